From an optimization exercise on the open Yosys and OpenROAD flow, aimed at small area, a short achievable clock period and few clock cycles per item; shortcuts taken in it are not production practice. The RTL was checked by simulation tests, not by an equivalence proof against the original design. The runs stand in the order in which they began. Some may have run side by side, so a run need not build on the results above it, and the first need not be the original design. Some runs may be left out. An edit can pass the tests and still lose a function that they never use. Power and IR drop assume default switching activity.

==> design/flow/design.v <==
module tmu_stats (
    input  wire         clk,
    input  wire         rst,
    input  wire         in_valid,
    output wire         in_ready,
    input  wire [47:0]  in_count,
    input  wire [95:0]  in_sum,
    input  wire [127:0] in_sumsq,
    output reg          out_valid,
    output reg  [63:0]  out_mean,
    output reg  [63:0]  out_stddev
);
    localparam [2:0] S_IDLE = 3'd0,
                     S_MUL  = 3'd1,
                     S_DIVM = 3'd2,
                     S_DIVV = 3'd3,
                     S_SQRT = 3'd4;
    localparam DW = 137;    
    localparam RW = 67;     
    reg [2:0]   state;
    reg [7:0]   step;
    reg         neg;         
    reg [47:0]  n;           
    reg [63:0]  sabs;        
    reg [63:0]  mul_b;       
    reg [63:0]  mul_bs;
    reg [127:0] mc_q;        
    reg [65:0]  mc_n;        
    reg [127:0] mc_s;        
    reg [127:0] p_nq;
    reg [65:0]  p_nn;
    reg [127:0] p_ss;
    reg [DW-1:0] dv_q;       
    reg [RW-1:0] dv_r;       
    reg [65:0]   dv_d;       
    reg [73:0]  sq_v;        
    reg [38:0]  sq_r;        
    reg [36:0]  sq_t;        
    reg         v_exact;     
    assign in_ready = (state == S_IDLE);
    wire [RW-1:0] dv_sh  = {dv_r[RW-2:0], dv_q[DW-1]};
    wire [RW:0]   dv_sub = {1'b0, dv_sh} - {{(RW+1-66){1'b0}}, dv_d};
    wire          dv_ge  = ~dv_sub[RW];
    wire [RW-1:0] dv_r_nx = dv_ge ? dv_sub[RW-1:0] : dv_sh;
    wire [73:0]   dv_t    = {dv_q[72:0], dv_ge};          
    wire          dv_zero = (dv_r_nx == {RW{1'b0}});      
    wire [63:0]   mean_abs = round_t(dv_t, dv_zero);
    wire [40:0]   sq_sh  = {sq_r, sq_v[73:72]};
    wire [41:0]   sq_sub = {1'b0, sq_sh} - {3'b0, sq_t, 2'b01};
    wire          sq_ge  = ~sq_sub[41];
    function [63:0] round_t;
        input [73:0] t;
        input        exact;
        reg   [73:0] k;
        begin
            k = t >> 1;
            if (t[0] && !(exact && !k[0]))
                k = k + 74'd1;
            round_t = k[63:0];
        end
    endfunction
    wire [127:0] var_num = p_nq - p_ss;    
    always @(posedge clk) begin
        if (rst) begin
            state     <= S_IDLE;
            out_valid <= 1'b0;
            step      <= 8'd0;
        end else begin
            out_valid <= 1'b0;
            case (state)
            S_IDLE: begin
                if (in_valid) begin
                    n    <= in_count;
                    neg  <= in_sum[95];
                    sabs <= in_sum[95] ? (~in_sum[63:0] + 64'd1) : in_sum[63:0];
                    mc_q <= in_sumsq;
                    if (in_count == 48'd0) begin
                        out_valid  <= 1'b1;
                        out_mean   <= 64'd0;
                        out_stddev <= 64'd0;
                    end else begin
                        state <= S_MUL;
                        step  <= 8'd0;
                    end
                end
            end
            S_MUL: begin
                if (step == 8'd0) begin
                    mul_b  <= {16'd0, n};
                    mul_bs <= sabs;
                    mc_n   <= {18'd0, n};
                    mc_s   <= {64'd0, sabs};
                    p_nq   <= 128'd0;
                    p_nn   <= 66'd0;
                    p_ss   <= 128'd0;
                    step   <= 8'd1;
                end else begin
                    if (mul_b[0]) begin
                        p_nq <= p_nq + mc_q;
                        p_nn <= p_nn + mc_n;
                    end
                    if (mul_bs[0])
                        p_ss <= p_ss + mc_s;
                    mul_b  <= mul_b >> 1;
                    mul_bs <= mul_bs >> 1;
                    mc_q   <= mc_q << 1;
                    mc_n   <= mc_n << 1;
                    mc_s   <= mc_s << 1;
                    if (step == 8'd64) begin
                        state <= S_DIVM;
                        step  <= 8'd0;
                        dv_q  <= {{(DW-69){1'b0}}, sabs, 5'd0};
                        dv_r  <= {RW{1'b0}};
                        dv_d  <= {18'd0, n};
                    end else begin
                        step <= step + 8'd1;
                    end
                end
            end
            S_DIVM, S_DIVV: begin
                dv_r <= dv_r_nx;
                dv_q <= {dv_q[DW-2:0], dv_ge};
                if (step == DW - 1) begin
                    step <= 8'd0;
                    if (state == S_DIVM) begin
                        out_mean <= neg ? (64'd0 - mean_abs) : mean_abs;
                        state <= S_DIVV;
                        dv_q  <= {var_num[126:0], 10'd0};
                        dv_r  <= {RW{1'b0}};
                        dv_d  <= p_nn;
                    end else begin
                        state <= S_SQRT;
                        sq_v  <= dv_t;
                        sq_r  <= 39'd0;
                        sq_t  <= 37'd0;
                        v_exact <= dv_zero;
                    end
                end else begin
                    step <= step + 8'd1;
                end
            end
            S_SQRT: begin
                sq_r <= sq_ge ? sq_sub[38:0] : sq_sh[38:0];
                sq_t <= {sq_t[35:0], sq_ge};
                sq_v <= sq_v << 2;
                if (step == 8'd36) begin
                    out_stddev <= round_t({37'd0, sq_t[35:0], sq_ge},
                                          v_exact && ((sq_ge ? sq_sub[38:0] : sq_sh[38:0]) == 39'd0));
                    out_valid  <= 1'b1;
                    state      <= S_IDLE;
                    step       <= 8'd0;
                end else begin
                    step <= step + 8'd1;
                end
            end
            default: state <= S_IDLE;
            endcase
        end
    end
endmodule
==> design/flow/run.sh <==
#!/bin/bash
# synth_recipe.tcl (not shown) runs the flow's synth.tcl, then flattens the netlist and writes it again
# the make line also repeats each setting of config.mk as NAME=value (left out here)
make -C /OpenROAD-flow-scripts/flow DESIGN_CONFIG=/design/flow/config.mk WORK_HOME=/design/flow/orfs CLKGATE_MAP_FILE= SYNTH_SCRIPT=/design/flow/synth_recipe.tcl finish
==> design/flow/config.mk <==
export PLATFORM = sky130hd
export DESIGN_NAME = tmu_stats
export DESIGN_NICKNAME = tmu_stats
export VERILOG_FILES = /design/flow/design.v
export SDC_FILE = /design/flow/constraint.sdc
export NUM_CORES = 4
export LEC_CHECK = 0
export CAP_MARGIN = 20
export CORE_MARGIN = 2
export CORE_UTILIZATION = 40
export SLEW_MARGIN = 20
==> design/flow/constraint.sdc <==
create_clock -name core_clock -period 10.0 [get_ports {clk}]
set_input_delay 2.0000 -clock core_clock [delete_from_list [all_inputs] [get_ports {clk}]]
set_output_delay 2.0000 -clock core_clock [all_outputs]
set_load 0.01 [all_outputs]
==> results of run 1 <==
[power groups by stage]
stage | Sequential (mW) | Clock (mW) | Combinational, mW
after floorplan | 8.64 | 0 | 7.63
after global routing | 8.88 | 6.61 | 11.5
final | 8.80 | 6.23 | 10.3
after CTS | 8.79 | 6.38 | 10.3
after detailed placement | 8.90 | 0 | 10.2
after global placement | 8.89 | 0 | 10.1
[Yosys cell counts (all sizes together), types with 52 or more instances]
master and instances:
or3 52, xnor2 430, a211oi 62, nor3 142, nand3 228, a21oi 746
o21bai 129, o31ai 71, nand2b 88, nand2 1551, nor2 868, a21o 381
and2 183, nor4 77, inv 428, edfxtp 1386, nor2b 98, a31oi 83
clkbuf 417, o21a 73, xor2 252, and3 110, mux2 129, o21ai 531
nand4 147, ha 553
[cells by family after synthesis]
family,Yosys count,share of synthesized area
simple gates,3680,0.182
mux,160,0.0193
compound gates,2393,0.166
flops,1398,0.454
fa+ha+maj,558,0.0762
xor+xnor,682,0.0648
buf+inv,890,0.0377
other cells,1,0.0000407
[sequential cells by signal, summed over array words and instances, names as in the netlist, 66 cells and up]
register and count:
dv_d 66, p_nq 127, dv_r 66, mc_n 66
p_nn 66, p_ss 127, sq_v 74, mc_q 127
dv_q 137, mc_s 127
[routing by layer]
layer | part of all wire | vias to the layer above | wire (um)
met5 | 0.000048 | - | 13
met3 | 0.053 | 354 | 14300
met2 | 0.44 | 2056 | 119000
li1 | - | 35500 | -
met1 | 0.47 | 35100 | 129000
met4 | 0.035 | 2 | 9410
[final cells by class]
| type | instances | area, sq um | share of cell area |
|---|---|---|---|
| diodes | 17 | 42.5 | 0.000409 |
| flip-flops and latches | 1398 | 41900 | 0.403 |
| inverters | 428 | 1610 | 0.0155 |
| multi-input cells | 7500 | 47100 | 0.453 |
| well taps | 3026 | 3790 | 0.0364 |
| clock buffers | 197 | 4310 | 0.0415 |
| clock inverters | 110 | 1240 | 0.0119 |
| repair buffers | 404 | 4020 | 0.0386 |
[worst max-delay path: stages (launching register included)]
cell and delay, ps:
edfxtp_1 500, ha_1 450, nand4_1 200, nor4_1 630, o21ai_0 390, and4_1 300, a21o_1 260, o21ai_4 400
buf_4 600, a31oi_1 260, a2111oi_2 590, and2b_1 600, nand2_1 150, a31oi_1 270, ha_1 220, nand2_1 70
nor2_1 120, a22oi_2 160, and3b_1 290, nand3_1 600, o41ai_1 630, xor2_1 190, nor2_1 50
[worst paths after layout]
| check | start | endpoint | depth (start not counted) |
|---|---|---|---|
| max reg2reg | dv_r[14] | out_mean[54] | 22 |
| min reg2reg | sq_v[46] | sq_v[48] | 2 |
| min | sq_v[46] | sq_v[48] | 2 |
| max | dv_r[14] | out_mean[54] | 22 |
[stage by stage]
step	util	cell area (sq um)	setup slack (ps)
6_report	0.453	104000	1730
5_1_grt	0.453	104000	1240
4_1_cts	0.453	104000	1790
3_5_place_dp	0.429	98400	1530
3_3_place_gp	0.429	98400	1590
2_1_floorplan	-	92300	-1510
==> impl_metrics.env, run 1 <==
export IMPL_outcome="timing/DRC/antenna clean"
export IMPL_post_cts_setup_buffers=0
export IMPL_worstPathMaxFanout=51
export IMPL_die_y_um=484
export IMPL_total_power_mw=25.3
export IMPL_clock_sinks=1398
export IMPL_cts_hold_buf=0
export IMPL_grt_usage=0.227
export IMPL_rsz0062_at_grt="no"
export IMPL_totalWireLength_mm=272
export IMPL_portBuffers=345
export IMPL_setup_worst_path_start_class="flip-flop"
export IMPL_placed_cells=12800
export IMPL_drc=0
export IMPL_coreArea_sq_um=229000
export IMPL_ys_async_sr_fraction=0
export IMPL_netlist_top_cells_area="edfxtp_1, ha_1, nand2_1"
export IMPL_power_frac_seq=0.347
export IMPL_grt_max_degree=188
export IMPL_die_area_sq_um=234000
export IMPL_firstDrtPassIters=6
export IMPL_peakVddDrop_mv=0.191
export IMPL_vias_per_cell=5.59
export IMPL_reg2reg_setup_slack_ps=1730
export IMPL_setup_violations=0
export IMPL_switchingPower_mw=9.91
export IMPL_yosysSeqAreaShare=0.454
export IMPL_routabilityCongestion=0.949
export IMPL_cts_root_buf="clkbuf_16"
export IMPL_wl_per_cell_um=20.8
export IMPL_vias=73100
export IMPL_synth_top_area_frac=0.452
export IMPL_grtUsageMet1=0.329
export IMPL_slew_viol_final=0
export IMPL_insertion_delay_ps=850
export IMPL_synth_main_ff_cell="edfxtp_1"
export IMPL_finalClockSkew_ps=49.8
export IMPL_drive_above_1_share=0.0561
export IMPL_path_clk_slew_ps=60
export IMPL_yosysUniqueCellTypes=108
export IMPL_instances_no_fill=13100
export IMPL_hp_class="reg2reg"
export IMPL_grt_busiest_layer="met2"
export IMPL_crit_type="reg2reg"
export IMPL_cts_resized=0
export IMPL_comb_power_share=0.407
export IMPL_synth_largest_area_cell="edfxtp_1"
export IMPL_yosysWarnings=1
export IMPL_die_w_um=484
export IMPL_grt_overflow=0
export IMPL_synth_seq_cells=1398
export IMPL_fin_nets=10700
export IMPL_finalHoldViolCount=0
export IMPL_met3_usage=0.0257
export IMPL_cp_arrival_ps=8820
export IMPL_final_common_cell="nand2_1"
export IMPL_grt_pass1_wl_mm=418
export IMPL_clockBufferDepth=3
export IMPL_p_leak_nw=40.7
export IMPL_antenna_found_initial=26
export IMPL_netlist_area_sq_um=92200
export IMPL_syn_to_final_growth_pct=12.8
export IMPL_cts_tree="built"
export IMPL_post_route_period_util=0.827
export IMPL_setup_tns_final_ps=0
export IMPL_fin_crit_ps=8270
export IMPL_drv_cap=0
export IMPL_htreeDepth=4
export IMPL_place_hpwl_mm=204
export IMPL_clock_fmax_mhz=121
export IMPL_syn_inst=9762
export IMPL_met2_usage=0.345
export IMPL_synth_edff_count=1386
export IMPL_antenna_left=0
export IMPL_num_rows=176
export IMPL_powerDensity_nw_per_um2=244
export IMPL_initial_core_util=0.402
export IMPL_drt_iter0_markers=6468
export IMPL_grt_pass1_vias=70000
export IMPL_endpoint_kind="flip-flop"
export IMPL_tightest_slew_ps=1190
export IMPL_cts_made_buffers=167
export IMPL_p_sw_frac=0.391
export IMPL_max_slew_margin=0.204
export IMPL_ios=405
export IMPL_fin_hold_ws_ps=503
export IMPL_syn_area_per_cell_sq_um=9.44
export IMPL_critical_path_required_ps=10550
export IMPL_intPower_mw=15.4
export IMPL_p_clk_frac=0.246
export IMPL_fill_cells=22000
export IMPL_final_cell_mix="nand2_1, edfxtp_1, nor2_1"
Testbench counts, summed over its fixed seeds: cycles 904,808, items 2,400.
==> inputs of run 2 (changes only) <==
==> design/flow/design.v (replaced) <==
module tmu_stats (
    input  wire         clk,
    input  wire         rst,
    input  wire         in_valid,
    output reg          in_ready,
    input  wire [47:0]  in_count,
    input  wire [95:0]  in_sum,
    input  wire [127:0] in_sumsq,
    output reg          out_valid,
    output reg  [63:0]  out_mean,
    output reg  [63:0]  out_stddev
);
    localparam C = 36;               
    reg  [5:0] ph;                   
    wire       last = in_ready;      
    reg         m_v, m_neg;
    reg  [32:0] m_n;
    reg  [94:0] m_q;
    reg  [63:0] m_s;                 
    reg  [63:0] m_sx;                
    reg  [95:0] m_acc;               
    wire [33:0] m_nx = {1'b0, m_n};
    wire [1:0]  m_n2 = (ph >= 6'd1 && ph <= 6'd17) ? m_nx[2*(ph-1) +: 2] : 2'b00;
    wire [97:0] m_sum = {{2{m_acc[95]}}, m_acc}
                      + (m_n2[0]  ? {3'b0, m_q}       : 98'd0)
                      + (m_n2[1]  ? {2'b0, m_q, 1'b0} : 98'd0)
                      - (m_sx[0]  ? {34'b0, m_s}       : 98'd0)
                      - (m_sx[1]  ? {33'b0, m_s, 1'b0} : 98'd0);
    wire [63:0] m_abs = m_neg ? (64'd0 - m_s) : m_s;
    reg          s_v, s_neg;
    reg  [32:0]  s_n;
    reg  [63:0]  s_s;
    reg  [129:0] s_x;                
    reg  [69:0]  s_r;                
    reg  [70:0]  s_rem;              
    wire [72:0]  s_sh1 = {s_rem, s_x[129:128]};
    wire [73:0]  s_d1  = {1'b0, s_sh1} - {2'b0, s_r, 2'b01};
    wire         s_g1  = ~s_d1[73];
    wire [70:0]  s_m1  = s_g1 ? s_d1[70:0] : s_sh1[70:0];
    wire [69:0]  s_r1  = {s_r[68:0], s_g1};
    wire [72:0]  s_sh2 = {s_m1, s_x[127:126]};
    wire [73:0]  s_d2  = {1'b0, s_sh2} - {2'b0, s_r1, 2'b01};
    wire         s_g2  = ~s_d2[73];
    wire [70:0]  s_m2  = s_g2 ? s_d2[70:0] : s_sh2[70:0];
    reg          q_v, q_neg, q_sex;
    reg  [32:0]  q_n;
    reg  [37:0]  q_qm, q_qs;         
    reg  [32:0]  q_rm, q_rs;         
    function [71:0] dstep;           
        input [32:0] rem;
        input [37:0] dq;
        input [32:0] dv;
        reg   [33:0] sh;
        reg   [34:0] d;
        reg   [32:0] r1;
        reg   [37:0] q1;
        begin
            sh = {rem, dq[37]};
            d  = {1'b0, sh} - {2'b0, dv};
            r1 = d[34] ? sh[32:0] : d[32:0];
            q1 = {dq[36:0], ~d[34]};
            sh = {r1, q1[37]};
            d  = {1'b0, sh} - {2'b0, dv};
            dstep = {d[34] ? sh[32:0] : d[32:0], q1[36:0], ~d[34]};
        end
    endfunction
    wire [70:0] q_stm = dstep(q_rm, q_qm, q_n);
    wire [70:0] q_sts = dstep(q_rs, q_qs, q_n);
    function [63:0] round_t;
        input [36:0] t;
        input        exact;
        begin
            round_t = {28'd0, t[36:1]} + {63'd0, t[0] & ~(exact & ~t[1])};
        end
    endfunction
    wire        q_zero = (q_n == 33'd0);
    wire [63:0] q_mabs = round_t(q_qm[36:0], q_rm == 33'd0);
    wire [63:0] q_mean = q_neg ? (64'd0 - q_mabs) : q_mabs;
    wire [63:0] q_sd   = round_t(q_qs[36:0], q_sex && (q_rs == 33'd0));
    always @(posedge clk) begin
        if (rst) begin
            ph        <= 6'd0;
            in_ready  <= 1'b0;
            m_v       <= 1'b0;
            s_v       <= 1'b0;
            q_v       <= 1'b0;
            out_valid <= 1'b0;
        end else begin
            ph        <= last ? 6'd0 : ph + 6'd1;
            in_ready  <= (ph == C - 2);
            out_valid <= last & q_v;
            m_v       <= last ? in_valid : m_v;
            s_v       <= last ? m_v : s_v;
            q_v       <= last ? s_v : q_v;
        end
    end
    always @(posedge clk) begin
        out_mean   <= q_zero ? 64'd0 : q_mean;
        out_stddev <= q_zero ? 64'd0 : q_sd;
        if (last) begin
            m_n   <= in_count[32:0];
            m_q   <= in_sumsq[94:0];
            m_s   <= in_sum[63:0];
            m_neg <= in_sum[95];
            s_n   <= m_n;
            s_s   <= m_s;
            s_neg <= m_neg;
            s_x   <= {3'b0, m_acc[62:0], m_sx};
            s_r   <= 70'd0;
            s_rem <= 71'd0;
            q_n   <= s_n;
            q_neg <= s_neg;
            q_sex <= (s_rem == 71'd0);
            q_rm  <= {2'b0, s_s[63:33]};
            q_qm  <= {s_s[32:0], 5'd0};
            q_rs  <= {1'b0, s_r[69:38]};
            q_qs  <= s_r[37:0];
        end else begin
            if (ph == 6'd0) begin
                m_s   <= m_abs;
                m_sx  <= m_abs;
                m_acc <= 96'd0;
            end else if (ph <= 6'd32) begin
                m_acc <= m_sum[97:2];
                m_sx  <= {m_sum[1:0], m_sx[63:2]};
            end
            if (ph <= 6'd34) begin
                s_x   <= {s_x[125:0], 4'd0};
                s_r   <= {s_r[67:0], s_g1, s_g2};
                s_rem <= s_m2;
            end
            if (ph <= 6'd18) begin
                {q_rm, q_qm} <= q_stm;
                {q_rs, q_qs} <= q_sts;
            end
        end
    end
endmodule
==> impl_metrics.env, run 2 <==
export IMPL_outcome="timing/DRC/antenna clean"
export IMPL_netlist_top_cells_area="edfxtp_1, dfxtp_1, ha_1"
export IMPL_syn_inst=7749
export IMPL_insertion_delay_ps=790
export IMPL_coreArea_sq_um=178000
export IMPL_clock_fmax_mhz=111
export IMPL_yosysUniqueCellTypes=92
export IMPL_rsz0062_at_grt="no"
export IMPL_synth_edff_count=747
export IMPL_vias_per_cell=5.47
export IMPL_met3_usage=0.0242
export IMPL_syn_to_final_growth_pct=12.6
export IMPL_die_w_um=428
export IMPL_largest_reg_flops=130
export IMPL_hp_class="reg2reg"
export IMPL_firstDrtPassIters=6
export IMPL_cts_hold_buf=0
export IMPL_grt_pass1_wl_mm=320
export IMPL_top_register="s_x"
export IMPL_ys_async_sr_fraction=0
export IMPL_grt_usage=0.222
export IMPL_clockBufferDepth=3
export IMPL_grt_max_degree=155
export IMPL_yosysSeqAreaShare=0.386
export IMPL_slowest_stage="a21oi_4"
export IMPL_htreeDepth=3
export IMPL_antenna_left=0
export IMPL_synth_seq_cells=1011
export IMPL_worstPathMaxFanout=33
export IMPL_critical_path_required_ps=10490
export IMPL_synth_main_ff_cell="edfxtp_1"
export IMPL_grt_busiest_layer="met2"
export IMPL_synth_common_cells="nand2_1, edfxtp_1, inv_1"
export IMPL_netlist_area_sq_um=71800
export IMPL_initial_core_util=0.403
export IMPL_grtUsageMet1=0.295
export IMPL_synth_most_common_cell="nand2_1"
export IMPL_yosysWarnings=1
export IMPL_ios=405
export IMPL_clock_sinks=1011
export IMPL_place_hpwl_mm=155
export IMPL_slowest_delay_ps=750
export IMPL_reg_top3="s_x: 130 flops, m_acc: 96 flops, m_q: 95 flops"
export IMPL_die_y_um=428
export IMPL_final_cell_mix="nand2_1, edfxtp_1, inv_1"
export IMPL_endpoint_kind="flip-flop"
export IMPL_drt_iter0_markers=3987
export IMPL_drv_cap=0
export IMPL_slew_viol_final=0
export IMPL_totalWireLength_mm=206
export IMPL_fin_hold_ws_ps=421
export IMPL_cts_resized=0
export IMPL_path_clk_slew_ps=70
export IMPL_setup_tns_final_ps=0
export IMPL_final_common_cell="nand2_1"
export IMPL_portBuffers=298
export IMPL_cp_arrival_ps=9480
export IMPL_cts_tree="built"
export IMPL_setup_violations=0
export IMPL_finalClockSkew_ps=86.7
export IMPL_post_cts_setup_buffers=0
export IMPL_drc=0
export IMPL_routabilityCongestion=0.931
export IMPL_grt_pass1_vias=55500
export IMPL_num_rows=155
export IMPL_max_slew_margin=0.298
export IMPL_syn_area_per_cell_sq_um=9.27
export IMPL_fin_nets=8787
export IMPL_antenna_found_initial=6
export IMPL_finalHoldViolCount=0
export IMPL_post_route_period_util=0.899
export IMPL_grt_overflow=0
export IMPL_die_area_sq_um=183000
export IMPL_drive_above_1_share=0.0724
export IMPL_synth_largest_area_cell="edfxtp_1"
export IMPL_wl_per_cell_um=20.0
export IMPL_vias=56500
export IMPL_fin_crit_ps=8990
export IMPL_cts_root_buf="clkbuf_16"
export IMPL_crit_type="reg2reg"
export IMPL_path_common_cell="o21ai_0"
export IMPL_tightest_slew_ps=1030
export IMPL_setup_worst_path_start_class="flip-flop"
export IMPL_cts_made_buffers=116
export IMPL_synth_top_area_frac=0.312
export IMPL_met2_usage=0.374
[run 2: routing by layer]
metal  up-vias  wire [um]
li1      27400          -
met1     27300      91000
met2      1449      98700
met3       310       9190
met4         0       7230
met5         -          0
[run 2: cells by family after synthesis]
family                     synth area share
other                             0.0000522
AOI/OAI and AO/OA                     0.160
and+or+nand+nor                       0.158
muxes                                0.0453
DFF                                   0.386
adders and majority gates             0.135
buffers and inverters                0.0563
xor gates and xnor gates             0.0582
[run 2: final timing paths]
path / startpoint / end / slack (ps) / depth (start not counted)
worst min-delay path: s_n[21] / q_n[21] / 420 / 0
worst max-delay path: q_n[1] / q_rs[6] / 1010 / 28
worst max register to register: q_n[1] / q_rs[6] / 1010 / 28
worst min register to register: s_n[21] / q_n[21] / 420 / 0
[run 2: critical path, delay by kind of cell (launching register included)]
family | cells | cell delay [ps]
compound gates | 19 | 5280
fa+ha+maj | 2 | 810
buf+inv | 3 | 780
simple gates | 3 | 730
flops | 1 | 670
mux | 1 | 410
[run 2: final cells by class]
cell class | instances | area, sq um
Antenna cell | 1 | 2.50
Inverter | 663 | 2500
Fill cell | 17100 | 97600
Sequential cell | 1011 | 27700
Tap cell | 2355 | 2950
Clock inverter | 62 | 727
Timing Repair Buffer | 356 | 3470
Multi-Input combinational cell | 5724 | 40300
Clock buffer | 155 | 3230
[run 2: metrics by stage]
step,setup slack [ps],instances,area (sq um),utilization
after floorplan,1800,7775,71900,-
after global placement,1260,10100,76900,0.431
after detailed placement,1080,10100,76900,0.431
after CTS,1040,10300,80800,0.453
after global routing,495,10300,80900,0.453
final,1010,10300,80900,0.453
Testbench counts for the RTL of run 2, summed over its fixed seeds: cycles 86,992, items 2,400.
Power of run 2 is not shown: the default activity estimate is doubtful for this run.
==> inputs of run 3 (changes only) <==
==> design/flow/design.v (replaced) <==
module tmu_stats (
    input  wire         clk,
    input  wire         rst,
    input  wire         in_valid,
    output reg          in_ready,
    input  wire [47:0]  in_count,
    input  wire [95:0]  in_sum,
    input  wire [127:0] in_sumsq,
    output reg          out_valid,
    output wire [63:0]  out_mean,
    output wire [63:0]  out_stddev
);
    localparam C = 72;               
    reg  [6:0] ph;                   
    wire       last = in_ready;      
    reg         m_v, m_sgn;
    reg  [32:0] m_n;                 
    reg  [94:0] m_q;
    reg  [63:0] m_u;
    reg  [70:0] m_ux;                
    reg  [96:0] m_acc;               
    wire        in_sgn = in_sum[95];
    wire [63:0] in_u   = in_sum[63:0] ^ {64{in_sgn}};
    wire        m_nb   = m_n[0] & (ph < 7'd33);
    wire [97:0] m_sum  = {m_acc[96], m_acc}
                       + (m_nb    ? {3'b0, m_q}  : 98'd0)
                       - (m_ux[0] ? {34'b0, m_u} : 98'd0);
    reg          s_v, s_sgn;
    reg  [32:0]  s_n;
    reg  [63:0]  s_u;
    reg  [131:0] s_x;                
    reg  [70:0]  s_r;                
    reg  [70:0]  s_rem;              
    wire [72:0]  s_sh = {s_rem, s_x[131:130]};
    wire [73:0]  s_d  = {1'b0, s_sh} - {1'b0, s_r, 2'b01};
    wire         s_g  = ~s_d[73];
    wire [63:0]  s_abs = s_u + {63'd0, s_sgn};
    reg          q_v, q_sgn, q_sex;
    reg  [32:0]  q_n;
    reg  [37:0]  q_qm, q_qs;         
    reg  [32:0]  q_rm, q_rs;         
    wire [33:0]  q_shm = {q_rm, q_qm[37]};
    wire [34:0]  q_dm  = {1'b0, q_shm} - {2'b0, q_n};
    wire [33:0]  q_shs = {q_rs, q_qs[37]};
    wire [34:0]  q_ds  = {1'b0, q_shs} - {2'b0, q_n};
    function [36:0] round_t;
        input [36:0] t;
        input        exact;
        begin
            round_t = {1'b0, t[36:1]} + {36'd0, t[0] & ~(exact & ~t[1])};
        end
    endfunction
    wire        q_zero = (q_n == 33'd0);
    wire [36:0] q_mabs = round_t(q_qm[36:0], q_rm == 33'd0);
    wire [36:0] q_sd   = round_t(q_qs[36:0], q_sex && (q_rs == 33'd0));
    reg  [36:0] o_mean;
    reg  [35:0] o_sd;
    assign out_mean   = {{27{o_mean[36]}}, o_mean};
    assign out_stddev = {28'd0, o_sd};
    always @(posedge clk) begin
        if (rst) begin
            ph        <= 7'd0;
            in_ready  <= 1'b0;
            m_v       <= 1'b0;
            s_v       <= 1'b0;
            q_v       <= 1'b0;
            out_valid <= 1'b0;
        end else begin
            ph        <= last ? 7'd0 : ph + 7'd1;
            in_ready  <= (ph == C - 2);
            out_valid <= q_v && (ph == 7'd38);
            m_v       <= last ? in_valid : m_v;
            s_v       <= last ? m_v : s_v;
            q_v       <= last ? s_v : q_v;
        end
    end
    always @(posedge clk) begin
        o_mean <= q_zero ? 37'd0 : (q_sgn ? (37'd0 - q_mabs) : q_mabs);
        o_sd   <= q_zero ? 36'd0 : q_sd[35:0];
        if (last) begin
            m_n   <= in_count[32:0];
            m_q   <= in_sumsq[94:0];
            m_u   <= in_u;
            m_sgn <= in_sgn;
            m_ux  <= {7'd0, in_u};
            m_acc <= in_sgn ? {{32{1'b1}}, in_sum[63:0], 1'b1} : 97'd0;
            s_n   <= m_n;
            s_u   <= m_u;
            s_sgn <= m_sgn;
            s_x   <= {5'b0, m_acc[55:0], m_ux};
            s_r   <= 71'd0;
            s_rem <= 71'd0;
            q_n   <= s_n;
            q_sgn <= s_sgn;
            q_sex <= (s_rem == 71'd0);
            q_rm  <= {2'b0, s_abs[63:33]};
            q_qm  <= {s_abs[32:0], 5'd0};
            q_rs  <= s_r[70:38];
            q_qs  <= s_r[37:0];
        end else begin
            if (ph < 7'd33)
                m_n <= {m_n[0], m_n[32:1]};
            m_acc <= m_sum[97:1];
            m_ux  <= {m_sum[0], m_ux[70:1]};
            s_x   <= {s_x[129:0], 2'd0};
            s_r   <= {s_r[69:0], s_g};
            s_rem <= s_g ? s_d[70:0] : s_sh[70:0];
            q_rm  <= q_dm[34] ? q_shm[32:0] : q_dm[32:0];
            q_qm  <= {q_qm[36:0], ~q_dm[34]};
            q_rs  <= q_ds[34] ? q_shs[32:0] : q_ds[32:0];
            q_qs  <= {q_qs[36:0], ~q_ds[34]};
        end
    end
endmodule
--- a/design/flow/config.mk
+++ b/design/flow/config.mk
@@ -5,7 +5,9 @@
 export SDC_FILE = /design/flow/constraint.sdc
 export NUM_CORES = 4
 export LEC_CHECK = 0
+export ABC_CLOCK_PERIOD_IN_PS = 3000
 export CAP_MARGIN = 20
 export CORE_MARGIN = 2
 export CORE_UTILIZATION = 40
+export SETUP_SLACK_MARGIN = 5
 export SLEW_MARGIN = 20
==> impl_metrics.env, run 3 <==
export IMPL_reg2reg_setup_slack_ps=5130
export IMPL_dpl_cell_area_sq_um=58400
export IMPL_insertion_delay_ps=740
export IMPL_die_y_um=372
export IMPL_reg_top3="s_x: 132 flops, m_acc: 97 flops, m_q: 95 flops"
export IMPL_fin_crit_ps=4870
export IMPL_critical_path_required_ps=10660
export IMPL_setup_tns_final_ps=0
export IMPL_p_clk_frac=0.217
export IMPL_largest_reg_flops=132
export IMPL_vias=40800
export IMPL_slowest_stage="fa_1"
export IMPL_cp_depth=21
export IMPL_netlist_top_cells_area="dfxtp_1, edfxtp_1, ha_1"
export IMPL_yosysWarnings=1
export IMPL_yosysUniqueCellTypes=96
export IMPL_wl_per_cell_um=18.9
export IMPL_portBuffers=297
export IMPL_switchingPower_mw=7.42
export IMPL_die_area_sq_um=139000
export IMPL_finalClockSkew_ps=56.7
export IMPL_synth_edff_count=326
export IMPL_grt_max_degree=139
export IMPL_slew_viol_final=0
export IMPL_crit_path_end="m_acc[63]"
export IMPL_synth_top_area_frac=0.247
export IMPL_cp_arrival_ps=5530
export IMPL_grt_pass1_wl_mm=225
export IMPL_clock_sinks=995
export IMPL_tightest_slew_ps=1040
export IMPL_netlist_area_sq_um=54200
export IMPL_comb_power_share=0.480
export IMPL_grt_overflow=0
export IMPL_htreeDepth=3
export IMPL_grt_pass1_vias=40000
export IMPL_outcome="timing/DRC/antenna clean"
export IMPL_routabilityCongestion=0.938
export IMPL_hp_class="reg2reg"
export IMPL_power_frac_seq=0.303
export IMPL_drive_above_1_share=0.103
export IMPL_firstDrtPassIters=5
export IMPL_fin_nets=6558
export IMPL_grt_usage=0.206
export IMPL_r2r_end="m_acc[63]"
export IMPL_antenna_found_initial=8
export IMPL_intPower_mw=11.2
export IMPL_synth_main_ff_cell="dfxtp_1"
export IMPL_p_sw_frac=0.399
export IMPL_final_cell_mix="dfxtp_1, inv_1, nand2_1"
export IMPL_cp_startpoint="ph[1]"
export IMPL_synth_most_common_cell="dfxtp_1"
export IMPL_ios=405
export IMPL_rsz0062_at_grt="yes"
export IMPL_setup_worst_path_start_class="flip-flop"
export IMPL_syn_to_final_growth_pct=15.8
export IMPL_yosysSeqAreaShare=0.428
export IMPL_vias_per_cell=5.26
export IMPL_cpLargestDelayFamily="compound AO/OA/AOI/OAI gates"
export IMPL_crit_type="reg2reg"
export IMPL_powerDensity_nw_per_um2=296
export IMPL_slowest_delay_ps=510
export IMPL_cts_root_buf="clkbuf_16"
export IMPL_peakVddDrop_mv=0.163
export IMPL_cp_num_buf_inv=4
export IMPL_path_clk_slew_ps=60
export IMPL_place_hpwl_mm=110
export IMPL_clock_fmax_mhz=205
export IMPL_worstPathMaxFanout=7
export IMPL_die_w_um=372
export IMPL_antenna_left=0
export IMPL_syn_area_per_cell_sq_um=9.53
export IMPL_fin_area_sq_um=62800
export IMPL_worstPathCellList="nor3_4 > nand2_1 > a21oi_2 > buf_6 > and2_4 > buf_4 > buf_12 > nand2_1 > fa_1 > inv_1 > ha_1 > a21oi_1 > o21ai_1 > a21bo_2 > a21o_1 > a31o_2 > a41o_2 > o2111ai_2 > a21oi_1 > o21a_1 > o31ai_1"
export IMPL_r2r_start="ph[1]"
export IMPL_drc=0
export IMPL_synth_common_cells="dfxtp_1, nand2_1, inv_1"
export IMPL_ys_async_sr_fraction=0
export IMPL_fill_cells=12800
export IMPL_drv_cap=0
export IMPL_clockBufferDepth=3
export IMPL_synth_largest_area_cell="dfxtp_1"
export IMPL_top_register="s_x"
export IMPL_drt_iter0_markers=2437
export IMPL_totalWireLength_mm=146
export IMPL_endpoint_kind="flip-flop"
export IMPL_synth_seq_cells=995
export IMPL_max_slew_margin=0.305
export IMPL_finalHoldViolCount=0
export IMPL_num_rows=135
export IMPL_coreArea_sq_um=135000
export IMPL_syn_inst=5688
export IMPL_p_leak_nw=25.8
export IMPL_cts_made_buffers=108
export IMPL_initial_core_util=0.402
export IMPL_post_route_period_util=0.487
export IMPL_setup_violations=0
export IMPL_final_common_cell="dfxtp_1"
export IMPL_cts_tree="built"
export IMPL_reg2regPathDepth=21
run 3: changes by cell type after synthesis, moves of 144 or more:
cell / previous run / this run
fa_1: 228 / 66
edfxtp_1: 747 / 326
inv_1: 661 / 457
nand2_1: 1010 / 458
a21oi_1: 634 / 412
nor2_1: 569 / 395
dfxtp_1: 264 / 669
and2_1: 226 / 82
run 3: final cells by class:
class | count | area, sq um | share of cell area
inverter | 457 | 1720 | 0.0273
timing repair buffer | 360 | 3570 | 0.0568
sequential | 995 | 23200 | 0.369
clock buffer | 154 | 3120 | 0.0497
tap | 1781 | 2230 | 0.0355
clock inverter | 50 | 527 | 0.00839
antenna | 3 | 7.51 | 0.000120
multi-input combinational | 3957 | 28400 | 0.453
run 3: logic make-up (layout without fill, tap and decap cells):
| logic type | Yosys count | count (layout) | share of synthesized area |
|---|---|---|---|
| AND/OR/NAND/NOR | 1568 | 1571 | 0.140 |
| buffers and inverters | 766 | 1021 | 0.0580 |
| other | 1 | 31 | 0.0000692 |
| adder cells (fa/ha/maj) | 404 | 404 | 0.102 |
| XOR/XNOR | 352 | 352 | 0.0569 |
| AO/OA/AOI/OAI | 1229 | 1229 | 0.140 |
| multiplexers | 373 | 373 | 0.0750 |
| flip-flops | 995 | 995 | 0.428 |
run 3: how the worst min path moves through the flow:
stage	end	cells past startpoint	startpoint	slack, ps
2_1_floorplan	q_n[0]	0	s_n[0]	400
3_3_place_gp	q_n[0]	0	s_n[0]	400
3_5_place_dp	q_n[2]	0	s_n[2]	400
4_1_cts	q_n[19]	0	s_n[19]	410
5_1_grt	s_sgn	0	m_sgn	420
6_report	q_n[19]	0	s_n[19]	410
run 3: power groups by stage:
stage	sequential, mW	combinational (mW)	clock [mW]
2_1_floorplan	5.54	6.39	0
5_1_grt	5.75	9.92	4.30
4_1_cts	5.65	8.71	4.14
3_3_place_gp	5.72	8.47	0
6_report	5.65	8.93	4.04
3_5_place_dp	5.74	8.51	0
run 3: timing repair:
item | in CTS | in global routing
setup buffers | 19 | 10
resized for setup | 45 | 61
endpoints found under the hold margin | 0 | 0
endpoints found under the setup margin | 70 | 48
cloned | 3 | 1
pin swaps | 11 | 23
hold buffers | 0 | 0
run 3: worst register-to-register path: stages (launching register included):
cell       delay [ps]
dfxtp_4           350
nor3_4            170
nand2_1            80
a21oi_2           170
buf_6             170
and2_4            270
buf_4             160
buf_12            120
nand2_1            90
fa_1              510
inv_1              60
ha_1              360
a21oi_1           150
o21ai_1           120
a21bo_2           230
a21o_1            180
a31o_2            330
a41o_2            350
o2111ai_2         390
a21oi_1           160
o21a_1            200
o31ai_1           220
run 3: through the flow:
step | cells | hold slack [ps] | util | power (mW) | worst slack [ps]
floorplan | 5715 | 400 | - | 11.9 | 5020
global route | 7754 | 424 | 0.465 | 20.0 | 4930
detailed placement | 7516 | 405 | 0.433 | 14.2 | 3270
finish | 7757 | 406 | 0.465 | 18.6 | 5130
global placement | 7516 | 400 | 0.433 | 14.2 | 3330
CTS | 7742 | 412 | 0.463 | 18.5 | 5000
run 3: per-layer routing:
layer / vias to the layer above / track usage / part of all wire
met5: - / 0 / 0.000055
met4: 2 / 0.0653 / 0.031
met3: 228 / 0.0271 / 0.038
met2: 835 / 0.357 / 0.49
met1: 19400 / 0.265 / 0.45
li1: 20300 / - / -
Testbench counts for the RTL of run 3, summed over its fixed seeds: cycles 173,704, items 2,400.
==> inputs of run 4 (changes only) <==
==> design/flow/design.v (replaced) <==
module tmu_stats (
    input  wire         clk,
    input  wire         rst,
    input  wire         in_valid,
    output reg          in_ready,
    input  wire [47:0]  in_count,
    input  wire [95:0]  in_sum,
    input  wire [127:0] in_sumsq,
    output reg          out_valid,
    output wire [63:0]  out_mean,
    output wire [63:0]  out_stddev
);
    localparam C = 36;               
    reg  [5:0] ph;                   
    wire       last = in_ready;      
    reg         m_v, m_sgn;
    reg  [33:0] m_n;                 
    reg  [94:0] m_q;
    reg  [63:0] m_u;
    reg  [69:0] m_ux;                
    reg  [96:0] m_acc;               
    wire        in_sgn = in_sum[95];
    wire [63:0] in_u   = in_sum[63:0] ^ {64{in_sgn}};
    wire        m_on   = (ph < 6'd17);
    wire [1:0]  m_nb   = m_n[1:0] & {2{m_on}};
    wire [98:0] m_sum  = {{2{m_acc[96]}}, m_acc}
                       + (m_nb[0]  ? {4'b0, m_q}        : 99'd0)
                       + (m_nb[1]  ? {3'b0, m_q, 1'b0}  : 99'd0)
                       - (m_ux[0]  ? {35'b0, m_u}       : 99'd0)
                       - (m_ux[1]  ? {34'b0, m_u, 1'b0} : 99'd0);
    reg          s_v, s_sgn;
    reg  [32:0]  s_n;
    reg  [63:0]  s_u;
    reg  [129:0] s_x;                
    reg  [69:0]  s_r;                
    reg  [70:0]  s_rem;              
    wire [74:0]  s_w   = {s_rem, s_x[129:126]};
    wire [73:0]  s_d1  = {1'b0, s_rem, s_x[129:128]} - {2'b0, s_r, 2'b01};
    wire         s_g1  = ~s_d1[73];
    wire [75:0]  s_d2a = {1'b0, s_w} - {3'b0, s_r, 3'b001};
    wire [75:0]  s_d2b = {1'b0, s_w} - {2'b0, s_r, 4'b0} - {3'b0, s_r, 3'b0} - 76'd9;
    wire         s_g2  = s_g1 ? ~s_d2b[75] : ~s_d2a[75];
    wire [70:0]  s_nrem = s_g1 ? (s_g2 ? s_d2b[70:0] : {s_d1[68:0], s_x[127:126]})
                               : (s_g2 ? s_d2a[70:0] : s_w[70:0]);
    wire [63:0]  s_abs = s_u + {63'd0, s_sgn};
    reg          q_v, q_sgn, q_sex;
    reg  [32:0]  q_n;
    reg  [37:0]  q_qm, q_qs;         
    reg  [32:0]  q_rm, q_rs;         
    function [70:0] dstep2;
        input [32:0] rem;
        input [37:0] dq;
        input [32:0] dv;
        reg   [34:0] w;
        reg   [34:0] d1;
        reg   [36:0] d2a, d2b;
        reg          g1, g2;
        begin
            w   = {rem, dq[37:36]};
            d1  = {1'b0, rem, dq[37]} - {2'b0, dv};
            g1  = ~d1[34];
            d2a = {2'b0, w} - {4'b0, dv};
            d2b = {2'b0, w} - {4'b0, dv} - {3'b0, dv, 1'b0};
            g2  = g1 ? ~d2b[36] : ~d2a[36];
            dstep2 = {g1 ? (g2 ? d2b[32:0] : {d1[31:0], dq[36]})
                         : (g2 ? d2a[32:0] : w[32:0]),
                      dq[35:0], g1, g2};
        end
    endfunction
    wire [70:0] q_stm = dstep2(q_rm, q_qm, q_n);
    wire [70:0] q_sts = dstep2(q_rs, q_qs, q_n);
    function [36:0] round_t;
        input [36:0] t;
        input        exact;
        begin
            round_t = {1'b0, t[36:1]} + {36'd0, t[0] & ~(exact & ~t[1])};
        end
    endfunction
    wire        q_zero = (q_n == 33'd0);
    wire [36:0] q_mabs = round_t(q_qm[36:0], q_rm == 33'd0);
    wire [36:0] q_sd   = round_t(q_qs[36:0], q_sex && (q_rs == 33'd0));
    reg  [36:0] o_mean;
    reg  [35:0] o_sd;
    assign out_mean   = {{27{o_mean[36]}}, o_mean};
    assign out_stddev = {28'd0, o_sd};
    always @(posedge clk) begin
        if (rst) begin
            ph        <= 6'd0;
            in_ready  <= 1'b0;
            m_v       <= 1'b0;
            s_v       <= 1'b0;
            q_v       <= 1'b0;
            out_valid <= 1'b0;
        end else begin
            ph        <= last ? 6'd0 : ph + 6'd1;
            in_ready  <= (ph == C - 2);
            out_valid <= q_v && (ph == 6'd19);
            m_v       <= last ? in_valid : m_v;
            s_v       <= last ? m_v : s_v;
            q_v       <= last ? s_v : q_v;
        end
    end
    always @(posedge clk) begin
        o_mean <= q_zero ? 37'd0 : (q_sgn ? (37'd0 - q_mabs) : q_mabs);
        o_sd   <= q_zero ? 36'd0 : q_sd[35:0];
        if (last) begin
            m_n   <= {1'b0, in_count[32:0]};
            m_q   <= in_sumsq[94:0];
            m_u   <= in_u;
            m_sgn <= in_sgn;
            m_ux  <= {6'd0, in_u};
            m_acc <= in_sgn ? {{32{1'b1}}, in_sum[63:0], 1'b1} : 97'd0;
            s_n   <= m_n[32:0];
            s_u   <= m_u;
            s_sgn <= m_sgn;
            s_x   <= {3'b0, m_acc[56:0], m_ux};
            s_r   <= 70'd0;
            s_rem <= 71'd0;
            q_n   <= s_n;
            q_sgn <= s_sgn;
            q_sex <= (s_rem == 71'd0);
            q_rm  <= {2'b0, s_abs[63:33]};
            q_qm  <= {s_abs[32:0], 5'd0};
            q_rs  <= s_r[69:37] >> 1;
            q_qs  <= s_r[37:0];
        end else begin
            if (m_on)
                m_n <= {m_n[1:0], m_n[33:2]};
            m_acc <= m_sum[98:2];
            m_ux  <= {m_sum[1:0], m_ux[69:2]};
            s_x   <= {s_x[125:0], 4'd0};
            s_r   <= {s_r[67:0], s_g1, s_g2};
            s_rem <= s_nrem;
            {q_rm, q_qm} <= q_stm;
            {q_rs, q_qs} <= q_sts;
        end
    end
endmodule
==> impl_metrics.env, run 4 <==
export IMPL_synth_common_cells="inv_1, nand2_1, ha_1"
export IMPL_antenna_left=0
export IMPL_drt_iter0_markers=4467
export IMPL_grt_pass1_wl_mm=390
export IMPL_max_slew_margin=0.189
export IMPL_grt_overflow=0
export IMPL_grt_max_degree=182
export IMPL_synth_most_common_cell="inv_1"
export IMPL_portBuffers=297
export IMPL_reg2reg_setup_slack_ps=4060
export IMPL_worstPathMaxFanout=8
export IMPL_cts_tree="built"
export IMPL_ys_async_sr_fraction=0
export IMPL_endpoint_kind="flip-flop"
export IMPL_slowest_stage="fa_1"
export IMPL_synth_edff_count=326
export IMPL_place_hpwl_mm=192
export IMPL_htreeDepth=3
export IMPL_setup_worst_path_start_class="flip-flop"
export IMPL_final_cell_mix="inv_1, nand2_1, dfxtp_1"
export IMPL_die_y_um=441
export IMPL_clock_sinks=991
export IMPL_setup_violations=0
export IMPL_yosysSeqAreaShare=0.303
export IMPL_r2r_start="ph[0]"
export IMPL_synth_main_ff_cell="dfxtp_1"
export IMPL_clock_fmax_mhz=168
export IMPL_rsz0062_at_grt="yes"
export IMPL_reg2regPathDepth=29
export IMPL_reg_top3="s_x: 130 flops, m_acc: 97 flops, m_q: 95 flops"
export IMPL_syn_inst=8609
export IMPL_syn_area_per_cell_sq_um=8.86
export IMPL_initial_core_util=0.402
export IMPL_top_register="s_x"
export IMPL_drv_cap=0
export IMPL_grt_pass1_vias=64900
export IMPL_hp_class="reg2reg"
export IMPL_synth_seq_cells=991
export IMPL_post_route_period_util=0.594
export IMPL_ios=405
export IMPL_fin_crit_ps=5940
export IMPL_fin_nets=10300
export IMPL_coreArea_sq_um=190000
export IMPL_vias=66000
export IMPL_tightest_slew_ps=1210
export IMPL_drc=0
export IMPL_num_rows=160
export IMPL_crit_type="reg2reg"
export IMPL_clockBufferDepth=3
export IMPL_largest_reg_flops=130
export IMPL_slowest_delay_ps=560
export IMPL_syn_to_final_growth_pct=22.9
export IMPL_netlist_top_cells_area="dfxtp_1, edfxtp_1, ha_1"
export IMPL_r2r_end="m_acc[95]"
export IMPL_routabilityCongestion=0.965
export IMPL_yosysWarnings=1
export IMPL_path_clk_slew_ps=70
export IMPL_insertion_delay_ps=790
export IMPL_setup_tns_final_ps=0
export IMPL_cts_made_buffers=115
export IMPL_outcome="timing/DRC/antenna clean"
export IMPL_slew_viol_final=0
export IMPL_critical_path_required_ps=10630
export IMPL_cp_startpoint="ph[0]"
export IMPL_grt_usage=0.259
export IMPL_totalWireLength_mm=261
export IMPL_die_area_sq_um=194000
export IMPL_vias_per_cell=5.66
export IMPL_wl_per_cell_um=22.4
export IMPL_cts_root_buf="clkbuf_16"
export IMPL_drive_above_1_share=0.175
export IMPL_synth_top_area_frac=0.174
export IMPL_crit_path_end="m_acc[95]"
export IMPL_cp_arrival_ps=6570
export IMPL_synth_largest_area_cell="dfxtp_1"
export IMPL_finalClockSkew_ps=47.2
export IMPL_firstDrtPassIters=6
export IMPL_final_common_cell="inv_1"
export IMPL_netlist_area_sq_um=76300
export IMPL_antenna_found_initial=9
export IMPL_finalHoldViolCount=0
export IMPL_die_w_um=441
export IMPL_yosysUniqueCellTypes=93
## run 4: cell count changes in the layout (fill, tap and decap cells not counted), moves of 66 or more
| cell | before | now |
|---|---|---|
| nor2_1 | 393 | 558 |
| xor2_1 | 156 | 252 |
| a21oi_1 | 396 | 547 |
| fa_1 | 66 | 294 |
| inv_1 | 455 | 766 |
| buf_4 | 53 | 271 |
| nand2_1 | 455 | 660 |
| a211oi_1 | 22 | 88 |
| a21o_1 | 96 | 268 |
| xnor2_1 | 195 | 311 |
| ha_1 | 326 | 607 |
| and3_1 | 63 | 153 |
## run 4: cells by family (layout without fill, tap and decap cells)
logic type / count (synthesis) / in the layout / synth area share
and+or+nand+nor: 2350 / 2351 / 0.147
AOI/OAI and AO/OA: 2120 / 2121 / 0.177
buffers and inverters: 1219 / 1731 / 0.0631
adders and majority gates: 993 / 993 / 0.192
DFF: 991 / 991 / 0.303
xor gates and xnor gates: 605 / 605 / 0.0695
muxes: 330 / 331 / 0.0479
other: 1 / 32 / 0.0000492
## run 4: cell type report
class	instances	area (sq um)
clock buffers	149	3200
multi-input cells	6429	53000
well taps	2511	3140
flip-flops and latches	991	23100
repair buffers	705	7340
diodes	4	10.0
inverters	808	3070
clock inverters	69	810
fillers	17500	96000
## run 4: per-layer routing
metal	global-route usage	routed length, um	up-vias	share of wire
li1	-	-	31200	-
met1	0.326	109000	32300	0.42
met5	0	27	-	0.00010
met3	0.0257	12400	534	0.047
met4	0.132	15200	4	0.058
met2	0.440	124000	1948	0.48
## run 4: stage by stage
step                utilization  area [sq um]  setup slack, ps  instances  hold WS, ps
global route              0.494         93700             3840      11700          414
CTS                       0.479         90900             4160      11500          405
floorplan                     -         77300             4550       8636          400
finish                    0.494         93700             4060      11700          407
detailed placement        0.431         81900             2330      11100          405
global placement          0.431         81800             2220      11100          403
## run 4: worst min-delay path by stage
stage                         end  cells past startpoint  slack (ps)     from
final                      q_n[4]                      0         410   s_n[4]
after global routing       q_n[4]                      0         410   s_n[4]
after CTS                  q_n[4]                      0         410   s_n[4]
after detailed placement  q_n[10]                      0         400  s_n[10]
after global placement     q_n[1]                      0         400   s_n[1]
after floorplan            q_n[0]                      0         400   s_n[0]
## run 4: critical path, delay by kind of cell, from the launching register on
kind,cells,cell delay [ps]
mux,1,260
xor+xnor,1,110
compound gates,8,1380
fa+ha+maj,5,1940
simple gates,5,750
flops,1,320
buf+inv,9,1040
## run 4: what timing repair did
action                     in CTS  in global routing
gates cloned                   26                  3
pin swaps                     266                217
setup endpoints to repair     235                205
hold buffers                    0                  0
setup buffers                 209                123
resized for setup             601                369
Testbench counts for the RTL of run 4, summed over its fixed seeds: cycles 86,864, items 2,400.
Power of run 4 is not shown: default switching activity piles up to over one toggle a cycle in this logic, so the estimate is an artifact.
==> inputs of run 5 (changes only) <==
==> design/flow/design.v: back to that of run 3 <==
==> design/flow/flow/run.sh (new file) <==
#!/bin/bash
# Standard synthesis, then the standard layout with a larger setup margin
# for repair_timing (the SDC is unchanged).
set -euo pipefail
bash standard.sh synth > synth.log 2>&1
bash standard.sh SETUP_SLACK_MARGIN=6.5 finish > layout.log 2>&1
==> design/flow/standard.sh (new file) <==
#!/bin/bash
# synth_recipe.tcl (not shown) runs the flow's synth.tcl, then flattens the netlist and writes it again
# the make line also repeats each setting of config.mk as NAME=value (left out here)
make -C /OpenROAD-flow-scripts/flow DESIGN_CONFIG=/design/flow/config.mk WORK_HOME=/design/flow/orfs CLKGATE_MAP_FILE= SYNTH_SCRIPT=/design/flow/synth_recipe.tcl "${@:-finish}"
--- a/design/flow/config.mk
+++ b/design/flow/config.mk
@@ -9,5 +9,4 @@
 export CAP_MARGIN = 20
 export CORE_MARGIN = 2
 export CORE_UTILIZATION = 40
-export SETUP_SLACK_MARGIN = 5
 export SLEW_MARGIN = 20
removed: design/flow/run.sh
==> impl_metrics.env, run 5 <==
export IMPL_outcome="timing/DRC/antenna clean"
export IMPL_ios=405
export IMPL_syn_area_per_cell_sq_um=9.53
export IMPL_clock_fmax_mhz=209
export IMPL_clockBufferDepth=3
export IMPL_synth_compound_area_frac=0.140
export IMPL_drv_cap=0
export IMPL_initial_core_util=0.402
export IMPL_yosysUniqueCellTypes=96
export IMPL_fin_area_sq_um=68500
export IMPL_synth_main_ff_cell="dfxtp_1"
export IMPL_tightest_slew_ps=1220
export IMPL_yosysWarnings=1
export IMPL_total_power_mw=20.9
export IMPL_p_leak_nw=28.2
export IMPL_final_common_cell="dfxtp_1"
export IMPL_largest_reg_flops=132
export IMPL_instances_no_fill=7964
export IMPL_insertion_delay_ps=730
export IMPL_num_rows=135
export IMPL_syn_inst=5688
export IMPL_top_register="s_x"
export IMPL_fill_cells=12100
export IMPL_die_w_um=372
export IMPL_vias=42700
export IMPL_grt_overflow=0
export IMPL_cts_root_buf="clkbuf_16"
export IMPL_r2r_start="ph[2]"
export IMPL_rsz0062_at_grt="yes"
export IMPL_utilization=0.508
export IMPL_grt_pass1_vias=41800
export IMPL_cts_made_buffers=110
export IMPL_routabilityCongestion=0.914
export IMPL_fin_hold_ws_ps=418
export IMPL_peakVddDrop_mv=0.238
export IMPL_cts_hold_buf=0
export IMPL_crit_type="reg2reg"
export IMPL_fin_nets=6763
export IMPL_hp_class="reg2reg"
export IMPL_die_y_um=372
export IMPL_finalClockSkew_ps=53.6
export IMPL_reg2regPathDepth=21
export IMPL_coreArea_sq_um=135000
export IMPL_crit_path_end="m_acc[96]"
export IMPL_htreeDepth=3
export IMPL_setup_violations=0
export IMPL_die_area_sq_um=139000
export IMPL_antenna_found_initial=6
export IMPL_synth_top_area_frac=0.247
export IMPL_dpl_cell_area_sq_um=59600
export IMPL_synth_seq_cells=995
export IMPL_max_slew_margin=0.190
export IMPL_drive_above_1_share=0.204
export IMPL_yosysSeqAreaShare=0.428
export IMPL_cp_arrival_ps=5360
export IMPL_setup_worst_path_start_class="flip-flop"
export IMPL_ys_async_sr_fraction=0
export IMPL_path_clk_slew_ps=60
export IMPL_grt_max_degree=146
export IMPL_synth_comb_area_leader="compound AO/OA/AOI/OAI gates"
export IMPL_wl_per_cell_um=19.6
export IMPL_portBuffers=297
export IMPL_setup_tns_final_ps=0
export IMPL_netlist_top_cells_area="dfxtp_1, edfxtp_1, ha_1"
export IMPL_fin_crit_ps=4790
export IMPL_placed_cells=7514
export IMPL_cts_tree="built"
export IMPL_vias_per_cell=5.36
export IMPL_netlist_area_sq_um=54200
export IMPL_min_from="s_n[0]"
export IMPL_synth_most_common_cell="dfxtp_1"
export IMPL_grt_usage=0.217
export IMPL_endpoint_kind="flip-flop"
export IMPL_drc=0
export IMPL_synth_common_cells="dfxtp_1, nand2_1, inv_1"
export IMPL_synthAdderAreaFrac=0.102
export IMPL_drt_iter0_markers=2618
export IMPL_totalWireLength_mm=156
export IMPL_antenna_left=0
export IMPL_powerDensity_nw_per_um2=305
export IMPL_clock_sinks=995
export IMPL_final_cell_mix="dfxtp_1, inv_1, nand2_1"
export IMPL_synth_edff_count=326
export IMPL_post_place_ws_ps=3590
export IMPL_place_hpwl_mm=110
export IMPL_post_route_period_util=0.479
export IMPL_cp_startpoint="ph[2]"
export IMPL_reg2reg_setup_slack_ps=5210
export IMPL_r2r_end="m_acc[96]"
export IMPL_grt_pass1_wl_mm=237
export IMPL_slew_viol_final=0
export IMPL_finalHoldViolCount=0
export IMPL_critical_path_required_ps=10580
export IMPL_worstPathMaxFanout=7
export IMPL_fin_ws_ps=5210
export IMPL_firstDrtPassIters=5
export IMPL_reg_top3="s_x: 132 flops, m_acc: 97 flops, m_q: 95 flops"
export IMPL_synth_mux_area_fraction=0.0750
export IMPL_synthXorXnorAreaFrac=0.0569
export IMPL_syn_to_final_growth_pct=26.3
export IMPL_synthSimpleGateAreaFrac=0.140
export IMPL_synth_largest_area_cell="dfxtp_1"
run 5: cell count changes in the layout (fill, tap and decap cells not counted), sizes merged, moves of 147 or more:
cell / before / now
ha: 693 / 338
inv: 811 / 462
nand2: 705 / 458
fa: 300 / 66
a21oi: 634 / 413
nor2: 610 / 396
a21o: 269 / 97
xnor2: 343 / 196
run 5: worst min path at each step:
stage | to | cells after the start
global route | q_n[0] | 0
CTS | q_n[0] | 0
detailed placement | q_n[2] | 0
global placement | q_n[0] | 0
floorplan | q_n[0] | 0
finish | q_n[0] | 0
run 5: layer usage:
metal | vias up | track usage | wire length [um]
li1 | 20800 | - | -
met4 | 0 | 0.0633 | 4870
met5 | - | 0 | 0
met2 | 1062 | 0.370 | 75000
met3 | 268 | 0.0282 | 7020
met1 | 20600 | 0.287 | 68800
run 5: final cells by class:
class                      count  area, sq um  area share
multi-input combinational   3959        32000       0.468
sequential                   995        23200       0.339
timing repair buffer         561         5620      0.0821
clock buffer                 150         3080      0.0449
tap                         1781         2230      0.0325
inverter                     457         1720      0.0251
clock inverter                59          606     0.00884
antenna                        2         5.00   0.0000731
run 5: cells by family after synthesis:
group,after synthesis
buffers and inverters,766
and+or+nand+nor,1568
DFF,995
adders and majority gates,404
xor gates and xnor gates,352
AOI/OAI and AO/OA,1229
muxes,373
other,1
run 5: what timing repair did:
item	in CTS	in global routing
pin swaps	130	159
resized for setup	616	394
gates cloned	13	7
setup buffers	133	86
setup endpoints to repair	406	322
run 5: power breakdown:
group	internal (mW)	switching, mW	total (mW)	leakage, nW
logic	5.04	6.05	11.1	17.9
clock network	2.36	1.75	4.10	1.78
registers	5.05	0.644	5.70	8.49
total	12.4	8.44	20.9	28.2
run 5: worst max-delay path, cell delays in order, from the launching register on:
cell and delay [ps]:
dfxtp_4 340, nor3_2 140, nand2_1 80, a21oi_2 200, buf_12 180, and2_4 200
buf_12 170, nand2_4 50, fa_1 510, inv_2 50, ha_4 260, o211ai_1 100
o21ai_2 280, o2111ai_4 160, a2111o_1 500, a2111oi_4 390, buf_6 170, a21oi_4 80
o21ai_4 270, a21o_4 220, and3_4 190, o21ai_2 50
Testbench counts for the RTL of run 5, summed over its fixed seeds: cycles 173,704, items 2,400.
==> inputs of run 6 (changes only) <==
==> design/flow/design.v (replaced) <==
module tmu_stats (
    input  wire         clk,
    input  wire         rst,
    input  wire         in_valid,
    output reg          in_ready,
    input  wire [47:0]  in_count,
    input  wire [95:0]  in_sum,
    input  wire [127:0] in_sumsq,
    output reg          out_valid,
    output wire [63:0]  out_mean,
    output wire [63:0]  out_stddev
);
    localparam C = 36;               
    reg  [5:0] ph;                   
    wire       last = in_ready;      
    reg         m_v, m_sgn;
    reg         m_on;                
    reg  [33:0] m_n;                 
    reg  [94:0] m_q;
    reg  [63:0] m_u;
    reg  [69:0] m_ux;                
    reg         m_ub;                
    reg  [96:0] m_acc;               
    wire        in_sgn = in_sum[95];
    wire [63:0] in_u   = in_sum[63:0] ^ {64{in_sgn}};
    wire [2:0]  m_bn  = {m_n[1:0], m_n[33]} & {3{m_on}};
    wire [2:0]  m_bu  = {m_ux[1:0], m_ub};
    wire        m_n1  = m_bn[1] ^ m_bn[0];
    wire        m_n2  = (m_bn == 3'b100) | (m_bn == 3'b011);
    wire        m_nn  = m_bn[2];
    wire        m_u1  = m_bu[1] ^ m_bu[0];
    wire        m_u2  = (m_bu == 3'b100) | (m_bu == 3'b011);
    wire        m_un  = ~m_bu[2];
    wire [98:0] m_rn  = ({99{m_n1}} & {4'd0, m_q}) | ({99{m_n2}} & {3'd0, m_q, 1'b0});
    wire [98:0] m_ru  = ({99{m_u1}} & {35'd0, m_u}) | ({99{m_u2}} & {34'd0, m_u, 1'b0});
    wire [98:0] m_a   = {{2{m_acc[96]}}, m_acc};
    wire [98:0] m_b   = m_rn ^ {99{m_nn}};
    wire [98:0] m_c   = m_ru ^ {99{m_un}};
    wire [98:0] m_cs  = m_a ^ m_b ^ m_c;
    wire [98:0] m_cc  = {(m_a[97:0] & m_b[97:0]) | (m_a[97:0] & m_c[97:0]) | (m_b[97:0] & m_c[97:0]), m_nn};
    wire [98:0] m_sum;
    padd #(.W(99)) m_add (.a(m_cs), .b(m_cc), .cin(m_un), .s(m_sum), .cout());
    reg          s_v, s_sgn;
    reg  [32:0]  s_n;
    reg  [63:0]  s_u;
    reg  [129:0] s_x;                
    reg  [69:0]  s_r;                
    reg  [70:0]  s_rem;              
    wire [74:0]  s_w   = {s_rem, s_x[129:126]};
    wire [73:0]  s_d1;
    wire [75:0]  s_d2a, s_d2b;
    wire         s_c1, s_c2a;
    padd #(.W(73)) s_a1 (.a({s_rem, s_x[129:128]}), .b(~{1'b0, s_r, 2'b01}),
                         .cin(1'b1), .s(s_d1[72:0]), .cout(s_c1));
    padd #(.W(75)) s_a2 (.a(s_w), .b(~{2'b0, s_r, 3'b001}),
                         .cin(1'b1), .s(s_d2a[74:0]), .cout(s_c2a));
    wire [74:0]  s_y   = ~{1'b0, s_r, 4'b1000};
    wire [74:0]  s_z   = ~{2'b0, s_r, 3'b001};
    wire [74:0]  s_ps  = s_w ^ s_y ^ s_z;
    wire [74:0]  s_pc  = {(s_w[73:0] & s_y[73:0]) | (s_w[73:0] & s_z[73:0]) | (s_y[73:0] & s_z[73:0]), 1'b1};
    wire         s_k;
    padd #(.W(75)) s_a3 (.a(s_ps), .b(s_pc), .cin(1'b1), .s(s_d2b[74:0]), .cout(s_k));
    wire         s_g1  = s_c1;
    wire         s_c2b = s_k & ((s_w[74] & s_y[74]) | (s_w[74] & s_z[74]) | (s_y[74] & s_z[74]));
    wire         s_g2  = s_g1 ? s_c2b : s_c2a;
    wire [70:0]  s_nrem = s_g1 ? (s_g2 ? s_d2b[70:0] : {s_d1[68:0], s_x[127:126]})
                               : (s_g2 ? s_d2a[70:0] : s_w[70:0]);
    wire [63:0]  s_abs = s_u + {63'd0, s_sgn};
    reg          q_v, q_sgn, q_sex;
    reg  [32:0]  q_n;
    reg  [37:0]  q_qm, q_qs;         
    reg  [32:0]  q_rm, q_rs;         
    wire [70:0]  q_stm, q_sts;
    dstep2 q_dm (.rem(q_rm), .dq(q_qm), .dv(q_n), .out(q_stm));
    dstep2 q_ds (.rem(q_rs), .dq(q_qs), .dv(q_n), .out(q_sts));
    wire        q_zero = (q_n == 33'd0);
    wire [36:0] q_tm   = q_qm[36:0];
    wire [36:0] q_ts   = q_qs[36:0];
    wire        q_im   = q_tm[0] & ~((q_rm == 33'd0) & ~q_tm[1]);
    wire        q_is   = q_ts[0] & ~(q_sex & (q_rs == 33'd0) & ~q_ts[1]);
    wire [36:0] q_mean = ({1'b0, q_tm[36:1]} ^ {37{q_sgn}}) + {36'd0, q_sgn ^ q_im};
    wire [35:0] q_sd   = q_ts[36:1] + {35'd0, q_is};
    reg  [36:0] o_mean;
    reg  [35:0] o_sd;
    assign out_mean   = {{27{o_mean[36]}}, o_mean};
    assign out_stddev = {28'd0, o_sd};
    always @(posedge clk) begin
        if (rst) begin
            ph        <= 6'd0;
            in_ready  <= 1'b0;
            m_on      <= 1'b1;
            m_v       <= 1'b0;
            s_v       <= 1'b0;
            q_v       <= 1'b0;
            out_valid <= 1'b0;
        end else begin
            ph        <= last ? 6'd0 : ph + 6'd1;
            in_ready  <= (ph == C - 2);
            m_on      <= last | (ph < 6'd16);
            out_valid <= q_v && (ph == 6'd19);
            m_v       <= last ? in_valid : m_v;
            s_v       <= last ? m_v : s_v;
            q_v       <= last ? s_v : q_v;
        end
    end
    always @(posedge clk) begin
        o_mean <= q_zero ? 37'd0 : q_mean;
        o_sd   <= q_zero ? 36'd0 : q_sd;
        if (last) begin
            m_n   <= {1'b0, in_count[32:0]};
            m_q   <= in_sumsq[94:0];
            m_u   <= in_u;
            m_sgn <= in_sgn;
            m_ux  <= {6'd0, in_u};
            m_ub  <= 1'b0;
            m_acc <= in_sgn ? {{32{1'b1}}, in_sum[63:0], 1'b1} : 97'd0;
            s_n   <= m_n[32:0];
            s_u   <= m_u;
            s_sgn <= m_sgn;
            s_x   <= {3'b0, m_acc[56:0], m_ux};
            s_r   <= 70'd0;
            s_rem <= 71'd0;
            q_n   <= s_n;
            q_sgn <= s_sgn;
            q_sex <= (s_rem == 71'd0);
            q_rm  <= {2'b0, s_abs[63:33]};
            q_qm  <= {s_abs[32:0], 5'd0};
            q_rs  <= {1'b0, s_r[69:38]};
            q_qs  <= s_r[37:0];
        end else begin
            if (m_on)
                m_n <= {m_n[1:0], m_n[33:2]};
            m_acc <= m_sum[98:2];
            m_ux  <= {m_sum[1:0], m_ux[69:2]};
            m_ub  <= m_ux[1];
            s_x   <= {s_x[125:0], 4'd0};
            s_r   <= {s_r[67:0], s_g1, s_g2};
            s_rem <= s_nrem;
            {q_rm, q_qm} <= q_stm;
            {q_rs, q_qs} <= q_sts;
        end
    end
endmodule
module dstep2 (
    input  wire [32:0] rem,
    input  wire [37:0] dq,
    input  wire [32:0] dv,
    output wire [70:0] out
);
    wire [34:0] w = {rem, dq[37:36]};
    wire [33:0] d1;
    wire [34:0] d2a, d2b;
    wire        g1, c2a, k;
    padd #(.W(34)) a1 (.a({rem, dq[37]}), .b(~{1'b0, dv}), .cin(1'b1), .s(d1), .cout(g1));
    padd #(.W(35)) a2 (.a(w), .b(~{2'b0, dv}), .cin(1'b1), .s(d2a), .cout(c2a));
    wire [34:0] y  = ~{2'b0, dv};
    wire [34:0] z  = ~{1'b0, dv, 1'b0};
    wire [34:0] ps = w ^ y ^ z;
    wire [34:0] pc = {(w[33:0] & y[33:0]) | (w[33:0] & z[33:0]) | (y[33:0] & z[33:0]), 1'b1};
    padd #(.W(35)) a3 (.a(ps), .b(pc), .cin(1'b1), .s(d2b), .cout(k));
    wire c2b = k & ((w[34] & y[34]) | (w[34] & z[34]) | (y[34] & z[34]));
    wire g2  = g1 ? c2b : c2a;
    assign out = {g1 ? (g2 ? d2b[32:0] : {d1[31:0], dq[36]})
                     : (g2 ? d2a[32:0] : w[32:0]),
                  dq[35:0], g1, g2};
endmodule
module padd #(parameter W = 8) (
    input  wire [W-1:0] a,
    input  wire [W-1:0] b,
    input  wire         cin,
    output wire [W-1:0] s,
    output wire         cout
);
    function integer lg2;            
        input integer x;
        integer k;
        begin
            lg2 = 0;
            for (k = 1; k < x; k = k * 2)
                lg2 = lg2 + 1;
        end
    endfunction
    localparam L = lg2(W + 1);
    wire [W:0] g [0:L];
    wire [W:0] p [0:L];
    assign g[0] = {a & b, cin};
    assign p[0] = {a ^ b, 1'b0};
    genvar l, i;
    generate
        for (l = 0; l < L; l = l + 1) begin : lv
            for (i = 0; i <= W; i = i + 1) begin : bt
                if ((i >> l) & 1) begin : c
                    localparam integer J = ((i >> l) << l) - 1;
                    assign g[l+1][i] = g[l][i] | (p[l][i] & g[l][J]);
                    assign p[l+1][i] = p[l][i] & p[l][J];
                end else begin : n
                    assign g[l+1][i] = g[l][i];
                    assign p[l+1][i] = p[l][i];
                end
            end
        end
    endgenerate
    assign s    = p[0][W:1] ^ g[L][W-1:0];
    assign cout = g[L][W];
endmodule
==> design/flow/run.sh (new file) <==
#!/bin/bash
# synth_recipe.tcl (not shown) runs the flow's synth.tcl, then flattens the netlist and writes it again
# the make line also repeats each setting of config.mk as NAME=value (left out here)
make -C /OpenROAD-flow-scripts/flow DESIGN_CONFIG=/design/flow/config.mk WORK_HOME=/design/flow/orfs CLKGATE_MAP_FILE= SYNTH_SCRIPT=/design/flow/synth_recipe.tcl finish
--- a/design/flow/config.mk
+++ b/design/flow/config.mk
@@ -9,4 +9,5 @@
 export CAP_MARGIN = 20
 export CORE_MARGIN = 2
 export CORE_UTILIZATION = 40
+export SETUP_SLACK_MARGIN = 5
 export SLEW_MARGIN = 20
removed: design/flow/flow/run.sh
removed: design/flow/standard.sh
==> impl_metrics.env, run 6 <==
export IMPL_cpLargestDelayFamily="compound AO/OA/AOI/OAI gates"
export IMPL_synthXorXnorAreaFrac=0.0879
export IMPL_synth_seq_cells=993
export IMPL_max_slew_margin=-0.0944
export IMPL_slowest_delay_ps=570
export IMPL_vias_per_cell=5.50
export IMPL_syn_to_final_growth_pct=18.0
export IMPL_yosysSeqAreaShare=0.352
export IMPL_top_register="s_x"
export IMPL_wl_per_cell_um=20.7
export IMPL_antenna_left=0
export IMPL_largest_reg_flops=130
export IMPL_syn_area_per_cell_sq_um=9.93
export IMPL_endpoint_kind="flip-flop"
export IMPL_whs_path_depth=0
export IMPL_final_common_cell="dfxtp_1"
export IMPL_drive_above_1_share=0.129
export IMPL_synth_most_common_cell="dfxtp_1"
export IMPL_post_place_ws_ps=3140
export IMPL_reg2regPathDepth=25
export IMPL_crit_type="reg2reg"
export IMPL_cp_num_buf_inv=6
export IMPL_synth_edff_count=326
export IMPL_clock_fmax_mhz=185
export IMPL_synth_mux_area_fraction=0.0515
export IMPL_grt_pass1_vias=50700
export IMPL_final_cell_mix="dfxtp_1, ha_1, nor2_1"
export IMPL_drc=0
export IMPL_htreeDepth=3
export IMPL_setup_worst_path_start_class="flip-flop"
export IMPL_synth_comb_area_leader="adder cells"
export IMPL_setup_tns_final_ps=0
export IMPL_yosysUniqueCellTypes=98
export IMPL_fin_nets=8075
export IMPL_die_w_um=409
export IMPL_netlist_top_cells_area="dfxtp_1, edfxtp_1, ha_1"
export IMPL_so_violations="max-capacitance violations, max-slew violations"
export IMPL_initial_core_util=0.403
export IMPL_drv_cap=1
export IMPL_setup_violations=0
export IMPL_grt_overflow=0
export IMPL_antenna_found_initial=2
export IMPL_synthAdderAreaFrac=0.197
export IMPL_cts_made_buffers=111
export IMPL_synth_largest_area_cell="dfxtp_1"
export IMPL_syn_inst=6616
export IMPL_fin_ws_ps=4590
export IMPL_coreArea_sq_um=163000
export IMPL_grt_max_degree=221
export IMPL_reg_top3="s_x: 130 flops, m_acc: 97 flops, m_q: 95 flops"
export IMPL_synth_main_ff_cell="dfxtp_1"
export IMPL_netlist_area_sq_um=65700
export IMPL_die_y_um=409
export IMPL_grt_pass1_wl_mm=292
export IMPL_ios=405
export IMPL_die_area_sq_um=168000
export IMPL_cts_tree="built"
export IMPL_tightest_slew_ps=1630
export IMPL_synth_common_cells="dfxtp_1, ha_1, nor2_1"
export IMPL_num_rows=148
export IMPL_portBuffers=297
export IMPL_firstDrtPassIters=5
export IMPL_synthSimpleGateAreaFrac=0.107
export IMPL_slowest_stage="fa_1"
export IMPL_path_clk_slew_ps=70
export IMPL_insertion_delay_ps=760
export IMPL_rsz0062_at_grt="yes"
export IMPL_synth_compound_area_frac=0.160
export IMPL_synth_top_area_frac=0.203
export IMPL_ys_async_sr_fraction=0
export IMPL_yosysWarnings=6
export IMPL_slew_viol_final=4
export IMPL_place_hpwl_mm=137
export IMPL_post_route_period_util=0.541
export IMPL_cp_arrival_ps=6030
export IMPL_drt_iter0_markers=3228
export IMPL_clock_sinks=993
export IMPL_critical_path_required_ps=10620
export IMPL_cp_depth=25
export IMPL_path_common_cell="ha_4"
export IMPL_totalWireLength_mm=190
export IMPL_routabilityCongestion=0.941
export IMPL_fin_crit_ps=5410
export IMPL_clockBufferDepth=3
export IMPL_grt_usage=0.220
export IMPL_finalClockSkew_ps=61.7
export IMPL_worstPathMaxFanout=6
export IMPL_vias=50700
export IMPL_outcome="finished with violations"
export IMPL_hp_class="reg2reg"
export IMPL_finalHoldViolCount=0
export IMPL_cts_root_buf="clkbuf_16"
[run 6: area by class of cell]
| class | count | area (sq um) |
|---|---|---|
| fill | 15100 | 85400 |
| sequential | 993 | 23200 |
| tap | 2175 | 2720 |
| clock inverter | 60 | 790 |
| clock buffer | 149 | 3140 |
| inverter | 412 | 1590 |
| antenna | 3 | 7.51 |
| timing repair buffer | 464 | 4770 |
| multi-input combinational | 4948 | 41400 |
[run 6: metal layers]
| metal | track usage | part of all wire |
|---|---|---|
| met1 | 0.283 | 0.43 |
| met2 | 0.379 | 0.48 |
| met3 | 0.0288 | 0.051 |
| met4 | 0.0760 | 0.037 |
| met5 | 0 | 0 |
[run 6: kinds of logic after synthesis]
kind of cell,after synthesis
compound gates,1599
xor+xnor,660
fa+ha+maj,870
buf+inv,708
other cells,1
simple gates,1480
mux,305
flops,993
[run 6: final timing paths]
path	from	end	slack, ps
worst max-delay path	m_n[33]	m_acc[55]	4590
worst min-delay path	m_sgn	s_sgn	420
worst max register to register	m_n[33]	m_acc[55]	4590
worst min register to register	m_sgn	s_sgn	420
[run 6: repair_timing]
| item | 4_1_cts | 5_1_grt |
|---|---|---|
| gates resized for setup | 272 | 129 |
| pin swaps | 109 | 64 |
| setup buffers | 82 | 33 |
| gates cloned | 11 | 2 |
| setup endpoints to repair | 239 | 187 |
| hold buffers | 0 | 0 |
[run 6: per-stage QoR]
| step | hold slack, ps | cell area, sq um | util | cells |
|---|---|---|---|---|
| final | 415 | 77500 | 0.476 | 9204 |
| after global routing | 415 | 77500 | 0.476 | 9201 |
| after CTS | 413 | 76700 | 0.471 | 9166 |
| after detailed placement | 405 | 70700 | 0.434 | 8864 |
| after global placement | 403 | 70700 | 0.434 | 8864 |
| after floorplan | 400 | 65900 | - | 6643 |
Testbench counts for the RTL of run 6, summed over its fixed seeds: cycles 86,864, items 2,400.
Power of run 6 is left out: the tool's default activity adds up to more than one toggle a clock period on the data nets, which glitch-free logic cannot reach.
==> inputs of run 7 (changes only) <==
--- a/design/flow/design.v
+++ b/design/flow/design.v
@@ -12,34 +12,32 @@
 );
     localparam C = 36;               
     reg  [5:0] ph;                   
-    wire       last = in_ready;      
+    wire       last = (ph == C - 1);  
     reg         m_v, m_sgn;
     reg         m_on;                
     reg  [33:0] m_n;                 
     reg  [94:0] m_q;
     reg  [63:0] m_u;
     reg  [69:0] m_ux;                
-    reg         m_ub;                
-    reg  [96:0] m_acc;               
+    reg  [98:0] m_cs, m_cc;          
+    reg         m_cy;
     wire        in_sgn = in_sum[95];
     wire [63:0] in_u   = in_sum[63:0] ^ {64{in_sgn}};
-    wire [2:0]  m_bn  = {m_n[1:0], m_n[33]} & {3{m_on}};
-    wire [2:0]  m_bu  = {m_ux[1:0], m_ub};
-    wire        m_n1  = m_bn[1] ^ m_bn[0];
-    wire        m_n2  = (m_bn == 3'b100) | (m_bn == 3'b011);
-    wire        m_nn  = m_bn[2];
-    wire        m_u1  = m_bu[1] ^ m_bu[0];
-    wire        m_u2  = (m_bu == 3'b100) | (m_bu == 3'b011);
-    wire        m_un  = ~m_bu[2];
-    wire [98:0] m_rn  = ({99{m_n1}} & {4'd0, m_q}) | ({99{m_n2}} & {3'd0, m_q, 1'b0});
-    wire [98:0] m_ru  = ({99{m_u1}} & {35'd0, m_u}) | ({99{m_u2}} & {34'd0, m_u, 1'b0});
-    wire [98:0] m_a   = {{2{m_acc[96]}}, m_acc};
-    wire [98:0] m_b   = m_rn ^ {99{m_nn}};
-    wire [98:0] m_c   = m_ru ^ {99{m_un}};
-    wire [98:0] m_cs  = m_a ^ m_b ^ m_c;
-    wire [98:0] m_cc  = {(m_a[97:0] & m_b[97:0]) | (m_a[97:0] & m_c[97:0]) | (m_b[97:0] & m_c[97:0]), m_nn};
-    wire [98:0] m_sum;
-    padd #(.W(99)) m_add (.a(m_cs), .b(m_cc), .cin(m_un), .s(m_sum), .cout());
+    reg         m_n1, m_n2, m_nn, m_u1, m_u2, m_un;
+    wire [2:0]  m_bn = last ? {in_count[1:0], 1'b0} : ({m_n[3:1]} & {3{ph < 6'd16}});
+    wire [2:0]  m_bu = last ? {in_u[1:0], 1'b0} : m_ux[3:1];
+    wire [96:0]  m_mn = ({97{m_n1}} & {2'd0, m_q}) | ({97{m_n2}} & {1'd0, m_q, 1'b0});
+    wire [64:0]  m_mu = ({65{m_u1}} & {1'd0, m_u}) | ({65{m_u2}} & {m_u, 1'b0});
+    wire [100:0] m_ra = {2'b0, m_cs};
+    wire [100:0] m_rb = {2'b0, m_cc};
+    wire [100:0] m_rc = {1'b0, ~m_nn, m_nn, m_nn, m_mn ^ {97{m_nn}}};
+    wire [100:0] m_s1 = m_ra ^ m_rb ^ m_rc;
+    wire [100:0] m_c1 = {(m_ra[99:0] & m_rb[99:0]) | (m_ra[99:0] & m_rc[99:0]) | (m_rb[99:0] & m_rc[99:0]), m_nn};
+    wire [100:0] m_rd = {2'b0, ~m_un, {33{m_un}}, m_mu ^ {65{m_un}}};
+    wire [100:0] m_s2 = m_s1 ^ m_c1 ^ m_rd;
+    wire [100:0] m_c2 = {(m_s1[99:0] & m_c1[99:0]) | (m_s1[99:0] & m_rd[99:0]) | (m_c1[99:0] & m_rd[99:0]), m_un};
+    wire [2:0]   m_lo = {1'b0, m_s2[1:0]} + {1'b0, m_c2[1:0]} + {2'b0, m_cy};
+    wire [56:0]  m_dh = m_cs[56:0] + m_cc[56:0] + {56'd0, m_cy};    
     reg          s_v, s_sgn;
     reg  [32:0]  s_n;
     reg  [63:0]  s_u;
@@ -63,8 +61,8 @@
     wire         s_g1  = s_c1;
     wire         s_c2b = s_k & ((s_w[74] & s_y[74]) | (s_w[74] & s_z[74]) | (s_y[74] & s_z[74]));
     wire         s_g2  = s_g1 ? s_c2b : s_c2a;
-    wire [70:0]  s_nrem = s_g1 ? (s_g2 ? s_d2b[70:0] : {s_d1[68:0], s_x[127:126]})
-                               : (s_g2 ? s_d2a[70:0] : s_w[70:0]);
+    wire [70:0]  s_nrem = s_g1 ? (s_c2b ? s_d2b[70:0] : {s_d1[68:0], s_x[127:126]})
+                               : (s_c2a ? s_d2a[70:0] : s_w[70:0]);
     wire [63:0]  s_abs = s_u + {63'd0, s_sgn};
     reg          q_v, q_sgn, q_sex;
     reg  [32:0]  q_n;
@@ -89,6 +87,7 @@
             ph        <= 6'd0;
             in_ready  <= 1'b0;
             m_on      <= 1'b1;
+            {m_n1, m_n2, m_nn, m_u1, m_u2, m_un} <= 6'b000001;
             m_v       <= 1'b0;
             s_v       <= 1'b0;
             q_v       <= 1'b0;
@@ -97,6 +96,12 @@
             ph        <= last ? 6'd0 : ph + 6'd1;
             in_ready  <= (ph == C - 2);
             m_on      <= last | (ph < 6'd16);
+            m_n1      <= m_bn[1] ^ m_bn[0];
+            m_n2      <= (m_bn == 3'b100) | (m_bn == 3'b011);
+            m_nn      <= m_bn[2];
+            m_u1      <= m_bu[1] ^ m_bu[0];
+            m_u2      <= (m_bu == 3'b100) | (m_bu == 3'b011);
+            m_un      <= ~m_bu[2];
             out_valid <= q_v && (ph == 6'd19);
             m_v       <= last ? in_valid : m_v;
             s_v       <= last ? m_v : s_v;
@@ -112,12 +117,13 @@
             m_u   <= in_u;
             m_sgn <= in_sgn;
             m_ux  <= {6'd0, in_u};
-            m_ub  <= 1'b0;
-            m_acc <= in_sgn ? {{32{1'b1}}, in_sum[63:0], 1'b1} : 97'd0;
+            m_cs  <= in_sgn ? {1'b0, {33{1'b1}}, in_sum[63:0], 1'b1} : {1'b1, 98'd0};
+            m_cc  <= 99'd0;
+            m_cy  <= 1'b0;
             s_n   <= m_n[32:0];
             s_u   <= m_u;
             s_sgn <= m_sgn;
-            s_x   <= {3'b0, m_acc[56:0], m_ux};
+            s_x   <= {3'b0, m_dh, m_ux};
             s_r   <= 70'd0;
             s_rem <= 71'd0;
             q_n   <= s_n;
@@ -130,9 +136,10 @@
         end else begin
             if (m_on)
                 m_n <= {m_n[1:0], m_n[33:2]};
-            m_acc <= m_sum[98:2];
-            m_ux  <= {m_sum[1:0], m_ux[69:2]};
-            m_ub  <= m_ux[1];
+            m_cs  <= m_s2[100:2];
+            m_cc  <= m_c2[100:2];
+            m_cy  <= m_lo[2];
+            m_ux  <= {m_lo[1:0], m_ux[69:2]};
             s_x   <= {s_x[125:0], 4'd0};
             s_r   <= {s_r[67:0], s_g1, s_g2};
             s_rem <= s_nrem;
@@ -160,8 +167,8 @@
     padd #(.W(35)) a3 (.a(ps), .b(pc), .cin(1'b1), .s(d2b), .cout(k));
     wire c2b = k & ((w[34] & y[34]) | (w[34] & z[34]) | (y[34] & z[34]));
     wire g2  = g1 ? c2b : c2a;
-    assign out = {g1 ? (g2 ? d2b[32:0] : {d1[31:0], dq[36]})
-                     : (g2 ? d2a[32:0] : w[32:0]),
+    assign out = {g1 ? (c2b ? d2b[32:0] : {d1[31:0], dq[36]})
+                     : (c2a ? d2a[32:0] : w[32:0]),
                   dq[35:0], g1, g2};
 endmodule
 module padd #(parameter W = 8) (
==> impl_metrics.env, run 7 <==
export IMPL_outcome="timing/DRC/antenna clean"
export IMPL_initial_core_util=0.401
export IMPL_cp_arrival_ps=5600
export IMPL_synth_edff_count=326
export IMPL_setup_worst_path_start_class="flip-flop"
export IMPL_routabilityCongestion=0.915
export IMPL_tightest_slew_ps=1260
export IMPL_firstDrtPassIters=5
export IMPL_vias=54800
export IMPL_setup_violations=0
export IMPL_grt_pass1_wl_mm=313
export IMPL_syn_to_final_growth_pct=14.2
export IMPL_cts_hold_buf=0
export IMPL_path_common_cell="o211ai_1"
export IMPL_synth_common_cells="nand2_1, dfxtp_1, ha_1"
export IMPL_grt_pass1_vias=54600
export IMPL_cts_root_buf="clkbuf_16"
export IMPL_ys_async_sr_fraction=0
export IMPL_post_route_period_util=0.495
export IMPL_htreeDepth=4
export IMPL_synth_largest_area_cell="dfxtp_1"
export IMPL_synth_most_common_cell="nand2_1"
export IMPL_reg_top3="s_x: 130 flops, m_cc: 99 flops, m_cs: 99 flops"
export IMPL_fin_nets=8925
export IMPL_crit_type="reg2reg"
export IMPL_fin_area_sq_um=80500
export IMPL_grt_overflow=0
export IMPL_vias_per_cell=5.38
export IMPL_antenna_found_initial=5
export IMPL_num_rows=154
export IMPL_die_y_um=424
export IMPL_yosysSeqAreaShare=0.359
export IMPL_fin_crit_ps=4950
export IMPL_top_register="s_x"
export IMPL_antenna_left=0
export IMPL_netlist_area_sq_um=70500
export IMPL_max_slew_margin=0.161
export IMPL_yosysUniqueCellTypes=88
export IMPL_totalWireLength_mm=200
export IMPL_setup_tns_final_ps=0
export IMPL_insertion_delay_ps=800
export IMPL_grt_usage=0.221
export IMPL_synth_top_area_frac=0.220
export IMPL_syn_inst=7517
export IMPL_place_hpwl_mm=148
export IMPL_ios=405
export IMPL_worstPathCellList="inv_1 > fa_1 > ha_1 > a21o_1 > a31oi_2 > o211ai_1 > a21oi_1 > o2bb2ai_1 > a211oi_2 > o211ai_1 > clkbuf_8 > and2_4 > buf_12 > nor4b_1 > or4_1"
export IMPL_worstPathMaxFanout=34
export IMPL_rsz0062_at_grt="yes"
export IMPL_clock_sinks=1100
export IMPL_slowest_delay_ps=500
export IMPL_endpoint_kind="flip-flop"
export IMPL_finalHoldViolCount=0
export IMPL_synth_seq_cells=1100
export IMPL_drc=0
export IMPL_wl_per_cell_um=19.7
export IMPL_portBuffers=297
export IMPL_netlist_top_cells_area="dfxtp_1, edfxtp_1, fa_1"
export IMPL_cts_tree="built"
export IMPL_finalClockSkew_ps=39.0
export IMPL_grt_max_degree=249
export IMPL_clockBufferDepth=3
export IMPL_critical_path_required_ps=10650
export IMPL_dpl_cell_area_sq_um=75600
export IMPL_drv_cap=0
export IMPL_fill_cells=16800
export IMPL_cts_made_buffers=132
export IMPL_yosysWarnings=5
export IMPL_drive_above_1_share=0.0522
export IMPL_clock_fmax_mhz=202
export IMPL_drt_iter0_markers=3777
export IMPL_coreArea_sq_um=176000
export IMPL_final_common_cell="nand2_1"
export IMPL_final_cell_mix="nand2_1, dfxtp_1, ha_1"
export IMPL_slowest_stage="fa_1"
export IMPL_hp_class="reg2reg"
export IMPL_synth_main_ff_cell="dfxtp_1"
export IMPL_die_w_um=424
export IMPL_path_clk_slew_ps=60
export IMPL_syn_area_per_cell_sq_um=9.38
export IMPL_die_area_sq_um=180000
export IMPL_slew_viol_final=0
export IMPL_largest_reg_flops=130
==> run 7: changes by cell type in the layout (fill, tap and decap cells not counted), sizes merged, moves of 27 or more <==
| cell | before | now |
|---|---|---|
| nor3 | 124 | 96 |
| fa | 277 | 375 |
| o21ai | 320 | 389 |
| ha | 593 | 553 |
| mux2 | 268 | 19 |
| buf | 166 | 84 |
| and2 | 28 | 140 |
| dfxtp | 667 | 774 |
| nand2 | 380 | 1184 |
| a211oi | 99 | 72 |
| nor2 | 454 | 405 |
==> run 7: critical path: cells and delay by family (launching register included) <==
kind	cells	cell delay, ps
AO/OA/AOI/OAI	7	1920
AND/OR/NAND/NOR	3	800
flip-flops	1	410
buffers and inverters	3	750
adder cells (fa/ha/maj)	2	870
==> run 7: per-layer routing <==
layer	global-route usage	vias to the layer above	wire (um)
met2	0.360	1321	92700
met1	0.304	26600	92100
met5	0	-	0
li1	-	26600	-
met4	0.0667	0	5380
met3	0.0287	255	9810
==> run 7: cell type report <==
cell class	instances	area [sq um]	area share
Antenna cell	3	7.51	0.0000933
Timing Repair Buffer	383	3710	0.0461
Sequential cell	1100	25300	0.314
Clock inverter	71	762	0.00947
Tap cell	2340	2930	0.0364
Multi-Input combinational cell	5677	42500	0.528
Clock buffer	172	3630	0.0451
Inverter	428	1660	0.0206
==> run 7: worst paths after layout <==
check           from         to  slack [ps]  depth (start not counted)
max          s_r[38]  s_rem[41]        5050                         15
min           s_n[7]     q_n[7]         400                          0
max reg2reg  s_r[38]  s_rem[41]        5050                         15
min reg2reg   s_n[7]     q_n[7]         400                          0
==> run 7: kinds of logic (layout without fill, tap and decap cells) <==
kind of cell               after synthesis  after routing  share of synthesized area
AOI/OAI and AO/OA                     1682           1682                      0.154
xor gates and xnor gates               637            637                     0.0791
adders and majority gates              928            928                      0.205
buffers and inverters                  767           1054                     0.0440
DFF                                   1100           1100                      0.359
muxes                                   79             79                     0.0116
other                                    1             31                  0.0000532
and+or+nand+nor                       2323           2323                      0.148
==> run 7: metrics by stage <==
| step | worst slack, ps | hold WS [ps] | util | std cells |
|---|---|---|---|---|
| 6_report | 5050 | 402 | 0.458 | 10200 |
| 5_1_grt | 4940 | 417 | 0.458 | 10200 |
| 4_1_cts | 4890 | 403 | 0.456 | 10100 |
| 3_5_place_dp | 4260 | 405 | 0.430 | 9899 |
| 3_3_place_gp | 4310 | 402 | 0.430 | 9899 |
| 2_1_floorplan | 5820 | 392 | - | 7544 |
==> run 7: timing repair <==
| action | in CTS | in global routing |
|---|---|---|
| setup buffers | 3 | 26 |
| setup endpoints to repair | 121 | 130 |
| gates resized for setup | 33 | 46 |
| hold endpoints to repair | 0 | 0 |
| pin swaps | 0 | 4 |
Testbench counts for the RTL of run 7, summed over its fixed seeds: cycles 86,864, items 2,400.
Power of run 7 is not shown: the default activity estimate is doubtful for this run.
==> inputs of run 8 (changes only) <==
--- a/design/flow/design.v
+++ b/design/flow/design.v
@@ -10,7 +10,7 @@
     output wire [63:0]  out_mean,
     output wire [63:0]  out_stddev
 );
-    localparam C = 36;               
+    localparam C = 38;               
     reg  [5:0] ph;                   
     wire       last = (ph == C - 1);  
     reg         m_v, m_sgn;
@@ -18,7 +18,7 @@
     reg  [33:0] m_n;                 
     reg  [94:0] m_q;
     reg  [63:0] m_u;
-    reg  [69:0] m_ux;                
+    reg  [73:0] m_ux;                
     reg  [98:0] m_cs, m_cc;          
     reg         m_cy;
     wire        in_sgn = in_sum[95];
@@ -37,18 +37,18 @@
     wire [100:0] m_s2 = m_s1 ^ m_c1 ^ m_rd;
     wire [100:0] m_c2 = {(m_s1[99:0] & m_c1[99:0]) | (m_s1[99:0] & m_rd[99:0]) | (m_c1[99:0] & m_rd[99:0]), m_un};
     wire [2:0]   m_lo = {1'b0, m_s2[1:0]} + {1'b0, m_c2[1:0]} + {2'b0, m_cy};
-    wire [56:0]  m_dh = m_cs[56:0] + m_cc[56:0] + {56'd0, m_cy};    
+    wire [52:0]  m_dh = m_cs[52:0] + m_cc[52:0] + {52'd0, m_cy};    
     reg          s_v, s_sgn;
     reg  [32:0]  s_n;
     reg  [63:0]  s_u;
-    reg  [129:0] s_x;                
+    reg  [137:0] s_x;                
     reg  [69:0]  s_r;                
     reg  [70:0]  s_rem;              
-    wire [74:0]  s_w   = {s_rem, s_x[129:126]};
+    wire [74:0]  s_w   = {s_rem, s_x[137:134]};
     wire [73:0]  s_d1;
     wire [75:0]  s_d2a, s_d2b;
     wire         s_c1, s_c2a;
-    padd #(.W(73)) s_a1 (.a({s_rem, s_x[129:128]}), .b(~{1'b0, s_r, 2'b01}),
+    padd #(.W(73)) s_a1 (.a({s_rem, s_x[137:136]}), .b(~{1'b0, s_r, 2'b01}),
                          .cin(1'b1), .s(s_d1[72:0]), .cout(s_c1));
     padd #(.W(75)) s_a2 (.a(s_w), .b(~{2'b0, s_r, 3'b001}),
                          .cin(1'b1), .s(s_d2a[74:0]), .cout(s_c2a));
@@ -61,16 +61,19 @@
     wire         s_g1  = s_c1;
     wire         s_c2b = s_k & ((s_w[74] & s_y[74]) | (s_w[74] & s_z[74]) | (s_y[74] & s_z[74]));
     wire         s_g2  = s_g1 ? s_c2b : s_c2a;
-    wire [70:0]  s_nrem = s_g1 ? (s_c2b ? s_d2b[70:0] : {s_d1[68:0], s_x[127:126]})
+    wire [70:0]  s_nrem = s_g1 ? (s_c2b ? s_d2b[70:0] : {s_d1[68:0], s_x[135:134]})
                                : (s_c2a ? s_d2a[70:0] : s_w[70:0]);
     wire [63:0]  s_abs = s_u + {63'd0, s_sgn};
     reg          q_v, q_sgn, q_sex;
     reg  [32:0]  q_n;
-    reg  [37:0]  q_qm, q_qs;         
+    reg  [36:0]  q_qm, q_qs;         
     reg  [32:0]  q_rm, q_rs;         
-    wire [70:0]  q_stm, q_sts;
-    dstep2 q_dm (.rem(q_rm), .dq(q_qm), .dv(q_n), .out(q_stm));
-    dstep2 q_ds (.rem(q_rs), .dq(q_qs), .dv(q_n), .out(q_sts));
+    wire [33:0]  q_shm = {q_rm, q_qm[36]};
+    wire [33:0]  q_shs = {q_rs, q_qs[36]};
+    wire [33:0]  q_dm, q_ds;
+    wire         q_gm, q_gs;
+    padd #(.W(34)) q_am (.a(q_shm), .b(~{1'b0, q_n}), .cin(1'b1), .s(q_dm), .cout(q_gm));
+    padd #(.W(34)) q_as (.a(q_shs), .b(~{1'b0, q_n}), .cin(1'b1), .s(q_ds), .cout(q_gs));
     wire        q_zero = (q_n == 33'd0);
     wire [36:0] q_tm   = q_qm[36:0];
     wire [36:0] q_ts   = q_qs[36:0];
@@ -102,7 +105,7 @@
             m_u1      <= m_bu[1] ^ m_bu[0];
             m_u2      <= (m_bu == 3'b100) | (m_bu == 3'b011);
             m_un      <= ~m_bu[2];
-            out_valid <= q_v && (ph == 6'd19);
+            out_valid <= q_v && last;
             m_v       <= last ? in_valid : m_v;
             s_v       <= last ? m_v : s_v;
             q_v       <= last ? s_v : q_v;
@@ -116,60 +119,39 @@
             m_q   <= in_sumsq[94:0];
             m_u   <= in_u;
             m_sgn <= in_sgn;
-            m_ux  <= {6'd0, in_u};
+            m_ux  <= {10'd0, in_u};
             m_cs  <= in_sgn ? {1'b0, {33{1'b1}}, in_sum[63:0], 1'b1} : {1'b1, 98'd0};
             m_cc  <= 99'd0;
             m_cy  <= 1'b0;
             s_n   <= m_n[32:0];
             s_u   <= m_u;
             s_sgn <= m_sgn;
-            s_x   <= {3'b0, m_dh, m_ux};
+            s_x   <= {11'b0, m_dh, m_ux};
             s_r   <= 70'd0;
             s_rem <= 71'd0;
             q_n   <= s_n;
             q_sgn <= s_sgn;
             q_sex <= (s_rem == 71'd0);
-            q_rm  <= {2'b0, s_abs[63:33]};
-            q_qm  <= {s_abs[32:0], 5'd0};
-            q_rs  <= {1'b0, s_r[69:38]};
-            q_qs  <= s_r[37:0];
+            q_rm  <= {1'b0, s_abs[63:32]};
+            q_qm  <= {s_abs[31:0], 5'd0};
+            q_rs  <= s_r[69:37];
+            q_qs  <= s_r[36:0];
         end else begin
             if (m_on)
                 m_n <= {m_n[1:0], m_n[33:2]};
             m_cs  <= m_s2[100:2];
             m_cc  <= m_c2[100:2];
             m_cy  <= m_lo[2];
-            m_ux  <= {m_lo[1:0], m_ux[69:2]};
-            s_x   <= {s_x[125:0], 4'd0};
+            m_ux  <= {m_lo[1:0], m_ux[73:2]};
+            s_x   <= {s_x[133:0], 4'd0};
             s_r   <= {s_r[67:0], s_g1, s_g2};
             s_rem <= s_nrem;
-            {q_rm, q_qm} <= q_stm;
-            {q_rs, q_qs} <= q_sts;
+            q_rm  <= q_gm ? q_dm[32:0] : q_shm[32:0];
+            q_qm  <= {q_qm[35:0], q_gm};
+            q_rs  <= q_gs ? q_ds[32:0] : q_shs[32:0];
+            q_qs  <= {q_qs[35:0], q_gs};
         end
     end
-endmodule
-module dstep2 (
-    input  wire [32:0] rem,
-    input  wire [37:0] dq,
-    input  wire [32:0] dv,
-    output wire [70:0] out
-);
-    wire [34:0] w = {rem, dq[37:36]};
-    wire [33:0] d1;
-    wire [34:0] d2a, d2b;
-    wire        g1, c2a, k;
-    padd #(.W(34)) a1 (.a({rem, dq[37]}), .b(~{1'b0, dv}), .cin(1'b1), .s(d1), .cout(g1));
-    padd #(.W(35)) a2 (.a(w), .b(~{2'b0, dv}), .cin(1'b1), .s(d2a), .cout(c2a));
-    wire [34:0] y  = ~{2'b0, dv};
-    wire [34:0] z  = ~{1'b0, dv, 1'b0};
-    wire [34:0] ps = w ^ y ^ z;
-    wire [34:0] pc = {(w[33:0] & y[33:0]) | (w[33:0] & z[33:0]) | (y[33:0] & z[33:0]), 1'b1};
-    padd #(.W(35)) a3 (.a(ps), .b(pc), .cin(1'b1), .s(d2b), .cout(k));
-    wire c2b = k & ((w[34] & y[34]) | (w[34] & z[34]) | (y[34] & z[34]));
-    wire g2  = g1 ? c2b : c2a;
-    assign out = {g1 ? (c2b ? d2b[32:0] : {d1[31:0], dq[36]})
-                     : (c2a ? d2a[32:0] : w[32:0]),
-                  dq[35:0], g1, g2};
 endmodule
 module padd #(parameter W = 8) (
     input  wire [W-1:0] a,
--- a/design/flow/config.mk
+++ b/design/flow/config.mk
@@ -6,8 +6,8 @@
 export NUM_CORES = 4
 export LEC_CHECK = 0
 export ABC_CLOCK_PERIOD_IN_PS = 3000
-export CAP_MARGIN = 20
+export CAP_MARGIN = 30
 export CORE_MARGIN = 2
 export CORE_UTILIZATION = 40
 export SETUP_SLACK_MARGIN = 5
-export SLEW_MARGIN = 20
+export SLEW_MARGIN = 30
==> impl_metrics.env, run 8 <==
export IMPL_reg2reg_setup_slack_ps=5160
export IMPL_drc=0
export IMPL_cts_hold_buf=0
export IMPL_drive_above_1_share=0.0487
export IMPL_grt_pass1_vias=45600
export IMPL_finalClockSkew_ps=39.0
export IMPL_coreArea_sq_um=154000
export IMPL_place_hpwl_mm=117
export IMPL_firstDrtPassIters=6
export IMPL_top_register="s_x"
export IMPL_cts_root_buf="clkbuf_16"
export IMPL_clock_fmax_mhz=207
export IMPL_die_y_um=399
export IMPL_diodes=0
export IMPL_drt_iter0_markers=2521
export IMPL_yosysWarnings=4
export IMPL_tightest_slew_ps=962
export IMPL_synth_common_cells="nand2_1, dfxtp_1, ha_1"
export IMPL_synth_most_common_cell="nand2_1"
export IMPL_portBuffers=297
export IMPL_critical_path_required_ps=10640
export IMPL_syn_inst=6447
export IMPL_yosysUniqueCellTypes=90
export IMPL_outcome="timing/DRC/antenna clean"
export IMPL_ios=405
export IMPL_synth_largest_area_cell="dfxtp_1"
export IMPL_vias_per_cell=5.17
export IMPL_netlist_area_sq_um=62300
export IMPL_syn_area_per_cell_sq_um=9.66
export IMPL_slew_viol_final=0
export IMPL_cts_tree="built"
export IMPL_r2r_start="s_r[44]"
export IMPL_setup_violations=0
export IMPL_grt_usage=0.200
export IMPL_grt_pass1_wl_mm=252
export IMPL_antenna_left=0
export IMPL_worstPathMaxFanout=11
export IMPL_final_common_cell="nand2_1"
export IMPL_final_cell_mix="nand2_1, dfxtp_1, ha_1"
export IMPL_grt_max_degree=253
export IMPL_die_area_sq_um=159000
export IMPL_antenna_found_initial=13
export IMPL_ys_async_sr_fraction=0
export IMPL_synth_main_ff_cell="dfxtp_1"
export IMPL_post_route_period_util=0.484
export IMPL_drv_cap=0
export IMPL_rsz0062_at_grt="no"
export IMPL_crit_type="reg2reg"
export IMPL_clock_sinks=1110
export IMPL_utilization=0.464
export IMPL_r2r_end="s_rem[40]"
export IMPL_synth_top_area_frac=0.252
export IMPL_num_rows=144
export IMPL_fin_crit_ps=4840
export IMPL_max_slew_margin=0.359
export IMPL_wl_per_cell_um=18.2
export IMPL_cp_startpoint="s_r[44]"
export IMPL_finalHoldViolCount=0
export IMPL_reg_top3="s_x: 138 flops, m_cc: 99 flops, m_cs: 99 flops"
export IMPL_crit_path_end="s_rem[40]"
export IMPL_largest_reg_flops=138
export IMPL_routabilityCongestion=0.893
export IMPL_cts_made_buffers=130
export IMPL_synth_edff_count=326
export IMPL_vias=45400
export IMPL_totalWireLength_mm=159
export IMPL_syn_to_final_growth_pct=14.9
export IMPL_fin_nets=7609
export IMPL_reg2regPathDepth=14
export IMPL_netlist_top_cells_area="dfxtp_1, edfxtp_1, fa_1"
export IMPL_initial_core_util=0.404
export IMPL_cp_arrival_ps=5480
export IMPL_die_w_um=399
export IMPL_setup_tns_final_ps=0
export IMPL_path_clk_slew_ps=60
export IMPL_htreeDepth=4
export IMPL_setup_worst_path_start_class="flip-flop"
export IMPL_grt_overflow=0
export IMPL_synth_seq_cells=1110
export IMPL_insertion_delay_ps=770
export IMPL_endpoint_kind="flip-flop"
export IMPL_hp_class="reg2reg"
export IMPL_clockBufferDepth=3
export IMPL_yosysSeqAreaShare=0.409
run 8: cell types whose count changed in the layout (fill, tap and decap cells not counted), moves of 34 or more:
cell | previous run | this run
a21oi_1 | 418 | 321
buf_4 | 75 | 33
fa_1 | 375 | 295
ha_1 | 553 | 411
inv_1 | 414 | 364
nand2_1 | 1180 | 1055
o211ai_1 | 50 | 14
o21a_1 | 58 | 24
o21ai_0 | 379 | 253
xor2_1 | 226 | 162
run 8: kinds of logic after synthesis:
kind of cell,after synthesis,synth area share
and+or+nand+nor,2067,0.148
DFF,1110,0.409
AOI/OAI and AO/OA,1231,0.126
muxes,85,0.0140
xor gates and xnor gates,561,0.0789
other,1,0.0000602
adders and majority gates,706,0.177
buffers and inverters,686,0.0459
run 8: how the worst min path moves through the flow:
stage / start / end / cells past startpoint
after floorplan: s_x[114] / s_x[118] / 2
after global placement: s_n[2] / q_n[2] / 0
after detailed placement: s_n[16] / q_n[16] / 0
after CTS: s_x[57] / s_x[61] / 2
after global routing: s_x[57] / s_x[61] / 2
final: s_x[57] / s_x[61] / 2
run 8: final cells by class:
| class | instances | area, sq um |
|---|---|---|
| Sequential cell | 1110 | 25500 |
| Clock inverter | 53 | 743 |
| Tap cell | 2044 | 2560 |
| Inverter | 367 | 1390 |
| Fill cell | 14700 | 82700 |
| Timing Repair Buffer | 341 | 3410 |
| Clock buffer | 186 | 3750 |
| Multi-Input combinational cell | 4678 | 34200 |
run 8: through the flow:
stage | worst slack, ps | hold slack, ps | instance area [sq um] | std cells
2_1_floorplan | 5630 | 392 | 62400 | 6474
3_3_place_gp | 4240 | 401 | 66800 | 8534
3_5_place_dp | 4490 | 405 | 66800 | 8534
4_1_cts | 4990 | 407 | 71400 | 8775
5_1_grt | 5010 | 421 | 71500 | 8779
6_report | 5160 | 401 | 71500 | 8779
run 8: routing by layer:
metal,vias up,global-route usage,part of all wire
met5,-,0,0.00087
met4,24,0.0583,0.025
met3,241,0.0340,0.044
met2,867,0.340,0.48
met1,21900,0.261,0.45
li1,22400,-,-
run 8: worst max-delay path, stage by stage (launching register included):
cell	delay [ps]
dfxtp_1	290
inv_1	340
fa_1	490
ha_1	370
a21o_1	190
a21o_1	200
a21oi_1	280
o21ai_0	190
a221o_1	400
a211o_1	360
a21oi_4	250
a2bb2oi_2	340
o21a_2	440
nand2_1	300
o221ai_1	270
run 8: what timing repair did:
| action | CTS | global route |
|---|---|---|
| setup endpoints to repair | 56 | 76 |
| setup buffers | 2 | 2 |
| resized for setup | 12 | 15 |
| pin swaps | 1 | 1 |
Testbench counts for the RTL of run 8, summed over its fixed seeds: cycles 91,824, items 2,400.
Power of run 8 is not shown: the default activity estimate is doubtful for this run.
==> inputs of run 9 (changes only) <==
==> design/flow/design.v (replaced) <==
module tmu_stats (
    input  wire         clk,
    input  wire         rst,
    input  wire         in_valid,
    output reg          in_ready,
    input  wire [47:0]  in_count,
    input  wire [95:0]  in_sum,
    input  wire [127:0] in_sumsq,
    output reg          out_valid,
    output wire [63:0]  out_mean,
    output wire [63:0]  out_stddev
);
    localparam C = 20;               
    reg  [4:0] ph;                   
    wire       last = (ph == C - 1);  
    reg         m_v, m_sgn;
    reg  [35:0] m_n;                 
    reg  [94:0] m_q;
    reg  [63:0] m_u;
    reg  [75:0] m_ux;
    reg  [98:0] m_cs, m_cc;
    reg         m_cy;
    reg  [5:0]  m_ca, m_cb;
    wire        in_sgn = in_sum[95];
    wire [63:0] in_u   = in_sum[63:0] ^ {64{in_sgn}};
    function [5:0] booth2;           
        input [2:0] bn;              
        input [2:0] bu;              
        begin
            booth2 = {bn[1] ^ bn[0], (bn == 3'b100) | (bn == 3'b011), bn[2],
                      bu[1] ^ bu[0], (bu == 3'b100) | (bu == 3'b011), ~bu[2]};
        end
    endfunction
    wire [4:0]  m_nx = last ? {in_count[3:0], 1'b0} : (m_n[7:3] & {5{ph < 5'd8}});
    wire [4:0]  m_ux5 = last ? {in_u[3:0], 1'b0} : m_ux[7:3];
    wire [98:0] m_cs1, m_cc1, m_cs2, m_cc2;
    wire        m_cy1, m_cy2;
    wire [1:0]  m_p1, m_p2;
    mstep m_sa (.cs(m_cs), .cc(m_cc), .cy(m_cy), .q(m_q), .u(m_u), .c(m_ca),
                .cs_o(m_cs1), .cc_o(m_cc1), .cy_o(m_cy1), .p(m_p1));
    mstep m_sb (.cs(m_cs1), .cc(m_cc1), .cy(m_cy1), .q(m_q), .u(m_u), .c(m_cb),
                .cs_o(m_cs2), .cc_o(m_cc2), .cy_o(m_cy2), .p(m_p2));
    wire [50:0] m_dh = m_cs[50:0] + m_cc[50:0] + {50'd0, m_cy};    
    wire [63:0] m_abs = m_u + {63'd0, m_sgn};
    reg          a_v, a_sgn;
    reg  [32:0]  a_n;
    reg  [75:0]  a_x;                
    reg  [65:0]  a_xl;               
    reg  [31:0]  a_r;                
    reg  [33:0]  a_rem;              
    reg  [32:0]  a_rm;               
    reg  [37:0]  a_qm;               
    wire [33:0]  a_nrem;
    wire         a_g1, a_g2;
    sq2 #(.QW(32), .RW(34)) a_sq (.rem(a_rem), .r(a_r), .x(a_x[75:72]),
                                  .rem_o(a_nrem), .g1(a_g1), .g2(a_g2));
    wire [70:0]  a_stm;
    dstep2 a_dm (.rem(a_rm), .dq(a_qm), .dv(a_n), .out(a_stm));
    reg          b_v, b_sgn, b_mex;
    reg  [32:0]  b_n;
    reg  [36:0]  b_qm;               
    reg  [65:0]  b_x;                
    reg  [69:0]  b_r;                
    reg  [70:0]  b_rem;              
    wire [70:0]  b_nrem;
    wire         b_g1, b_g2;
    sq2 #(.QW(70), .RW(71)) b_sq (.rem(b_rem), .r(b_r), .x(b_x[65:62]),
                                  .rem_o(b_nrem), .g1(b_g1), .g2(b_g2));
    reg          q_v, q_sgn, q_mex, q_sex;
    reg  [32:0]  q_n;
    reg  [36:0]  q_qm;               
    reg  [32:0]  q_rs;               
    reg  [37:0]  q_qs;               
    wire [70:0]  q_sts;
    dstep2 q_ds (.rem(q_rs), .dq(q_qs), .dv(q_n), .out(q_sts));
    wire        q_zero = (q_n == 33'd0);
    wire [36:0] q_ts   = q_qs[36:0];
    wire        q_im   = q_qm[0] & ~(q_mex & ~q_qm[1]);
    wire        q_is   = q_ts[0] & ~(q_sex & (q_rs == 33'd0) & ~q_ts[1]);
    wire [36:0] q_mean = ({1'b0, q_qm[36:1]} ^ {37{q_sgn}}) + {36'd0, q_sgn ^ q_im};
    wire [35:0] q_sd   = q_ts[36:1] + {35'd0, q_is};
    reg  [36:0] o_mean;
    reg  [35:0] o_sd;
    assign out_mean   = {{27{o_mean[36]}}, o_mean};
    assign out_stddev = {28'd0, o_sd};
    always @(posedge clk) begin
        if (rst) begin
            ph        <= 5'd0;
            in_ready  <= 1'b0;
            m_ca      <= 6'b000001;
            m_cb      <= 6'b000001;
            m_v       <= 1'b0;
            a_v       <= 1'b0;
            b_v       <= 1'b0;
            q_v       <= 1'b0;
            out_valid <= 1'b0;
        end else begin
            ph        <= last ? 5'd0 : ph + 5'd1;
            in_ready  <= (ph == C - 2);
            m_ca      <= booth2(m_nx[2:0], m_ux5[2:0]);
            m_cb      <= booth2(m_nx[4:2], m_ux5[4:2]);
            out_valid <= q_v && last;
            m_v       <= last ? in_valid : m_v;
            a_v       <= last ? m_v : a_v;
            b_v       <= last ? a_v : b_v;
            q_v       <= last ? b_v : q_v;
        end
    end
    always @(posedge clk) begin
        o_mean <= q_zero ? 37'd0 : q_mean;
        o_sd   <= q_zero ? 36'd0 : q_sd;
        if (last) begin
            m_n   <= {3'b0, in_count[32:0]};
            m_q   <= in_sumsq[94:0];
            m_u   <= in_u;
            m_sgn <= in_sgn;
            m_ux  <= {12'd0, in_u};
            m_cs  <= in_sgn ? {1'b0, {33{1'b1}}, in_sum[63:0], 1'b1} : {1'b1, 98'd0};
            m_cc  <= 99'd0;
            m_cy  <= 1'b0;
            a_n   <= m_n[32:0];
            a_sgn <= m_sgn;
            a_x   <= {15'b0, m_dh, m_ux[75:66]};
            a_xl  <= m_ux[65:0];
            a_r   <= 32'd0;
            a_rem <= 34'd0;
            a_rm  <= {2'b0, m_abs[63:33]};
            a_qm  <= {m_abs[32:0], 5'd0};
            b_n   <= a_n;
            b_sgn <= a_sgn;
            b_qm  <= a_qm[36:0];
            b_mex <= (a_rm == 33'd0);
            b_x   <= a_xl;
            b_r   <= {38'd0, a_r};
            b_rem <= {37'd0, a_rem};
            q_n   <= b_n;
            q_sgn <= b_sgn;
            q_qm  <= b_qm;
            q_mex <= b_mex;
            q_sex <= (b_rem == 71'd0);
            q_rs  <= {1'b0, b_r[69:38]};
            q_qs  <= b_r[37:0];
        end else begin
            if (ph < 5'd9)
                m_n <= {m_n[3:0], m_n[35:4]};
            m_cs  <= m_cs2;
            m_cc  <= m_cc2;
            m_cy  <= m_cy2;
            m_ux  <= {m_p2, m_p1, m_ux[75:4]};
            a_x   <= {a_x[71:0], 4'd0};
            a_r   <= {a_r[29:0], a_g1, a_g2};
            a_rem <= a_nrem;
            {a_rm, a_qm} <= a_stm;
            b_x   <= {b_x[61:0], 4'd0};
            b_r   <= {b_r[67:0], b_g1, b_g2};
            b_rem <= b_nrem;
            {q_rs, q_qs} <= q_sts;
        end
    end
endmodule
module mstep (
    input  wire [98:0] cs,
    input  wire [98:0] cc,
    input  wire        cy,
    input  wire [94:0] q,
    input  wire [63:0] u,
    input  wire [5:0]  c,            
    output wire [98:0] cs_o,
    output wire [98:0] cc_o,
    output wire        cy_o,
    output wire [1:0]  p
);
    wire         n1 = c[5], n2 = c[4], nn = c[3], u1 = c[2], u2 = c[1], un = c[0];
    wire [96:0]  mn = ({97{n1}} & {2'd0, q}) | ({97{n2}} & {1'd0, q, 1'b0});
    wire [64:0]  mu = ({65{u1}} & {1'd0, u}) | ({65{u2}} & {u, 1'b0});
    wire [100:0] ra = {2'b0, cs};
    wire [100:0] rb = {2'b0, cc};
    wire [100:0] rc = {1'b0, ~nn, nn, nn, mn ^ {97{nn}}};
    wire [100:0] s1 = ra ^ rb ^ rc;
    wire [100:0] c1 = {(ra[99:0] & rb[99:0]) | (ra[99:0] & rc[99:0]) | (rb[99:0] & rc[99:0]), nn};
    wire [100:0] rd = {2'b0, ~un, {33{un}}, mu ^ {65{un}}};
    wire [100:0] s2 = s1 ^ c1 ^ rd;
    wire [100:0] c2 = {(s1[99:0] & c1[99:0]) | (s1[99:0] & rd[99:0]) | (c1[99:0] & rd[99:0]), un};
    wire [2:0]   lo = {1'b0, s2[1:0]} + {1'b0, c2[1:0]} + {2'b0, cy};
    assign cs_o = s2[100:2];
    assign cc_o = c2[100:2];
    assign cy_o = lo[2];
    assign p    = lo[1:0];
endmodule
module sq2 #(parameter QW = 32, parameter RW = 34) (
    input  wire [RW-1:0] rem,
    input  wire [QW-1:0] r,
    input  wire [3:0]    x,
    output wire [RW-1:0] rem_o,
    output wire          g1,
    output wire          g2
);
    localparam W1 = RW + 2;
    localparam W2 = RW + 4;
    wire [W2-1:0] w = {rem, x};
    wire [W1-1:0] d1;
    wire [W2-1:0] d2a, d2b;
    wire          c2a, k;
    padd #(.W(W1)) a1 (.a({rem, x[3:2]}), .b(~{{(W1-QW-2){1'b0}}, r, 2'b01}),
                       .cin(1'b1), .s(d1), .cout(g1));
    padd #(.W(W2)) a2 (.a(w), .b(~{{(W2-QW-3){1'b0}}, r, 3'b001}),
                       .cin(1'b1), .s(d2a), .cout(c2a));
    wire [W2-1:0] y  = ~{{(W2-QW-4){1'b0}}, r, 4'b1000};
    wire [W2-1:0] z  = ~{{(W2-QW-3){1'b0}}, r, 3'b001};
    wire [W2-1:0] ps = w ^ y ^ z;
    wire [W2-1:0] pc = {(w[W2-2:0] & y[W2-2:0]) | (w[W2-2:0] & z[W2-2:0]) | (y[W2-2:0] & z[W2-2:0]), 1'b1};
    padd #(.W(W2)) a3 (.a(ps), .b(pc), .cin(1'b1), .s(d2b), .cout(k));
    wire          c2b = k & ((w[W2-1] & y[W2-1]) | (w[W2-1] & z[W2-1]) | (y[W2-1] & z[W2-1]));
    assign g2    = g1 ? c2b : c2a;
    assign rem_o = g1 ? (c2b ? d2b[RW-1:0] : {d1[RW-3:0], x[1:0]})
                      : (c2a ? d2a[RW-1:0] : w[RW-1:0]);
endmodule
module dstep2 (
    input  wire [32:0] rem,
    input  wire [37:0] dq,
    input  wire [32:0] dv,
    output wire [70:0] out
);
    wire [34:0] w = {rem, dq[37:36]};
    wire [33:0] d1;
    wire [34:0] d2a, d2b;
    wire        g1, c2a, k;
    padd #(.W(34)) a1 (.a({rem, dq[37]}), .b(~{1'b0, dv}), .cin(1'b1), .s(d1), .cout(g1));
    padd #(.W(35)) a2 (.a(w), .b(~{2'b0, dv}), .cin(1'b1), .s(d2a), .cout(c2a));
    wire [34:0] y  = ~{2'b0, dv};
    wire [34:0] z  = ~{1'b0, dv, 1'b0};
    wire [34:0] ps = w ^ y ^ z;
    wire [34:0] pc = {(w[33:0] & y[33:0]) | (w[33:0] & z[33:0]) | (y[33:0] & z[33:0]), 1'b1};
    padd #(.W(35)) a3 (.a(ps), .b(pc), .cin(1'b1), .s(d2b), .cout(k));
    wire c2b = k & ((w[34] & y[34]) | (w[34] & z[34]) | (y[34] & z[34]));
    wire g2  = g1 ? c2b : c2a;
    assign out = {g1 ? (c2b ? d2b[32:0] : {d1[31:0], dq[36]})
                     : (c2a ? d2a[32:0] : w[32:0]),
                  dq[35:0], g1, g2};
endmodule
module padd #(parameter W = 8) (
    input  wire [W-1:0] a,
    input  wire [W-1:0] b,
    input  wire         cin,
    output wire [W-1:0] s,
    output wire         cout
);
    function integer lg2;            
        input integer x;
        integer k;
        begin
            lg2 = 0;
            for (k = 1; k < x; k = k * 2)
                lg2 = lg2 + 1;
        end
    endfunction
    localparam L = lg2(W + 1);
    wire [W:0] g [0:L];
    wire [W:0] p [0:L];
    assign g[0] = {a & b, cin};
    assign p[0] = {a ^ b, 1'b0};
    genvar l, i;
    generate
        for (l = 0; l < L; l = l + 1) begin : lv
            for (i = 0; i <= W; i = i + 1) begin : bt
                if ((i >> l) & 1) begin : c
                    localparam integer J = ((i >> l) << l) - 1;
                    assign g[l+1][i] = g[l][i] | (p[l][i] & g[l][J]);
                    assign p[l+1][i] = p[l][i] & p[l][J];
                end else begin : n
                    assign g[l+1][i] = g[l][i];
                    assign p[l+1][i] = p[l][i];
                end
            end
        end
    endgenerate
    assign s    = p[0][W:1] ^ g[L][W-1:0];
    assign cout = g[L][W];
endmodule
==> impl_metrics.env, run 9 <==
export IMPL_grt_pass1_vias=68000
export IMPL_r2r_start="m_ca[4]"
export IMPL_initial_core_util=0.401
export IMPL_syn_inst=9339
export IMPL_max_slew_margin=0.313
export IMPL_routabilityCongestion=0.937
export IMPL_die_area_sq_um=226000
export IMPL_drc=0
export IMPL_setup_violations=0
export IMPL_synth_main_ff_cell="dfxtp_1"
export IMPL_dpl_cell_area_sq_um=94500
export IMPL_drt_iter0_markers=5411
export IMPL_synth_seq_cells=1303
export IMPL_grt_max_degree=206
export IMPL_synth_edff_count=438
export IMPL_outcome="timing/DRC/antenna clean"
export IMPL_cts_hold_buf=0
export IMPL_path_clk_slew_ps=70
export IMPL_clock_fmax_mhz=208
export IMPL_post_place_ws_ps=3980
export IMPL_reg2reg_setup_slack_ps=5200
export IMPL_final_common_cell="nand2_1"
export IMPL_finalHoldViolCount=0
export IMPL_cp_num_buf_inv=5
export IMPL_syn_area_per_cell_sq_um=9.53
export IMPL_insertion_delay_ps=830
export IMPL_grt_pass1_wl_mm=400
export IMPL_drive_above_1_share=0.0457
export IMPL_endpoint_kind="flip-flop"
export IMPL_totalWireLength_mm=260
export IMPL_fin_ws_ps=5200
export IMPL_place_hpwl_mm=192
export IMPL_netlist_area_sq_um=89000
export IMPL_fin_crit_ps=4800
export IMPL_coreArea_sq_um=222000
export IMPL_drv_cap=0
export IMPL_synth_common_cells="nand2_1, dfxtp_1, inv_1"
export IMPL_ios=405
export IMPL_grt_overflow=0
export IMPL_clockBufferDepth=3
export IMPL_firstDrtPassIters=8
export IMPL_yosysUniqueCellTypes=97
export IMPL_slowest_stage="dfxtp_4"
export IMPL_fin_area_sq_um=100000
export IMPL_worstPathCellList="buf_12 > a22oi_1 > xnor2_1 > fa_1 > inv_1 > fa_1 > inv_1 > fa_1 > inv_1 > fa_1 > fa_1 > inv_1 > fa_1 > and2_1"
export IMPL_setup_worst_path_start_class="flip-flop"
export IMPL_die_y_um=476
export IMPL_syn_to_final_growth_pct=12.7
export IMPL_yosysSeqAreaShare=0.342
export IMPL_path_common_cell="fa_1"
export IMPL_wl_per_cell_um=20.7
export IMPL_cpLargestDelayFamily="adder cells"
export IMPL_grt_usage=0.227
export IMPL_final_cell_mix="nand2_1, dfxtp_1, inv_1"
export IMPL_vias=67800
export IMPL_fin_nets=11000
export IMPL_cts_tree="built"
export IMPL_die_w_um=476
export IMPL_cp_arrival_ps=5520
export IMPL_ys_async_sr_fraction=0
export IMPL_num_rows=173
export IMPL_netlist_top_cells_area="dfxtp_1, edfxtp_1, fa_1"
export IMPL_antenna_found_initial=7
export IMPL_synth_top_area_frac=0.195
export IMPL_synth_largest_area_cell="dfxtp_1"
export IMPL_yosysWarnings=7
export IMPL_antenna_left=0
export IMPL_crit_type="reg2reg"
export IMPL_rsz0062_at_grt="no"
export IMPL_critical_path_required_ps=10720
export IMPL_finalClockSkew_ps=70.9
export IMPL_min_from="b_n[2]"
export IMPL_cts_made_buffers=151
export IMPL_vias_per_cell=5.41
export IMPL_htreeDepth=4
export IMPL_worstPathMaxFanout=48
export IMPL_cp_startpoint="m_ca[4]"
export IMPL_post_route_period_util=0.480
export IMPL_slowest_delay_ps=600
export IMPL_fin_hold_ws_ps=378
export IMPL_portBuffers=297
export IMPL_reg_top3="m_cc: 99 flops, m_cs: 99 flops, m_q: 95 flops"
export IMPL_tightest_slew_ps=1030
export IMPL_setup_tns_final_ps=0
export IMPL_hp_class="reg2reg"
export IMPL_slew_viol_final=0
export IMPL_synth_most_common_cell="nand2_1"
export IMPL_clock_sinks=1303
export IMPL_cts_root_buf="clkbuf_16"
run 9: cell count changes after synthesis, sizes merged, moves of 68 or more:
cell and change:
inv +380, fa +320, ha +243, xnor2 +213
nand2 +186, a22oi +160, o21ai +140, nor2 +138
a21oi +129, edfxtp +112, clkbuf +106, dfxtp +81
xor2 +78, nor3 +68
run 9: cell type report:
class,count,area [sq um]
fill,21100,121000
sequential,1303,30500
antenna,2,5.00
inverter,747,2830
timing repair buffer,380,3850
clock inverter,82,1130
clock buffer,200,4160
multi-input combinational,6857,54100
tap,2975,3720
run 9: final timing paths:
kind	to	depth (start not counted)
min	q_n[2]	0
min reg2reg	q_n[2]	0
max reg2reg	m_ux[75]	14
max	m_ux[75]	14
run 9: layer usage:
| layer | vias up | wire [um] | global-route usage |
|---|---|---|---|
| met3 | 388 | 15500 | 0.0360 |
| met4 | 4 | 9760 | 0.0815 |
| met5 | - | 20 | 0 |
| li1 | 32200 | - | - |
| met1 | 33200 | 114000 | 0.307 |
| met2 | 1966 | 120000 | 0.364 |
run 9: what timing repair did:
item                                    in CTS  in global routing
setup buffers                                4                  6
endpoints found under the setup margin     129                132
gates resized for setup                     21                 35
cloned                                       0                  1
pin swaps                                    1                  3
run 9: worst register-to-register path, delay by kind of cell (launching register included):
kind | cells | cell delay, ps
DFF | 1 | 600
adders and majority gates | 6 | 2970
AOI/OAI and AO/OA | 1 | 200
buffers and inverters | 5 | 590
xor gates and xnor gates | 1 | 180
and+or+nand+nor | 1 | 140
run 9: cells by family (layout without fill, tap and decap cells):
group	Yosys count	in the layout	share of synthesized area
and+or+nand+nor	2621	2621	0.132
AOI/OAI and AO/OA	2007	2007	0.148
DFF	1303	1303	0.342
adders and majority gates	1269	1269	0.230
buffers and inverters	1206	1409	0.0539
xor gates and xnor gates	852	852	0.0839
muxes	80	80	0.00918
other	1	30	0.0000422
run 9: metrics by stage:
step | util | std cells
after floorplan | - | 9366
after global placement | 0.426 | 12200
after detailed placement | 0.426 | 12200
after CTS | 0.451 | 12500
after global routing | 0.452 | 12500
final | 0.452 | 12500
Testbench counts for the RTL of run 9, summed over its fixed seeds: cycles 48,496, items 2,400.
Power of run 9 is not shown: default switching activity piles up to over one toggle a cycle in this logic, so the estimate is an artifact.
==> inputs of run 10 (changes only) <==
==> design/flow/design.v: back to that of run 8 <==
==> design/flow/flow/run.sh (new file) <==
#!/bin/bash
# Standard synthesis, then the standard layout with a larger setup margin
# for repair_timing (the SDC is unchanged).
set -euo pipefail
bash standard.sh synth > synth.log 2>&1
bash standard.sh SETUP_SLACK_MARGIN=6.3 finish > layout.log 2>&1
==> design/flow/standard.sh (new file) <==
#!/bin/bash
# synth_recipe.tcl (not shown) runs the flow's synth.tcl, then flattens the netlist and writes it again
# the make line also repeats each setting of config.mk as NAME=value (left out here)
make -C /OpenROAD-flow-scripts/flow DESIGN_CONFIG=/design/flow/config.mk WORK_HOME=/design/flow/orfs CLKGATE_MAP_FILE= SYNTH_SCRIPT=/design/flow/synth_recipe.tcl "${@:-finish}"
--- a/design/flow/config.mk
+++ b/design/flow/config.mk
@@ -9,5 +9,4 @@
 export CAP_MARGIN = 30
 export CORE_MARGIN = 2
 export CORE_UTILIZATION = 40
-export SETUP_SLACK_MARGIN = 5
 export SLEW_MARGIN = 30
removed: design/flow/run.sh
==> impl_metrics.env, run 10 <==
export IMPL_outcome="timing/DRC/antenna clean"
export IMPL_synth_common_cells="nand2_1, dfxtp_1, ha_1"
export IMPL_r2r_start="s_r[44]"
export IMPL_htreeDepth=3
export IMPL_coreArea_sq_um=154000
export IMPL_syn_inst=6447
export IMPL_die_y_um=399
export IMPL_drt_iter0_markers=3005
export IMPL_cts_tree="built"
export IMPL_totalWireLength_mm=169
export IMPL_synth_top_area_frac=0.252
export IMPL_cts_root_buf="clkbuf_16"
export IMPL_insertion_delay_ps=760
export IMPL_yosysSeqAreaShare=0.409
export IMPL_num_rows=144
export IMPL_clock_sinks=1110
export IMPL_vias_per_cell=5.25
export IMPL_top_register="s_x"
export IMPL_crit_type="reg2reg"
export IMPL_finalHoldViolCount=0
export IMPL_grt_pass1_vias=46600
export IMPL_post_route_period_util=0.410
export IMPL_top_layer_used="met5"
export IMPL_slowest_stage="fa_2"
export IMPL_initial_core_util=0.404
export IMPL_grt_usage=0.208
export IMPL_firstDrtPassIters=7
export IMPL_synth_most_common_cell="nand2_1"
export IMPL_final_cell_mix="nand2_1, dfxtp_1, xnor2_1"
export IMPL_die_area_sq_um=159000
export IMPL_rsz0062_at_grt="yes"
export IMPL_wl_met1_mm=73.5
export IMPL_fin_crit_ps=4100
export IMPL_setup_tns_final_ps=0
export IMPL_drv_cap=0
export IMPL_synth_largest_area_cell="dfxtp_1"
export IMPL_tightest_slew_ps=1050
export IMPL_diodes=0
export IMPL_cp_depth=18
export IMPL_antenna_found_initial=4
export IMPL_antenna_left=0
export IMPL_worstPathCellList="clkinv_4 > fa_2 > ha_4 > a21o_1 > a21o_1 > a21oi_4 > o21ai_4 > a221o_1 > a211o_1 > a21oi_4 > a2bb2oi_4 > buf_4 > buf_6 > o21a_4 > buf_12 > nor3_4 > a211oi_2 > nor3_1"
export IMPL_path_clk_slew_ps=60
export IMPL_setup_worst_path_start_class="flip-flop"
export IMPL_reg2reg_setup_slack_ps=5900
export IMPL_worstPathMaxFanout=6
export IMPL_fill_cells=14300
export IMPL_endpoint_kind="flip-flop"
export IMPL_drc=0
export IMPL_clock_fmax_mhz=244
export IMPL_cp_num_buf_inv=4
export IMPL_routabilityCongestion=0.869
export IMPL_hp_class="reg2reg"
export IMPL_synth_main_ff_cell="dfxtp_1"
export IMPL_met3WireLength_mm=8.19
export IMPL_netlist_top_cells_area="dfxtp_1, edfxtp_1, fa_1"
export IMPL_final_common_cell="nand2_1"
export IMPL_largest_reg_flops=138
export IMPL_die_w_um=399
export IMPL_netlist_area_sq_um=62300
export IMPL_vias=46900
export IMPL_whs_path_depth=2
export IMPL_fin_nets=7756
export IMPL_setup_violations=0
export IMPL_yosysUniqueCellTypes=90
export IMPL_grt_max_degree=243
export IMPL_min_from="s_x[59]"
export IMPL_ios=405
export IMPL_portBuffers=297
export IMPL_clockBufferDepth=3
export IMPL_wl_per_cell_um=19.0
export IMPL_synth_seq_cells=1110
export IMPL_syn_to_final_growth_pct=20.7
export IMPL_drive_above_1_share=0.117
export IMPL_cp_startpoint="s_r[44]"
export IMPL_grt_pass1_wl_mm=261
export IMPL_grt_overflow=0
export IMPL_yosysWarnings=4
export IMPL_ys_async_sr_fraction=0
export IMPL_slew_viol_final=0
export IMPL_critical_path_required_ps=10570
export IMPL_cts_made_buffers=120
export IMPL_place_hpwl_mm=117
export IMPL_slowest_delay_ps=600
export IMPL_max_slew_margin=0.298
export IMPL_cp_arrival_ps=4670
export IMPL_route_met2_wl_mm=82.1
export IMPL_finalClockSkew_ps=61.9
export IMPL_reg2regPathDepth=18
export IMPL_cpLargestDelayFamily="compound AO/OA/AOI/OAI gates"
export IMPL_reg_top3="s_x: 138 flops, m_cc: 99 flops, m_cs: 99 flops"
export IMPL_syn_area_per_cell_sq_um=9.66
export IMPL_synth_edff_count=326
## run 10: logic make-up (layout without fill, tap and decap cells)
kind of cell,after synthesis,after routing,synth area share
and+or+nand+nor,2067,2067,0.148
AOI/OAI and AO/OA,1231,1234,0.126
DFF,1110,1110,0.409
adders and majority gates,706,706,0.177
buffers and inverters,686,1092,0.0459
xor gates and xnor gates,561,561,0.0789
muxes,85,85,0.0140
other,1,28,0.0000602
## run 10: cell type report
cell class	count	area (sq um)	area share
clock inverters	64	793	0.0106
well taps	2044	2560	0.0340
repair buffers	495	5380	0.0716
inverters	367	1450	0.0192
flip-flops and latches	1110	25600	0.340
multi-input cells	4681	35900	0.478
clock buffers	166	3500	0.0466
## run 10: routing by layer
layer,vias up,global-route usage
met3,292,0.0277
met4,4,0.0676
met5,-,0
met2,1183,0.355
li1,22700,-
met1,22700,0.273
## run 10: repair_timing
action / CTS / global route
gates resized for setup: 406 / 166
setup endpoints to repair: 549 / 485
hold buffers: 0 / 0
pin swaps: 133 / 103
gates cloned: 26 / 2
setup buffers: 82 / 53
## run 10: per-stage QoR
stage	setup slack, ps	instances	utilization	area (sq um)	hold slack [ps]
detailed placement	4210	8533	0.434	66900	405
global placement	4290	8532	0.433	66900	401
floorplan	6300	6474	-	62400	392
finish	5900	8927	0.487	75200	419
CTS	5850	8871	0.480	74000	419
global route	5770	8927	0.487	75200	424
## run 10: worst min-delay path: stages (launching register included)
cell     delay [ps]
dfxtp_1         300
nand2_1          40
nand2_1          50
## run 10: path summary, 6_finish.rpt
path | to
setup reg to reg | s_rem[24]
setup / recovery | s_rem[24]
hold reg to reg | s_x[63]
hold / removal | s_x[63]
Testbench counts for the RTL of run 10, summed over its fixed seeds: cycles 91,824, items 2,400.
Power of run 10 is not shown: the default activity estimate is doubtful for this run.
==> inputs of run 11 (changes only) <==
==> design/flow/design.v: back to that of run 9 <==
==> design/flow/flow/run.sh (replaced) <==
#!/bin/bash
# Standard synthesis, then the standard layout with a larger setup margin
# for repair_timing (the SDC is unchanged).
set -euo pipefail
bash standard.sh synth > synth.log 2>&1
bash standard.sh SETUP_SLACK_MARGIN=6.5 finish > layout.log 2>&1
==> impl_metrics.env, run 11 <==
export IMPL_slowest_stage="fa_1"
export IMPL_synth_most_common_cell="nand2_1"
export IMPL_slowest_delay_ps=500
export IMPL_grt_usage=0.247
export IMPL_yosysSeqAreaShare=0.342
export IMPL_diodes=0
export IMPL_hp_class="reg2reg"
export IMPL_fin_crit_ps=4180
export IMPL_cts_made_buffers=156
export IMPL_htreeDepth=4
export IMPL_cts_tree="built"
export IMPL_synth_top_area_frac=0.195
export IMPL_outcome="timing/DRC/antenna clean"
export IMPL_syn_inst=9339
export IMPL_post_route_period_util=0.418
export IMPL_die_y_um=476
export IMPL_cp_num_buf_inv=2
export IMPL_netlist_area_sq_um=89000
export IMPL_synth_edff_count=438
export IMPL_cts_root_buf="clkbuf_16"
export IMPL_place_hpwl_mm=193
export IMPL_clock_fmax_mhz=239
export IMPL_finalHoldViolCount=0
export IMPL_fin_nets=11500
export IMPL_worstPathCellList="inv_2 > fa_1 > ha_1 > a21oi_2 > o21ai_4 > a221oi_4 > o21ai_2 > nor2b_4 > o2111a_2 > buf_4 > o21ai_4 > nor3_1 > or2_1 > a21oi_1 > xnor2_1 > a221o_1"
export IMPL_cp_arrival_ps=4890
export IMPL_ios=405
export IMPL_drc=0
export IMPL_rsz0062_at_grt="yes"
export IMPL_vias=72100
export IMPL_setup_worst_path_start_class="flip-flop"
export IMPL_max_slew_margin=0.234
export IMPL_drv_cap=0
export IMPL_syn_area_per_cell_sq_um=9.53
export IMPL_portBuffers=297
export IMPL_insertion_delay_ps=860
export IMPL_instances_no_fill=13000
export IMPL_cts_hold_buf=0
export IMPL_synth_seq_cells=1303
export IMPL_clock_sinks=1303
export IMPL_reg_top3="m_cc: 99 flops, m_cs: 99 flops, m_q: 95 flops"
export IMPL_grt_max_degree=228
export IMPL_antenna_left=0
export IMPL_initial_core_util=0.401
export IMPL_die_area_sq_um=226000
export IMPL_vias_per_cell=5.53
export IMPL_path_clk_slew_ps=60
export IMPL_tightest_slew_ps=1150
export IMPL_slew_viol_final=0
export IMPL_synth_main_ff_cell="dfxtp_1"
export IMPL_final_cell_mix="nand2_1, dfxtp_1, ha_1"
export IMPL_crit_type="reg2reg"
export IMPL_syn_to_final_growth_pct=26.3
export IMPL_synth_largest_area_cell="dfxtp_1"
export IMPL_synth_common_cells="nand2_1, dfxtp_1, inv_1"
export IMPL_placed_cells=12300
export IMPL_path_common_cell="o21ai_4"
export IMPL_worstPathMaxFanout=5
export IMPL_grt_pass1_wl_mm=429
export IMPL_clockBufferDepth=3
export IMPL_drt_iter0_markers=6230
export IMPL_firstDrtPassIters=6
export IMPL_netlist_top_cells_area="dfxtp_1, edfxtp_1, fa_1"
export IMPL_routabilityCongestion=0.903
export IMPL_yosysUniqueCellTypes=97
export IMPL_coreArea_sq_um=222000
export IMPL_setup_violations=0
export IMPL_fill_cells=19800
export IMPL_grt_pass1_vias=71200
export IMPL_wl_per_cell_um=22.2
export IMPL_critical_path_required_ps=10710
export IMPL_drive_above_1_share=0.214
export IMPL_finalClockSkew_ps=61.7
export IMPL_die_w_um=476
export IMPL_antenna_found_initial=4
export IMPL_ys_async_sr_fraction=0
export IMPL_setup_tns_final_ps=0
export IMPL_totalWireLength_mm=289
export IMPL_cpLargestDelayFamily="compound AO/OA/AOI/OAI gates"
export IMPL_grt_overflow=0
export IMPL_endpoint_kind="flip-flop"
export IMPL_final_common_cell="nand2_1"
export IMPL_yosysWarnings=7
export IMPL_num_rows=173
export IMPL_fin_hold_ws_ps=382
run 11: cell count changes in the layout (fill, tap and decap cells not counted), sizes merged, moves of 160 or more:
cell,delta
a22oi,+160
buf,+381
fa,+320
ha,+243
inv,+371
nand2,+190
xnor2,+213
run 11: worst reg2reg max path, cell delays in order (launching register included):
cell	delay (ps)
dfxtp_2	370
inv_2	120
fa_1	510
ha_1	360
a21oi_2	240
o21ai_4	90
a221oi_4	310
o21ai_2	120
nor2b_4	170
o2111a_2	330
buf_4	170
o21ai_4	170
nor3_1	100
or2_1	280
a21oi_1	210
xnor2_1	140
a221o_1	350
run 11: logic make-up (layout without fill, tap and decap cells):
family | Yosys count | after routing | synth area share
AO/OA/AOI/OAI | 2007 | 2007 | 0.148
XOR/XNOR | 852 | 852 | 0.0839
adder cells (fa/ha/maj) | 1269 | 1269 | 0.230
buffers and inverters | 1206 | 1887 | 0.0539
flip-flops | 1303 | 1303 | 0.342
multiplexers | 80 | 80 | 0.00918
other | 1 | 28 | 0.0000422
AND/OR/NAND/NOR | 2621 | 2628 | 0.132
run 11: repair_timing:
action	4_1_cts	5_1_grt
pin swaps	585	369
gates resized for setup	1393	601
gates cloned	57	6
setup endpoints to repair	715	544
setup buffers	274	147
run 11: path summary, 6_finish.rpt:
path / startpoint / to / slack, ps / cells after the start
setup / recovery: b_r[12] / b_rem[60] / 5820 / 16
hold / removal: a_x[71] / a_x[75] / 380 / 1
setup reg to reg: b_r[12] / b_rem[60] / 5820 / 16
hold reg to reg: a_x[71] / a_x[75] / 380 / 1
run 11: layer usage:
metal  vias up  GRT usage  share of wire
met5         -          0       0.000093
met4         4      0.108          0.051
met3       633     0.0370          0.063
met2      2569      0.400           0.47
met1     35600      0.326           0.42
li1      33300          -              -
run 11: metrics by stage:
step / setup slack, ps / cell area [sq um] / util
finish: 5820 / 112000 / 0.507
detailed placement: 4430 / 94900 / 0.428
global placement: 4560 / 94900 / 0.428
global route: 5700 / 112000 / 0.507
floorplan: 6050 / 89600 / -
CTS: 5850 / 109000 / 0.490
run 11: cell type report:
type                       instances  area (sq um)  area share
clock buffer                     205          4330      0.0385
clock inverter                    88          1130      0.0101
inverter                         747          2960      0.0263
multi-input combinational       6864         59800       0.532
sequential                      1303         30600       0.273
tap                             2975          3720      0.0331
timing repair buffer             847          9760      0.0869
Testbench counts for the RTL of run 11, summed over its fixed seeds: cycles 48,496, items 2,400.
Power of run 11 is not shown: default switching activity piles up to over one toggle a cycle in this logic, so the estimate is an artifact.
==> inputs of run 12 (changes only) <==
==> design/flow/design.v (replaced) <==
module tmu_stats (
    input  wire         clk,
    input  wire         rst,
    input  wire         in_valid,
    output reg          in_ready,
    input  wire [47:0]  in_count,
    input  wire [95:0]  in_sum,
    input  wire [127:0] in_sumsq,
    output reg          out_valid,
    output wire [63:0]  out_mean,
    output wire [63:0]  out_stddev
);
    localparam C = 11;               
    reg  [3:0] ph;                   
    wire       last = (ph == C - 1);  
    reg          m_v, m_sgn;
    reg  [32:0]  m_n;
    reg  [99:0]  m_q;
    reg  [63:0]  m_u;
    reg  [65:0]  m_ux;               
    reg  [66:0]  m_cs, m_cc;
    reg  [1:0]   m_cy;
    reg  [14:0]  m_cq, m_cu;         
    wire         in_sgn = in_sum[95];
    wire [63:0]  in_u   = in_sum[63:0] ^ {64{in_sgn}};
    function [14:0] booth5;
        input [10:0] w;
        input        inv;            
        integer k;
        reg [2:0] b;
        begin
            for (k = 0; k < 5; k = k + 1) begin
                b = w[2*k +: 3];
                booth5[3*k +: 3] = {b[1] ^ b[0], (b == 3'b100) | (b == 3'b011), b[2] ^ inv};
            end
        end
    endfunction
    wire [10:0]  m_wq = last ? {in_sumsq[9:0], 1'b0} : m_q[19:9];
    wire [10:0]  m_wu = last ? {in_u[9:0], 1'b0} : m_ux[19:9];
    wire [66:0]  m_cs1, m_cc1;
    wire [1:0]   m_cy1;
    wire [9:0]   m_p;
    mstep5 m_st (.cs(m_cs), .cc(m_cc), .cy(m_cy), .n(m_n), .u(m_u), .cq(m_cq), .cu(m_cu),
                 .cs_o(m_cs1), .cc_o(m_cc1), .cy_o(m_cy1), .p(m_p));
    wire [26:0]  m_dh  = m_cs[26:0] + m_cc[26:0] + {25'd0, m_cy};    
    wire [63:0]  m_abs = m_u + {63'd0, m_sgn};
    reg          s1_v, s1_sgn;
    reg  [32:0]  s1_n;
    reg  [39:0]  s1_x;               
    reg  [109:0] s1_xl;              
    reg  [9:0]   s1_r;
    reg  [10:0]  s1_rem;
    reg  [32:0]  s1_rm;              
    reg  [39:0]  s1_qm;              
    wire [10:0]  s1_nrem;
    wire         s1_g1, s1_g2;
    sq2 #(.QW(10), .RW(11)) s1_sq (.rem(s1_rem), .r(s1_r), .x(s1_x[39:36]),
                                   .rem_o(s1_nrem), .g1(s1_g1), .g2(s1_g2));
    wire [72:0]  s1_stm;
    dstep2 #(.DW(40)) s1_dm (.rem(s1_rm), .dq(s1_qm), .dv(s1_n), .out(s1_stm));
    reg          s2_v, s2_sgn;
    reg  [32:0]  s2_n;
    reg  [39:0]  s2_x;               
    reg  [69:0]  s2_xl;              
    reg  [29:0]  s2_r;
    reg  [30:0]  s2_rem;
    reg  [32:0]  s2_rm;
    reg  [39:0]  s2_qm;
    wire [30:0]  s2_nrem;
    wire         s2_g1, s2_g2;
    sq2 #(.QW(30), .RW(31)) s2_sq (.rem(s2_rem), .r(s2_r), .x(s2_x[39:36]),
                                   .rem_o(s2_nrem), .g1(s2_g1), .g2(s2_g2));
    wire [72:0]  s2_stm;
    dstep2 #(.DW(40)) s2_dm (.rem(s2_rm), .dq(s2_qm), .dv(s2_n), .out(s2_stm));
    reg          s3_v, s3_sgn, s3_mex;
    reg  [32:0]  s3_n;
    reg  [36:0]  s3_qm;              
    reg  [39:0]  s3_x;               
    reg  [29:0]  s3_xl;              
    reg  [49:0]  s3_r;
    reg  [50:0]  s3_rem;
    wire [50:0]  s3_nrem;
    wire         s3_g1, s3_g2;
    sq2 #(.QW(50), .RW(51)) s3_sq (.rem(s3_rem), .r(s3_r), .x(s3_x[39:36]),
                                   .rem_o(s3_nrem), .g1(s3_g1), .g2(s3_g2));
    reg          s4_v, s4_sgn, s4_mex;
    reg  [32:0]  s4_n;
    reg  [36:0]  s4_qm;
    reg  [29:0]  s4_x;               
    reg  [69:0]  s4_r;
    reg  [70:0]  s4_rem;
    wire [70:0]  s4_nrem;
    wire         s4_g1, s4_g2;
    sq2 #(.QW(70), .RW(71)) s4_sq (.rem(s4_rem), .r(s4_r), .x(s4_x[29:26]),
                                   .rem_o(s4_nrem), .g1(s4_g1), .g2(s4_g2));
    reg          q1_v, q1_sgn, q1_mex, q1_sex;
    reg  [32:0]  q1_n;
    reg  [36:0]  q1_qm;
    reg  [32:0]  q1_rs;              
    reg  [39:0]  q1_qs;              
    wire [72:0]  q1_sts;
    dstep2 #(.DW(40)) q1_ds (.rem(q1_rs), .dq(q1_qs), .dv(q1_n), .out(q1_sts));
    reg          q2_v, q2_sgn, q2_mex, q2_sex;
    reg  [32:0]  q2_n;
    reg  [36:0]  q2_qm;
    reg  [32:0]  q2_rs;
    reg  [39:0]  q2_qs;
    wire [72:0]  q2_sts;
    dstep2 #(.DW(40)) q2_ds (.rem(q2_rs), .dq(q2_qs), .dv(q2_n), .out(q2_sts));
    wire        q_zero = (q2_n == 33'd0);
    wire [36:0] q_ts   = q2_qs[36:0];
    wire        q_im   = q2_qm[0] & ~(q2_mex & ~q2_qm[1]);
    wire        q_is   = q_ts[0] & ~(q2_sex & (q2_rs == 33'd0) & ~q_ts[1]);
    wire [36:0] q_mean = ({1'b0, q2_qm[36:1]} ^ {37{q2_sgn}}) + {36'd0, q2_sgn ^ q_im};
    wire [35:0] q_sd   = q_ts[36:1] + {35'd0, q_is};
    reg  [36:0] o_mean;
    reg  [35:0] o_sd;
    assign out_mean   = {{27{o_mean[36]}}, o_mean};
    assign out_stddev = {28'd0, o_sd};
    always @(posedge clk) begin
        if (rst) begin
            ph        <= 4'd0;
            in_ready  <= 1'b0;
            m_cq      <= 15'd0;
            m_cu      <= 15'd0;
            m_v       <= 1'b0;
            s1_v      <= 1'b0;
            s2_v      <= 1'b0;
            s3_v      <= 1'b0;
            s4_v      <= 1'b0;
            q1_v      <= 1'b0;
            q2_v      <= 1'b0;
            out_valid <= 1'b0;
        end else begin
            ph        <= last ? 4'd0 : ph + 4'd1;
            in_ready  <= (ph == C - 2);
            m_cq      <= booth5(m_wq, 1'b0);
            m_cu      <= booth5(m_wu, 1'b1);
            out_valid <= q2_v && last;
            if (last) begin
                m_v  <= in_valid;
                s1_v <= m_v;
                s2_v <= s1_v;
                s3_v <= s2_v;
                s4_v <= s3_v;
                q1_v <= s4_v;
                q2_v <= q1_v;
            end
        end
    end
    always @(posedge clk) begin
        o_mean <= q_zero ? 37'd0 : q_mean;
        o_sd   <= q_zero ? 36'd0 : q_sd;
        if (last) begin
            m_n    <= in_count[32:0];
            m_q    <= {5'd0, in_sumsq[94:0]};
            m_u    <= in_u;
            m_sgn  <= in_sgn;
            m_ux   <= {2'd0, in_u};
            m_cs   <= in_sgn ? {2'b01, in_sum[63:0], 1'b1} : {1'b1, 66'd0};
            m_cc   <= 67'd0;
            m_cy   <= 2'd0;
            s1_n   <= m_n;
            s1_sgn <= m_sgn;
            s1_x   <= {23'd0, m_dh[26:10]};
            s1_xl  <= {m_dh[9:0], m_q};
            s1_r   <= 10'd0;
            s1_rem <= 11'd0;
            s1_rm  <= {4'd0, m_abs[63:35]};
            s1_qm  <= {m_abs[34:0], 5'd0};
            s2_n   <= s1_n;
            s2_sgn <= s1_sgn;
            s2_x   <= s1_xl[109:70];
            s2_xl  <= s1_xl[69:0];
            s2_r   <= {20'd0, s1_r};
            s2_rem <= {20'd0, s1_rem};
            s2_rm  <= s1_rm;
            s2_qm  <= s1_qm;
            s3_n   <= s2_n;
            s3_sgn <= s2_sgn;
            s3_qm  <= s2_qm[36:0];
            s3_mex <= (s2_rm == 33'd0);
            s3_x   <= s2_xl[69:30];
            s3_xl  <= s2_xl[29:0];
            s3_r   <= {20'd0, s2_r};
            s3_rem <= {20'd0, s2_rem};
            s4_n   <= s3_n;
            s4_sgn <= s3_sgn;
            s4_qm  <= s3_qm;
            s4_mex <= s3_mex;
            s4_x   <= s3_xl;
            s4_r   <= {20'd0, s3_r};
            s4_rem <= {20'd0, s3_rem};
            q1_n   <= s4_n;
            q1_sgn <= s4_sgn;
            q1_qm  <= s4_qm;
            q1_mex <= s4_mex;
            q1_sex <= (s4_rem == 71'd0);
            q1_rs  <= {4'd0, s4_r[68:40]};
            q1_qs  <= s4_r[39:0];
            q2_n   <= q1_n;
            q2_sgn <= q1_sgn;
            q2_qm  <= q1_qm;
            q2_mex <= q1_mex;
            q2_sex <= q1_sex;
            q2_rs  <= q1_rs;
            q2_qs  <= q1_qs;
        end else begin
            m_cs   <= m_cs1;
            m_cc   <= m_cc1;
            m_cy   <= m_cy1;
            m_q    <= {m_p, m_q[99:10]};
            m_ux   <= {10'd0, m_ux[65:10]};
            s1_x   <= {s1_x[35:0], 4'd0};
            s1_r   <= {s1_r[7:0], s1_g1, s1_g2};
            s1_rem <= s1_nrem;
            {s1_rm, s1_qm} <= s1_stm;
            s2_x   <= {s2_x[35:0], 4'd0};
            s2_r   <= {s2_r[27:0], s2_g1, s2_g2};
            s2_rem <= s2_nrem;
            {s2_rm, s2_qm} <= s2_stm;
            s3_x   <= {s3_x[35:0], 4'd0};
            s3_r   <= {s3_r[47:0], s3_g1, s3_g2};
            s3_rem <= s3_nrem;
            s4_x   <= {s4_x[25:0], 4'd0};
            s4_r   <= {s4_r[67:0], s4_g1, s4_g2};
            s4_rem <= s4_nrem;
            {q1_rs, q1_qs} <= q1_sts;
            {q2_rs, q2_qs} <= q2_sts;
        end
    end
endmodule
module mstep5 (
    input  wire [66:0] cs,
    input  wire [66:0] cc,
    input  wire [1:0]  cy,
    input  wire [32:0] n,
    input  wire [63:0] u,
    input  wire [14:0] cq,           
    input  wire [14:0] cu,           
    output wire [66:0] cs_o,
    output wire [66:0] cc_o,
    output wire [1:0]  cy_o,
    output wire [9:0]  p
);
    wire [76:0] rn [0:4];
    wire [76:0] ru [0:4];
    genvar k;
    generate
        for (k = 0; k < 5; k = k + 1) begin : row
            wire        n1 = cq[3*k+2], n2 = cq[3*k+1], nn = cq[3*k];
            wire        u1 = cu[3*k+2], u2 = cu[3*k+1], un = cu[3*k];
            wire [33:0] mn = ({34{n1}} & {1'd0, n}) | ({34{n2}} & {n, 1'b0});
            wire [64:0] mu = ({65{u1}} & {1'd0, u}) | ({65{u2}} & {u, 1'b0});
            wire [67:0] pn = {~nn, {33{nn}}, mn ^ {34{nn}}};
            wire [66:0] pu = {~un, un, mu ^ {65{un}}};
            assign rn[k] = {{(9-2*k){1'b0}}, pn, {(2*k){1'b0}}};
            assign ru[k] = {{(10-2*k){1'b0}}, pu, {(2*k){1'b0}}};
        end
    endgenerate
    wire [76:0] n1x = rn[1] | {76'd0, cq[0]};
    wire [76:0] u1x = ru[1] | {76'd0, cu[0]};
    wire [76:0] n2x = rn[2] | {74'd0, cq[3], cy};
    wire [76:0] u2x = ru[2] | {72'd0, cu[3], 2'b0};
    wire [76:0] n3x = rn[3] | {70'd0, cq[6], 4'b0};
    wire [76:0] u3x = ru[3] | {70'd0, cu[6], 4'b0};
    wire [76:0] n4x = rn[4] | {68'd0, cq[9], 6'b0};
    wire [76:0] u4x = ru[4] | {68'd0, cu[9], 6'b0};
    wire [76:0] e   = {68'd0, cq[12], 8'b0};
    wire [76:0] a0  = {10'd0, cs};
    wire [76:0] b0  = {10'd0, cc};
    function [153:0] csa;            
        input [76:0] x, y, z;
        begin
            csa = {x ^ y ^ z, ((x & y) | (x & z) | (y & z)) << 1};
        end
    endfunction
    wire [76:0] l1 [0:7];
    assign {l1[0], l1[1]} = csa(a0, b0, rn[0]);
    assign {l1[2], l1[3]} = csa(n1x, n2x, n3x);
    assign {l1[4], l1[5]} = csa(n4x, ru[0], u1x);
    assign {l1[6], l1[7]} = csa(u2x, u3x, u4x);
    wire [76:0] l2 [0:5];
    assign {l2[0], l2[1]} = csa(l1[0], l1[1], l1[2]);
    assign {l2[2], l2[3]} = csa(l1[3], l1[4], l1[5]);
    assign {l2[4], l2[5]} = csa(l1[6], l1[7], e);
    wire [76:0] l3 [0:3];
    assign {l3[0], l3[1]} = csa(l2[0], l2[1], l2[2]);
    assign {l3[2], l3[3]} = csa(l2[3], l2[4], l2[5]);
    wire [76:0] l4 [0:1];
    assign {l4[0], l4[1]} = csa(l3[0], l3[1], l3[2]);
    wire [76:0] fs, fc;
    assign {fs, fc} = csa(l4[0], l4[1], l3[3]);
    wire [11:0] lo = {2'd0, fs[9:0]} + {2'd0, fc[9:0]} + {3'd0, cu[12], 8'd0};
    assign cs_o = fs[76:10];
    assign cc_o = fc[76:10];
    assign cy_o = lo[11:10];
    assign p    = lo[9:0];
endmodule
module sq2 #(parameter QW = 32, parameter RW = 34) (
    input  wire [RW-1:0] rem,
    input  wire [QW-1:0] r,
    input  wire [3:0]    x,
    output wire [RW-1:0] rem_o,
    output wire          g1,
    output wire          g2
);
    localparam W1 = RW + 2;
    localparam W2 = RW + 4;
    wire [W2-1:0] w = {rem, x};
    wire [W1-1:0] d1;
    wire [W2-1:0] d2a, d2b;
    wire          c2a, k;
    padd #(.W(W1)) a1 (.a({rem, x[3:2]}), .b(~{{(W1-QW-2){1'b0}}, r, 2'b01}),
                       .cin(1'b1), .s(d1), .cout(g1));
    padd #(.W(W2)) a2 (.a(w), .b(~{{(W2-QW-3){1'b0}}, r, 3'b001}),
                       .cin(1'b1), .s(d2a), .cout(c2a));
    wire [W2-1:0] y  = ~{{(W2-QW-4){1'b0}}, r, 4'b1000};
    wire [W2-1:0] z  = ~{{(W2-QW-3){1'b0}}, r, 3'b001};
    wire [W2-1:0] ps = w ^ y ^ z;
    wire [W2-1:0] pc = {(w[W2-2:0] & y[W2-2:0]) | (w[W2-2:0] & z[W2-2:0]) | (y[W2-2:0] & z[W2-2:0]), 1'b1};
    padd #(.W(W2)) a3 (.a(ps), .b(pc), .cin(1'b1), .s(d2b), .cout(k));
    wire          c2b = k & ((w[W2-1] & y[W2-1]) | (w[W2-1] & z[W2-1]) | (y[W2-1] & z[W2-1]));
    assign g2    = g1 ? c2b : c2a;
    assign rem_o = g1 ? (c2b ? d2b[RW-1:0] : {d1[RW-3:0], x[1:0]})
                      : (c2a ? d2a[RW-1:0] : w[RW-1:0]);
endmodule
module dstep2 #(parameter DW = 38) (
    input  wire [32:0]      rem,
    input  wire [DW-1:0]    dq,
    input  wire [32:0]      dv,
    output wire [DW+32:0]   out
);
    wire [34:0] w = {rem, dq[DW-1:DW-2]};
    wire [33:0] d1;
    wire [34:0] d2a, d2b;
    wire        g1, c2a, k;
    padd #(.W(34)) a1 (.a({rem, dq[DW-1]}), .b(~{1'b0, dv}), .cin(1'b1), .s(d1), .cout(g1));
    padd #(.W(35)) a2 (.a(w), .b(~{2'b0, dv}), .cin(1'b1), .s(d2a), .cout(c2a));
    wire [34:0] y  = ~{2'b0, dv};
    wire [34:0] z  = ~{1'b0, dv, 1'b0};
    wire [34:0] ps = w ^ y ^ z;
    wire [34:0] pc = {(w[33:0] & y[33:0]) | (w[33:0] & z[33:0]) | (y[33:0] & z[33:0]), 1'b1};
    padd #(.W(35)) a3 (.a(ps), .b(pc), .cin(1'b1), .s(d2b), .cout(k));
    wire c2b = k & ((w[34] & y[34]) | (w[34] & z[34]) | (y[34] & z[34]));
    wire g2  = g1 ? c2b : c2a;
    assign out = {g1 ? (c2b ? d2b[32:0] : {d1[31:0], dq[DW-2]})
                     : (c2a ? d2a[32:0] : w[32:0]),
                  dq[DW-3:0], g1, g2};
endmodule
module padd #(parameter W = 8) (
    input  wire [W-1:0] a,
    input  wire [W-1:0] b,
    input  wire         cin,
    output wire [W-1:0] s,
    output wire         cout
);
    function integer lg2;            
        input integer x;
        integer k;
        begin
            lg2 = 0;
            for (k = 1; k < x; k = k * 2)
                lg2 = lg2 + 1;
        end
    endfunction
    localparam L = lg2(W + 1);
    wire [W:0] g [0:L];
    wire [W:0] p [0:L];
    assign g[0] = {a & b, cin};
    assign p[0] = {a ^ b, 1'b0};
    genvar l, i;
    generate
        for (l = 0; l < L; l = l + 1) begin : lv
            for (i = 0; i <= W; i = i + 1) begin : bt
                if ((i >> l) & 1) begin : c
                    localparam integer J = ((i >> l) << l) - 1;
                    assign g[l+1][i] = g[l][i] | (p[l][i] & g[l][J]);
                    assign p[l+1][i] = p[l][i] & p[l][J];
                end else begin : n
                    assign g[l+1][i] = g[l][i];
                    assign p[l+1][i] = p[l][i];
                end
            end
        end
    endgenerate
    assign s    = p[0][W:1] ^ g[L][W-1:0];
    assign cout = g[L][W];
endmodule
==> impl_metrics.env, run 12 <==
export IMPL_cts_made_buffers=216
export IMPL_fin_area_sq_um=172000
export IMPL_vias_per_cell=5.56
export IMPL_setup_worst_path_start_class="flip-flop"
export IMPL_htreeDepth=4
export IMPL_fin_crit_ps=5140
export IMPL_finalClockSkew_ps=141
export IMPL_wl_per_cell_um=23.1
export IMPL_synth_top_area_frac=0.173
export IMPL_setup_violations=0
export IMPL_cts_tree="built"
export IMPL_grt_pass1_wl_mm=683
export IMPL_endpoint_kind="flip-flop"
export IMPL_critical_path_required_ps=10820
export IMPL_grt_pass1_vias=110000
export IMPL_coreArea_sq_um=337000
export IMPL_cpLargestDelayFamily="adder cells"
export IMPL_place_hpwl_mm=292
export IMPL_slowest_delay_ps=540
export IMPL_synth_largest_area_cell="dfxtp_1"
export IMPL_cp_arrival_ps=5950
export IMPL_initial_core_util=0.402
export IMPL_rsz0062_at_grt="yes"
export IMPL_worstPathCellList="buf_12 > a22oi_2 > xnor2_4 > fa_1 > inv_2 > fa_2 > fa_1 > inv_1 > fa_1 > ha_4 > ha_4 > ha_4 > fa_2 > a21o_1 > a21oi_2 > o21bai_1 > a21oi_1 > xor2_1 > nor2_1"
export IMPL_netlist_top_cells_area="dfxtp_1, fa_1, edfxtp_1"
export IMPL_antenna_left=0
export IMPL_slowest_stage="fa_2"
export IMPL_path_clk_slew_ps=70
export IMPL_drv_cap=0
export IMPL_drive_above_1_share=0.215
export IMPL_placed_cells=18400
export IMPL_whs_path_depth=0
export IMPL_synth_most_common_cell="nand2_1"
export IMPL_ys_async_sr_fraction=0
export IMPL_reg2regPathDepth=19
export IMPL_final_cell_mix="nand2_1, ha_1, dfxtp_1"
export IMPL_grt_max_degree=185
export IMPL_syn_inst=14200
export IMPL_hp_class="reg2reg"
export IMPL_totalWireLength_mm=460
export IMPL_insertion_delay_ps=970
export IMPL_die_y_um=586
export IMPL_synth_main_ff_cell="dfxtp_1"
export IMPL_instances_no_fill=19900
export IMPL_clock_sinks=1839
export IMPL_yosysWarnings=11
export IMPL_final_common_cell="nand2_1"
export IMPL_finalHoldViolCount=0
export IMPL_setup_tns_final_ps=0
export IMPL_vias=111000
export IMPL_syn_area_per_cell_sq_um=9.55
export IMPL_grt_overflow=0
export IMPL_die_area_sq_um=344000
export IMPL_post_route_period_util=0.514
export IMPL_synth_seq_cells=1839
export IMPL_drt_iter0_markers=9718
export IMPL_fin_nets=17700
export IMPL_netlist_area_sq_um=136000
export IMPL_num_rows=213
export IMPL_outcome="timing/DRC/antenna clean"
export IMPL_cts_root_buf="clkbuf_16"
export IMPL_die_w_um=586
export IMPL_dpl_cell_area_sq_um=143000
export IMPL_synth_edff_count=666
export IMPL_cp_depth=19
export IMPL_syn_to_final_growth_pct=26.7
export IMPL_cp_num_buf_inv=3
export IMPL_cts_hold_buf=0
export IMPL_ios=405
export IMPL_firstDrtPassIters=6
export IMPL_antenna_found_initial=16
export IMPL_worstPathMaxFanout=5
export IMPL_yosysSeqAreaShare=0.321
export IMPL_routabilityCongestion=0.914
export IMPL_yosysUniqueCellTypes=106
export IMPL_portBuffers=297
export IMPL_top_register="s1_xl"
export IMPL_grt_usage=0.260
export IMPL_synth_common_cells="nand2_1, inv_1, dfxtp_1"
export IMPL_drc=0
export IMPL_tightest_slew_ps=1130
export IMPL_crit_type="reg2reg"
export IMPL_largest_reg_flops=110
export IMPL_clockBufferDepth=4
export IMPL_slew_viol_final=0
export IMPL_reg_top3="s1_xl: 110 flops, m_q: 100 flops, s4_rem: 71 flops"
export IMPL_clock_fmax_mhz=195
export IMPL_max_slew_margin=0.240
[run 12: through the flow]
stage                      util  hold slack, ps  setup slack, ps
after floorplan               -             386             4970
after global placement    0.423             387             3840
after detailed placement  0.423             389             3790
after CTS                 0.495             384             4890
after global routing      0.509             394             4740
final                     0.510             391             4860
[run 12: final cells by class]
type | count | area, sq um
Fill cell | 30000 | 165000
Multi-Input combinational cell | 10400 | 92500
Sequential cell | 1839 | 43700
Timing Repair Buffer | 1434 | 17300
Clock buffer | 297 | 6110
Tap cell | 4515 | 5650
Inverter | 1313 | 5140
Clock inverter | 105 | 1340
Antenna cell | 12 | 30.0
Timing Repair inverter | 1 | 8.76
[run 12: per-layer routing]
layer  GRT usage  part of all wire  wire length (um)
met4       0.134             0.062             28600
met3      0.0427             0.080             36800
met1       0.341              0.41            188000
met5           0           0.00019                89
met2       0.413              0.45            207000
[run 12: worst paths after layout]
path / start / endpoint / slack (ps)
worst max-delay path: m_n[4] / m_cy[0] / 4860
worst min-delay path: s4_n[19] / q1_n[19] / 390
worst max register to register: m_n[4] / m_cy[0] / 4860
worst min register to register: s4_n[19] / q1_n[19] / 390
[run 12: worst reg2reg max path, stage by stage (launching register included)]
cell and delay, ps:
edfxtp_1 410, buf_12 170, a22oi_2 240, xnor2_4 110
fa_1 530, inv_2 50, fa_2 540, fa_1 420
inv_1 130, fa_1 470, ha_4 300, ha_4 200
ha_4 160, fa_2 420, a21o_1 200, a21oi_2 170
o21bai_1 100, a21oi_1 160, xor2_1 180, nor2_1 50
[run 12: kinds of logic (layout without fill, tap and decap cells)]
logic type                 count (synthesis)  in the layout  share of synthesized area
DFF                                     1839           1839                      0.321
and+or+nand+nor                         3605           3611                      0.118
xor gates and xnor gates                1261           1261                     0.0814
buffers and inverters                   2010           3150                     0.0582
other                                      1             41                  0.0000277
AOI/OAI and AO/OA                       3154           3159                      0.154
adders and majority gates               2187           2187                      0.258
muxes                                    139            139                     0.0105
[run 12: what timing repair did]
| item | CTS | global route |
|---|---|---|
| cloned | 113 | 11 |
| pin swaps | 824 | 477 |
| endpoints found under the setup margin | 640 | 547 |
| setup buffers | 723 | 196 |
| gates resized for setup | 2403 | 729 |
Testbench counts for the RTL of run 12, summed over its fixed seeds: cycles 26,944, items 2,400.
Power of run 12 is left out for the same reason.
==> inputs of run 13 (changes only) <==
--- a/design/flow/design.v
+++ b/design/flow/design.v
@@ -19,7 +19,7 @@
     reg  [63:0]  m_u;
     reg  [65:0]  m_ux;               
     reg  [66:0]  m_cs, m_cc;
-    reg  [1:0]   m_cy;
+    reg  [9:0]   m_ls, m_lc;
     reg  [14:0]  m_cq, m_cu;         
     wire         in_sgn = in_sum[95];
     wire [63:0]  in_u   = in_sum[63:0] ^ {64{in_sgn}};
@@ -37,12 +37,14 @@
     endfunction
     wire [10:0]  m_wq = last ? {in_sumsq[9:0], 1'b0} : m_q[19:9];
     wire [10:0]  m_wu = last ? {in_u[9:0], 1'b0} : m_ux[19:9];
+    wire [10:0]  m_lo  = {1'd0, m_ls} + {1'd0, m_lc};
     wire [66:0]  m_cs1, m_cc1;
-    wire [1:0]   m_cy1;
-    wire [9:0]   m_p;
-    mstep5 m_st (.cs(m_cs), .cc(m_cc), .cy(m_cy), .n(m_n), .u(m_u), .cq(m_cq), .cu(m_cu),
-                 .cs_o(m_cs1), .cc_o(m_cc1), .cy_o(m_cy1), .p(m_p));
-    wire [26:0]  m_dh  = m_cs[26:0] + m_cc[26:0] + {25'd0, m_cy};    
+    wire [9:0]   m_ls1, m_lc1;
+    mstep5 m_st (.cs(m_cs), .cc(m_cc), .cy(m_lo[10]), .n(m_n), .u(m_u), .cq(m_cq), .cu(m_cu),
+                 .cs_o(m_cs1), .cc_o(m_cc1), .ls_o(m_ls1), .lc_o(m_lc1));
+    wire [36:0]  m_dh;
+    padd #(.W(37)) m_add (.a({m_cs[26:0], m_ls}), .b({m_cc[26:0], m_lc}),
+                          .cin(1'b0), .s(m_dh), .cout());
     wire [63:0]  m_abs = m_u + {63'd0, m_sgn};
     reg          s1_v, s1_sgn;
     reg  [32:0]  s1_n;
@@ -159,11 +161,12 @@
             m_ux   <= {2'd0, in_u};
             m_cs   <= in_sgn ? {2'b01, in_sum[63:0], 1'b1} : {1'b1, 66'd0};
             m_cc   <= 67'd0;
-            m_cy   <= 2'd0;
+            m_ls   <= 10'd0;
+            m_lc   <= 10'd0;
             s1_n   <= m_n;
             s1_sgn <= m_sgn;
-            s1_x   <= {23'd0, m_dh[26:10]};
-            s1_xl  <= {m_dh[9:0], m_q};
+            s1_x   <= {23'd0, m_dh[36:20]};
+            s1_xl  <= {m_dh[19:0], m_q[99:10]};
             s1_r   <= 10'd0;
             s1_rem <= 11'd0;
             s1_rm  <= {4'd0, m_abs[63:35]};
@@ -208,8 +211,9 @@
         end else begin
             m_cs   <= m_cs1;
             m_cc   <= m_cc1;
-            m_cy   <= m_cy1;
-            m_q    <= {m_p, m_q[99:10]};
+            m_ls   <= m_ls1;
+            m_lc   <= m_lc1;
+            m_q    <= {m_lo[9:0], m_q[99:10]};
             m_ux   <= {10'd0, m_ux[65:10]};
             s1_x   <= {s1_x[35:0], 4'd0};
             s1_r   <= {s1_r[7:0], s1_g1, s1_g2};
@@ -233,15 +237,15 @@
 module mstep5 (
     input  wire [66:0] cs,
     input  wire [66:0] cc,
-    input  wire [1:0]  cy,
+    input  wire        cy,           
     input  wire [32:0] n,
     input  wire [63:0] u,
     input  wire [14:0] cq,           
     input  wire [14:0] cu,           
     output wire [66:0] cs_o,
     output wire [66:0] cc_o,
-    output wire [1:0]  cy_o,
-    output wire [9:0]  p
+    output wire [9:0]  ls_o,
+    output wire [9:0]  lc_o
 );
     wire [76:0] rn [0:4];
     wire [76:0] ru [0:4];
@@ -260,13 +264,13 @@
     endgenerate
     wire [76:0] n1x = rn[1] | {76'd0, cq[0]};
     wire [76:0] u1x = ru[1] | {76'd0, cu[0]};
-    wire [76:0] n2x = rn[2] | {74'd0, cq[3], cy};
+    wire [76:0] n2x = rn[2] | {74'd0, cq[3], 2'b0};
     wire [76:0] u2x = ru[2] | {72'd0, cu[3], 2'b0};
     wire [76:0] n3x = rn[3] | {70'd0, cq[6], 4'b0};
     wire [76:0] u3x = ru[3] | {70'd0, cu[6], 4'b0};
     wire [76:0] n4x = rn[4] | {68'd0, cq[9], 6'b0};
     wire [76:0] u4x = ru[4] | {68'd0, cu[9], 6'b0};
-    wire [76:0] e   = {68'd0, cq[12], 8'b0};
+    wire [76:0] e   = {67'd0, cq[12] & cu[12], cq[12] ^ cu[12], 8'b0};
     wire [76:0] a0  = {10'd0, cs};
     wire [76:0] b0  = {10'd0, cc};
     function [153:0] csa;            
@@ -288,14 +292,13 @@
     assign {l3[0], l3[1]} = csa(l2[0], l2[1], l2[2]);
     assign {l3[2], l3[3]} = csa(l2[3], l2[4], l2[5]);
     wire [76:0] l4 [0:1];
-    assign {l4[0], l4[1]} = csa(l3[0], l3[1], l3[2]);
+    assign {l4[0], l4[1]} = csa(l3[0], l3[1] | {76'd0, cy}, l3[2]);
     wire [76:0] fs, fc;
     assign {fs, fc} = csa(l4[0], l4[1], l3[3]);
-    wire [11:0] lo = {2'd0, fs[9:0]} + {2'd0, fc[9:0]} + {3'd0, cu[12], 8'd0};
     assign cs_o = fs[76:10];
     assign cc_o = fc[76:10];
-    assign cy_o = lo[11:10];
-    assign p    = lo[9:0];
+    assign ls_o = fs[9:0];
+    assign lc_o = fc[9:0];
 endmodule
 module sq2 #(parameter QW = 32, parameter RW = 34) (
     input  wire [RW-1:0] rem,
==> design/flow/flow/run.sh (replaced) <==
#!/bin/bash
# Standard synthesis, then the standard layout with a larger setup margin
# for repair_timing (the SDC is unchanged).
set -euo pipefail
bash standard.sh synth > synth.log 2>&1
bash standard.sh SETUP_SLACK_MARGIN=6.0 finish > layout.log 2>&1
==> impl_metrics.env, run 13 <==
export IMPL_worstPathMaxFanout=4
export IMPL_fin_nets=17700
export IMPL_synth_top_area_frac=0.174
export IMPL_min_from="s4_qm[5]"
export IMPL_routabilityCongestion=0.933
export IMPL_num_rows=214
export IMPL_met2_usage=0.394
export IMPL_coreArea_sq_um=339000
export IMPL_grt_pass1_vias=107000
export IMPL_totalWireLength_mm=469
export IMPL_yosysSeqAreaShare=0.321
export IMPL_reg2regPathDepth=18
export IMPL_fin_crit_ps=4510
export IMPL_grt_busiest_layer="met2"
export IMPL_r2r_start="s2_n[1]"
export IMPL_outcome="timing/DRC/antenna clean"
export IMPL_yosysUniqueCellTypes=100
export IMPL_wl_per_cell_um=23.5
export IMPL_drive_above_1_share=0.183
export IMPL_path_clk_slew_ps=60
export IMPL_critical_path_required_ps=10760
export IMPL_met3_usage=0.0411
export IMPL_netlist_top_cells_area="dfxtp_1, fa_1, edfxtp_1"
export IMPL_synth_main_ff_cell="dfxtp_1"
export IMPL_insertion_delay_ps=980
export IMPL_max_slew_margin=0.219
export IMPL_slowest_stage="fa_2"
export IMPL_grtUsageMet1=0.329
export IMPL_yosysWarnings=12
export IMPL_clock_sinks=1846
export IMPL_ys_async_sr_fraction=0
export IMPL_fin_ws_ps=5490
export IMPL_synth_largest_area_cell="dfxtp_1"
export IMPL_antenna_left=0
export IMPL_synth_most_common_cell="nand2_1"
export IMPL_cpLargestDelayFamily="compound AO/OA/AOI/OAI gates"
export IMPL_finalClockSkew_ps=126
export IMPL_htreeDepth=4
export IMPL_cts_made_buffers=209
export IMPL_final_common_cell="nand2_1"
export IMPL_fill_cells=30800
export IMPL_cp_num_buf_inv=1
export IMPL_firstDrtPassIters=6
export IMPL_crit_type="reg2reg"
export IMPL_synth_common_cells="nand2_1, inv_1, dfxtp_1"
export IMPL_clockBufferDepth=4
export IMPL_portBuffers=297
export IMPL_post_route_period_util=0.451
export IMPL_grt_usage=0.247
export IMPL_drv_cap=0
export IMPL_endpoint_kind="flip-flop"
export IMPL_setup_violations=0
export IMPL_cts_tree="built"
export IMPL_netlist_area_sq_um=136000
export IMPL_top_register="s1_xl"
export IMPL_largest_reg_flops=110
export IMPL_r2r_end="s2_rm[32]"
export IMPL_die_area_sq_um=345000
export IMPL_tightest_slew_ps=1160
export IMPL_reg2reg_setup_slack_ps=5490
export IMPL_die_y_um=587
export IMPL_reg_top3="s1_xl: 110 flops, m_q: 91 flops, s4_rem: 71 flops"
export IMPL_cts_root_buf="clkbuf_16"
export IMPL_setup_worst_path_start_class="flip-flop"
export IMPL_grt_overflow=0
export IMPL_syn_to_final_growth_pct=24.7
export IMPL_grt_max_degree=198
export IMPL_hp_class="reg2reg"
export IMPL_whs_path_depth=0
export IMPL_worstPathCellList="inv_2 > fa_2 > ha_4 > o21a_1 > o21a_1 > o2111ai_2 > a21oi_2 > nand3b_1 > a221o_2 > a31oi_4 > o211ai_1 > a21oi_2 > o21bai_1 > fa_2 > xor2_1 > nor2_1 > a211oi_2 > a211o_1"
export IMPL_die_w_um=587
export IMPL_min_to="q1_qm[5]"
export IMPL_clock_fmax_mhz=222
export IMPL_slowest_delay_ps=480
export IMPL_antenna_found_initial=18
export IMPL_setup_tns_final_ps=0
export IMPL_grt_pass1_wl_mm=659
export IMPL_syn_area_per_cell_sq_um=9.50
export IMPL_vias=111000
export IMPL_place_hpwl_mm=298
export IMPL_synth_seq_cells=1846
export IMPL_initial_core_util=0.401
export IMPL_slew_viol_final=0
export IMPL_vias_per_cell=5.56
export IMPL_drc=0
export IMPL_ios=405
export IMPL_post_place_ws_ps=4240
export IMPL_rsz0062_at_grt="yes"
export IMPL_final_cell_mix="nand2_1, inv_1, ha_1"
export IMPL_drt_iter0_markers=10700
export IMPL_syn_inst=14300
export IMPL_finalHoldViolCount=0
export IMPL_synth_edff_count=666
export IMPL_cp_arrival_ps=5270
-- run 13: cell count changes after synthesis, moves of 22 or more --
cell      delta
inv_1       +85
xnor2_1     +46
and3_1      -28
buf_1       -28
a21oi_1     +27
ha_1        -24
mux2i_1     -23
clkbuf_1    +22
-- run 13: metrics by stage --
step                      std cells  hold slack, ps  instance area [sq um]   util
after floorplan               14300             399                 136000      -
after global placement        18600             400                 143000  0.422
after detailed placement      18600             405                 143000  0.422
after CTS                     19600             398                 160000  0.472
after global routing          20000             409                 169000  0.500
final                         20000             395                 169000  0.500
-- run 13: routing by layer --
metal	part of all wire	vias to the layer above
met1	0.41	54000
met4	0.065	8
met3	0.086	1421
met5	0.00011	-
li1	-	50900
met2	0.44	4681
-- run 13: how the worst max path moves through the flow --
stage,start,end,slack [ps],depth (start not counted)
detailed placement,s3_r[1],s3_rem[21],4240,15
finish,s2_n[1],s2_rm[32],5490,18
global route,s2_n[1],s2_rm[32],5290,18
CTS,s2_n[1],s2_rm[32],5490,18
global placement,s4_rem[16],s4_rem[5],4170,14
floorplan,m_cq[9],m_cs[57],5760,12
-- run 13: area by class of cell --
| type | count | area, sq um | share of cell area |
|---|---|---|---|
| multi-input combinational | 10400 | 91000 | 0.537 |
| sequential | 1846 | 43900 | 0.259 |
| timing repair buffer | 1358 | 16400 | 0.0969 |
| clock buffer | 260 | 5690 | 0.0336 |
| tap | 4536 | 5680 | 0.0335 |
| inverter | 1396 | 5430 | 0.0320 |
| clock inverter | 130 | 1240 | 0.00731 |
| antenna | 45 | 113 | 0.000664 |
| timing repair inverter | 2 | 16.3 | 0.0000960 |
-- run 13: kinds of logic (layout without fill, tap and decap cells) --
kind of cell,after synthesis,in the layout,synth area share
adders and majority gates,2161,2161,0.255
DFF,1846,1846,0.321
buffers and inverters,2085,3146,0.0599
other,1,74,0.0000276
xor gates and xnor gates,1297,1297,0.0836
AOI/OAI and AO/OA,3177,3182,0.154
and+or+nand+nor,3636,3639,0.119
muxes,113,113,0.00851
-- run 13: repair_timing --
item / CTS / global route
pin swaps: 252 / 769
setup buffers: 517 / 310
hold buffers: 0 / 0
setup endpoints to repair: 620 / 474
gates cloned: 46 / 71
resized for setup: 857 / 1150
Testbench counts for the RTL of run 13, summed over its fixed seeds: cycles 26,944, items 2,400.
Power of run 13 is left out for the same reason.
==> inputs of run 14 (changes only) <==
--- a/design/flow/design.v
+++ b/design/flow/design.v
@@ -256,10 +256,10 @@
             wire        u1 = cu[3*k+2], u2 = cu[3*k+1], un = cu[3*k];
             wire [33:0] mn = ({34{n1}} & {1'd0, n}) | ({34{n2}} & {n, 1'b0});
             wire [64:0] mu = ({65{u1}} & {1'd0, u}) | ({65{u2}} & {u, 1'b0});
-            wire [67:0] pn = {~nn, {33{nn}}, mn ^ {34{nn}}};
-            wire [66:0] pu = {~un, un, mu ^ {65{un}}};
-            assign rn[k] = {{(9-2*k){1'b0}}, pn, {(2*k){1'b0}}};
-            assign ru[k] = {{(10-2*k){1'b0}}, pu, {(2*k){1'b0}}};
+            wire [34:0] pn = {~nn, mn ^ {34{nn}}};
+            wire [65:0] pu = {~un, mu ^ {65{un}}};
+            assign rn[k] = {{(42-2*k){1'b0}}, pn, {(2*k){1'b0}}};
+            assign ru[k] = {{(11-2*k){1'b0}}, pu, {(2*k){1'b0}}};
         end
     endgenerate
     wire [76:0] n1x = rn[1] | {76'd0, cq[0]};
@@ -270,7 +270,8 @@
     wire [76:0] u3x = ru[3] | {70'd0, cu[6], 4'b0};
     wire [76:0] n4x = rn[4] | {68'd0, cq[9], 6'b0};
     wire [76:0] u4x = ru[4] | {68'd0, cu[9], 6'b0};
-    wire [76:0] e   = {67'd0, cq[12] & cu[12], cq[12] ^ cu[12], 8'b0};
+    localparam [76:0] K = 77'd341 * ((77'd5 << 65) - (77'd1 << 34));
+    wire [76:0] e   = K | {67'd0, cq[12] & cu[12], cq[12] ^ cu[12], 8'b0};
     wire [76:0] a0  = {10'd0, cs};
     wire [76:0] b0  = {10'd0, cc};
     function [153:0] csa;            
==> design/flow/flow/run.sh (replaced) <==
#!/bin/bash
# Standard synthesis, then the standard layout with a larger setup margin
# for repair_timing (the SDC is unchanged).
set -euo pipefail
bash standard.sh synth > synth.log 2>&1
bash standard.sh SETUP_SLACK_MARGIN=5.6 finish > layout.log 2>&1
==> impl_metrics.env, run 14 <==
export IMPL_grtUsageMet1=0.311
export IMPL_syn_inst=14200
export IMPL_synth_edff_count=666
export IMPL_cts_root_buf="clkbuf_16"
export IMPL_slowest_stage="o31ai_2"
export IMPL_htreeDepth=4
export IMPL_fin_crit_ps=4540
export IMPL_clock_fmax_mhz=220
export IMPL_drt_iter0_markers=8321
export IMPL_yosysUniqueCellTypes=105
export IMPL_synth_main_ff_cell="dfxtp_1"
export IMPL_clock_sinks=1845
export IMPL_firstDrtPassIters=6
export IMPL_worstPathCellList="ha_1 > a21o_1 > a21o_1 > a21oi_1 > a2bb2oi_1 > a21oi_1 > o21ai_0 > a211oi_1 > o31a_1 > o21a_1 > o31ai_2"
export IMPL_r2r_start="m_cs[2]"
export IMPL_drive_above_1_share=0.0667
export IMPL_routabilityCongestion=0.901
export IMPL_reg_top3="s1_xl: 110 flops, m_q: 91 flops, s4_rem: 71 flops"
export IMPL_coreArea_sq_um=333000
export IMPL_synth_top_area_frac=0.176
export IMPL_synth_largest_area_cell="dfxtp_1"
export IMPL_top_register="s1_xl"
export IMPL_synth_common_cells="nand2_1, ha_1, inv_1"
export IMPL_syn_to_final_growth_pct=13.0
export IMPL_rsz0062_at_grt="yes"
export IMPL_setup_tns_final_ps=0
export IMPL_drv_cap=0
export IMPL_grt_usage=0.226
export IMPL_setup_violations=0
export IMPL_netlist_area_sq_um=134000
export IMPL_worstPathMaxFanout=4
export IMPL_initial_core_util=0.401
export IMPL_max_slew_margin=0.242
export IMPL_grt_busiest_layer="met2"
export IMPL_grt_pass1_vias=99800
export IMPL_clockBufferDepth=4
export IMPL_ios=405
export IMPL_met2_usage=0.367
export IMPL_cp_arrival_ps=5230
export IMPL_min_from="s2_qm[6]"
export IMPL_cp_startpoint="m_cs[2]"
export IMPL_insertion_delay_ps=930
export IMPL_final_common_cell="nand2_1"
export IMPL_wl_per_cell_um=21.0
export IMPL_endpoint_kind="flip-flop"
export IMPL_cts_tree="built"
export IMPL_num_rows=212
export IMPL_vias_per_cell=5.40
export IMPL_fill_cells=32000
export IMPL_drc=0
export IMPL_antenna_found_initial=15
export IMPL_slew_viol_final=0
export IMPL_yosysWarnings=12
export IMPL_die_w_um=582
export IMPL_finalClockSkew_ps=93.7
export IMPL_synth_most_common_cell="nand2_1"
export IMPL_tightest_slew_ps=1130
export IMPL_yosysSeqAreaShare=0.326
export IMPL_fin_nets=16700
export IMPL_setup_worst_path_start_class="flip-flop"
export IMPL_synth_seq_cells=1845
export IMPL_met3_usage=0.0280
export IMPL_final_cell_mix="nand2_1, ha_1, inv_1"
export IMPL_hp_class="reg2reg"
export IMPL_crit_type="reg2reg"
export IMPL_slowest_delay_ps=900
export IMPL_die_area_sq_um=339000
export IMPL_netlist_top_cells_area="dfxtp_1, edfxtp_1, fa_1"
export IMPL_vias=102000
export IMPL_critical_path_required_ps=10700
export IMPL_finalHoldViolCount=0
export IMPL_path_clk_slew_ps=60
export IMPL_outcome="timing/DRC/antenna clean"
export IMPL_largest_reg_flops=110
export IMPL_place_hpwl_mm=288
export IMPL_grt_overflow=0
export IMPL_portBuffers=297
export IMPL_antenna_left=0
export IMPL_ys_async_sr_fraction=0
export IMPL_cts_hold_buf=0
export IMPL_grt_max_degree=194
export IMPL_grt_pass1_wl_mm=598
export IMPL_totalWireLength_mm=395
export IMPL_die_y_um=582
export IMPL_syn_area_per_cell_sq_um=9.45
export IMPL_post_route_period_util=0.454
export IMPL_cts_made_buffers=211
==> run 14: path summary, 6_finish.rpt <==
check / cells after the start / slack (ps) / endpoint
worst min-delay path: 2 / 380 / s2_qm[8]
worst max register to register: 11 / 5460 / s1_x[15]
worst min register to register: 2 / 380 / s2_qm[8]
worst max-delay path: 11 / 5460 / s1_x[15]
==> run 14: worst max-delay path: cells and delay by family (launching register included) <==
kind                       cells  cell delay (ps)
adders and majority gates      1              310
DFF                            1              420
AOI/OAI and AO/OA             10             3560
==> run 14: cells by family (layout without fill, tap and decap cells) <==
kind of cell / Yosys count / count (layout) / synth area share
XOR/XNOR: 1288 / 1288 / 0.0843
flip-flops: 1845 / 1845 / 0.326
multiplexers: 119 / 119 / 0.00910
buffers and inverters: 1955 / 2204 / 0.0574
other: 1 / 43 / 0.0000280
AO/OA/AOI/OAI: 3115 / 3117 / 0.151
adder cells (fa/ha/maj): 2130 / 2130 / 0.248
AND/OR/NAND/NOR: 3697 / 3700 / 0.123
==> run 14: through the flow <==
step	utilization	setup WS [ps]	hold WS, ps	std cells	cell area (sq um)
after global routing	0.454	5540	400	18800	151000
after floorplan	-	5630	399	14200	134000
after global placement	0.421	4520	400	18300	140000
final	0.454	5460	381	18800	151000
after detailed placement	0.422	4530	405	18300	140000
after CTS	0.447	5580	385	18700	149000
==> run 14: layer usage <==
| layer | vias to the layer above | share of wire |
|---|---|---|
| met5 | - | 0.00012 |
| met4 | 8 | 0.033 |
| met3 | 615 | 0.059 |
| met2 | 2941 | 0.46 |
| met1 | 49400 | 0.45 |
| li1 | 48800 | - |
==> run 14: layout make-up <==
class                   instances  area [sq um]  area share
multi-input cells           10400         83600       0.553
flip-flops and latches       1845         43700       0.289
repair buffers                557          6110      0.0404
clock buffers                 285          5960      0.0394
well taps                    4387          5490      0.0363
inverters                    1255          4770      0.0315
clock inverters               107          1460     0.00968
diodes                         15          37.5    0.000248
==> run 14: repair_timing <==
item,in CTS,in global routing
endpoints found under the setup margin,448,360
setup buffers,32,104
cloned,7,8
pin swaps,15,27
gates resized for setup,171,192
Testbench counts for the RTL of run 14, summed over its fixed seeds: cycles 26,944, items 2,400.
Power of run 14 is left out for the same reason.
==> inputs of run 15 (changes only) <==
==> design/flow/flow/run.sh (replaced) <==
#!/bin/bash
# Standard synthesis, then the standard layout with a larger setup margin
# for repair_timing (the SDC is unchanged).
set -euo pipefail
bash standard.sh synth > synth.log 2>&1
bash standard.sh SETUP_SLACK_MARGIN=5.5 finish > layout.log 2>&1
--- a/design/flow/config.mk
+++ b/design/flow/config.mk
@@ -8,5 +8,5 @@
 export ABC_CLOCK_PERIOD_IN_PS = 3000
 export CAP_MARGIN = 30
 export CORE_MARGIN = 2
-export CORE_UTILIZATION = 40
+export CORE_UTILIZATION = 55
 export SLEW_MARGIN = 30
==> impl_metrics.env, run 15 <==
export IMPL_cpLargestDelayFamily="compound AO/OA/AOI/OAI gates"
export IMPL_portBuffers=297
export IMPL_grt_pass1_vias=104000
export IMPL_post_route_period_util=0.440
export IMPL_place_hpwl_mm=295
export IMPL_syn_to_final_growth_pct=10.6
export IMPL_rsz0062_at_grt="no"
export IMPL_wl_per_cell_um=22.3
export IMPL_yosysSeqAreaShare=0.326
export IMPL_cts_root_buf="clkbuf_16"
export IMPL_vias=103000
export IMPL_syn_inst=14200
export IMPL_routabilityCongestion=0.972
export IMPL_final_cell_mix="nand2_1, ha_1, inv_1"
export IMPL_synth_seq_cells=1845
export IMPL_grt_pass1_wl_mm=606
export IMPL_endpoint_kind="flip-flop"
export IMPL_slowest_stage="or4_1"
export IMPL_top_register="s1_xl"
export IMPL_clock_sinks=1845
export IMPL_largest_reg_flops=110
export IMPL_synth_common_cells="nand2_1, ha_1, inv_1"
export IMPL_antenna_left=0
export IMPL_yosysUniqueCellTypes=105
export IMPL_synth_compound_area_frac=0.151
export IMPL_synth_comb_area_leader="adder cells"
export IMPL_synth_most_common_cell="nand2_1"
export IMPL_drt_iter0_markers=8824
export IMPL_die_w_um=497
export IMPL_ios=405
export IMPL_grt_usage=0.312
export IMPL_path_clk_slew_ps=60
export IMPL_fin_nets=16600
export IMPL_synth_largest_area_cell="dfxtp_1"
export IMPL_synth_top_area_frac=0.176
export IMPL_cts_tree="built"
export IMPL_fin_crit_ps=4400
export IMPL_outcome="timing/DRC/antenna clean"
export IMPL_drv_cap=0
export IMPL_initial_core_util=0.551
export IMPL_worstPathMaxFanout=18
export IMPL_crit_type="reg2reg"
export IMPL_drc=0
export IMPL_fin_area_sq_um=148000
export IMPL_reg_top3="s1_xl: 110 flops, m_q: 91 flops, s4_rem: 71 flops"
export IMPL_tightest_slew_ps=1090
export IMPL_synth_edff_count=666
export IMPL_dpl_cell_area_sq_um=139000
export IMPL_num_rows=181
export IMPL_finalClockSkew_ps=117
export IMPL_cp_num_buf_inv=2
export IMPL_coreArea_sq_um=243000
export IMPL_synth_main_ff_cell="dfxtp_1"
export IMPL_grt_max_degree=184
export IMPL_ys_async_sr_fraction=0
export IMPL_cts_made_buffers=203
export IMPL_hp_class="reg2reg"
export IMPL_syn_area_per_cell_sq_um=9.45
export IMPL_post_place_ws_ps=4370
export IMPL_yosysWarnings=12
export IMPL_antenna_found_initial=22
export IMPL_htreeDepth=4
export IMPL_drive_above_1_share=0.0567
export IMPL_slew_viol_final=0
export IMPL_clock_fmax_mhz=227
export IMPL_vias_per_cell=5.90
export IMPL_finalHoldViolCount=0
export IMPL_slowest_delay_ps=580
export IMPL_firstDrtPassIters=7
export IMPL_fin_ws_ps=5600
export IMPL_worstPathCellList="inv_1 > ha_1 > o21a_1 > o211ai_1 > or4_1 > o32a_1 > a31oi_4 > a21boi_2 > o21ba_2 > o211a_1 > buf_6 > nor2_4 > o21ai_1 > a21oi_1 > nor3_1"
export IMPL_final_common_cell="nand2_1"
export IMPL_clockBufferDepth=3
export IMPL_synthAdderAreaFrac=0.248
export IMPL_synthSimpleGateAreaFrac=0.123
export IMPL_setup_tns_final_ps=0
export IMPL_setup_worst_path_start_class="flip-flop"
export IMPL_critical_path_required_ps=10720
export IMPL_netlist_area_sq_um=134000
export IMPL_setup_violations=0
export IMPL_totalWireLength_mm=391
export IMPL_grt_overflow=0
export IMPL_die_y_um=497
export IMPL_insertion_delay_ps=950
export IMPL_netlist_top_cells_area="dfxtp_1, edfxtp_1, fa_1"
export IMPL_synth_mux_area_fraction=0.00910
export IMPL_fin_hold_ws_ps=368
export IMPL_cp_arrival_ps=5120
export IMPL_max_slew_margin=0.276
export IMPL_synthXorXnorAreaFrac=0.0843
export IMPL_die_area_sq_um=247000
run 15: what timing repair did:
action | CTS | global route
setup endpoints to repair | 402 | 321
hold buffers | 0 | 0
pin swaps | 11 | 20
setup buffers | 17 | 37
cloned | 2 | 3
gates resized for setup | 138 | 142
run 15: logic make-up (layout without fill, tap and decap cells):
logic type	Yosys count	count (layout)
and+or+nand+nor	3697	3698
AOI/OAI and AO/OA	3115	3116
adders and majority gates	2130	2130
buffers and inverters	1955	2103
DFF	1845	1845
xor gates and xnor gates	1288	1288
muxes	119	119
other	1	44
run 15: worst paths after layout:
check	start	cells after the start	endpoint	slack [ps]
max reg2reg	s3_r[5]	15	s3_rem[25]	5600
max	s3_r[5]	15	s3_rem[25]	5600
min	s4_n[21]	0	q1_n[21]	370
min reg2reg	s4_n[21]	0	q1_n[21]	370
run 15: metrics by stage:
step / utilization / instances
6_report: 0.610 / 17500
5_1_grt: 0.610 / 17500
4_1_cts: 0.606 / 17500
3_5_place_dp: 0.573 / 17100
3_3_place_gp: 0.573 / 17100
2_1_floorplan: - / 14200
run 15: area by class of cell:
type / count / area, sq um
Antenna cell: 16 / 40.0
Clock buffer: 256 / 5600
Clock inverter: 131 / 1740
Fill cell: 20700 / 94600
Inverter: 1255 / 4750
Multi-Input combinational cell: 10400 / 83400
Sequential cell: 1845 / 43700
Tap cell: 3202 / 4010
Timing Repair Buffer: 461 / 4730
run 15: routing by layer:
metal,global-route usage,vias to the layer above,share of wire
li1,-,48600,-
met1,0.420,50700,0.43
met2,0.514,3470,0.47
met3,0.0445,744,0.064
met4,0.108,18,0.036
met5,0,-,0.00032
Power of run 15 is left out for the same reason.
==> inputs of run 16 (changes only) <==
==> design/flow/flow/run.sh (replaced) <==
#!/bin/bash
# Standard synthesis, then the standard layout with a larger setup margin
# for repair_timing (the SDC is unchanged).
set -euo pipefail
bash standard.sh synth > synth.log 2>&1
bash standard.sh SETUP_SLACK_MARGIN=5.8 finish > layout.log 2>&1
--- a/design/flow/config.mk
+++ b/design/flow/config.mk
@@ -8,5 +8,5 @@
 export ABC_CLOCK_PERIOD_IN_PS = 3000
 export CAP_MARGIN = 30
 export CORE_MARGIN = 2
-export CORE_UTILIZATION = 55
+export CORE_UTILIZATION = 40
 export SLEW_MARGIN = 30
==> impl_metrics.env, run 16 <==
export IMPL_setup_worst_path_start_class="flip-flop"
export IMPL_synth_top_area_frac=0.176
export IMPL_path_clk_slew_ps=70
export IMPL_firstDrtPassIters=7
export IMPL_finalHoldViolCount=0
export IMPL_cts_root_buf="clkbuf_16"
export IMPL_multiInputGateArea_sq_um=84400
export IMPL_netlist_top_cells_area="dfxtp_1, edfxtp_1, fa_1"
export IMPL_yosysUniqueCellTypes=105
export IMPL_htreeDepth=4
export IMPL_setup_tns_final_ps=0
export IMPL_grt_pass1_vias=101000
export IMPL_worstPathMaxFanout=4
export IMPL_fin_crit_ps=4200
export IMPL_cts_tree="built"
export IMPL_synth_common_cells="nand2_1, ha_1, inv_1"
export IMPL_drive_above_1_share=0.0944
export IMPL_cp_num_buf_inv=0
export IMPL_reg2reg_setup_slack_ps=5800
export IMPL_die_y_um=582
export IMPL_fin_nets=16900
export IMPL_place_hpwl_mm=286
export IMPL_routabilityCongestion=0.899
export IMPL_initial_core_util=0.401
export IMPL_largest_reg_flops=110
export IMPL_synth_most_common_cell="nand2_1"
export IMPL_syn_to_final_growth_pct=16.0
export IMPL_die_area_sq_um=339000
export IMPL_top_register="s1_xl"
export IMPL_cts_made_buffers=215
export IMPL_drc=0
export IMPL_drv_cap=0
export IMPL_totalWireLength_mm=410
export IMPL_die_w_um=582
export IMPL_dpl_cell_area_sq_um=140000
export IMPL_antenna_found_initial=10
export IMPL_cp_arrival_ps=4970
export IMPL_clock_sinks=1845
export IMPL_min_from="s2_qm[6]"
export IMPL_grt_overflow=0
export IMPL_setup_violations=0
export IMPL_reg2regPathDepth=13
export IMPL_r2r_end="s1_x[16]"
export IMPL_post_route_period_util=0.420
export IMPL_synth_seq_cells=1845
export IMPL_ios=405
export IMPL_finalClockSkew_ps=125
export IMPL_antenna_left=0
export IMPL_insertion_delay_ps=980
export IMPL_grt_usage=0.233
export IMPL_vias_per_cell=5.46
export IMPL_coreArea_sq_um=333000
export IMPL_clockBufferDepth=4
export IMPL_final_common_cell="nand2_1"
export IMPL_drt_iter0_markers=8773
export IMPL_worstPathCellList="ha_1 > a21o_1 > a21o_1 > a21oi_1 > a2bb2oi_1 > a21oi_1 > o21ai_0 > a211oi_1 > o31a_1 > o21a_1 > nor2_1 > xor2_1 > o21ai_2"
export IMPL_min_to="s3_qm[6]"
export IMPL_cpLargestDelayFamily="compound AO/OA/AOI/OAI gates"
export IMPL_grt_max_degree=200
export IMPL_whs_path_depth=0
export IMPL_final_cell_mix="nand2_1, ha_1, inv_1"
export IMPL_endpoint_kind="flip-flop"
export IMPL_clock_fmax_mhz=238
export IMPL_fill_cells=31600
export IMPL_vias=104000
export IMPL_hp_class="reg2reg"
export IMPL_synth_edff_count=666
export IMPL_slowest_stage="a2bb2oi_1"
export IMPL_tightest_slew_ps=988
export IMPL_grt_pass1_wl_mm=613
export IMPL_crit_type="reg2reg"
export IMPL_netlist_area_sq_um=134000
export IMPL_max_slew_margin=0.335
export IMPL_critical_path_required_ps=10760
export IMPL_reg_top3="s1_xl: 110 flops, m_q: 91 flops, s4_rem: 71 flops"
export IMPL_r2r_start="m_cc[2]"
export IMPL_seq_area_sq_um=43800
export IMPL_rsz0062_at_grt="yes"
export IMPL_synth_main_ff_cell="dfxtp_1"
export IMPL_ys_async_sr_fraction=0
export IMPL_fin_area_sq_um=155000
export IMPL_syn_inst=14200
export IMPL_yosysSeqAreaShare=0.326
export IMPL_yosysWarnings=12
export IMPL_synth_largest_area_cell="dfxtp_1"
export IMPL_slowest_delay_ps=600
export IMPL_num_rows=212
export IMPL_wl_per_cell_um=21.5
export IMPL_syn_area_per_cell_sq_um=9.45
export IMPL_outcome="timing/DRC/antenna clean"
export IMPL_cts_hold_buf=0
export IMPL_portBuffers=297
export IMPL_slew_viol_final=0
==> run 16: cell counts after synthesis <==
Identical to the previous run, type by type.
==> run 16: how the worst max path moves through the flow <==
| stage | startpoint | cells after the start | to | slack (ps) |
|---|---|---|---|---|
| 6_report | m_cc[2] | 13 | s1_x[16] | 5800 |
| 5_1_grt | s4_r[61] | 16 | s4_rem[13] | 5730 |
| 4_1_cts | s4_rem[7] | 19 | s4_rem[9] | 5790 |
| 3_5_place_dp | s4_rem[47] | 17 | s4_rem[8] | 4550 |
| 3_3_place_gp | s4_rem[47] | 17 | s4_rem[8] | 4550 |
| 2_1_floorplan | q2_sgn | 18 | o_mean[32] | 5830 |
==> run 16: per-layer routing <==
| metal | part of all wire | wire length, um | GRT usage | vias to the layer above |
|---|---|---|---|---|
| met2 | 0.46 | 188000 | 0.374 | 3482 |
| met5 | 0.00019 | 77 | 0 | - |
| met3 | 0.073 | 29900 | 0.0338 | 839 |
| met1 | 0.43 | 176000 | 0.317 | 50600 |
| met4 | 0.042 | 17300 | 0.0863 | 12 |
| li1 | - | - | - | 49300 |
==> run 16: kinds of logic (layout without fill, tap and decap cells) <==
group | count (synthesis) | after routing | synth area share
buffers and inverters | 1955 | 2448 | 0.0574
XOR/XNOR | 1288 | 1288 | 0.0843
multiplexers | 119 | 119 | 0.00910
AND/OR/NAND/NOR | 3697 | 3702 | 0.123
AO/OA/AOI/OAI | 3115 | 3116 | 0.151
flip-flops | 1845 | 1845 | 0.326
other | 1 | 33 | 0.0000280
adder cells (fa/ha/maj) | 2130 | 2130 | 0.248
==> run 16: timing repair <==
| item | 4_1_cts | 5_1_grt |
|---|---|---|
| resized for setup | 327 | 332 |
| cloned | 18 | 19 |
| pin swaps | 33 | 65 |
| setup endpoints to repair | 451 | 362 |
| setup buffers | 183 | 180 |
==> run 16: through the flow <==
stage          cells  utilization  setup slack [ps]  hold slack [ps]
4_1_cts        18900        0.455              5790              320
5_1_grt        19100        0.466              5730              339
2_1_floorplan  14200            -              5830              399
3_5_place_dp   18300        0.422              4550              403
6_report       19100        0.466              5800              323
3_3_place_gp   18300        0.421              4550              400
==> run 16: worst reg2reg max path: stages, from the launching register on <==
cell and delay [ps]:
dfxtp_1 360, ha_1 370, a21o_1 200, a21o_1 170
a21oi_1 170, a2bb2oi_1 600, a21oi_1 210, o21ai_0 540
a211oi_1 220, o31a_1 370, o21a_1 200, nor2_1 110
xor2_1 290, o21ai_2 200
==> run 16: layout make-up <==
class	instances	area share
repair buffers	792	0.0588
clock buffers	273	0.0383
diodes	5	0.0000807
repair inverters	2	0.000113
multi-input cells	10400	0.544
flip-flops and latches	1845	0.282
inverters	1255	0.0310
well taps	4387	0.0354
clock inverters	126	0.0100
Power of run 16 is left out for the same reason.
==> inputs of run 17 (changes only) <==
--- a/design/flow/design.v
+++ b/design/flow/design.v
@@ -17,7 +17,6 @@
     reg  [32:0]  m_n;
     reg  [99:0]  m_q;
     reg  [63:0]  m_u;
-    reg  [65:0]  m_ux;               
     reg  [66:0]  m_cs, m_cc;
     reg  [9:0]   m_ls, m_lc;
     reg  [14:0]  m_cq, m_cu;         
@@ -36,7 +35,19 @@
         end
     endfunction
     wire [10:0]  m_wq = last ? {in_sumsq[9:0], 1'b0} : m_q[19:9];
-    wire [10:0]  m_wu = last ? {in_u[9:0], 1'b0} : m_ux[19:9];
+    reg  [10:0]  m_wu;               
+    always @(*) begin
+        case (ph)
+        4'd0:    m_wu = m_u[19:9];
+        4'd1:    m_wu = m_u[29:19];
+        4'd2:    m_wu = m_u[39:29];
+        4'd3:    m_wu = m_u[49:39];
+        4'd4:    m_wu = m_u[59:49];
+        4'd5:    m_wu = {6'd0, m_u[63:59]};
+        4'd10:   m_wu = {in_u[9:0], 1'b0};
+        default: m_wu = 11'd0;
+        endcase
+    end
     wire [10:0]  m_lo  = {1'd0, m_ls} + {1'd0, m_lc};
     wire [66:0]  m_cs1, m_cc1;
     wire [9:0]   m_ls1, m_lc1;
@@ -59,7 +70,7 @@
     sq2 #(.QW(10), .RW(11)) s1_sq (.rem(s1_rem), .r(s1_r), .x(s1_x[39:36]),
                                    .rem_o(s1_nrem), .g1(s1_g1), .g2(s1_g2));
     wire [72:0]  s1_stm;
-    dstep2 #(.DW(40)) s1_dm (.rem(s1_rm), .dq(s1_qm), .dv(s1_n), .out(s1_stm));
+    dstep1 s1_dm (.rem(s1_rm), .dq(s1_qm), .dv(s1_n), .out(s1_stm));
     reg          s2_v, s2_sgn;
     reg  [32:0]  s2_n;
     reg  [39:0]  s2_x;               
@@ -73,10 +84,13 @@
     sq2 #(.QW(30), .RW(31)) s2_sq (.rem(s2_rem), .r(s2_r), .x(s2_x[39:36]),
                                    .rem_o(s2_nrem), .g1(s2_g1), .g2(s2_g2));
     wire [72:0]  s2_stm;
-    dstep2 #(.DW(40)) s2_dm (.rem(s2_rm), .dq(s2_qm), .dv(s2_n), .out(s2_stm));
-    reg          s3_v, s3_sgn, s3_mex;
+    dstep1 s2_dm (.rem(s2_rm), .dq(s2_qm), .dv(s2_n), .out(s2_stm));
+    reg          s3_v, s3_sgn;
     reg  [32:0]  s3_n;
-    reg  [36:0]  s3_qm;              
+    reg  [32:0]  s3_rm;
+    reg  [39:0]  s3_qm;
+    wire [72:0]  s3_stm;
+    dstep1 s3_dm (.rem(s3_rm), .dq(s3_qm), .dv(s3_n), .out(s3_stm));
     reg  [39:0]  s3_x;               
     reg  [29:0]  s3_xl;              
     reg  [49:0]  s3_r;
@@ -85,9 +99,12 @@
     wire         s3_g1, s3_g2;
     sq2 #(.QW(50), .RW(51)) s3_sq (.rem(s3_rem), .r(s3_r), .x(s3_x[39:36]),
                                    .rem_o(s3_nrem), .g1(s3_g1), .g2(s3_g2));
-    reg          s4_v, s4_sgn, s4_mex;
+    reg          s4_v, s4_sgn;
     reg  [32:0]  s4_n;
-    reg  [36:0]  s4_qm;
+    reg  [32:0]  s4_rm;
+    reg  [39:0]  s4_qm;
+    wire [72:0]  s4_stm;
+    dstep1 s4_dm (.rem(s4_rm), .dq(s4_qm), .dv(s4_n), .out(s4_stm));
     reg  [29:0]  s4_x;               
     reg  [69:0]  s4_r;
     reg  [70:0]  s4_rem;
@@ -158,7 +175,6 @@
             m_q    <= {5'd0, in_sumsq[94:0]};
             m_u    <= in_u;
             m_sgn  <= in_sgn;
-            m_ux   <= {2'd0, in_u};
             m_cs   <= in_sgn ? {2'b01, in_sum[63:0], 1'b1} : {1'b1, 66'd0};
             m_cc   <= 67'd0;
             m_ls   <= 10'd0;
@@ -181,23 +197,23 @@
             s2_qm  <= s1_qm;
             s3_n   <= s2_n;
             s3_sgn <= s2_sgn;
-            s3_qm  <= s2_qm[36:0];
-            s3_mex <= (s2_rm == 33'd0);
+            s3_rm  <= s2_rm;
+            s3_qm  <= s2_qm;
             s3_x   <= s2_xl[69:30];
             s3_xl  <= s2_xl[29:0];
             s3_r   <= {20'd0, s2_r};
             s3_rem <= {20'd0, s2_rem};
             s4_n   <= s3_n;
             s4_sgn <= s3_sgn;
+            s4_rm  <= s3_rm;
             s4_qm  <= s3_qm;
-            s4_mex <= s3_mex;
             s4_x   <= s3_xl;
             s4_r   <= {20'd0, s3_r};
             s4_rem <= {20'd0, s3_rem};
             q1_n   <= s4_n;
             q1_sgn <= s4_sgn;
-            q1_qm  <= s4_qm;
-            q1_mex <= s4_mex;
+            q1_qm  <= s4_qm[36:0];
+            q1_mex <= (s4_rm == 33'd0);
             q1_sex <= (s4_rem == 71'd0);
             q1_rs  <= {4'd0, s4_r[68:40]};
             q1_qs  <= s4_r[39:0];
@@ -214,7 +230,6 @@
             m_ls   <= m_ls1;
             m_lc   <= m_lc1;
             m_q    <= {m_lo[9:0], m_q[99:10]};
-            m_ux   <= {10'd0, m_ux[65:10]};
             s1_x   <= {s1_x[35:0], 4'd0};
             s1_r   <= {s1_r[7:0], s1_g1, s1_g2};
             s1_rem <= s1_nrem;
@@ -226,9 +241,11 @@
             s3_x   <= {s3_x[35:0], 4'd0};
             s3_r   <= {s3_r[47:0], s3_g1, s3_g2};
             s3_rem <= s3_nrem;
+            {s3_rm, s3_qm} <= s3_stm;
             s4_x   <= {s4_x[25:0], 4'd0};
             s4_r   <= {s4_r[67:0], s4_g1, s4_g2};
             s4_rem <= s4_nrem;
+            {s4_rm, s4_qm} <= s4_stm;
             {q1_rs, q1_qs} <= q1_sts;
             {q2_rs, q2_qs} <= q2_sts;
         end
@@ -301,6 +318,17 @@
     assign ls_o = fs[9:0];
     assign lc_o = fc[9:0];
 endmodule
+module dstep1 (
+    input  wire [32:0] rem,
+    input  wire [39:0] dq,
+    input  wire [32:0] dv,
+    output wire [72:0] out
+);
+    wire [33:0] d;
+    wire        g;
+    padd #(.W(34)) a1 (.a({rem, dq[39]}), .b(~{1'b0, dv}), .cin(1'b1), .s(d), .cout(g));
+    assign out = {g ? d[32:0] : {rem[31:0], dq[39]}, dq[38:0], g};
+endmodule
 module sq2 #(parameter QW = 32, parameter RW = 34) (
     input  wire [RW-1:0] rem,
     input  wire [QW-1:0] r,
==> impl_metrics.env, run 17 <==
export IMPL_cts_made_buffers=212
export IMPL_yosysUniqueCellTypes=103
export IMPL_num_rows=208
export IMPL_rsz0062_at_grt="yes"
export IMPL_clockBufferDepth=4
export IMPL_synth_largest_area_cell="dfxtp_1"
export IMPL_vias=102000
export IMPL_post_place_ws_ps=4030
export IMPL_htreeDepth=4
export IMPL_synth_main_ff_cell="dfxtp_1"
export IMPL_cts_tree="built"
export IMPL_ys_async_sr_fraction=0
export IMPL_utilization=0.481
export IMPL_fin_ws_ps=5540
export IMPL_final_cell_mix="nand2_1, inv_1, dfxtp_1"
export IMPL_seq_area_sq_um=43300
export IMPL_antenna_left=0
export IMPL_hp_class="reg2reg"
export IMPL_synth_most_common_cell="nand2_1"
export IMPL_clock_fmax_mhz=224
export IMPL_reg_top3="s1_xl: 110 flops, m_q: 91 flops, s4_rem: 71 flops"
export IMPL_yosysSeqAreaShare=0.333
export IMPL_drv_cap=0
export IMPL_setup_worst_path_start_class="flip-flop"
export IMPL_synth_common_cells="nand2_1, inv_1, dfxtp_1"
export IMPL_synth_top_area_frac=0.196
export IMPL_grt_max_degree=177
export IMPL_endpoint_kind="flip-flop"
export IMPL_yosysWarnings=12
export IMPL_drc=0
export IMPL_fin_crit_ps=4460
export IMPL_path_clk_slew_ps=60
export IMPL_drive_above_1_share=0.121
export IMPL_die_w_um=573
export IMPL_netlist_area_sq_um=130000
export IMPL_final_common_cell="nand2_1"
export IMPL_setup_violations=0
export IMPL_post_route_period_util=0.446
export IMPL_crit_type="reg2reg"
export IMPL_wl_per_cell_um=21.6
export IMPL_firstDrtPassIters=8
export IMPL_antenna_found_initial=17
export IMPL_synth_seq_cells=1860
export IMPL_grt_usage=0.235
export IMPL_vias_per_cell=5.41
export IMPL_initial_core_util=0.403
export IMPL_tightest_slew_ps=1130
export IMPL_die_y_um=573
export IMPL_top_register="s1_xl"
export IMPL_setup_tns_final_ps=0
export IMPL_insertion_delay_ps=930
export IMPL_syn_inst=13900
export IMPL_syn_to_final_growth_pct=19.3
export IMPL_coreArea_sq_um=322000
export IMPL_synth_edff_count=590
export IMPL_max_slew_margin=0.237
export IMPL_finalClockSkew_ps=99.8
export IMPL_cp_arrival_ps=5270
export IMPL_clock_sinks=1860
export IMPL_totalWireLength_mm=408
export IMPL_ios=405
export IMPL_cts_root_buf="clkbuf_16"
export IMPL_outcome="timing/DRC/antenna clean"
export IMPL_syn_area_per_cell_sq_um=9.30
export IMPL_portBuffers=297
export IMPL_place_hpwl_mm=272
export IMPL_die_area_sq_um=328000
export IMPL_finalHoldViolCount=0
export IMPL_drt_iter0_markers=7944
export IMPL_worstPathMaxFanout=6
export IMPL_multiInputGateArea_sq_um=82700
export IMPL_netlist_top_cells_area="dfxtp_1, edfxtp_1, fa_1"
export IMPL_routabilityCongestion=0.895
export IMPL_largest_reg_flops=110
export IMPL_grt_pass1_wl_mm=603
export IMPL_fill_cells=30100
export IMPL_fin_nets=16600
export IMPL_critical_path_required_ps=10810
export IMPL_grt_overflow=0
export IMPL_slew_viol_final=0
export IMPL_grt_pass1_vias=99800
==> run 17: cell types whose count changed after synthesis, sizes merged, moves of 45 or more <==
| cell | change |
|---|---|
| nand2 | +104 |
| o21ai | -99 |
| xnor2 | -53 |
| nor3 | +45 |
| ha | -71 |
| nor2 | +57 |
| fa | -70 |
| edfxtp | -76 |
| dfxtp | +91 |
| a21oi | -69 |
==> run 17: layout make-up <==
type                    count  share of cell area
multi-input cells       10100               0.535
flip-flops and latches   1860               0.280
repair buffers            928              0.0710
clock buffers             268              0.0371
well taps                4305              0.0348
inverters                1286              0.0320
clock inverters           127             0.00988
diodes                      9            0.000146
repair inverters            1           0.0000567
==> run 17: per-stage QoR <==
step	cells	hold slack (ps)	instance area, sq um
2_1_floorplan	13900	399	130000
3_3_place_gp	18000	400	136000
3_5_place_dp	18000	403	136000
4_1_cts	18700	398	150000
5_1_grt	18900	417	155000
6_report	18900	392	155000
==> run 17: critical path, cell delays in order (launching register included) <==
cell	delay (ps)
dfxtp_2	350
clkinv_4	80
fa_1	530
ha_4	300
nand4_1	180
a21oi_2	210
o211ai_1	100
buf_4	170
a211oi_4	340
o21a_4	240
inv_4	60
o22ai_4	200
a31oi_4	120
buf_12	150
o41a_4	400
buf_4	200
clkbuf_16	190
o31ai_4	260
o22ai_1	110
a21oi_1	160
==> run 17: per-layer routing <==
| layer | global-route usage | wire [um] | vias to the layer above | part of all wire |
|---|---|---|---|---|
| met1 | 0.306 | 170000 | 49300 | 0.42 |
| met5 | 0 | 184 | - | 0.00045 |
| met2 | 0.385 | 188000 | 3619 | 0.46 |
| li1 | - | - | 48300 | - |
| met4 | 0.0939 | 19500 | 12 | 0.048 |
| met3 | 0.0408 | 30300 | 884 | 0.074 |
==> run 17: path summary, 6_finish.rpt <==
| kind | start | to | slack, ps | depth (start not counted) |
|---|---|---|---|---|
| worst max-delay path | s4_r[1] | s4_rem[28] | 5540 | 19 |
| worst min-delay path | q1_qm[36] | q2_qm[36] | 390 | 0 |
| worst max register to register | s4_r[1] | s4_rem[28] | 5540 | 19 |
| worst min register to register | q1_qm[36] | q2_qm[36] | 390 | 0 |
==> run 17: cell families after synthesis <==
kind of cell,share of synthesized area
simple gates,0.129
other cells,0.0000290
xor+xnor,0.0827
fa+ha+maj,0.239
buf+inv,0.0602
flops,0.333
compound gates,0.147
mux,0.00986
==> run 17: repair_timing <==
action | CTS | global route
hold buffers | 0 | 0
cloned | 42 | 29
pin swaps | 183 | 298
resized for setup | 601 | 657
setup buffers | 264 | 182
setup endpoints to repair | 517 | 587
Testbench counts for the RTL of run 17, summed over its fixed seeds: cycles 26,944, items 2,400.
Power of run 17 is left out for the same reason.
==> inputs of run 18 (changes only) <==
==> design/flow/flow/run.sh (replaced) <==
#!/bin/bash
# Standard synthesis, then the standard layout with a larger setup margin
# for repair_timing (the SDC is unchanged).
set -euo pipefail
bash standard.sh synth > synth.log 2>&1
bash standard.sh SETUP_SLACK_MARGIN=6.0 finish > layout.log 2>&1
==> impl_metrics.env, run 18 <==
export IMPL_reg_top3="s1_xl: 110 flops, m_q: 91 flops, s4_rem: 71 flops"
export IMPL_fin_ws_ps=5600
export IMPL_instances_no_fill=19100
export IMPL_crit_type="reg2reg"
export IMPL_post_place_ws_ps=4040
export IMPL_synth_main_ff_cell="dfxtp_1"
export IMPL_critical_path_required_ps=10810
export IMPL_grt_usage=0.244
export IMPL_rsz0062_at_grt="yes"
export IMPL_setup_worst_path_start_class="flip-flop"
export IMPL_r2r_end="s4_rem[6]"
export IMPL_finalHoldViolCount=0
export IMPL_slew_viol_final=0
export IMPL_fin_crit_ps=4400
export IMPL_die_y_um=573
export IMPL_netlist_area_sq_um=130000
export IMPL_cts_hold_buf=0
export IMPL_antenna_left=0
export IMPL_wl_per_cell_um=22.1
export IMPL_post_route_period_util=0.440
export IMPL_min_from="s4_qm[8]"
export IMPL_min_to="q1_qm[8]"
export IMPL_worstPathMaxFanout=6
export IMPL_insertion_delay_ps=920
export IMPL_grt_max_degree=196
export IMPL_cts_root_buf="clkbuf_16"
export IMPL_reg2reg_setup_slack_ps=5600
export IMPL_fin_nets=16900
export IMPL_synth_edff_count=590
export IMPL_vias=104000
export IMPL_cts_tree="built"
export IMPL_netlist_top_cells_area="dfxtp_1, edfxtp_1, fa_1"
export IMPL_setup_tns_final_ps=0
export IMPL_portBuffers=297
export IMPL_coreArea_sq_um=322000
export IMPL_routabilityCongestion=0.902
export IMPL_yosysWarnings=12
export IMPL_num_rows=208
export IMPL_synth_seq_cells=1860
export IMPL_reg2regPathDepth=21
export IMPL_r2r_start="s4_r[3]"
export IMPL_clock_sinks=1860
export IMPL_syn_inst=13900
export IMPL_cp_arrival_ps=5210
export IMPL_place_hpwl_mm=272
export IMPL_finalClockSkew_ps=61.5
export IMPL_syn_area_per_cell_sq_um=9.30
export IMPL_vias_per_cell=5.45
export IMPL_yosysUniqueCellTypes=103
export IMPL_synth_largest_area_cell="dfxtp_1"
export IMPL_grt_pass1_vias=102000
export IMPL_hp_class="reg2reg"
export IMPL_setup_violations=0
export IMPL_htreeDepth=4
export IMPL_ys_async_sr_fraction=0
export IMPL_totalWireLength_mm=423
export IMPL_final_common_cell="nand2_1"
export IMPL_fill_cells=29400
export IMPL_multiInputGateArea_sq_um=84700
export IMPL_largest_reg_flops=110
export IMPL_final_cell_mix="nand2_1, dfxtp_1, inv_1"
export IMPL_clock_fmax_mhz=227
export IMPL_drt_iter0_markers=8479
export IMPL_seq_area_sq_um=43300
export IMPL_grt_pass1_wl_mm=622
export IMPL_synth_common_cells="nand2_1, inv_1, dfxtp_1"
export IMPL_yosysSeqAreaShare=0.333
export IMPL_firstDrtPassIters=8
export IMPL_die_area_sq_um=328000
export IMPL_initial_core_util=0.403
export IMPL_ios=405
export IMPL_outcome="timing/DRC/antenna clean"
export IMPL_syn_to_final_growth_pct=23.6
export IMPL_antenna_found_initial=22
export IMPL_clockBufferDepth=4
export IMPL_synth_most_common_cell="nand2_1"
export IMPL_cts_made_buffers=214
export IMPL_path_clk_slew_ps=60
export IMPL_grt_overflow=0
export IMPL_synth_top_area_frac=0.196
export IMPL_whs_path_depth=0
export IMPL_tightest_slew_ps=1130
export IMPL_top_register="s1_xl"
export IMPL_max_slew_margin=0.240
export IMPL_placed_cells=17900
export IMPL_drc=0
export IMPL_drv_cap=0
export IMPL_endpoint_kind="flip-flop"
export IMPL_drive_above_1_share=0.164
export IMPL_die_w_um=573
==> run 18: cell types whose count changed in the layout (fill, tap and decap cells not counted), sizes merged <==
cell / change
bufinv: -4
o21a: +2
clkbuf: +35
buf: +249
clkinvlp: +2
bufbuf: +7
clkinv: -36
nand2: +2
inv: +2
diode: +9
==> run 18: critical path, stage by stage (launching register included) <==
cell      delay [ps]
dfxtp_2          340
inv_4             50
fa_1             530
ha_4             290
nand4_1          170
a21oi_2          250
o211ai_1         120
buf_4            170
a211oi_4         300
o21a_4           230
inv_4             60
o22ai_4          150
a31oi_4          130
buf_12           160
o41ai_4          350
buf_12           210
buf_12           140
buf_6            110
o311ai_0         150
o21ai_1          140
o22ai_1          100
a21oi_1          150
==> run 18: through the flow <==
step / util / hold WS (ps) / cell area, sq um
2_1_floorplan: - / 399 / 130000
3_3_place_gp: 0.423 / 400 / 136000
3_5_place_dp: 0.424 / 405 / 136000
4_1_cts: 0.480 / 405 / 154000
5_1_grt: 0.498 / 419 / 160000
6_report: 0.498 / 402 / 160000
==> run 18: cell type report <==
cell class / instances / area share
Tap cell: 4305 / 0.0336
Clock buffer: 312 / 0.0392
Antenna cell: 18 / 0.000281
Timing Repair Buffer: 1175 / 0.0885
Sequential cell: 1860 / 0.271
Clock inverter: 90 / 0.00762
Inverter: 1286 / 0.0309
Timing Repair inverter: 2 / 0.0000860
Multi-Input combinational cell: 10100 / 0.529
==> run 18: cell families after synthesis <==
family,after synthesis,synth area share
and+or+nand+nor,3812,0.129
AOI/OAI and AO/OA,2910,0.147
buffers and inverters,2000,0.0602
adders and majority gates,1989,0.239
DFF,1860,0.333
xor gates and xnor gates,1223,0.0827
muxes,126,0.00986
other,1,0.0000290
==> run 18: routing by layer <==
| metal | vias up | global-route usage | share of wire |
|---|---|---|---|
| li1 | 48900 | - | - |
| met1 | 50400 | 0.313 | 0.41 |
| met2 | 3820 | 0.398 | 0.46 |
| met3 | 1102 | 0.0420 | 0.075 |
| met4 | 6 | 0.118 | 0.056 |
| met5 | - | 0 | 0.00010 |
==> run 18: what timing repair did <==
item,4_1_cts,5_1_grt
resized for setup,1094,770
gates cloned,81,22
endpoints found under the setup margin,601,481
pin swaps,497,551
setup buffers,465,211
endpoints found under the hold margin,0,0
==> run 18: worst max path at each step <==
stage | from | to | slack, ps | cells past startpoint
2_1_floorplan | s4_r[1] | s4_rem[3] | 5990 | 18
3_3_place_gp | s4_r[5] | s4_rem[0] | 4070 | 17
3_5_place_dp | s4_rem[0] | s4_rem[39] | 4040 | 17
4_1_cts | s3_r[5] | s3_rem[6] | 5670 | 18
5_1_grt | s3_r[5] | s3_rem[26] | 5470 | 22
6_report | s4_r[3] | s4_rem[6] | 5600 | 21
Power of run 18 is left out for the same reason.
==> inputs of run 19 (changes only) <==
--- a/design/flow/design.v
+++ b/design/flow/design.v
@@ -91,6 +91,13 @@
     reg  [39:0]  s3_qm;
     wire [72:0]  s3_stm;
     dstep1 s3_dm (.rem(s3_rm), .dq(s3_qm), .dv(s3_n), .out(s3_stm));
+    reg  [32:0]  s3_rs;
+    reg  [6:0]   s3_qs;
+    reg          s3_db;
+    wire [33:0]  s3_sh = {s3_rs, s3_db};
+    wire [33:0]  s3_d;
+    wire         s3_g;
+    padd #(.W(34)) s3_ad (.a(s3_sh), .b(~{1'b0, s3_n}), .cin(1'b1), .s(s3_d), .cout(s3_g));
     reg  [39:0]  s3_x;               
     reg  [29:0]  s3_xl;              
     reg  [49:0]  s3_r;
@@ -105,6 +112,13 @@
     reg  [39:0]  s4_qm;
     wire [72:0]  s4_stm;
     dstep1 s4_dm (.rem(s4_rm), .dq(s4_qm), .dv(s4_n), .out(s4_stm));
+    reg  [32:0]  s4_rs;
+    reg  [16:0]  s4_qs;
+    reg          s4_db;
+    wire [33:0]  s4_sh = {s4_rs, s4_db};
+    wire [33:0]  s4_d;
+    wire         s4_g;
+    padd #(.W(34)) s4_ad (.a(s4_sh), .b(~{1'b0, s4_n}), .cin(1'b1), .s(s4_d), .cout(s4_g));
     reg  [29:0]  s4_x;               
     reg  [69:0]  s4_r;
     reg  [70:0]  s4_rem;
@@ -116,21 +130,14 @@
     reg  [32:0]  q1_n;
     reg  [36:0]  q1_qm;
     reg  [32:0]  q1_rs;              
-    reg  [39:0]  q1_qs;              
-    wire [72:0]  q1_sts;
-    dstep2 #(.DW(40)) q1_ds (.rem(q1_rs), .dq(q1_qs), .dv(q1_n), .out(q1_sts));
-    reg          q2_v, q2_sgn, q2_mex, q2_sex;
-    reg  [32:0]  q2_n;
-    reg  [36:0]  q2_qm;
-    reg  [32:0]  q2_rs;
-    reg  [39:0]  q2_qs;
-    wire [72:0]  q2_sts;
-    dstep2 #(.DW(40)) q2_ds (.rem(q2_rs), .dq(q2_qs), .dv(q2_n), .out(q2_sts));
-    wire        q_zero = (q2_n == 33'd0);
-    wire [36:0] q_ts   = q2_qs[36:0];
-    wire        q_im   = q2_qm[0] & ~(q2_mex & ~q2_qm[1]);
-    wire        q_is   = q_ts[0] & ~(q2_sex & (q2_rs == 33'd0) & ~q_ts[1]);
-    wire [36:0] q_mean = ({1'b0, q2_qm[36:1]} ^ {37{q2_sgn}}) + {36'd0, q2_sgn ^ q_im};
+    reg  [36:0]  q1_qs;              
+    wire [69:0]  q1_sts;
+    dstep2 #(.DW(37)) q1_ds (.rem(q1_rs), .dq(q1_qs), .dv(q1_n), .out(q1_sts));
+    wire        q_zero = (q1_n == 33'd0);
+    wire [36:0] q_ts   = q1_qs[36:0];
+    wire        q_im   = q1_qm[0] & ~(q1_mex & ~q1_qm[1]);
+    wire        q_is   = q_ts[0] & ~(q1_sex & (q1_rs == 33'd0) & ~q_ts[1]);
+    wire [36:0] q_mean = ({1'b0, q1_qm[36:1]} ^ {37{q1_sgn}}) + {36'd0, q1_sgn ^ q_im};
     wire [35:0] q_sd   = q_ts[36:1] + {35'd0, q_is};
     reg  [36:0] o_mean;
     reg  [35:0] o_sd;
@@ -148,14 +155,13 @@
             s3_v      <= 1'b0;
             s4_v      <= 1'b0;
             q1_v      <= 1'b0;
-            q2_v      <= 1'b0;
             out_valid <= 1'b0;
         end else begin
             ph        <= last ? 4'd0 : ph + 4'd1;
             in_ready  <= (ph == C - 2);
             m_cq      <= booth5(m_wq, 1'b0);
             m_cu      <= booth5(m_wu, 1'b1);
-            out_valid <= q2_v && last;
+            out_valid <= q1_v && last;
             if (last) begin
                 m_v  <= in_valid;
                 s1_v <= m_v;
@@ -163,7 +169,6 @@
                 s3_v <= s2_v;
                 s4_v <= s3_v;
                 q1_v <= s4_v;
-                q2_v <= q1_v;
             end
         end
     end
@@ -215,15 +220,11 @@
             q1_qm  <= s4_qm[36:0];
             q1_mex <= (s4_rm == 33'd0);
             q1_sex <= (s4_rem == 71'd0);
-            q1_rs  <= {4'd0, s4_r[68:40]};
-            q1_qs  <= s4_r[39:0];
-            q2_n   <= q1_n;
-            q2_sgn <= q1_sgn;
-            q2_qm  <= q1_qm;
-            q2_mex <= q1_mex;
-            q2_sex <= q1_sex;
-            q2_rs  <= q1_rs;
-            q2_qs  <= q1_qs;
+            q1_rs  <= s4_rs;
+            q1_qs  <= {s4_r[19:0], s4_qs};
+            s4_rs  <= s3_rs;
+            s4_qs  <= {10'd0, s3_qs};
+            s4_db  <= s3_r[9];
         end else begin
             m_cs   <= m_cs1;
             m_cc   <= m_cc1;
@@ -247,7 +248,12 @@
             s4_rem <= s4_nrem;
             {s4_rm, s4_qm} <= s4_stm;
             {q1_rs, q1_qs} <= q1_sts;
-            {q2_rs, q2_qs} <= q2_sts;
+            s3_rs  <= (ph == 4'd2) ? {1'd0, s3_r[32:1]} : (s3_g ? s3_d[32:0] : s3_sh[32:0]);
+            s3_qs  <= {s3_qs[5:0], s3_g};
+            s3_db  <= s3_r[ph - 4'd2];
+            s4_rs  <= s4_g ? s4_d[32:0] : s4_sh[32:0];
+            s4_qs  <= {s4_qs[15:0], s4_g};
+            s4_db  <= s4_r[{1'b0, ph} + 5'd8];
         end
     end
 endmodule
==> design/flow/flow/run.sh (replaced) <==
#!/bin/bash
# Standard synthesis, then the standard layout with a larger setup margin
# for repair_timing (the SDC is unchanged).
set -euo pipefail
bash standard.sh synth > synth.log 2>&1
bash standard.sh SETUP_SLACK_MARGIN=5.8 finish > layout.log 2>&1
==> impl_metrics.env, run 19 <==
export IMPL_outcome="timing/DRC/antenna clean"
export IMPL_clockBufferDepth=4
export IMPL_coreArea_sq_um=315000
export IMPL_netlist_area_sq_um=127000
export IMPL_yosysUniqueCellTypes=105
export IMPL_synth_common_cells="nand2_1, inv_1, dfxtp_1"
export IMPL_slowest_stage="fa_1"
export IMPL_die_area_sq_um=321000
export IMPL_cts_tree="built"
export IMPL_synth_top_area_frac=0.196
export IMPL_wl_per_cell_um=22.4
export IMPL_finalHoldViolCount=0
export IMPL_cp_startpoint="s4_rem[8]"
export IMPL_finalClockSkew_ps=89.6
export IMPL_slew_viol_final=0
export IMPL_die_w_um=567
export IMPL_ys_async_sr_fraction=0
export IMPL_slowest_delay_ps=510
export IMPL_yosysWarnings=12
export IMPL_reg2regPathDepth=18
export IMPL_critical_path_required_ps=10840
export IMPL_grt_max_degree=232
export IMPL_hp_class="reg2reg"
export IMPL_initial_core_util=0.402
export IMPL_num_rows=206
export IMPL_route_met2_wl_mm=191
export IMPL_cp_arrival_ps=5280
export IMPL_drive_above_1_share=0.111
export IMPL_cts_root_buf="clkbuf_16"
export IMPL_fin_crit_ps=4450
export IMPL_htreeDepth=4
export IMPL_drc=0
export IMPL_vias_per_cell=5.48
export IMPL_worstPathCellList="fa_1 > ha_4 > nand4_1 > a211oi_2 > a31oi_4 > a2111oi_4 > a31oi_4 > o21ai_4 > a21oi_4 > inv_4 > a21oi_4 > buf_12 > buf_12 > buf_12 > nor2_4 > buf_4 > a221oi_2 > o32ai_1"
export IMPL_grt_pass1_wl_mm=612
export IMPL_ios=405
export IMPL_synth_seq_cells=1802
export IMPL_yosysSeqAreaShare=0.329
export IMPL_tightest_slew_ps=1150
export IMPL_worstPathMaxFanout=6
export IMPL_rsz0062_at_grt="yes"
export IMPL_top_layer_used="met5"
export IMPL_met3WireLength_mm=31.6
export IMPL_fin_nets=16300
export IMPL_synth_largest_area_cell="dfxtp_1"
export IMPL_setup_worst_path_start_class="flip-flop"
export IMPL_cts_hold_buf=0
export IMPL_endpoint_kind="flip-flop"
export IMPL_grt_pass1_vias=99100
export IMPL_final_common_cell="nand2_1"
export IMPL_synth_most_common_cell="nand2_1"
export IMPL_drt_iter0_markers=8885
export IMPL_crit_type="reg2reg"
export IMPL_portBuffers=297
export IMPL_firstDrtPassIters=6
export IMPL_reg_top3="s1_xl: 110 flops, m_q: 91 flops, s4_rem: 71 flops"
export IMPL_totalWireLength_mm=413
export IMPL_reg2reg_setup_slack_ps=5550
export IMPL_max_slew_margin=0.226
export IMPL_die_y_um=567
export IMPL_netlist_top_cells_area="dfxtp_1, edfxtp_1, fa_1"
export IMPL_insertion_delay_ps=950
export IMPL_syn_to_final_growth_pct=18.0
export IMPL_path_common_cell="buf_12"
export IMPL_antenna_found_initial=15
export IMPL_cts_made_buffers=205
export IMPL_path_clk_slew_ps=60
export IMPL_r2r_start="s4_rem[8]"
export IMPL_grt_usage=0.246
export IMPL_whs_path_depth=0
export IMPL_drv_cap=0
export IMPL_grt_overflow=0
export IMPL_min_from="s1_xl[57]"
export IMPL_syn_inst=13700
export IMPL_fill_cells=29600
export IMPL_synth_main_ff_cell="dfxtp_1"
export IMPL_wl_met1_mm=170
export IMPL_antenna_left=0
export IMPL_top_register="s1_xl"
export IMPL_vias=101000
export IMPL_post_route_period_util=0.445
export IMPL_syn_area_per_cell_sq_um=9.28
export IMPL_setup_tns_final_ps=0
export IMPL_synth_edff_count=558
export IMPL_clock_sinks=1802
export IMPL_clock_fmax_mhz=225
export IMPL_setup_violations=0
export IMPL_final_cell_mix="nand2_1, inv_1, dfxtp_1"
export IMPL_largest_reg_flops=110
export IMPL_place_hpwl_mm=282
export IMPL_routabilityCongestion=0.915
run 19: stage by stage:
step           cells  setup slack (ps)  cell area, sq um  utilization  hold WS, ps
6_report       18500              5550            150000        0.475          392
5_1_grt        18500              5430            150000        0.475          397
2_1_floorplan  13700              5810            127000            -          392
3_3_place_gp   17500              3870            133000        0.422          400
3_5_place_dp   17500              3910            133000        0.423          405
4_1_cts        18200              5680            145000        0.461          389
run 19: layout make-up:
class,instances,area [sq um],area share
multi-input cells,9930,80200,0.536
diodes,9,22.5,0.000151
inverters,1254,4850,0.0324
clock buffers,268,5650,0.0378
well taps,4160,5200,0.0348
clock inverters,113,1380,0.00922
repair buffers,923,10500,0.0699
flip-flops and latches,1802,41900,0.280
repair inverters,3,26.3,0.000176
run 19: path summary, 6_finish.rpt:
path	endpoint
max	s4_rem[30]
min	s2_xl[57]
max reg2reg	s4_rem[30]
min reg2reg	s2_xl[57]
run 19: cell families after synthesis:
logic type               Yosys count  synth area share
AO/OA/AOI/OAI                   2968             0.153
XOR/XNOR                        1211            0.0837
adder cells (fa/ha/maj)         1920             0.235
buffers and inverters           1966            0.0605
flip-flops                      1802             0.329
multiplexers                     131            0.0113
other                              1         0.0000296
AND/OR/NAND/NOR                 3667             0.127
run 19: critical path: cells and delay by family (launching register included):
kind / cells / cell delay [ps]
adder cells (fa/ha/maj): 2 / 800
flip-flops: 1 / 470
AO/OA/AOI/OAI: 9 / 1870
buffers and inverters: 5 / 710
AND/OR/NAND/NOR: 2 / 460
run 19: repair_timing:
item | in CTS | in global routing
endpoints found under the hold margin | 0 | 0
setup buffers | 303 | 188
pin swaps | 107 | 180
cloned | 23 | 19
setup endpoints to repair | 969 | 420
gates resized for setup | 412 | 423
run 19: per-layer routing:
layer  vias up  track usage
met3      1035       0.0424
met2      3797        0.404
met5         -            0
li1      47600            -
met4        12        0.111
met1     48800        0.315
Testbench counts for the RTL of run 19, summed over its fixed seeds: cycles 26,856, items 2,400.
Power of run 19 is left out for the same reason.
==> inputs of run 20 (changes only) <==
==> design/flow/flow/run.sh (replaced) <==
#!/bin/bash
# Standard synthesis, then the standard layout with a larger setup margin
# for repair_timing (the SDC is unchanged).
set -euo pipefail
bash standard.sh synth > synth.log 2>&1
bash standard.sh SETUP_SLACK_MARGIN=5.6 finish > layout.log 2>&1
==> impl_metrics.env, run 20 <==
export IMPL_outcome="timing/DRC/antenna clean"
export IMPL_ys_async_sr_fraction=0
export IMPL_yosysUniqueCellTypes=105
export IMPL_reg_top3="s1_xl: 110 flops, m_q: 91 flops, s4_rem: 71 flops"
export IMPL_tightest_slew_ps=1040
export IMPL_fin_crit_ps=4390
export IMPL_drv_cap=0
export IMPL_ios=405
export IMPL_initial_core_util=0.402
export IMPL_wl_per_cell_um=21.6
export IMPL_fill_cells=30100
export IMPL_rsz0062_at_grt="yes"
export IMPL_netlist_area_sq_um=127000
export IMPL_largest_reg_flops=110
export IMPL_num_rows=206
export IMPL_path_clk_slew_ps=60
export IMPL_synth_largest_area_cell="dfxtp_1"
export IMPL_fin_area_sq_um=146000
export IMPL_reg2regPathDepth=20
export IMPL_coreArea_sq_um=315000
export IMPL_syn_inst=13700
export IMPL_finalHoldViolCount=0
export IMPL_cts_root_buf="clkbuf_16"
export IMPL_syn_area_per_cell_sq_um=9.28
export IMPL_drt_iter0_markers=7884
export IMPL_yosysWarnings=12
export IMPL_die_y_um=567
export IMPL_setup_tns_final_ps=0
export IMPL_routabilityCongestion=0.917
export IMPL_netlist_top_cells_area="dfxtp_1, edfxtp_1, fa_1"
export IMPL_finalClockSkew_ps=97.0
export IMPL_grt_max_degree=188
export IMPL_setup_violations=0
export IMPL_syn_to_final_growth_pct=15.0
export IMPL_die_w_um=567
export IMPL_vias_per_cell=5.42
export IMPL_cts_hold_buf=0
export IMPL_synth_seq_cells=1802
export IMPL_synth_main_ff_cell="dfxtp_1"
export IMPL_yosysSeqAreaShare=0.329
export IMPL_synth_edff_count=558
export IMPL_fin_hold_ws_ps=399
export IMPL_worstPathMaxFanout=17
export IMPL_fin_nets=16100
export IMPL_antenna_left=0
export IMPL_firstDrtPassIters=6
export IMPL_grt_pass1_vias=96500
export IMPL_final_common_cell="nand2_1"
export IMPL_synth_common_cells="nand2_1, inv_1, dfxtp_1"
export IMPL_clockBufferDepth=4
export IMPL_drc=0
export IMPL_crit_type="reg2reg"
export IMPL_synth_top_area_frac=0.196
export IMPL_clock_sinks=1802
export IMPL_antenna_found_initial=13
export IMPL_die_area_sq_um=321000
export IMPL_cts_tree="built"
export IMPL_vias=99000
export IMPL_clock_fmax_mhz=228
export IMPL_portBuffers=297
export IMPL_insertion_delay_ps=930
export IMPL_endpoint_kind="flip-flop"
export IMPL_totalWireLength_mm=394
export IMPL_whs_path_depth=2
export IMPL_post_route_period_util=0.439
export IMPL_drive_above_1_share=0.0849
export IMPL_htreeDepth=4
export IMPL_grt_usage=0.237
export IMPL_cp_arrival_ps=5150
export IMPL_synth_most_common_cell="nand2_1"
export IMPL_max_slew_margin=0.307
export IMPL_top_register="s1_xl"
export IMPL_dpl_cell_area_sq_um=133000
export IMPL_hp_class="reg2reg"
export IMPL_slew_viol_final=0
export IMPL_final_cell_mix="nand2_1, inv_1, dfxtp_1"
export IMPL_place_hpwl_mm=284
export IMPL_grt_pass1_wl_mm=591
export IMPL_setup_worst_path_start_class="flip-flop"
export IMPL_critical_path_required_ps=10760
export IMPL_cts_made_buffers=204
export IMPL_grt_overflow=0
export IMPL_utilization=0.463
run 20: cell counts after synthesis:
No cell type changed its count.
run 20: layer usage:
metal  share of wire  global-route usage  vias up
met1            0.42               0.305    47600
met2            0.47               0.392     3340
met5         0.00043                   0        -
met4           0.048               0.100        9
met3           0.069              0.0381      863
li1                -                   -    47200
run 20: cells by family after synthesis:
family	Yosys count	synth area share
XOR/XNOR	1211	0.0837
AND/OR/NAND/NOR	3667	0.127
AO/OA/AOI/OAI	2968	0.153
multiplexers	131	0.0113
adder cells (fa/ha/maj)	1920	0.235
buffers and inverters	1966	0.0605
other	1	0.0000296
flip-flops	1802	0.329
run 20: area by class of cell:
cell class | count | area (sq um) | share of cell area
timing repair buffer | 723 | 7860 | 0.0539
inverter | 1254 | 4810 | 0.0330
clock inverter | 91 | 1100 | 0.00758
sequential | 1802 | 41800 | 0.287
clock buffer | 290 | 5970 | 0.0409
antenna | 10 | 25.0 | 0.000172
multi-input combinational | 9928 | 79000 | 0.542
tap | 4160 | 5200 | 0.0357
run 20: metrics by stage:
step                      std cells  setup WS [ps]
after floorplan               13700           5780
after global placement        17500           3780
final                         18300           5610
after detailed placement      17500           3740
after global routing          18300           5490
after CTS                     18000           5510
run 20: path summary, 6_finish.rpt:
kind / slack (ps) / end / startpoint
worst min-delay path: 400 / s2_qm[35] / s1_qm[35]
worst max register to register: 5610 / s4_rem[57] / s4_r[9]
worst min register to register: 400 / s2_qm[35] / s1_qm[35]
worst max-delay path: 5610 / s4_rem[57] / s4_r[9]
run 20: what timing repair did:
item | in CTS | in global routing
endpoints found under the hold margin | 0 | 0
gates resized for setup | 188 | 296
endpoints found under the setup margin | 375 | 325
setup buffers | 95 | 207
cloned | 9 | 9
pin swaps | 33 | 92
run 20: critical path: stages (launching register included):
cell and delay [ps]:
dfxtp_2 350, clkinvlp_4 150, fa_1 540, ha_4 320, nand4_1 140, buf_6 180
o21bai_4 200, nor4_4 90, a2111oi_4 340, buf_4 180, a31oi_4 130, buf_12 160
o21ai_4 260, a21oi_4 120, inv_4 110, a21oi_4 70, buf_6 170, buf_12 150
nor2_4 280, a32oi_1 150, a21oi_1 190
Power of run 20 is left out for the same reason.
==> inputs of run 21 (changes only) <==
==> design/flow/flow/run.sh (replaced) <==
#!/bin/bash
# Standard synthesis, then the standard layout with a larger setup margin
# for repair_timing (the SDC is unchanged).
set -euo pipefail
bash standard.sh synth > synth.log 2>&1
bash standard.sh SETUP_SLACK_MARGIN=5.4 finish > layout.log 2>&1
==> impl_metrics.env, run 21 <==
export IMPL_outcome="timing/DRC/antenna clean"
export IMPL_wl_per_cell_um=21.5
export IMPL_syn_area_per_cell_sq_um=9.28
export IMPL_ios=405
export IMPL_path_common_cell="fa_1"
export IMPL_fin_crit_ps=4580
export IMPL_clock_sinks=1802
export IMPL_yosysSeqAreaShare=0.329
export IMPL_cp_startpoint="m_n[26]"
export IMPL_worstPathMaxFanout=11
export IMPL_die_y_um=567
export IMPL_tightest_slew_ps=1090
export IMPL_cts_root_buf="clkbuf_16"
export IMPL_post_place_ws_ps=3740
export IMPL_place_hpwl_mm=284
export IMPL_synth_most_common_cell="nand2_1"
export IMPL_reg_top3="s1_xl: 110 flops, m_q: 91 flops, s4_rem: 71 flops"
export IMPL_clockBufferDepth=4
export IMPL_max_slew_margin=0.275
export IMPL_grt_pass1_wl_mm=588
export IMPL_initial_core_util=0.402
export IMPL_largest_reg_flops=110
export IMPL_vias_per_cell=5.41
export IMPL_setup_worst_path_start_class="flip-flop"
export IMPL_yosysUniqueCellTypes=105
export IMPL_syn_inst=13700
export IMPL_cts_hold_buf=0
export IMPL_fill_cells=30400
export IMPL_drv_cap=0
export IMPL_synth_common_cells="nand2_1, inv_1, dfxtp_1"
export IMPL_hp_class="reg2reg"
export IMPL_r2r_start="m_n[26]"
export IMPL_htreeDepth=4
export IMPL_fin_nets=15900
export IMPL_crit_type="reg2reg"
export IMPL_cts_made_buffers=204
export IMPL_top_register="s1_xl"
export IMPL_drt_iter0_markers=7672
export IMPL_synth_largest_area_cell="dfxtp_1"
export IMPL_drc=0
export IMPL_synth_main_ff_cell="dfxtp_1"
export IMPL_clock_fmax_mhz=219
export IMPL_slew_viol_final=0
export IMPL_syn_to_final_growth_pct=12.2
export IMPL_setup_tns_final_ps=0
export IMPL_synth_edff_count=558
export IMPL_cts_tree="built"
export IMPL_synth_top_area_frac=0.196
export IMPL_die_w_um=567
export IMPL_portBuffers=297
export IMPL_firstDrtPassIters=6
export IMPL_rsz0062_at_grt="yes"
export IMPL_routabilityCongestion=0.917
export IMPL_netlist_top_cells_area="dfxtp_1, edfxtp_1, fa_1"
export IMPL_ys_async_sr_fraction=0
export IMPL_path_clk_slew_ps=60
export IMPL_cp_arrival_ps=5380
export IMPL_totalWireLength_mm=388
export IMPL_fin_ws_ps=5420
export IMPL_grt_overflow=0
export IMPL_grt_usage=0.235
export IMPL_finalClockSkew_ps=99.6
export IMPL_antenna_left=0
export IMPL_slowest_stage="edfxtp_1"
export IMPL_finalHoldViolCount=0
export IMPL_worstPathCellList="a22oi_1 > xor2_1 > fa_1 > inv_1 > fa_1 > inv_1 > fa_1 > fa_1 > inv_1 > fa_1 > nand2_1 > nand2_1"
export IMPL_post_route_period_util=0.458
export IMPL_critical_path_required_ps=10810
export IMPL_coreArea_sq_um=315000
export IMPL_synth_seq_cells=1802
export IMPL_grt_pass1_vias=95900
export IMPL_die_area_sq_um=321000
export IMPL_num_rows=206
export IMPL_final_common_cell="nand2_1"
export IMPL_drive_above_1_share=0.0579
export IMPL_setup_violations=0
export IMPL_min_from="s1_qm[35]"
export IMPL_final_cell_mix="nand2_1, inv_1, dfxtp_1"
export IMPL_slowest_delay_ps=960
export IMPL_grt_max_degree=188
export IMPL_yosysWarnings=12
export IMPL_netlist_area_sq_um=127000
export IMPL_vias=97500
export IMPL_insertion_delay_ps=930
export IMPL_endpoint_kind="flip-flop"
export IMPL_antenna_found_initial=10
## run 21: cell counts after synthesis
No cell type changed its count.
## run 21: cell type report
| cell class | instances | area (sq um) | area share |
|---|---|---|---|
| antenna | 9 | 22.5 | 0.000158 |
| inverter | 1254 | 4770 | 0.0336 |
| clock inverter | 91 | 1100 | 0.00777 |
| sequential | 1802 | 41800 | 0.294 |
| multi-input combinational | 9927 | 78300 | 0.551 |
| timing repair buffer | 496 | 5080 | 0.0357 |
| tap | 4160 | 5200 | 0.0366 |
| clock buffer | 290 | 5970 | 0.0420 |
## run 21: path summary, 6_finish.rpt
check	end	slack, ps	depth (start not counted)
max	m_cs[25]	5420	12
min	s2_qm[35]	400	2
max reg2reg	m_cs[25]	5420	12
min reg2reg	s2_qm[35]	400	2
## run 21: per-stage QoR
step | cells | utilization | hold slack (ps) | area [sq um]
finish | 18000 | 0.451 | 402 | 142000
global route | 18000 | 0.451 | 417 | 142000
CTS | 18000 | 0.448 | 400 | 141000
detailed placement | 17500 | 0.423 | 404 | 133000
global placement | 17500 | 0.422 | 401 | 133000
floorplan | 13700 | - | 392 | 127000
## run 21: cells by family after synthesis
family,after synthesis,share of synthesized area
compound gates,2968,0.153
xor+xnor,1211,0.0837
fa+ha+maj,1920,0.235
buf+inv,1966,0.0605
flops,1802,0.329
mux,131,0.0113
other cells,1,0.0000296
simple gates,3667,0.127
## run 21: timing repair
item / 4_1_cts / 5_1_grt
gates resized for setup: 98 / 115
gates cloned: 6 / 3
endpoints found under the setup margin: 309 / 251
setup buffers: 32 / 50
pin swaps: 20 / 24
## run 21: worst max-delay path, delay by kind of cell (launching register included)
kind            cells  cell delay (ps)
xor+xnor            1              220
simple gates        2              210
fa+ha+maj           5             2700
buf+inv             3              180
flops               1              960
compound gates      1              180
## run 21: layer usage
metal | track usage | routed length, um | up-vias
met5 | 0 | 21 | -
met4 | 0.0963 | 17400 | 4
met3 | 0.0398 | 25400 | 779
met2 | 0.390 | 182000 | 3052
met1 | 0.302 | 163000 | 47000
li1 | - | - | 46700
Power of run 21 is left out for the same reason.
==> inputs of run 22 (changes only) <==
==> design/flow/flow/run.sh (replaced) <==
#!/bin/bash
# Standard synthesis, then the standard layout with a larger setup margin
# for repair_timing (the SDC is unchanged).
set -euo pipefail
bash standard.sh synth > synth.log 2>&1
bash standard.sh SETUP_SLACK_MARGIN=5.2 finish > layout.log 2>&1
==> impl_metrics.env, run 22 <==
export IMPL_grt_pass1_vias=95700
export IMPL_worstPathMaxFanout=17
export IMPL_tightest_slew_ps=1160
export IMPL_place_hpwl_mm=284
export IMPL_insertion_delay_ps=930
export IMPL_grtUsageMet1=0.301
export IMPL_totalWireLength_mm=385
export IMPL_clockBufferDepth=4
export IMPL_cp_arrival_ps=5560
export IMPL_drt_iter0_markers=7491
export IMPL_met2_usage=0.388
export IMPL_yosysSeqAreaShare=0.329
export IMPL_grt_overflow=0
export IMPL_ios=405
export IMPL_grt_busiest_layer="met2"
export IMPL_grt_pass1_wl_mm=585
export IMPL_ys_async_sr_fraction=0
export IMPL_max_slew_margin=0.229
export IMPL_initial_core_util=0.402
export IMPL_drc=0
export IMPL_synth_largest_area_cell="dfxtp_1"
export IMPL_die_w_um=567
export IMPL_synth_main_ff_cell="dfxtp_1"
export IMPL_die_y_um=567
export IMPL_grt_max_degree=188
export IMPL_critical_path_required_ps=10820
export IMPL_fin_area_sq_um=141000
export IMPL_netlist_top_cells_area="dfxtp_1, edfxtp_1, fa_1"
export IMPL_path_clk_slew_ps=60
export IMPL_die_area_sq_um=321000
export IMPL_coreArea_sq_um=315000
export IMPL_wl_per_cell_um=21.4
export IMPL_cts_root_buf="clkbuf_16"
export IMPL_setup_violations=0
export IMPL_drive_above_1_share=0.0505
export IMPL_syn_area_per_cell_sq_um=9.28
export IMPL_fin_crit_ps=4740
export IMPL_reg_top3="s1_xl: 110 flops, m_q: 91 flops, s4_rem: 71 flops"
export IMPL_finalClockSkew_ps=101
export IMPL_hp_class="reg2reg"
export IMPL_clock_sinks=1802
export IMPL_vias_per_cell=5.41
export IMPL_setup_tns_final_ps=0
export IMPL_finalHoldViolCount=0
export IMPL_cts_tree="built"
export IMPL_synth_top_area_frac=0.196
export IMPL_clock_fmax_mhz=211
export IMPL_synth_most_common_cell="nand2_1"
export IMPL_final_common_cell="nand2_1"
export IMPL_portBuffers=297
export IMPL_top_register="s1_xl"
export IMPL_drv_cap=0
export IMPL_cts_made_buffers=204
export IMPL_syn_inst=13700
export IMPL_met3_usage=0.0390
export IMPL_synth_edff_count=558
export IMPL_endpoint_kind="flip-flop"
export IMPL_num_rows=206
export IMPL_fin_hold_ws_ps=402
export IMPL_final_cell_mix="nand2_1, inv_1, dfxtp_1"
export IMPL_cts_hold_buf=0
export IMPL_dpl_cell_area_sq_um=133000
export IMPL_setup_worst_path_start_class="flip-flop"
export IMPL_synth_seq_cells=1802
export IMPL_antenna_found_initial=15
export IMPL_firstDrtPassIters=7
export IMPL_vias=97300
export IMPL_netlist_area_sq_um=127000
export IMPL_routabilityCongestion=0.917
export IMPL_rsz0062_at_grt="no"
export IMPL_slew_viol_final=0
export IMPL_post_route_period_util=0.474
export IMPL_utilization=0.448
export IMPL_grt_usage=0.234
export IMPL_largest_reg_flops=110
export IMPL_yosysUniqueCellTypes=105
export IMPL_htreeDepth=4
export IMPL_outcome="timing/DRC/antenna clean"
export IMPL_synth_common_cells="nand2_1, inv_1, dfxtp_1"
export IMPL_syn_to_final_growth_pct=11.5
export IMPL_yosysWarnings=12
export IMPL_crit_type="reg2reg"
export IMPL_antenna_left=0
export IMPL_fin_nets=15800
-- run 22: changes by cell type in the layout (fill, tap and decap cells not counted), sizes merged --
| cell | delta |
|---|---|
| bufbuf | -1 |
| clkinvlp | -5 |
| clkbuf | +1 |
| inv | +8 |
| clkinv | -3 |
| diode | +2 |
| buf | -45 |
-- run 22: path summary, 6_finish.rpt --
path              from    endpoint  slack [ps]  cells after the start
max          s4_rem[1]  s4_rem[53]        5260                     16
min reg2reg  s1_qm[35]   s2_qm[35]         400                      2
max reg2reg  s4_rem[1]  s4_rem[53]        5260                     16
min          s1_qm[35]   s2_qm[35]         400                      2
-- run 22: routing by layer --
metal | vias up | wire (um)
met1 | 46800 | 163000
met5 | - | 96
li1 | 46600 | -
met2 | 3006 | 180000
met3 | 765 | 24500
met4 | 10 | 17100
-- run 22: repair_timing --
item / 4_1_cts / 5_1_grt
cloned: 3 / 3
gates resized for setup: 62 / 43
setup buffers: 20 / 19
endpoints found under the setup margin: 230 / 150
pin swaps: 10 / 14
-- run 22: kinds of logic after synthesis --
logic type | Yosys count | synth area share
and+or+nand+nor | 3667 | 0.127
AOI/OAI and AO/OA | 2968 | 0.153
buffers and inverters | 1966 | 0.0605
adders and majority gates | 1920 | 0.235
DFF | 1802 | 0.329
xor gates and xnor gates | 1211 | 0.0837
muxes | 131 | 0.0113
other | 1 | 0.0000296
-- run 22: critical path: stages (launching register included) --
cell and delay [ps]:
dfxtp_1 620, fa_1 500, ha_1 360, a21oi_1 220, o22ai_1 160, a31oi_4 380, a2111oi_4 110, buf_4 170
a31oi_4 330, o21ai_4 150, a21oi_2 250, inv_2 110, a21oi_4 350, buf_12 250, nand2_1 170, o32a_1 400
a21oi_1 130
-- run 22: final cells by class --
type                    instances  area, sq um
diodes                         11         27.5
inverters                    1254         4740
clock buffers                 290         5970
flip-flops and latches       1802        41700
repair buffers                451         4510
fillers                     30500       174000
multi-input cells            9927        78100
well taps                    4160         5200
clock inverters                91         1100
-- run 22: stage by stage --
stage	instances	setup slack (ps)
5_1_grt	18000	5160
4_1_cts	18000	5180
3_3_place_gp	17500	3780
2_1_floorplan	13700	5780
3_5_place_dp	17500	3740
6_report	18000	5260
Power of run 22 is left out for the same reason.

==> re-timing with driven ports <==
Ports are ideal in the flow. The routed layouts listed here were re-timed in OpenROAD. Step 1 sets driving cells, clkbuf_16 on the clock port and buf_2 on the other inputs (assumed; they add their load-dependent delay and slew). Step 2 times the ports against the registers' clock, not the clock port: input delays grow and output delays shrink by t, the midpoint of the rising clock arrivals with the driver on. a / b / c = ideal / step 1 / step 2; a / b = the first two.
run	shift t [ns]	slack for setup (ns)	worst data-port slew with drivers (ns)
run 1	0.906	1.728 / 1.728 / 1.449	0.28
run 2	0.838	1.015 / 1.015 / 1.015	0.15
run 3	0.786	5.130 / 5.130 / 5.130	0.05
run 4	0.849	4.059 / 4.059 / 4.059	0.07
run 5	0.786	5.212 / 5.212 / 5.212	0.05
run 6	0.802	4.592 / 4.592 / 4.592	0.10
run 7	0.853	5.046 / 5.046 / 5.046	0.15
run 8	0.829	5.164 / 5.164 / 5.164	0.14
run 9	0.883	5.203 / 5.203 / 5.203	0.09
run 10	0.819	5.895 / 5.895 / 5.895	0.14
run 11	0.921	5.823 / 5.823 / 5.823	0.07
run 12	1.012	4.864 / 4.864 / 4.864	0.10
run 13	1.023	5.493 / 5.493 / 5.493	0.11
run 14	1.002	5.462 / 5.462 / 5.462	0.11
run 15	0.987	5.597 / 5.597 / 5.597	0.09
run 16	1.024	5.799 / 5.799 / 5.799	0.10
run 17	0.991	5.536 / 5.536 / 5.536	0.11
run 18	0.996	5.597 / 5.597 / 5.597	0.14
run 19	0.996	5.554 / 5.554 / 5.554	0.10
run 20	0.984	5.610 / 5.610 / 5.610	0.13
run 21	0.981	5.424 / 5.424 / 5.424	0.12
run 22	0.983	5.258 / 5.258 / 5.258	0.12
For run 1, which loses most, drivers alone change the setup slack by 0.000 ns; drivers and shift together by -0.279 ns.
